This is an optimization exercise on Yosys and OpenROAD, whose aim is small area, a short achievable clock period and few clock cycles per item, not a production implementation. RTL that was checked went through simulation tests only; none was proved equivalent to the original. Runs are listed by start time; runs that overlapped did not see each other's results, and the first one shown may already differ from the original design. The series may have gaps, and a smaller design here may also do less where the tests do not look. The RTL of run 3 was laid out without a check of its function.

<file path="flow/config.mk">
export PLATFORM = sky130hd
export DESIGN_NAME = rail_loop
export DESIGN_NICKNAME = rail_loop
export VERILOG_FILES = /design/flow/design.v
export SDC_FILE = /design/flow/constraint.sdc
export NUM_CORES = 8
export LEC_CHECK = 0
export CAP_MARGIN = 20
export CORE_MARGIN = 2
export CORE_UTILIZATION = 40
export SLEW_MARGIN = 20
</file>
<file path="flow/constraint.sdc">
create_clock -name core_clock -period 17.0 [get_ports {clk}]
set_input_delay 3.4000 -clock core_clock [delete_from_list [all_inputs] [get_ports {clk}]]
set_output_delay 3.4000 -clock core_clock [all_outputs]
set_load 0.01 [all_outputs]
</file>
<file path="flow/design.v">
module fp32_mul (
    input  wire [31:0] a,
    input  wire [31:0] b,
    output reg  [31:0] y,
    output reg         nonfinite
);
    localparam [30:0] SAT_MAG = 31'h49742400;
    wire        sa = a[31];
    wire        sb = b[31];
    wire [7:0]  ea = a[30:23];
    wire [7:0]  eb = b[30:23];
    wire        za = (ea == 8'd0);
    wire        zb = (eb == 8'd0);
    wire        sy = sa ^ sb;
    wire [23:0] ma = {1'b1, a[22:0]};
    wire [23:0] mb = {1'b1, b[22:0]};
    wire [47:0] p  = ma * mb;
    reg  [23:0] m;
    reg         g, st, inc;
    reg  [24:0] mr;
    reg  signed [10:0] e;
    always @* begin
        e = $signed({3'b000, ea}) + $signed({3'b000, eb}) - 11'sd127;
        if (p[47]) begin
            m  = p[47:24];
            g  = p[23];
            st = |p[22:0];
            e  = e + 11'sd1;
        end else begin
            m  = p[46:23];
            g  = p[22];
            st = |p[21:0];
        end
        inc = g & (st | m[0]);
        mr  = {1'b0, m} + {24'd0, inc};
        if (mr[24]) begin
            mr = {1'b0, mr[24:1]};
            e  = e + 11'sd1;
        end
        nonfinite = 1'b0;
        if (za | zb) begin
            y = {sy, 31'd0};
        end else if (e >= 11'sd255) begin
            y = {sy, SAT_MAG};
            nonfinite = 1'b1;
        end else if (e <= 11'sd0) begin
            y = {sy, 31'd0};
        end else begin
            y = {sy, e[7:0], mr[22:0]};
        end
    end
endmodule
module fp32_add (
    input  wire [31:0] a,
    input  wire [31:0] b,
    input  wire        sub,
    output reg  [31:0] y,
    output reg         nonfinite
);
    localparam [30:0] SAT_MAG = 31'h49742400;
    wire [31:0] bb = {b[31] ^ sub, b[30:0]};
    wire        za = (a[30:23] == 8'd0);
    wire        zb = (bb[30:23] == 8'd0);
    wire        swap = (a[30:0] < bb[30:0]);
    wire [31:0] lg = swap ? bb : a;
    wire [31:0] sm = swap ? a : bb;
    wire [7:0]  d  = lg[30:23] - sm[30:23];
    wire        eff_sub = lg[31] ^ sm[31];
    wire [26:0] ml = {1'b1, lg[22:0], 3'b000};
    wire [26:0] ms = {1'b1, sm[22:0], 3'b000};
    wire [53:0] sh = {ms, 27'd0} >> d;
    reg  [26:0] al;
    reg  [27:0] s;
    reg  [26:0] n;
    reg  [4:0]  lz;
    reg         found;
    reg  [23:0] m;
    reg         g, st, inc;
    reg  [24:0] mr;
    reg  signed [10:0] e;
    integer     i;
    always @* begin
        if (d >= 8'd27)
            al = 27'd1;
        else
            al = {sh[53:28], sh[27] | (|sh[26:0])};
        e     = $signed({3'b000, lg[30:23]});
        lz    = 5'd0;
        found = 1'b0;
        if (!eff_sub) begin
            s = {1'b0, ml} + {1'b0, al};
            if (s[27]) begin
                n = {s[27:2], s[1] | s[0]};
                e = e + 11'sd1;
            end else begin
                n = s[26:0];
            end
        end else begin
            s = {1'b0, ml} - {1'b0, al};
            for (i = 26; i >= 0; i = i - 1) begin
                if (!found && s[i]) begin
                    found = 1'b1;
                    lz = 5'd26 - i[4:0];
                end
            end
            n = s[26:0] << lz;
            e = e - $signed({6'd0, lz});
        end
        m   = n[26:3];
        g   = n[2];
        st  = n[1] | n[0];
        inc = g & (st | m[0]);
        mr  = {1'b0, m} + {24'd0, inc};
        if (mr[24]) begin
            mr = {1'b0, mr[24:1]};
            e  = e + 11'sd1;
        end
        nonfinite = 1'b0;
        if (za && zb) begin
            y = {a[31] & bb[31], 31'd0};
        end else if (za) begin
            y = bb;
        end else if (zb) begin
            y = a;
        end else if (eff_sub && s[26:0] == 27'd0) begin
            y = 32'd0;
        end else if (e >= 11'sd255) begin
            y = {lg[31], SAT_MAG};
            nonfinite = 1'b1;
        end else if (e <= 11'sd0) begin
            y = {lg[31], 31'd0};
        end else begin
            y = {lg[31], e[7:0], mr[22:0]};
        end
    end
endmodule
module rail_loop (
    input  wire        clk,
    input  wire        rst,           
    input  wire        cfg_we,
    input  wire [5:0]  cfg_addr,
    input  wire [31:0] cfg_wdata,
    input  wire        start,
    input  wire [31:0] i_k,           
    input  wire [31:0] i_sum,         
    output wire        ready,
    output reg         done,
    output reg  [31:0] c_out,         
    output reg  [15:0] insertion,     
    output reg  [3:0]  flags          
);
    localparam [31:0] SAT     = 32'h49742400;    
    localparam [31:0] DELTA   = 32'h3D4CCCCD;    
    localparam [31:0] K500    = 32'h43FA0000;    
    localparam [31:0] L_RESET = 32'h42700000;    
    localparam [5:0] A_SECTIONS = 6'd40;
    localparam [5:0] A_LIMIT    = 6'd41;
    localparam [5:0] A_SLEW     = 6'd42;
    localparam [5:0] A_SHARE    = 6'd43;
    localparam [5:0] A_ENABLE   = 6'd44;
    localparam [3:0] S_IDLE  = 4'd0,
                     S_REF   = 4'd1,    
                     S_ERR   = 4'd2,    
                     S_SEC   = 4'd3,    
                     S_LIM   = 4'd4,    
                     S_DMUL  = 4'd5,    
                     S_LO    = 4'd6,    
                     S_HI    = 4'd7,    
                     S_SLEW  = 4'd8,    
                     S_INSM  = 4'd9,    
                     S_INSC  = 4'd10;   
    reg  [31:0] coef [0:39];
    reg  [3:0]  sections;
    reg  [31:0] out_limit;
    reg  [31:0] out_slew;
    reg  [31:0] share;
    reg         enable;
    reg  [31:0] s1  [0:7];
    reg  [31:0] s2  [0:7];
    reg  [31:0] s1n [0:7];
    reg  [31:0] s2n [0:7];
    reg  [31:0] c_prev;
    reg  [3:0]  state;
    reg  [3:0]  step;
    reg  [2:0]  sec;
    reg  [31:0] r_ik;
    reg  [31:0] r_is;
    reg  [31:0] x;
    reg  [31:0] inp;
    reg  [31:0] y;
    reg  [31:0] ma;
    reg  [31:0] mb;
    reg  [31:0] u;
    reg  [31:0] c;
    reg  [31:0] d;
    reg  [31:0] lo;
    reg  [31:0] hi;
    reg  [31:0] p;
    reg  [3:0]  fl;
    reg         discard;
    integer j;
    assign ready = (state == S_IDLE);
    wire [31:0] wdata_daz = (cfg_wdata[30:23] == 8'd0) ? {cfg_wdata[31], 31'd0} : cfg_wdata;
    wire [3:0]  wsec      = cfg_wdata[3] ? 4'd8 : cfg_wdata[3:0];
    wire [31:0] ik_daz    = (i_k[30:23] == 8'd0)       ? {i_k[31], 31'd0}       : i_k;
    wire [31:0] is_daz    = (i_sum[30:23] == 8'd0)     ? {i_sum[31], 31'd0}     : i_sum;
    wire [5:0]  cbase = {3'd0, sec} * 6'd5;
    wire [31:0] cb0 = coef[cbase];
    wire [31:0] cb1 = coef[cbase + 6'd1];
    wire [31:0] cb2 = coef[cbase + 6'd2];
    wire [31:0] ca1 = coef[cbase + 6'd3];
    wire [31:0] ca2 = coef[cbase + 6'd4];
    reg  [31:0] mul_a, mul_b;
    reg  [31:0] add_a, add_b;
    reg         add_sub;
    wire [31:0] mul_y, add_y;
    wire        mul_nf, add_nf;
    fp32_mul u_mul (.a(mul_a), .b(mul_b), .y(mul_y), .nonfinite(mul_nf));
    fp32_add u_add (.a(add_a), .b(add_b), .sub(add_sub), .y(add_y), .nonfinite(add_nf));
    always @* begin
        mul_a   = 32'd0;
        mul_b   = 32'd0;
        add_a   = 32'd0;
        add_b   = 32'd0;
        add_sub = 1'b0;
        case (state)
            S_REF:  begin mul_a = share; mul_b = r_is; end
            S_ERR:  begin add_a = r_ik;  add_b = ma; add_sub = 1'b1; end
            S_SEC: begin
                case (step)
                    4'd0: begin mul_a = cb0; mul_b = inp; end
                    4'd1: begin add_a = ma;  add_b = s1[sec]; end
                    4'd2: begin mul_a = cb1; mul_b = inp; end
                    4'd3: begin mul_a = ca1; mul_b = y; end
                    4'd4: begin add_a = ma;  add_b = mb; add_sub = 1'b1; end
                    4'd5: begin add_a = ma;  add_b = s2[sec]; end
                    4'd6: begin mul_a = cb2; mul_b = inp; end
                    4'd7: begin mul_a = ca2; mul_b = y; end
                    default: begin add_a = ma; add_b = mb; add_sub = 1'b1; end
                endcase
            end
            S_DMUL: begin mul_a = out_slew; mul_b = DELTA; end
            S_LO:   begin add_a = c_prev; add_b = d; add_sub = 1'b1; end
            S_HI:   begin add_a = c_prev; add_b = d; end
            S_INSM: begin mul_a = c; mul_b = K500; end
            default: ;
        endcase
    end
    wire        add_over = (add_y[30:0] > SAT[30:0]);
    wire [31:0] add_lim  = add_over ? {add_y[31], SAT[30:0]} : add_y;
    wire signed [32:0] k_u   = u[31]      ? -$signed({2'b00, u[30:0]})      : $signed({2'b00, u[30:0]});
    wire signed [32:0] k_c   = c[31]      ? -$signed({2'b00, c[30:0]})      : $signed({2'b00, c[30:0]});
    wire signed [32:0] k_lo  = lo[31]     ? -$signed({2'b00, lo[30:0]})     : $signed({2'b00, lo[30:0]});
    wire signed [32:0] k_hi  = hi[31]     ? -$signed({2'b00, hi[30:0]})     : $signed({2'b00, hi[30:0]});
    wire signed [32:0] k_x   = x[31]      ? -$signed({2'b00, x[30:0]})      : $signed({2'b00, x[30:0]});
    wire        slew_lo = (out_slew[30:23] != 8'd0) && !out_slew[31] && (k_c < k_lo);
    wire        slew_hi = (out_slew[30:23] != 8'd0) && !out_slew[31] && !(k_c < k_lo) && (k_c > k_hi);
    wire [31:0] c_slew  = slew_lo ? lo : (slew_hi ? hi : c);
    wire signed [32:0] k_cs = c_slew[31] ? -$signed({2'b00, c_slew[30:0]}) : $signed({2'b00, c_slew[30:0]});
    wire        c_ne_u  = (k_cs != k_u);
    wire        x_nz    = (k_x != 33'sd0);
    wire        disc    = c_ne_u && x_nz && ((k_x > 33'sd0) == (k_u > k_cs));
    wire signed [10:0] pe   = $signed({3'b000, p[30:23]}) - 11'sd127;
    wire [24:0]        pm2  = {1'b1, p[22:0], 1'b0};         
    reg  [31:0]        pint;
    reg  [15:0]        ins_v;
    always @* begin
        if (p[30:23] == 8'd0 || pe < -11'sd1)
            pint = 32'd0;
        else if (pe > 11'sd15)
            pint = 32'h0001_0000;
        else
            pint = (({7'd0, pm2} >> (6'd23 - pe[5:0])) + 32'd1) >> 1;
        if (p[31])
            ins_v = (pint > 32'd32768) ? 16'h8000 : (16'd0 - pint[15:0]);
        else
            ins_v = (pint > 32'd32767) ? 16'h7FFF : pint[15:0];
    end
    always @(posedge clk) begin
        if (rst) begin
            state     <= S_IDLE;
            step      <= 4'd0;
            sec       <= 3'd0;
            done      <= 1'b0;
            c_out     <= 32'd0;
            insertion <= 16'd0;
            flags     <= 4'd0;
            sections  <= 4'd0;
            out_limit <= L_RESET;
            out_slew  <= 32'd0;
            share     <= 32'd0;
            enable    <= 1'b0;
            c_prev    <= 32'd0;
            fl        <= 4'd0;
            discard   <= 1'b0;
            r_ik      <= 32'd0;
            r_is      <= 32'd0;
            x         <= 32'd0;
            inp       <= 32'd0;
            y         <= 32'd0;
            ma        <= 32'd0;
            mb        <= 32'd0;
            u         <= 32'd0;
            c         <= 32'd0;
            d         <= 32'd0;
            lo        <= 32'd0;
            hi        <= 32'd0;
            p         <= 32'd0;
            for (j = 0; j < 40; j = j + 1)
                coef[j] <= 32'd0;
            for (j = 0; j < 8; j = j + 1) begin
                s1[j]  <= 32'd0;
                s2[j]  <= 32'd0;
                s1n[j] <= 32'd0;
                s2n[j] <= 32'd0;
            end
        end else begin
            done <= 1'b0;
            case (state)
                S_IDLE: begin
                    if (cfg_we) begin
                        if (cfg_addr < 6'd40)
                            coef[cfg_addr] <= wdata_daz;
                        case (cfg_addr)
                            A_SECTIONS: begin
                                sections <= wsec;
                                for (j = 0; j < 8; j = j + 1)
                                    if (j >= wsec) begin
                                        s1[j] <= 32'd0;
                                        s2[j] <= 32'd0;
                                    end
                            end
                            A_LIMIT: out_limit <= wdata_daz;
                            A_SLEW:  out_slew  <= wdata_daz;
                            A_SHARE: share     <= wdata_daz;
                            A_ENABLE: begin
                                enable <= cfg_wdata[0];
                                if (!cfg_wdata[0]) begin
                                    c_prev <= 32'd0;
                                    for (j = 0; j < 8; j = j + 1) begin
                                        s1[j] <= 32'd0;
                                        s2[j] <= 32'd0;
                                    end
                                end
                            end
                            default: ;
                        endcase
                    end else if (start) begin
                        if (enable) begin
                            r_ik  <= ik_daz;
                            r_is  <= is_daz;
                            fl    <= 4'd0;
                            sec   <= 3'd0;
                            step  <= 4'd0;
                            state <= S_REF;
                        end else begin
                            c_out     <= 32'd0;
                            insertion <= 16'd0;
                            flags     <= 4'd0;
                            done      <= 1'b1;
                        end
                    end
                end
                S_REF: begin
                    ma    <= mul_y;
                    fl[1] <= fl[1] | mul_nf;
                    state <= S_ERR;
                end
                S_ERR: begin
                    x     <= add_y;
                    inp   <= add_y;
                    y     <= 32'd0;
                    fl[1] <= fl[1] | add_nf;
                    state <= (sections == 4'd0) ? S_LIM : S_SEC;
                end
                S_SEC: begin
                    case (step)
                        4'd0, 4'd2, 4'd6: begin
                            ma    <= mul_y;
                            fl[1] <= fl[1] | mul_nf;
                        end
                        4'd3, 4'd7: begin
                            mb    <= mul_y;
                            fl[1] <= fl[1] | mul_nf;
                        end
                        4'd1: begin
                            y     <= add_lim;
                            fl[1] <= fl[1] | add_nf;
                            fl[0] <= fl[0] | add_over;
                        end
                        4'd4: begin
                            ma    <= add_y;
                            fl[1] <= fl[1] | add_nf;
                        end
                        4'd5: begin
                            s1n[sec] <= add_lim;
                            fl[1]    <= fl[1] | add_nf;
                            fl[0]    <= fl[0] | add_over;
                        end
                        default: begin
                            s2n[sec] <= add_lim;
                            fl[1]    <= fl[1] | add_nf;
                            fl[0]    <= fl[0] | add_over;
                        end
                    endcase
                    if (step == 4'd8) begin
                        step <= 4'd0;
                        inp  <= y;
                        sec  <= sec + 3'd1;
                        if ({1'b0, sec} + 4'd1 >= sections)
                            state <= S_LIM;
                    end else begin
                        step <= step + 4'd1;
                    end
                end
                S_LIM: begin
                    if (y[30:0] == 31'd0) begin
                        u <= 32'd0;
                        c <= 32'd0;
                    end else begin
                        u <= y;
                        if (!y[31] && y[30:0] > out_limit[30:0]) begin
                            c     <= {1'b0, out_limit[30:0]};
                            fl[2] <= 1'b1;
                        end else if (y[31] && y[30:0] > out_limit[30:0]) begin
                            c     <= {1'b1, out_limit[30:0]};
                            fl[2] <= 1'b1;
                        end else begin
                            c <= y;
                        end
                    end
                    state <= S_DMUL;
                end
                S_DMUL: begin
                    d     <= mul_y;
                    fl[1] <= fl[1] | mul_nf;
                    state <= S_LO;
                end
                S_LO: begin
                    lo    <= add_y;
                    fl[1] <= fl[1] | add_nf;
                    state <= S_HI;
                end
                S_HI: begin
                    hi    <= add_y;
                    fl[1] <= fl[1] | add_nf;
                    state <= S_SLEW;
                end
                S_SLEW: begin
                    c       <= c_slew;
                    fl[3]   <= slew_lo | slew_hi;
                    discard <= disc;
                    state   <= S_INSM;
                end
                S_INSM: begin
                    p     <= mul_y;
                    fl[1] <= fl[1] | mul_nf;
                    state <= S_INSC;
                end
                S_INSC: begin
                    if (!discard) begin
                        for (j = 0; j < 8; j = j + 1)
                            if (j < sections) begin
                                s1[j] <= s1n[j];
                                s2[j] <= s2n[j];
                            end
                    end
                    c_prev    <= c;
                    c_out     <= c;
                    insertion <= ins_v;
                    flags     <= fl;
                    done      <= 1'b1;
                    state     <= S_IDLE;
                end
                default: state <= S_IDLE;
            endcase
        end
    end
endmodule
</file>
<file path="flow/run.sh">
#!/bin/bash
# synth_recipe.tcl (not shown) runs the flow's synth.tcl, then flattens the netlist and writes it again
# the make line also repeats each setting of config.mk as NAME=value (left out here)
make -C /OpenROAD-flow-scripts/flow DESIGN_CONFIG=/design/flow/config.mk WORK_HOME=/design/flow/orfs CLKGATE_MAP_FILE= SYNTH_SCRIPT=/design/flow/synth_recipe.tcl finish
</file>
==> flow_summary.json, run 1 <==
{
  "outcome": "finished clean",
  "synth_comb_area_leader": "multiplexers",
  "synth_xor_area_frac": 0.01187,
  "max_stage_delay_ps": 630,
  "slew_headroom": 0.1750,
  "async_flop_share": 0,
  "dieArea_um2": 624000,
  "netlist_top_cells_area": "edfxtp_1 31%, mux4_2 25%, dfxtp_1 9.1%, fa_1 3.9%, nand2_1 3.3%",
  "n_fill_cell": 55235,
  "initial_utilization": 0.4017,
  "cts_sinks": 3689,
  "synth_warnings": 5,
  "detail-route-antenna-nets": 0,
  "drc": 0,
  "setup_ws_ps": 542.1,
  "numCtsBuffers": 411,
  "grt_pass1_wl_um": 1388000,
  "synth_top_cell_area_share": 0.3111,
  "yosysTopAreaCell": "edfxtp_1",
  "synth_seq_cells": 3689,
  "postSynthCellCount": 20880,
  "syn_area_um2": 247100,
  "cts_tree": "done",
  "timing.fmax_mhz": 60.76,
  "synth-seq-area-share": 0.4026,
  "gr-usage-all-layers": 0.3044,
  "core-area_um2": 615100,
  "critPathArrivalTime_ps": 17160,
  "worst-path-max-fanout": 29,
  "cts_max_level": 5,
  "path_clk_slew_ps": 60,
  "synth_cell_type_count": 124,
  "wl_um": 982400,
  "cp_data_required_time_ps": 17700,
  "min_period_ps": 16460,
  "final_common_cell": "mux4_2",
  "postCtsHoldBufs": 0,
  "chipHeight_um": 790.0,
  "wl_per_cell_um": 32.40,
  "seq_area_um2": 99490,
  "pre_cts_slack_ps": 199.5,
  "crit_path_frequent_cell": "buf_4",
  "worstMarginPinSlew_ps": 1237,
  "insertion_delay_ps": 1100,
  "grt_max_degree": 203,
  "first_pass_iters": 12,
  "hpwl_um": 643400,
  "multi_input_area_um2": 141600,
  "area_delta_synth_final_pct": 15.11,
  "die_w_um": 790.0,
  "viasPerCell": 6.590,
  "setup-tns-final_ps": 0,
  "synthSimpleGateAreaFrac": 0.1137,
  "synth_edf_count": 2560,
  "fin_worst_skew_ps": 143.3,
  "fin_crit_sh": 0.9681,
  "synth-compound-area-share": 0.09673,
  "fin_nets": 22855,
  "maxCapViolations": 0,
  "cts_root_buf": "clkbuf_16",
  "slew_violations": 0,
  "start_kind": "flop",
  "drt_iter0_drc": 28276,
  "synth_ff_type": "edfxtp_1",
  "antenna_found_initial": 48,
  "row_count": 288,
  "routed-via-count": 199862,
  "synth_mux_area_frac": 0.2689,
  "yosys.area_share.adder": 0.06152,
  "critPathKind": "reg -> reg",
  "io_pins": 160,
  "grt_pass1_vias": 190580,
  "avgSynthCellArea_um2": 11.83,
  "port-buffer-count": 159,
  "end_kind": "flop",
  "gr-total-overflow": 0,
  "min_path_type": "reg -> reg",
  "hold_violations": 0,
  "regToRegSetupSlack_ps": 540,
  "cts_max_path_buffers": 4,
  "setup_violations": 0,
  "slowest_stage": "or4_1",
  "final_cell_mix": "2750 x mux4_2, 2560 x edfxtp_1, 2077 x nand2_1",
  "place.gp.congestion": 1.034,
  "drive_above_1_share": 0.2542
}
==> stage by stage <==
stage	instance area (µm²)	std cells	utilization	hold WS, ps
2_1_floorplan	250500	21647	-	427.3
3_3_place_gp	269500	29510	0.4382	434.4
3_5_place_dp	269600	29510	0.4382	439.8
4_1_cts	283600	30281	0.4611	420.1
5_1_grt	284400	30309	0.4623	448.6
6_report	284400	30327	0.4624	412.8
==> cells in the mapped netlist, drive strengths merged (173+ instances only) <==
cell type / number
a21oi: 1309
buf: 503
clkbuf: 1507
xnor2: 211
nor3: 196
nand3: 732
ha: 439
edfxtp: 2560
fa: 485
mux2i: 256
nand2: 2203
mux4: 2750
o21ai: 379
and3: 419
dfxtp: 1129
inv: 845
a211oi: 642
nor2: 2004
mux2: 173
==> routing by layer <==
| layer | vias to the layer above | share of wire | routed length [µm] | global-route usage |
|---|---|---|---|---|
| met5 | - | 0.00028 | 275 | 0.001602 |
| met4 | 23 | 0.074 | 72930 | 0.1784 |
| met3 | 3049 | 0.13 | 128800 | 0.08996 |
| met2 | 14619 | 0.44 | 435200 | 0.4649 |
| met1 | 100795 | 0.35 | 345300 | 0.3849 |
| li1 | 81376 | - | - | - |
==> area by class of cell <==
| type | count | share of cell area |
|---|---|---|
| clock inverter | 248 | 0.01018 |
| tap | 8120 | 0.03572 |
| timing repair buffer | 1775 | 0.05572 |
| multi-input combinational | 15098 | 0.4979 |
| clock buffer | 523 | 0.03923 |
| sequential | 3689 | 0.3498 |
| antenna | 24 | 0.0002112 |
| inverter | 850 | 0.01124 |
==> path summary, 6_finish.rpt <==
kind,start,end,cells past startpoint
worst max-delay path,step[0]$_SDFFE_PP0P_,s1n[4][5]$_SDFFCE_PN0P_,65
worst min-delay path,s1n[2][31]$_SDFFCE_PN0P_,s1[2][31]$_SDFFE_PP0P_,2
worst max register to register,step[0]$_SDFFE_PP0P_,s1n[4][5]$_SDFFCE_PN0P_,65
worst min register to register,s1n[2][31]$_SDFFCE_PN0P_,s1[2][31]$_SDFFE_PP0P_,2
==> critical path: cells and delay by family (launching register included) <==
kind	cells	cell delay [ps]
AOI/OAI and AO/OA	26	5900
and+or+nand+nor	17	4730
buffers and inverters	15	2710
adders and majority gates	5	1560
muxes	1	520
DFF	1	490
xor gates and xnor gates	1	160
==> registers in the layout, indices dropped and copies added (netlist names), 256 cells and up <==
signal and flops:
s1n 256, coef 2048, s2n 256, s1 256, s2 256
==> cells by family (layout without fill, tap and decap cells) <==
kind of cell	count (synthesis)	after routing
flops	3689	3689
compound gates	3612	3612
mux	3179	3179
fa+ha+maj	924	924
xor+xnor	334	334
simple gates	6281	6281
buf+inv	2860	3396
other cells	1	792
==> timing repair <==
action / in CTS / in global routing
gates resized for setup: 0 / 65
setup endpoints to repair: 0 / 619
setup buffers: 0 / 9
Testbench counts, summed over its fixed seeds: cycles 142,945, ticks 2,880.
Power of run 1 is not shown: the default activity estimate is doubtful for this run.
==> run 2: too many edits to list; what changed since run 1 <==
flow/design.v: 479 -> 3641 lines; modules unchanged: 0
  fp32_mul: edited, 52 -> 37 lines
  mul24_tree: new, 3180 lines, shown in part
  fp32_add: edited, 84 -> 94 lines
  rail_loop: edited, 343 -> 330 lines
==> module fp32_mul as of run 2 <==
module fp32_mul (
    input  wire [31:0] a,
    input  wire [31:0] b,
    output reg  [31:0] y,
    output reg         nonfinite
);
    localparam [30:0] SAT_MAG = 31'h49742400;
    wire        sy = a[31] ^ b[31];
    wire [7:0]  ea = a[30:23];
    wire [7:0]  eb = b[30:23];
    wire        za = (ea == 8'd0);
    wire        zb = (eb == 8'd0);
    wire [47:0] ra, rb;
    mul24_tree u_tree (.a({1'b1, a[22:0]}), .b({1'b1, b[22:0]}), .ra(ra), .rb(rb));
    wire [48:0] q0 = {1'b0, ra} + {1'b0, rb} + 49'h0_0000_0040_0000;    
    wire [48:0] q1 = {1'b0, ra} + {1'b0, rb} + 49'h0_0000_0080_0000;    
    wire        hi  = q0[47];               
    wire        tie0 = (q0[22:0] == 23'd0);
    wire        tie1 = (q1[23:0] == 24'd0);
    wire [22:0] f0 = {q0[45:24], q0[23] & ~tie0};
    wire [22:0] f1 = q1[48] ? 23'd0 : {q1[46:25], q1[24] & ~tie1};
    wire signed [10:0] eb0 = $signed({3'b000, ea}) + $signed({3'b000, eb}) - 11'sd127;
    wire signed [10:0] e   = eb0 + $signed({9'd0, hi & q1[48], hi});
    wire [22:0] f = hi ? f1 : f0;
    always @* begin
        nonfinite = 1'b0;
        if (za | zb)
            y = {sy, 31'd0};
        else if (e >= 11'sd255) begin
            y = {sy, SAT_MAG};
            nonfinite = 1'b1;
        end else if (e <= 11'sd0)
            y = {sy, 31'd0};
        else
            y = {sy, e[7:0], f};
    end
endmodule
==> module mul24_tree as of run 2, first 129 of 3180 lines <==
module mul24_tree (input wire [23:0] a, input wire [23:0] b, output wire [47:0] ra, output wire [47:0] rb);
  wire pp1;
  wire pp2;
  wire pp3;
  wire pp4;
  wire pp5;
  wire pp6;
  wire pp7;
  wire pp8;
  wire pp9;
  wire pp10;
  wire pp11;
  wire pp12;
  wire pp13;
  wire pp14;
  wire pp15;
  wire pp16;
  wire pp17;
  wire pp18;
  wire pp19;
  wire pp20;
  wire pp21;
  wire pp22;
  wire pp23;
  wire pp24;
  wire pp25;
  wire pp26;
  wire pp27;
  wire pp28;
  wire pp29;
  wire pp30;
  wire pp31;
  wire pp32;
  wire pp33;
  wire pp34;
  wire pp35;
  wire pp36;
  wire pp37;
  wire pp38;
  wire pp39;
  wire pp40;
  wire pp41;
  wire pp42;
  wire pp43;
  wire pp44;
  wire pp45;
  wire pp46;
  wire pp47;
  wire pp48;
  wire pp49;
  wire pp50;
  wire pp51;
  wire pp52;
  wire pp53;
  wire pp54;
  wire pp55;
  wire pp56;
  wire pp57;
  wire pp58;
  wire pp59;
  wire pp60;
  wire pp61;
  wire pp62;
  wire pp63;
  wire pp64;
  wire pp65;
  wire pp66;
  wire pp67;
  wire pp68;
  wire pp69;
  wire pp70;
  wire pp71;
  wire pp72;
  wire pp73;
  wire pp74;
  wire pp75;
  wire pp76;
  wire pp77;
  wire pp78;
  wire pp79;
  wire pp80;
  wire pp81;
  wire pp82;
  wire pp83;
  wire pp84;
  wire pp85;
  wire pp86;
  wire pp87;
  wire pp88;
  wire pp89;
  wire pp90;
  wire pp91;
  wire pp92;
  wire pp93;
  wire pp94;
  wire pp95;
  wire pp96;
  wire pp97;
  wire pp98;
  wire pp99;
  wire pp100;
  wire pp101;
  wire pp102;
  wire pp103;
  wire pp104;
  wire pp105;
  wire pp106;
  wire pp107;
  wire pp108;
  wire pp109;
  wire pp110;
  wire pp111;
  wire pp112;
  wire pp113;
  wire pp114;
  wire pp115;
  wire pp116;
  wire pp117;
  wire pp118;
  wire pp119;
  wire pp120;
  wire pp121;
  wire pp122;
  wire pp123;
  wire pp124;
  wire pp125;
  wire pp126;
  wire pp127;
  wire pp128;
==> module fp32_add as of run 2 <==
module fp32_add (
    input  wire [31:0] a,
    input  wire [31:0] b,
    input  wire        sub,
    output reg  [31:0] y,
    output reg         nonfinite
);
    localparam [30:0] SAT_MAG = 31'h49742400;
    wire [31:0] bb = {b[31] ^ sub, b[30:0]};
    wire [7:0]  ea = a[30:23];
    wire [7:0]  eb = bb[30:23];
    wire        za = (ea == 8'd0);
    wire        zb = (eb == 8'd0);
    wire        swap = (a[30:0] < bb[30:0]);
    wire        same = (a[30:0] == bb[30:0]);
    wire [8:0]  dab = {1'b0, ea} - {1'b0, eb};
    wire [8:0]  dba = {1'b0, eb} - {1'b0, ea};
    wire [7:0]  d   = swap ? dba[7:0] : dab[7:0];
    wire [31:0] lg  = swap ? bb : a;
    wire [31:0] sm  = swap ? a : bb;
    wire        eff_sub = a[31] ^ bb[31];
    wire [7:0]  el  = lg[30:23];
    wire [23:0] ml  = {1'b1, lg[22:0]};
    wire [23:0] ms  = {1'b1, sm[22:0]};
    reg  [4:0]  tzs;
    integer     i;
    always @* begin
        tzs = 5'd23;
        for (i = 22; i >= 0; i = i - 1)
            if (ms[i]) tzs = i[4:0];
    end
    wire [4:0]  dsh = (d > 8'd27) ? 5'd27 : d[4:0];
    wire [26:0] shf = {ms, 3'b000} >> dsh;
    wire        stk = ({1'b0, d} > {4'd0, tzs} + 9'd3);
    wire [26:0] al  = {shf[26:1], shf[0] | stk};
    wire [27:0] sf  = eff_sub ? ({1'b0, ml, 3'b000} - {1'b0, al})
                              : ({1'b0, ml, 3'b000} + {1'b0, al});
    reg  [26:0] nf;
    reg  [1:0]  eadj;    
    always @* begin
        if (sf[27]) begin
            nf   = {sf[27:2], sf[1] | sf[0]};
            eadj = 2'd2;
        end else if (sf[26]) begin
            nf   = sf[26:0];
            eadj = 2'd1;
        end else begin
            nf   = {sf[25:0], 1'b0};
            eadj = 2'd0;
        end
    end
    wire        g   = nf[2];
    wire        st  = nf[1] | nf[0];
    wire        inc = g & (st | nf[3]);
    wire [24:0] mr  = {1'b0, nf[26:3]} + {24'd0, inc};
    wire signed [10:0] ef = $signed({3'b000, el}) + $signed({9'd0, eadj}) - 11'sd1
                            + $signed({10'd0, mr[24]});
    wire [22:0] ff  = mr[24] ? mr[23:1] : mr[22:0];
    wire [24:0] sn  = {ml, 1'b0} - (d[0] ? {1'b0, ms} : {ms, 1'b0});
    reg  [4:0]  lz;
    always @* begin
        lz = 5'd24;
        for (i = 0; i <= 24; i = i + 1)
            if (sn[i]) lz = 5'd24 - i[4:0];
    end
    wire [24:0] nn  = sn << lz;
    wire signed [10:0] en = $signed({3'b000, el}) - $signed({6'd0, lz});
    wire        near = eff_sub && (d[7:1] == 7'd0) && !sn[24];
    always @* begin
        nonfinite = 1'b0;
        if (za && zb)
            y = {a[31] & bb[31], 31'd0};
        else if (za)
            y = bb;
        else if (zb)
            y = a;
        else if (eff_sub && same)
            y = 32'd0;
        else if (near) begin
            if (en <= 11'sd0)
                y = {lg[31], 31'd0};
            else
                y = {lg[31], en[7:0], nn[23:1]};
        end else begin
            if (ef >= 11'sd255) begin
                y = {lg[31], SAT_MAG};
                nonfinite = 1'b1;
            end else if (ef <= 11'sd0)
                y = {lg[31], 31'd0};
            else
                y = {lg[31], ef[7:0], ff};
        end
    end
endmodule
==> module rail_loop as of run 2 <==
module rail_loop (
    input  wire        clk,
    input  wire        rst,           
    input  wire        cfg_we,
    input  wire [5:0]  cfg_addr,
    input  wire [31:0] cfg_wdata,
    input  wire        start,
    input  wire [31:0] i_k,           
    input  wire [31:0] i_sum,         
    output wire        ready,
    output reg         done,
    output reg  [31:0] c_out,         
    output reg  [15:0] insertion,     
    output reg  [3:0]  flags          
);
    localparam [31:0] SAT     = 32'h49742400;    
    localparam [31:0] DELTA   = 32'h3D4CCCCD;    
    localparam [31:0] L_RESET = 32'h42700000;    
    localparam [5:0] A_SECTIONS = 6'd40;
    localparam [5:0] A_LIMIT    = 6'd41;
    localparam [5:0] A_SLEW     = 6'd42;
    localparam [5:0] A_SHARE    = 6'd43;
    localparam [5:0] A_ENABLE   = 6'd44;
    localparam [1:0] S_IDLE = 2'd0,
                     S_P1   = 2'd1,
                     S_P2   = 2'd2,
                     S_LOOP = 2'd3;
    reg  [31:0] coef [0:39];
    reg  [39:0] cv;                   
    reg  [3:0]  sections;
    reg  [31:0] out_limit;
    reg  [31:0] out_slew;
    reg  [31:0] share;
    reg         enable;
    reg  [31:0] s1  [0:7];
    reg  [31:0] s2  [0:7];
    reg  [7:0]  sv;                   
    reg  [31:0] s1n [0:7];
    reg  [31:0] s2n [0:7];
    reg  [31:0] c_prev;
    reg  [1:0]  state;
    reg         ph;                   
    reg  [3:0]  idx;                  
    reg         commit;               
    reg  [31:0] ca1, ca2, ca3;        
    reg  [31:0] y;                    
    reg  [31:0] yb3;                  
    reg  [31:0] sa;                   
    reg  [31:0] r1, r1d;              
    reg  [31:0] r2, r2d, r2dd;        
    reg  [31:0] r3, r3d;              
    reg  [31:0] tr;                   
    reg  [31:0] lo, hi;
    reg         x_nz, x_pos;
    reg  [31:0] c;
    reg         disc;
    reg  [3:0]  fl;
    integer j;
    assign ready = (state == S_IDLE);
    wire [31:0] wdata_daz = (cfg_wdata[30:23] == 8'd0) ? {cfg_wdata[31], 31'd0} : cfg_wdata;
    wire [3:0]  wsec      = cfg_wdata[3] ? 4'd8 : cfg_wdata[3:0];
    wire [31:0] ik_daz    = (i_k[30:23] == 8'd0)       ? {i_k[31], 31'd0}       : i_k;
    wire [31:0] is_daz    = (i_sum[30:23] == 8'd0)     ? {i_sum[31], 31'd0}     : i_sum;
    wire [31:0] kb0 [0:7];
    wire [31:0] kb1 [0:7];
    wire [31:0] kb2 [0:7];
    wire [31:0] ka1 [0:7];
    wire [31:0] ka2 [0:7];
    wire [31:0] ks1 [0:7];
    wire [31:0] ks2 [0:7];
    genvar g;
    generate
        for (g = 0; g < 8; g = g + 1) begin : gk
            assign kb0[g] = coef[5*g+0] & {32{cv[5*g+0]}};
            assign kb1[g] = coef[5*g+1] & {32{cv[5*g+1]}};
            assign kb2[g] = coef[5*g+2] & {32{cv[5*g+2]}};
            assign ka1[g] = coef[5*g+3] & {32{cv[5*g+3]}};
            assign ka2[g] = coef[5*g+4] & {32{cv[5*g+4]}};
            assign ks1[g] = s1[g] & {32{sv[g]}};
            assign ks2[g] = s2[g] & {32{sv[g]}};
        end
    endgenerate
    wire [3:0] n     = sections;
    wire [2:0] i3    = idx[2:0];
    wire [2:0] i3p   = idx[2:0] + 3'd1;
    wire [2:0] i3m   = idx[2:0] - 3'd1;
    wire       in_e  = (state == S_LOOP) && !ph;
    wire       in_o  = (state == S_LOOP) && ph;
    wire       i_lt_n   = (idx < n);
    wire       i_ge1_le = (idx != 4'd0) && (idx <= n);
    wire       i_ge2    = (idx[3:1] != 3'd0);
    wire       last     = in_e && (idx == n + 4'd1);    
    wire       post     = in_o && (idx == n);           
    wire v_m1 = (state == S_P1) || ((in_e || in_o) && i_lt_n);
    wire v_m2 = (in_e && i_ge1_le) || (in_o && i_lt_n);
    wire v_m3 = (state == S_P1) || (in_e && i_ge1_le);
    wire v_a1 = (state == S_P2) || (in_o && i_lt_n) || (in_e && i_ge2);
    wire v_a2 = (state == S_P2) || (in_e && (idx == 4'd0)) || (in_o && i_ge1_le) || (in_e && i_ge2);
    wire l_a1 = (in_o && i_lt_n) || (in_e && i_ge2);          
    wire l_a2 = in_e && i_ge2;                                 
    wire [31:0] m1_y, m2_y, m3_y;
    wire        m1_nf, m2_nf, m3_nf;
    fp32_mul u_mul1 (.a(ca1), .b(y),   .y(m1_y), .nonfinite(m1_nf));
    fp32_mul u_mul2 (.a(ca2), .b(y),   .y(m2_y), .nonfinite(m2_nf));
    fp32_mul u_mul3 (.a(ca3), .b(yb3), .y(m3_y), .nonfinite(m3_nf));
    wire [31:0] a1_b   = in_e ? tr : r1;
    wire        a1_sub = (state == S_P2);
    wire [31:0] a1_y;
    wire        a1_nf;
    fp32_add u_add1 (.a(sa), .b(a1_b), .sub(a1_sub), .y(a1_y), .nonfinite(a1_nf));
    reg  [31:0] a2_a, a2_b;
    reg         a2_sub;
    always @* begin
        if (state == S_P2) begin
            a2_a = c_prev; a2_b = r3;  a2_sub = 1'b1;
        end else if (in_o) begin
            a2_a = r1d;    a2_b = r2;  a2_sub = 1'b1;
        end else if (idx == 4'd0) begin
            a2_a = c_prev; a2_b = r3d; a2_sub = 1'b0;
        end else begin
            a2_a = r2dd;   a2_b = r3d; a2_sub = 1'b1;
        end
    end
    wire [31:0] a2_y;
    wire        a2_nf;
    fp32_add u_add2 (.a(a2_a), .b(a2_b), .sub(a2_sub), .y(a2_y), .nonfinite(a2_nf));
    wire        a1_over = (a1_y[30:0] > SAT[30:0]);
    wire [31:0] a1_lim  = a1_over ? {a1_y[31], SAT[30:0]} : a1_y;
    wire        a2_over = (a2_y[30:0] > SAT[30:0]);
    wire [31:0] a2_lim  = a2_over ? {a2_y[31], SAT[30:0]} : a2_y;
    wire [31:0] yu   = (n == 4'd0 || y[30:0] == 31'd0) ? 32'd0 : y;    
    wire signed [32:0] k_u   = yu[31]     ? -$signed({2'b00, yu[30:0]})     : $signed({2'b00, yu[30:0]});
    wire signed [32:0] k_lo  = lo[31]     ? -$signed({2'b00, lo[30:0]})     : $signed({2'b00, lo[30:0]});
    wire signed [32:0] k_hi  = hi[31]     ? -$signed({2'b00, hi[30:0]})     : $signed({2'b00, hi[30:0]});
    wire        lim_hi = !yu[31] && (yu[30:0] > out_limit[30:0]);
    wire        lim_lo =  yu[31] && (yu[30:0] > out_limit[30:0]);
    wire [31:0] c_l    = lim_hi ? {1'b0, out_limit[30:0]} : (lim_lo ? {1'b1, out_limit[30:0]} : yu);
    wire signed [32:0] k_c  = c_l[31] ? -$signed({2'b00, c_l[30:0]}) : $signed({2'b00, c_l[30:0]});
    wire        s_on    = (out_slew[30:23] != 8'd0) && !out_slew[31];
    wire        slew_lo = s_on && (k_c < k_lo);
    wire        slew_hi = s_on && !(k_c < k_lo) && (k_c > k_hi);
    wire [31:0] c_s     = slew_lo ? lo : (slew_hi ? hi : c_l);
    wire signed [32:0] k_cs = c_s[31] ? -$signed({2'b00, c_s[30:0]}) : $signed({2'b00, c_s[30:0]});
    wire        c_ne_u  = (k_cs != k_u);
    wire        disc_v  = c_ne_u && x_nz && (x_pos == (k_u > k_cs));
    wire [23:0] cm   = {1'b1, c[22:0]};
    wire [32:0] cp   = cm * 9'd500;
    wire        cp_h = cp[32];
    wire [23:0] pm   = cp_h ? cp[32:9] : cp[31:8];
    wire        pg   = cp_h ? cp[8] : cp[7];
    wire        pst  = cp_h ? (|cp[7:0]) : (|cp[6:0]);
    wire        pinc = pg & (pst | pm[0]);
    wire [24:0] pmr  = {1'b0, pm} + {24'd0, pinc};
    wire [22:0] pf   = pmr[24] ? pmr[23:1] : pmr[22:0];
    wire signed [10:0] pe = $signed({3'b000, c[30:23]}) + (cp_h ? 11'sd9 : 11'sd8)
                            + $signed({10'd0, pmr[24]}) - 11'sd127;
    wire [24:0] pm2 = {1'b1, pf, 1'b0};
    reg  [31:0] pint;
    reg  [15:0] ins_v;
    always @* begin
        if (c[30:23] == 8'd0 || pe < -11'sd1)
            pint = 32'd0;
        else if (pe > 11'sd15)
            pint = 32'h0001_0000;
        else
            pint = (({7'd0, pm2} >> (6'd23 - pe[5:0])) + 32'd1) >> 1;
        if (c[31])
            ins_v = (pint > 32'd32768) ? 16'h8000 : (16'd0 - pint[15:0]);
        else
            ins_v = (pint > 32'd32767) ? 16'h7FFF : pint[15:0];
    end
    reg [31:0] ca1_n, ca2_n, ca3_n, sa_n;
    always @* begin
        ca1_n = ph ? kb0[i3p] : kb1[i3];
        ca2_n = ph ? ka1[i3]  : kb2[i3];
        ca3_n = ka2[i3];
        sa_n  = ph ? ks2[i3m] : ks1[i3];
        if (state == S_IDLE) begin
            ca1_n = share;
            ca3_n = out_slew;
            sa_n  = ik_daz;
        end else if (state == S_P1) begin
            sa_n  = sa;
        end else if (state == S_P2) begin
            ca1_n = kb0[0];
        end
    end
    always @(posedge clk) begin
        ca1  <= ca1_n;
        ca2  <= ca2_n;
        ca3  <= ca3_n;
        sa   <= sa_n;
        r1   <= m1_y;
        r1d  <= r1;
        r2   <= m2_y;
        r2d  <= r2;
        r2dd <= r2d;
        r3   <= m3_y;
        r3d  <= r3;
        tr   <= a2_y;
        if (state == S_IDLE) begin
            y   <= is_daz;
            yb3 <= DELTA;
        end else if (state == S_P2) begin
            y   <= a1_y;
            yb3 <= a1_y;
            x_nz  <= (a1_y[30:0] != 31'd0);
            x_pos <= !a1_y[31] && (a1_y[30:0] != 31'd0);
        end else if (in_o && i_lt_n) begin
            y   <= a1_lim;
            yb3 <= a1_lim;
        end
        if (state == S_P2)
            lo <= a2_y;
        if (in_e && idx == 4'd0)
            hi <= a2_y;
        if (in_e && i_ge2) begin
            for (j = 0; j < 8; j = j + 1)
                if (j == idx - 4'd2) begin
                    s1n[j] <= a1_lim;
                    s2n[j] <= a2_lim;
                end
        end
        if (post) begin
            c    <= c_s;
            disc <= disc_v;
        end
        if (last) begin
            c_out     <= c;
            insertion <= ins_v;
        end else if (state == S_IDLE) begin
            c_out     <= 32'd0;
            insertion <= 16'd0;
        end
        if (rst) begin
            state     <= S_IDLE;
            ph        <= 1'b0;
            idx       <= 4'd0;
            done      <= 1'b0;
            commit    <= 1'b0;
            flags     <= 4'd0;
            fl        <= 4'd0;
            sections  <= 4'd0;
            out_limit <= L_RESET;
            out_slew  <= 32'd0;
            share     <= 32'd0;
            enable    <= 1'b0;
            c_prev    <= 32'd0;
            cv        <= 40'd0;
            sv        <= 8'd0;
        end else begin
            done   <= 1'b0;
            commit <= 1'b0;
            fl[1] <= fl[1] | (m1_nf & v_m1) | (m2_nf & v_m2) | (m3_nf & v_m3)
                           | (a1_nf & v_a1) | (a2_nf & v_a2);
            fl[0] <= fl[0] | (a1_over & l_a1) | (a2_over & l_a2);
            case (state)
                S_IDLE: begin
                    if (commit) begin
                        for (j = 0; j < 8; j = j + 1)
                            if (j < n) begin
                                s1[j] <= s1n[j];
                                s2[j] <= s2n[j];
                                sv[j] <= 1'b1;
                            end
                    end
                    fl <= 4'd0;
                    if (cfg_we) begin
                        for (j = 0; j < 40; j = j + 1)
                            if (cfg_addr == j) begin
                                coef[j] <= wdata_daz;
                                cv[j]   <= 1'b1;
                            end
                        case (cfg_addr)
                            A_SECTIONS: begin
                                sections <= wsec;
                                for (j = 0; j < 8; j = j + 1)
                                    if (j >= wsec)
                                        sv[j] <= 1'b0;
                            end
                            A_LIMIT: out_limit <= wdata_daz;
                            A_SLEW:  out_slew  <= wdata_daz;
                            A_SHARE: share     <= wdata_daz;
                            A_ENABLE: begin
                                enable <= cfg_wdata[0];
                                if (!cfg_wdata[0]) begin
                                    c_prev <= 32'd0;
                                    sv     <= 8'd0;
                                end
                            end
                            default: ;
                        endcase
                    end else if (start) begin
                        if (enable) begin
                            state <= S_P1;
                        end else begin
                            flags     <= 4'd0;
                            done      <= 1'b1;
                        end
                    end
                end
                S_P1: state <= S_P2;
                S_P2: begin
                    state <= S_LOOP;
                    ph    <= 1'b0;
                    idx   <= 4'd0;
                end
                default: begin
                    if (post) begin
                        fl[2] <= lim_hi | lim_lo;
                        fl[3] <= slew_lo | slew_hi;
                    end
                    if (last) begin
                        flags  <= {fl[3:2], fl[1] | (a1_nf & v_a1) | (a2_nf & v_a2),
                                   fl[0] | (a1_over & l_a1) | (a2_over & l_a2)};
                        done   <= 1'b1;
                        commit <= !disc;
                        c_prev <= c;
                        state  <= S_IDLE;
                    end else if (ph) begin
                        ph  <= 1'b0;
                        idx <= idx + 4'd1;
                    end else begin
                        ph  <= 1'b1;
                    end
                end
            endcase
        end
    end
endmodule
--- a/flow/config.mk
+++ b/flow/config.mk
@@ -8,4 +8,5 @@
 export CAP_MARGIN = 20
 export CORE_MARGIN = 2
 export CORE_UTILIZATION = 40
+export SETUP_SLACK_MARGIN = 5
 export SLEW_MARGIN = 20
==> run 2 against run 1 <==
Register-to-register slack better by 1900 ps; flip-flop and latch count down 593; clock-buffer cell count down 74; still clean; worst setup slack better by 1900 ps; design area down 14%; global-route usage down 1.3 points.
==> flow_summary.json, run 2 <==
{
  "outcome": "finished clean",
  "path_clk_slew_ps": 60,
  "hold_violations": 0,
  "antenna_found_initial": 61,
  "max_stage_delay_ps": 590,
  "synth_comb_area_leader": "adder cells",
  "numCtsBuffers": 323,
  "worstMarginPinSlew_ps": 1220,
  "fin_crit_sh": 0.8572,
  "async_flop_share": 0,
  "slowest_stage": "or4_4",
  "drt-met1-wl_um": 318300,
  "area_delta_synth_final_pct": 17.58,
  "highest_layer": "met5",
  "r2r_cells": 66,
  "cts_max_level": 5,
  "cts_tree": "done",
  "min_period_ps": 14570,
  "final_cell_mix": "2515 x edfxtp_1, 2203 x inv_1, 1663 x nand2_1",
  "synthSimpleGateAreaFrac": 0.1417,
  "first_pass_iters": 6,
  "slew_violations": 0,
  "critPathArrivalTime_ps": 15270,
  "place.gp.congestion": 0.9871,
  "detail-route-antenna-nets": 0,
  "wl_met3_um": 79590,
  "io_pins": 160,
  "postSynthCellCount": 19899,
  "final_common_cell": "edfxtp_1",
  "crit_path_frequent_cell": "a21o_1",
  "synth_top_cell_area_share": 0.3646,
  "cts_max_path_buffers": 4,
  "routed-via-count": 164961,
  "top_register": "coef",
  "r2r-start": "state[1]$_SDFFE_PP0P_",
  "synth_seq_cells": 3096,
  "row_count": 264,
  "grt_pass1_wl_um": 1124000,
  "rsz0062_at_grt": "yes",
  "slew_headroom": 0.1800,
  "worst-path-max-fanout": 7,
  "regToRegSetupSlack_ps": 2430,
  "netlist_top_cells_area": "edfxtp_1 36%, fa_1 15%, dfxtp_1 5.6%, ha_1 4.4%, inv_1 4.1%",
  "fin_hold_ws_ps": 303.6,
  "critPathKind": "reg -> reg",
  "hpwl_um": 541400,
  "gr-total-overflow": 0,
  "cts_sinks": 3096,
  "setup-tns-final_ps": 0,
  "wl_um": 783100,
  "min_path_type": "reg -> reg",
  "initial_utilization": 0.4012,
  "synth_mux_area_frac": 0.01523,
  "wl_per_cell_um": 28.00,
  "end_kind": "flop",
  "port-buffer-count": 159,
  "synth_cell_type_count": 113,
  "cts_root_buf": "clkbuf_16",
  "setup_violations": 0,
  "timing.fmax_mhz": 68.62,
  "syn_area_um2": 207200,
  "fin_nets": 23147,
  "endpoint": "y[23]$_DFFE_PP_",
  "chipHeight_um": 723.7,
  "drt_iter0_drc": 19190,
  "postCtsHoldBufs": 0,
  "core-area_um2": 516300,
  "dieArea_um2": 523700,
  "avgSynthCellArea_um2": 10.41,
  "grt_pass1_vias": 160713,
  "synthTopCellsByCount": "2515 x edfxtp_1, 2261 x inv_1, 1705 x nand2_1, 1554 x fa_1, 1209 x and2_1",
  "crit_path_start": "state[1]$_SDFFE_PP0P_",
  "drive_above_1_share": 0.1526,
  "viasPerCell": 5.899,
  "insertion_delay_ps": 1050,
  "synth_xor_area_frac": 0.02524,
  "maxCapViolations": 0,
  "synth.most_common_cell": "edfxtp_1",
  "reg2reg_to": "y[23]$_DFFE_PP_",
  "yosysTopAreaCell": "edfxtp_1",
  "n_fill_cell": 47421,
  "start_kind": "flop",
  "synth_ff_type": "edfxtp_1",
  "synth-compound-area-share": 0.1413,
  "yosys.area_share.adder": 0.1947,
  "dr_wl_met2_um": 347900,
  "cp_data_required_time_ps": 17690,
  "gr-usage-all-layers": 0.2913,
  "synth_edf_count": 2515,
  "synth_warnings": 8,
  "largest_register_ff_count": 1280,
  "fin_worst_skew_ps": 137.6,
  "synth-seq-area-share": 0.4207,
  "drc": 0,
  "die_w_um": 723.7,
  "grt_max_degree": 134
}
## run 2: changes by cell type in the layout (fill, tap and decap cells not counted), moves of 301 or more
cell	delta
nand2_1	-414
dfxtp_1	-557
inv_1	+1366
and3_1	-312
nor2_1	-917
a21oi_1	-301
fa_1	+1063
mux4_2	-2739
a211oi_1	-511
and2_1	+1084
conb_1	-766
nand3_1	-342
a22oi_1	+313
## run 2: cell families (layout without fill, tap and decap cells)
| logic type | after synthesis | after routing |
|---|---|---|
| AOI/OAI and AO/OA | 4343 | 4345 |
| xor gates and xnor gates | 597 | 597 |
| adders and majority gates | 2291 | 2291 |
| buffers and inverters | 3355 | 4463 |
| DFF | 3096 | 3096 |
| muxes | 295 | 295 |
| other | 1 | 34 |
| and+or+nand+nor | 5921 | 5925 |
## run 2: cell type report
class	instances	area, µm²	area share
multi-input cells	13455	114300	0.4693
flip-flops and latches	3096	87190	0.3580
repair buffers	1586	14120	0.05796
clock buffers	449	8771	0.03601
inverters	2285	8756	0.03595
well taps	6916	8653	0.03553
clock inverters	139	1680	0.006899
diodes	32	80.08	0.0003288
repair inverters	4	27.53	0.0001130
## run 2: what timing repair did
action,in CTS,in global routing
endpoints found under the setup margin,770,758
setup buffers,430,174
resized for setup,892,445
gates cloned,17,5
pin swaps,262,240
## run 2: critical path, delay by kind of cell, from the launching register on
family	cells	cell delay (ps)
buffers and inverters	7	1260
XOR/XNOR	1	150
multiplexers	5	1250
flip-flops	1	360
AO/OA/AOI/OAI	30	5540
AND/OR/NAND/NOR	16	3940
adder cells (fa/ha/maj)	7	1750
## run 2: how the worst min path moves through the flow
stage | startpoint | endpoint | slack, ps | cells past startpoint
after floorplan | r2d[0]$_DFF_P_ | r2dd[0]$_DFF_P_ | 310 | 0
after global placement | r2d[8]$_DFF_P_ | r2dd[8]$_DFF_P_ | 310 | 0
after detailed placement | r2d[16]$_DFF_P_ | r2dd[16]$_DFF_P_ | 310 | 0
after CTS | r2d[31]$_DFF_P_ | r2dd[31]$_DFF_P_ | 290 | 0
after global routing | r2d[31]$_DFF_P_ | r2dd[31]$_DFF_P_ | 320 | 0
final | r2d[31]$_DFF_P_ | r2dd[31]$_DFF_P_ | 300 | 0
## run 2: through the flow
stage / util / worst slack (ps) / instances / area, µm²
floorplan: - / 2974 / 19900 / 209100
global placement: 0.4292 / 489.3 / 26711 / 221600
detailed placement: 0.4292 / 425.4 / 26713 / 221600
CTS: 0.4648 / 2532 / 27748 / 240000
global route: 0.4717 / 1886 / 27936 / 243500
finish: 0.4718 / 2428 / 27962 / 243600
## run 2: routing by layer
layer	GRT usage	vias up
li1	-	71530
met2	0.4524	8482
met1	0.3978	83328
met5	0.002015	-
met3	0.06211	1591
met4	0.1155	30
Testbench counts for the RTL of run 2, summed over its fixed seeds: cycles 43,645, ticks 2,880.
Power of run 2 is not shown: the default activity estimate is doubtful for this run.
==> inputs of run 3 (changes only) <==
--- a/flow/design.v
+++ b/flow/design.v
@@ -10,29 +10,56 @@
     wire [7:0]  eb = b[30:23];
     wire        za = (ea == 8'd0);
     wire        zb = (eb == 8'd0);
+    wire [23:0] ma = {1'b1, a[22:0]};
+    wire [23:0] mb = {1'b1, b[22:0]};
     wire [47:0] ra, rb;
-    mul24_tree u_tree (.a({1'b1, a[22:0]}), .b({1'b1, b[22:0]}), .ra(ra), .rb(rb));
-    wire [48:0] q0 = {1'b0, ra} + {1'b0, rb} + 49'h0_0000_0040_0000;    
-    wire [48:0] q1 = {1'b0, ra} + {1'b0, rb} + 49'h0_0000_0080_0000;    
-    wire        hi  = q0[47];               
-    wire        tie0 = (q0[22:0] == 23'd0);
-    wire        tie1 = (q1[23:0] == 24'd0);
-    wire [22:0] f0 = {q0[45:24], q0[23] & ~tie0};
-    wire [22:0] f1 = q1[48] ? 23'd0 : {q1[46:25], q1[24] & ~tie1};
-    wire signed [10:0] eb0 = $signed({3'b000, ea}) + $signed({3'b000, eb}) - 11'sd127;
-    wire signed [10:0] e   = eb0 + $signed({9'd0, hi & q1[48], hi});
-    wire [22:0] f = hi ? f1 : f0;
+    mul24_tree u_tree (.a(ma), .b(mb), .ra(ra), .rb(rb));
+    wire [47:0] q0 = ra + rb;
+    wire [47:0] hs = ra ^ rb ^ 48'h0000_0040_0000;
+    wire [48:0] hc = {(ra & rb) | ((ra | rb) & 48'h0000_0040_0000), 1'b0};
+    wire [48:0] q1 = {1'b0, hs} + hc;
+    wire [5:0]  tza, tzb;
+    lzc32 u_tza (.x({ma[0], ma[1], ma[2], ma[3], ma[4], ma[5], ma[6], ma[7],
+                     ma[8], ma[9], ma[10], ma[11], ma[12], ma[13], ma[14], ma[15],
+                     ma[16], ma[17], ma[18], ma[19], ma[20], ma[21], ma[22], ma[23], 8'd0}),
+                 .n(tza));
+    lzc32 u_tzb (.x({mb[0], mb[1], mb[2], mb[3], mb[4], mb[5], mb[6], mb[7],
+                     mb[8], mb[9], mb[10], mb[11], mb[12], mb[13], mb[14], mb[15],
+                     mb[16], mb[17], mb[18], mb[19], mb[20], mb[21], mb[22], mb[23], 8'd0}),
+                 .n(tzb));
+    wire [5:0]  tzp = {1'b0, tza[4:0]} + {1'b0, tzb[4:0]};
+    wire        z22 = (tzp >= 6'd22);
+    wire        z23 = (tzp >= 6'd23);
+    wire        hi   = q0[47];                  
+    wire        tie0 = z22 & !q0[22];
+    wire        tie1 = z23 & !q1[23];
+    wire        top  = q1[48];                  
+    wire [22:0] f0 = {q0[45:24], q0[23] & !tie0};
+    wire [22:0] f1 = top ? 23'd0 : {q1[46:25], q1[24] & !tie1};
+    wire [22:0] f  = hi ? f1 : f0;
+    wire [9:0]  e0 = {2'b00, ea} + {2'b00, eb} - 10'd127;      
+    wire [9:0]  e1 = {2'b00, ea} + {2'b00, eb} - 10'd126;
+    wire [9:0]  e2 = {2'b00, ea} + {2'b00, eb} - 10'd125;
+    wire        o0 = !e0[9] && (e0[8:0] >= 9'd255);
+    wire        o1 = !e1[9] && (e1[8:0] >= 9'd255);
+    wire        o2 = !e2[9] && (e2[8:0] >= 9'd255);
+    wire        u0 = e0[9] || (e0 == 10'd0);
+    wire        u1 = e1[9] || (e1 == 10'd0);
+    wire        u2 = e2[9] || (e2 == 10'd0);
+    wire [7:0]  ex  = hi ? (top ? e2[7:0] : e1[7:0]) : e0[7:0];
+    wire        ovf = hi ? (top ? o2 : o1) : o0;
+    wire        unf = hi ? (top ? u2 : u1) : u0;
     always @* begin
         nonfinite = 1'b0;
         if (za | zb)
             y = {sy, 31'd0};
-        else if (e >= 11'sd255) begin
+        else if (ovf) begin
             y = {sy, SAT_MAG};
             nonfinite = 1'b1;
-        end else if (e <= 11'sd0)
+        end else if (unf)
             y = {sy, 31'd0};
         else
-            y = {sy, e[7:0], f};
+            y = {sy, ex, f};
     end
 endmodule
 module mul24_tree (input wire [23:0] a, input wire [23:0] b, output wire [47:0] ra, output wire [47:0] rb);
@@ -2218,8 +2245,8 @@
   assign c592 = (pp92 & pp115) | (pp92 & pp138) | (pp115 & pp138);
   assign s593 = pp161 ^ pp184 ^ pp207;
   assign c594 = (pp161 & pp184) | (pp161 & pp207) | (pp184 & pp207);
-  assign s595 = pp230 ^ pp253;
-  assign c596 = pp230 & pp253;
+  assign s595 = pp230 ^ pp253 ^ pp276;
+  assign c596 = (pp230 & pp253) | (pp230 & pp276) | (pp253 & pp276);
   assign s597 = pp24 ^ pp47 ^ pp70;
   assign c598 = (pp24 & pp47) | (pp24 & pp70) | (pp47 & pp70);
   assign s599 = pp93 ^ pp116 ^ pp139;
@@ -2342,14 +2369,14 @@
   assign c716 = (c584 & c586) | (c584 & c588) | (c586 & c588);
   assign s717 = s589 ^ s591 ^ s593;
   assign c718 = (s589 & s591) | (s589 & s593) | (s591 & s593);
-  assign s719 = s595 ^ pp276 ^ pp299;
-  assign c720 = (s595 & pp276) | (s595 & pp299) | (pp276 & pp299);
-  assign s721 = pp322 ^ pp345 ^ pp368;
-  assign c722 = (pp322 & pp345) | (pp322 & pp368) | (pp345 & pp368);
-  assign s723 = pp391 ^ pp414 ^ pp437;
-  assign c724 = (pp391 & pp414) | (pp391 & pp437) | (pp414 & pp437);
-  assign s725 = pp460 ^ pp483 ^ pp506;
-  assign c726 = (pp460 & pp483) | (pp460 & pp506) | (pp483 & pp506);
+  assign s719 = s595 ^ pp299 ^ pp322;
+  assign c720 = (s595 & pp299) | (s595 & pp322) | (pp299 & pp322);
+  assign s721 = pp345 ^ pp368 ^ pp391;
+  assign c722 = (pp345 & pp368) | (pp345 & pp391) | (pp368 & pp391);
+  assign s723 = pp414 ^ pp437 ^ pp460;
+  assign c724 = (pp414 & pp437) | (pp414 & pp460) | (pp437 & pp460);
+  assign s725 = pp483 ^ pp506 ^ pp529;
+  assign c726 = (pp483 & pp506) | (pp483 & pp529) | (pp506 & pp529);
   assign s727 = c590 ^ c592 ^ c594;
   assign c728 = (c590 & c592) | (c590 & c594) | (c592 & c594);
   assign s729 = c596 ^ s597 ^ s599;
@@ -2774,8 +2801,8 @@
   assign c1148 = (c926 & c928) | (c926 & c930) | (c928 & c930);
   assign s1149 = c932 ^ s933 ^ s935;
   assign c1150 = (c932 & s933) | (c932 & s935) | (s933 & s935);
-  assign s1151 = s937 ^ s939 ^ pp529;
-  assign c1152 = (s937 & s939) | (s937 & pp529) | (s939 & pp529);
+  assign s1151 = s937 ^ s939 ^ 1'b1;
+  assign c1152 = (s937 & s939) | (s937 & 1'b1) | (s939 & 1'b1);
   assign s1153 = c934 ^ c936 ^ c938;
   assign c1154 = (c934 & c936) | (c934 & c938) | (c936 & c938);
   assign s1155 = c940 ^ s941 ^ s943;
@@ -3228,60 +3255,91 @@
     wire [7:0]  eb = bb[30:23];
     wire        za = (ea == 8'd0);
     wire        zb = (eb == 8'd0);
-    wire        swap = (a[30:0] < bb[30:0]);
+    wire        eff_sub = a[31] ^ bb[31];
     wire        same = (a[30:0] == bb[30:0]);
+    wire [23:0] ma = {1'b1, a[22:0]};
+    wire [23:0] mb = {1'b1, bb[22:0]};
     wire [8:0]  dab = {1'b0, ea} - {1'b0, eb};
     wire [8:0]  dba = {1'b0, eb} - {1'b0, ea};
-    wire [7:0]  d   = swap ? dba[7:0] : dab[7:0];
-    wire [31:0] lg  = swap ? bb : a;
-    wire [31:0] sm  = swap ? a : bb;
-    wire        eff_sub = a[31] ^ bb[31];
-    wire [7:0]  el  = lg[30:23];
-    wire [23:0] ml  = {1'b1, lg[22:0]};
-    wire [23:0] ms  = {1'b1, sm[22:0]};
-    reg  [4:0]  tzs;
-    integer     i;
-    always @* begin
-        tzs = 5'd23;
-        for (i = 22; i >= 0; i = i - 1)
-            if (ms[i]) tzs = i[4:0];
-    end
+    wire        bx  = dab[8];                  
+    wire [7:0]  d   = bx ? dba[7:0] : dab[7:0];
+    wire [7:0]  el  = bx ? eb : ea;
+    wire        sl  = bx ? bb[31] : a[31];
+    wire [23:0] ml  = bx ? mb : ma;
+    wire [23:0] ms  = bx ? ma : mb;
+    wire [5:0]  tza, tzb;
+    lzc32 u_tza (.x({ma[0], ma[1], ma[2], ma[3], ma[4], ma[5], ma[6], ma[7],
+                     ma[8], ma[9], ma[10], ma[11], ma[12], ma[13], ma[14], ma[15],
+                     ma[16], ma[17], ma[18], ma[19], ma[20], ma[21], ma[22], ma[23], 8'd0}),
+                 .n(tza));
+    lzc32 u_tzb (.x({mb[0], mb[1], mb[2], mb[3], mb[4], mb[5], mb[6], mb[7],
+                     mb[8], mb[9], mb[10], mb[11], mb[12], mb[13], mb[14], mb[15],
+                     mb[16], mb[17], mb[18], mb[19], mb[20], mb[21], mb[22], mb[23], 8'd0}),
+                 .n(tzb));
+    wire [4:0]  tzs = bx ? tza[4:0] : tzb[4:0];
+    wire        stk = (d > {3'd0, tzs} + 8'd3);
     wire [4:0]  dsh = (d > 8'd27) ? 5'd27 : d[4:0];
     wire [26:0] shf = {ms, 3'b000} >> dsh;
-    wire        stk = ({1'b0, d} > {4'd0, tzs} + 9'd3);
     wire [26:0] al  = {shf[26:1], shf[0] | stk};
-    wire [27:0] sf  = eff_sub ? ({1'b0, ml, 3'b000} - {1'b0, al})
-                              : ({1'b0, ml, 3'b000} + {1'b0, al});
-    reg  [26:0] nf;
-    reg  [1:0]  eadj;    
+    wire [27:0] sf  = {1'b0, ml, 3'b000} + ({1'b0, al} ^ {28{eff_sub}}) + {27'd0, eff_sub};
+    wire        f_up = sf[27];                 
+    wire        f_dn = !sf[27] && !sf[26];     
+    wire [23:0] mA = sf[27:4];
+    wire        gA = sf[3];
+    wire        sA = |sf[2:0];
+    wire [23:0] mB = sf[26:3];
+    wire        gB = sf[2];
+    wire        sB = sf[1] | sf[0];
+    wire [23:0] mC = sf[25:2];
+    wire        gC = sf[1];
+    wire        sC = sf[0];
+    wire [24:0] pA = {1'b0, mA} + 25'd1;
+    wire [24:0] pB = {1'b0, mB} + 25'd1;
+    wire [24:0] pC = {1'b0, mC} + 25'd1;
+    wire        iA = gA & (sA | mA[0]);
+    wire        iB = gB & (sB | mB[0]);
+    wire        iC = gC & (sC | mC[0]);
+    reg  [22:0] ff;
+    reg         cy;
     always @* begin
-        if (sf[27]) begin
-            nf   = {sf[27:2], sf[1] | sf[0]};
-            eadj = 2'd2;
-        end else if (sf[26]) begin
-            nf   = sf[26:0];
-            eadj = 2'd1;
+        if (f_up) begin
+            ff = iA ? pA[22:0] : mA[22:0];
+            cy = iA & pA[24];
+        end else if (f_dn) begin
+            ff = iC ? pC[22:0] : mC[22:0];
+            cy = iC & pC[24];
         end else begin
-            nf   = {sf[25:0], 1'b0};
-            eadj = 2'd0;
+            ff = iB ? pB[22:0] : mB[22:0];
+            cy = iB & pB[24];
         end
     end
-    wire        g   = nf[2];
-    wire        st  = nf[1] | nf[0];
-    wire        inc = g & (st | nf[3]);
-    wire [24:0] mr  = {1'b0, nf[26:3]} + {24'd0, inc};
-    wire signed [10:0] ef = $signed({3'b000, el}) + $signed({9'd0, eadj}) - 11'sd1
-                            + $signed({10'd0, mr[24]});
-    wire [22:0] ff  = mr[24] ? mr[23:1] : mr[22:0];
-    wire [24:0] sn  = {ml, 1'b0} - (d[0] ? {1'b0, ms} : {ms, 1'b0});
-    reg  [4:0]  lz;
+    wire [8:0]  el_m1 = {1'b0, el} - 9'd1;
+    wire [8:0]  el_p1 = {1'b0, el} + 9'd1;
+    wire [8:0]  el_p2 = {1'b0, el} + 9'd2;
+    reg  [7:0]  efx;
+    reg         fovf, funf;
     always @* begin
-        lz = 5'd24;
-        for (i = 0; i <= 24; i = i + 1)
-            if (sn[i]) lz = 5'd24 - i[4:0];
+        case ({f_up, f_dn, cy})
+            3'b100:  begin efx = el_p1[7:0]; fovf = (el >= 8'd254); funf = 1'b0; end
+            3'b101:  begin efx = el_p2[7:0]; fovf = (el >= 8'd253); funf = 1'b0; end
+            3'b010:  begin efx = el_m1[7:0]; fovf = 1'b0;           funf = (el <= 8'd1); end
+            3'b011:  begin efx = el;         fovf = (el == 8'd255); funf = 1'b0; end
+            3'b001:  begin efx = el_p1[7:0]; fovf = (el >= 8'd254); funf = 1'b0; end
+            default: begin efx = el;         fovf = (el == 8'd255); funf = 1'b0; end
+        endcase
     end
-    wire [24:0] nn  = sn << lz;
-    wire signed [10:0] en = $signed({3'b000, el}) - $signed({6'd0, lz});
+    wire        sw  = (a[30:0] < bb[30:0]);
+    wire [7:0]  eln = sw ? eb : ea;
+    wire        sln = sw ? bb[31] : a[31];
+    wire [23:0] mln = sw ? mb : ma;
+    wire [23:0] msn = sw ? ma : mb;
+    wire        d0  = (ea == eb);
+    wire [24:0] sn  = {mln, 1'b0} - (d0 ? {msn, 1'b0} : {1'b0, msn});
+    wire [5:0]  lz;
+    lzc32 u_lz (.x({sn, 7'h40}), .n(lz));
+    wire [24:0] nn  = sn << lz[4:0];
+    wire [8:0]  en  = {1'b0, eln} - {3'd0, lz};
+    wire        nunf = en[8] || (en[7:0] == 8'd0);
     wire        near = eff_sub && (d[7:1] == 7'd0) && !sn[24];
     always @* begin
         nonfinite = 1'b0;
@@ -3293,22 +3351,54 @@
             y = a;
         else if (eff_sub && same)
             y = 32'd0;
-        else if (near) begin
-            if (en <= 11'sd0)
-                y = {lg[31], 31'd0};
-            else
-                y = {lg[31], en[7:0], nn[23:1]};
-        end else begin
-            if (ef >= 11'sd255) begin
-                y = {lg[31], SAT_MAG};
-                nonfinite = 1'b1;
-            end else if (ef <= 11'sd0)
-                y = {lg[31], 31'd0};
-            else
-                y = {lg[31], ef[7:0], ff};
-        end
+        else if (near)
+            y = nunf ? {sln, 31'd0} : {sln, en[7:0], nn[23:1]};
+        else if (fovf) begin
+            y = {sl, SAT_MAG};
+            nonfinite = 1'b1;
+        end else if (funf)
+            y = {sl, 31'd0};
+        else
+            y = {sl, efx, ff};
     end
 endmodule
+module lzc32 (
+    input  wire [31:0] x,
+    output wire [5:0]  n
+);
+    wire [15:0] v1;
+    wire [15:0] c1;
+    wire [7:0]  v2;
+    wire [15:0] c2;
+    wire [3:0]  v3;
+    wire [11:0] c3;
+    wire [1:0]  v4;
+    wire [7:0]  c4;
+    wire        v5;
+    wire [4:0]  c5;
+    genvar k;
+    generate
+        for (k = 0; k < 16; k = k + 1) begin : l1
+            assign v1[k] = x[2*k+1] | x[2*k];
+            assign c1[k] = !x[2*k+1];
+        end
+        for (k = 0; k < 8; k = k + 1) begin : l2
+            assign v2[k] = v1[2*k+1] | v1[2*k];
+            assign c2[2*k+1:2*k] = v1[2*k+1] ? {1'b0, c1[2*k+1]} : {1'b1, c1[2*k]};
+        end
+        for (k = 0; k < 4; k = k + 1) begin : l3
+            assign v3[k] = v2[2*k+1] | v2[2*k];
+            assign c3[3*k+2:3*k] = v2[2*k+1] ? {1'b0, c2[4*k+3:4*k+2]} : {1'b1, c2[4*k+1:4*k]};
+        end
+        for (k = 0; k < 2; k = k + 1) begin : l4
+            assign v4[k] = v3[2*k+1] | v3[2*k];
+            assign c4[4*k+3:4*k] = v3[2*k+1] ? {1'b0, c3[6*k+5:6*k+3]} : {1'b1, c3[6*k+2:6*k]};
+        end
+    endgenerate
+    assign v5 = v4[1] | v4[0];
+    assign c5 = v4[1] ? {1'b0, c4[7:4]} : {1'b1, c4[3:0]};
+    assign n  = v5 ? {1'b0, c5} : 6'd32;
+endmodule
 module rail_loop (
     input  wire        clk,
     input  wire        rst,           
@@ -3357,10 +3447,15 @@
     reg  [31:0] y;                    
     reg  [31:0] yb3;                  
     reg  [31:0] sa;                   
-    reg  [31:0] r1, r1d;              
-    reg  [31:0] r2, r2d, r2dd;        
-    reg  [31:0] r3, r3d;              
-    reg  [31:0] tr;                   
+    reg  [31:0] sb;                   
+    reg  [31:0] a2a, a2b;             
+    reg         a2s;                  
+    reg  [31:0] r1;                   
+    reg  [31:0] r2, r2d;              
+    reg  [31:0] r3;                   
+    reg         p_s, p_z;             
+    reg  [24:0] p_m2;                 
+    reg  [10:0] p_e;                  
     reg  [31:0] lo, hi;
     reg         x_nz, x_pos;
     reg  [31:0] c;
@@ -3401,12 +3496,13 @@
     wire       i_ge1_le = (idx != 4'd0) && (idx <= n);
     wire       i_ge2    = (idx[3:1] != 3'd0);
     wire       last     = in_e && (idx == n + 4'd1);    
-    wire       post     = in_o && (idx == n);           
+    wire       post     = in_e && (idx == n);           
+    wire       ins1     = in_o && (idx == n);           
     wire v_m1 = (state == S_P1) || ((in_e || in_o) && i_lt_n);
     wire v_m2 = (in_e && i_ge1_le) || (in_o && i_lt_n);
-    wire v_m3 = (state == S_P1) || (in_e && i_ge1_le);
+    wire v_m3 = in_e && i_ge1_le;           
     wire v_a1 = (state == S_P2) || (in_o && i_lt_n) || (in_e && i_ge2);
-    wire v_a2 = (state == S_P2) || (in_e && (idx == 4'd0)) || (in_o && i_ge1_le) || (in_e && i_ge2);
+    wire v_a2 = (state == S_P1) || (state == S_P2) || (in_o && i_ge1_le) || (in_e && i_ge2);
     wire l_a1 = (in_o && i_lt_n) || (in_e && i_ge2);          
     wire l_a2 = in_e && i_ge2;                                 
     wire [31:0] m1_y, m2_y, m3_y;
@@ -3414,27 +3510,13 @@
     fp32_mul u_mul1 (.a(ca1), .b(y),   .y(m1_y), .nonfinite(m1_nf));
     fp32_mul u_mul2 (.a(ca2), .b(y),   .y(m2_y), .nonfinite(m2_nf));
     fp32_mul u_mul3 (.a(ca3), .b(yb3), .y(m3_y), .nonfinite(m3_nf));
-    wire [31:0] a1_b   = in_e ? tr : r1;
     wire        a1_sub = (state == S_P2);
     wire [31:0] a1_y;
     wire        a1_nf;
-    fp32_add u_add1 (.a(sa), .b(a1_b), .sub(a1_sub), .y(a1_y), .nonfinite(a1_nf));
-    reg  [31:0] a2_a, a2_b;
-    reg         a2_sub;
-    always @* begin
-        if (state == S_P2) begin
-            a2_a = c_prev; a2_b = r3;  a2_sub = 1'b1;
-        end else if (in_o) begin
-            a2_a = r1d;    a2_b = r2;  a2_sub = 1'b1;
-        end else if (idx == 4'd0) begin
-            a2_a = c_prev; a2_b = r3d; a2_sub = 1'b0;
-        end else begin
-            a2_a = r2dd;   a2_b = r3d; a2_sub = 1'b1;
-        end
-    end
+    fp32_add u_add1 (.a(sa), .b(sb), .sub(a1_sub), .y(a1_y), .nonfinite(a1_nf));
     wire [31:0] a2_y;
     wire        a2_nf;
-    fp32_add u_add2 (.a(a2_a), .b(a2_b), .sub(a2_sub), .y(a2_y), .nonfinite(a2_nf));
+    fp32_add u_add2 (.a(a2a), .b(a2b), .sub(a2s), .y(a2_y), .nonfinite(a2_nf));
     wire        a1_over = (a1_y[30:0] > SAT[30:0]);
     wire [31:0] a1_lim  = a1_over ? {a1_y[31], SAT[30:0]} : a1_y;
     wire        a2_over = (a2_y[30:0] > SAT[30:0]);
@@ -3443,17 +3525,29 @@
     wire signed [32:0] k_u   = yu[31]     ? -$signed({2'b00, yu[30:0]})     : $signed({2'b00, yu[30:0]});
     wire signed [32:0] k_lo  = lo[31]     ? -$signed({2'b00, lo[30:0]})     : $signed({2'b00, lo[30:0]});
     wire signed [32:0] k_hi  = hi[31]     ? -$signed({2'b00, hi[30:0]})     : $signed({2'b00, hi[30:0]});
-    wire        lim_hi = !yu[31] && (yu[30:0] > out_limit[30:0]);
-    wire        lim_lo =  yu[31] && (yu[30:0] > out_limit[30:0]);
+    wire signed [32:0] k_lp  = $signed({2'b00, out_limit[30:0]});
+    wire signed [32:0] k_ln  = -$signed({2'b00, out_limit[30:0]});
+    wire        u_big  = (yu[30:0] > out_limit[30:0]);
+    wire        lim_hi = !yu[31] && u_big;
+    wire        lim_lo =  yu[31] && u_big;
     wire [31:0] c_l    = lim_hi ? {1'b0, out_limit[30:0]} : (lim_lo ? {1'b1, out_limit[30:0]} : yu);
-    wire signed [32:0] k_c  = c_l[31] ? -$signed({2'b00, c_l[30:0]}) : $signed({2'b00, c_l[30:0]});
+    wire        u_lt_lo  = (k_u < k_lo);
+    wire        u_gt_lo  = (k_u > k_lo);
+    wire        u_gt_hi  = (k_u > k_hi);
+    wire        u_lt_hi  = (k_u < k_hi);
+    wire        lp_lt_lo = (k_lp < k_lo);
+    wire        lp_gt_hi = (k_lp > k_hi);
+    wire        ln_lt_lo = (k_ln < k_lo);
+    wire        ln_gt_hi = (k_ln > k_hi);
     wire        s_on    = (out_slew[30:23] != 8'd0) && !out_slew[31];
-    wire        slew_lo = s_on && (k_c < k_lo);
-    wire        slew_hi = s_on && !(k_c < k_lo) && (k_c > k_hi);
+    wire        c_lt_lo = lim_hi ? lp_lt_lo : (lim_lo ? ln_lt_lo : u_lt_lo);
+    wire        c_gt_hi = lim_hi ? lp_gt_hi : (lim_lo ? ln_gt_hi : u_gt_hi);
+    wire        slew_lo = s_on && c_lt_lo;
+    wire        slew_hi = s_on && !c_lt_lo && c_gt_hi;
     wire [31:0] c_s     = slew_lo ? lo : (slew_hi ? hi : c_l);
-    wire signed [32:0] k_cs = c_s[31] ? -$signed({2'b00, c_s[30:0]}) : $signed({2'b00, c_s[30:0]});
-    wire        c_ne_u  = (k_cs != k_u);
-    wire        disc_v  = c_ne_u && x_nz && (x_pos == (k_u > k_cs));
+    wire        c_ne_u  = slew_lo ? (u_lt_lo | u_gt_lo) : (slew_hi ? (u_lt_hi | u_gt_hi) : (lim_hi | lim_lo));
+    wire        u_gt_c  = slew_lo ? u_gt_lo : (slew_hi ? u_gt_hi : lim_hi);
+    wire        disc_v  = c_ne_u && x_nz && (x_pos == u_gt_c);
     wire [23:0] cm   = {1'b1, c[22:0]};
     wire [32:0] cp   = cm * 9'd500;
     wire        cp_h = cp[32];
@@ -3466,16 +3560,17 @@
     wire signed [10:0] pe = $signed({3'b000, c[30:23]}) + (cp_h ? 11'sd9 : 11'sd8)
                             + $signed({10'd0, pmr[24]}) - 11'sd127;
     wire [24:0] pm2 = {1'b1, pf, 1'b0};
+    wire signed [10:0] pes = $signed(p_e);
     reg  [31:0] pint;
     reg  [15:0] ins_v;
     always @* begin
-        if (c[30:23] == 8'd0 || pe < -11'sd1)
+        if (p_z || pes < -11'sd1)
             pint = 32'd0;
-        else if (pe > 11'sd15)
+        else if (pes > 11'sd15)
             pint = 32'h0001_0000;
         else
-            pint = (({7'd0, pm2} >> (6'd23 - pe[5:0])) + 32'd1) >> 1;
-        if (c[31])
+            pint = (({7'd0, p_m2} >> (6'd23 - pes[5:0])) + 32'd1) >> 1;
+        if (p_s)
             ins_v = (pint > 32'd32768) ? 16'h8000 : (16'd0 - pint[15:0]);
         else
             ins_v = (pint > 32'd32767) ? 16'h7FFF : pint[15:0];
@@ -3486,9 +3581,11 @@
         ca2_n = ph ? ka1[i3]  : kb2[i3];
         ca3_n = ka2[i3];
         sa_n  = ph ? ks2[i3m] : ks1[i3];
-        if (state == S_IDLE) begin
-            ca1_n = share;
+        if (last)
             ca3_n = out_slew;
+        if (state == S_IDLE || rst) begin
+            ca1_n = share;
+            ca3_n = rst ? 32'd0 : ((cfg_we && cfg_addr == A_SLEW) ? wdata_daz : out_slew);
             sa_n  = ik_daz;
         end else if (state == S_P1) begin
             sa_n  = sa;
@@ -3502,14 +3599,29 @@
         ca3  <= ca3_n;
         sa   <= sa_n;
         r1   <= m1_y;
-        r1d  <= r1;
         r2   <= m2_y;
         r2d  <= r2;
-        r2dd <= r2d;
         r3   <= m3_y;
-        r3d  <= r3;
-        tr   <= a2_y;
+        sb   <= in_o ? a2_y : m1_y;
         if (state == S_IDLE) begin
+            a2a <= c_prev;
+            a2b <= m3_y;
+            a2s <= 1'b1;
+        end else if (state == S_P1) begin
+            a2a <= c_prev;
+            a2s <= 1'b0;
+        end else if (in_e) begin
+            a2a <= r1;
+            a2b <= m2_y;
+            a2s <= 1'b1;
+        end else begin
+            a2a <= r2d;
+            a2b <= r3;
+            a2s <= 1'b1;
+        end
+        if (last)
+            yb3 <= DELTA;
+        if (state == S_IDLE || rst) begin
             y   <= is_daz;
             yb3 <= DELTA;
         end else if (state == S_P2) begin
@@ -3521,9 +3633,9 @@
             y   <= a1_lim;
             yb3 <= a1_lim;
         end
-        if (state == S_P2)
+        if (state == S_P1)
             lo <= a2_y;
-        if (in_e && idx == 4'd0)
+        if (state == S_P2)
             hi <= a2_y;
         if (in_e && i_ge2) begin
             for (j = 0; j < 8; j = j + 1)
@@ -3536,6 +3648,12 @@
             c    <= c_s;
             disc <= disc_v;
         end
+        if (ins1) begin
+            p_s  <= c[31];
+            p_z  <= (c[30:23] == 8'd0);
+            p_e  <= pe;
+            p_m2 <= pm2;
+        end
         if (last) begin
             c_out     <= c;
             insertion <= ins_v;
==> flow/flow/run.sh (new file) <==
#!/bin/bash
# Standard layout, with timing repair aimed at a tighter setup margin than
# the default so that the achieved period shrinks (the SDC is unchanged).
set -euo pipefail
export SETUP_SLACK_MARGIN=9
bash standard.sh finish > flow_make.log 2>&1
==> flow/standard.sh (new file) <==
#!/bin/bash
# synth_recipe.tcl (not shown) runs the flow's synth.tcl, then flattens the netlist and writes it again
# the make line also repeats each setting of config.mk as NAME=value (left out here)
make -C /OpenROAD-flow-scripts/flow DESIGN_CONFIG=/design/flow/config.mk WORK_HOME=/design/flow/orfs CLKGATE_MAP_FILE= SYNTH_SCRIPT=/design/flow/synth_recipe.tcl "${@:-finish}"
--- a/flow/config.mk
+++ b/flow/config.mk
@@ -8,5 +8,4 @@
 export CAP_MARGIN = 20
 export CORE_MARGIN = 2
 export CORE_UTILIZATION = 40
-export SETUP_SLACK_MARGIN = 5
 export SLEW_MARGIN = 20
removed: flow/run.sh
==> run 3 against run 2 <==
Still clean; flip-flop and latch count up 5; global-route usage up 0.97 points; first-iteration DRC count up 8.4%; final cell count up 1.7%; register-to-register slack better by 3200 ps; maximum frequency up 28%; wire length up 7.2%; critical path depth down 16; non-clock buffer count down 10; synthesized cell count up 1.9%; highest routed layer unchanged.
==> flow_summary.json, run 3 <==
{
  "min_period_ps": 11420,
  "grt_pass1_vias": 163809,
  "postCtsHoldBufs": 0,
  "final_common_cell": "edfxtp_1",
  "row_count": 268,
  "fin_worst_skew_ps": 95.92,
  "critPathArrivalTime_ps": 12240,
  "hpwl_um": 580000,
  "dp.cells": 26817,
  "drt_iter0_drc": 20807,
  "hold_violations": 0,
  "min_path_type": "reg -> reg",
  "slew_headroom": 0.1498,
  "final_cell_mix": "2583 x edfxtp_1, 2179 x inv_1, 1636 x fa_1",
  "start_kind": "flop",
  "detail-route-antenna-nets": 0,
  "gr-usage-all-layers": 0.3010,
  "synth_cell_type_count": 130,
  "end_kind": "flop",
  "path_clk_slew_ps": 60,
  "cts_max_level": 5,
  "port-buffer-count": 159,
  "antenna_found_initial": 92,
  "cts_max_path_buffers": 4,
  "fin_nets": 23838,
  "dieArea_um2": 539500,
  "rsz0062_at_grt": "yes",
  "viasPerCell": 5.941,
  "routed-via-count": 168891,
  "slowest_stage": "or4b_4",
  "max_stage_delay_ps": 540,
  "setup-tns-final_ps": 0,
  "grt_pass1_wl_um": 1187000,
  "cts_tree": "done",
  "numCtsBuffers": 328,
  "synth_top_cell_area_share": 0.3633,
  "fin_hold_ws_ps": 318.7,
  "synth_ff_type": "edfxtp_1",
  "die_w_um": 734.5,
  "initial_utilization": 0.4012,
  "netlist_top_cells_area": "edfxtp_1 36%, fa_1 16%, ha_1 5.7%, dfxtp_1 4.9%, inv_1 4.0%",
  "slew_violations": 0,
  "syn_area_um2": 213500,
  "synthTopCellsByCount": "2583 x edfxtp_1, 2273 x inv_1, 1670 x fa_1, 1648 x nand2_1, 1461 x nor2_1",
  "wl_um": 839400,
  "postSynthCellCount": 20269,
  "area_delta_synth_final_pct": 19.57,
  "avgSynthCellArea_um2": 10.53,
  "setup_violations": 0,
  "cp.buffers_inverters": 11,
  "critPathKind": "reg -> reg",
  "synth-seq-area-share": 0.4119,
  "grt_max_degree": 131,
  "io_pins": 160,
  "maxCapViolations": 0,
  "cp_data_required_time_ps": 17830,
  "place.gp.congestion": 1.012,
  "gr-total-overflow": 0,
  "synth.most_common_cell": "edfxtp_1",
  "cts_sinks": 3101,
  "largest_register_ff_count": 1280,
  "core-area_um2": 532200,
  "synth_warnings": 8,
  "final_cells": 28426,
  "synth_edf_count": 2583,
  "cts_root_buf": "clkbuf_16",
  "n_fill_cell": 48030,
  "fin_crit_sh": 0.6715,
  "crit_family": "simple AND/OR/NAND/NOR gates",
  "insertion_delay_ps": 1010,
  "timing.fmax_mhz": 87.60,
  "worst-path-max-fanout": 25,
  "first_pass_iters": 7,
  "worstMarginPinSlew_ps": 1275,
  "fin_util": 0.4796,
  "drive_above_1_share": 0.1705,
  "top_register": "coef",
  "outcome": "finished clean",
  "synth_seq_cells": 3101,
  "drc": 0,
  "wl_per_cell_um": 29.53,
  "async_flop_share": 0,
  "yosysTopAreaCell": "edfxtp_1",
  "chipHeight_um": 734.5
}
run 3: changes by cell type after synthesis, moves of 66 or more:
cell      change
nor2_1      +275
xnor2_1      +66
a31oi_1     +107
ha_1        +229
and2_1      -145
nand3_1     -103
edfxtp_1     +68
a222oi_1     -69
fa_1        +116
a22o_1      +130
run 3: kinds of logic after synthesis:
| kind of cell | synth area share |
|---|---|
| fa+ha+maj | 0.2132 |
| simple gates | 0.1286 |
| flops | 0.4119 |
| compound gates | 0.1395 |
| xor+xnor | 0.02751 |
| buf+inv | 0.06035 |
| other cells | 0.00001757 |
| mux | 0.01895 |
run 3: through the flow:
stage,area (µm²),setup slack [ps]
2_1_floorplan,216200,6478
3_3_place_gp,225700,2453
3_5_place_dp,225700,2414
4_1_cts,249700,5633
5_1_grt,255200,5326
6_report,255200,5585
run 3: layout make-up:
cell class,count,area (µm²),area share
antenna,46,115.1,0.0004510
tap,7020,8783,0.03441
sequential,3101,88020,0.3448
inverter,2302,8946,0.03505
clock buffer,403,8611,0.03374
timing repair inverter,1,8.758,0.00003431
clock inverter,190,2147,0.008412
timing repair buffer,1576,16060,0.06293
multi-input combinational,13787,122600,0.4801
run 3: worst reg2reg max path, delay by kind of cell (launching register included):
family	cells	cell delay, ps
muxes	1	160
and+or+nand+nor	16	3680
AOI/OAI and AO/OA	16	3520
buffers and inverters	11	1810
DFF	1	400
xor gates and xnor gates	2	320
adders and majority gates	4	1370
run 3: path summary, 6_finish.rpt:
check,slack (ps),startpoint,to,cells after the start
setup / recovery,5580,sa[25]$_DFFE_PP_,s1n[6][16]$_DFFE_PP_,50
hold / removal,320,r2[25]$_DFF_P_,r2d[25]$_DFF_P_,0
setup reg to reg,5580,sa[25]$_DFFE_PP_,s1n[6][16]$_DFFE_PP_,50
hold reg to reg,320,r2[25]$_DFF_P_,r2d[25]$_DFF_P_,0
run 3: repair_timing:
item | CTS | global route
setup buffers | 631 | 274
resized for setup | 1448 | 586
pin swaps | 433 | 353
setup endpoints to repair | 870 | 850
gates cloned | 45 | 16
run 3: routing by layer:
layer / vias to the layer above / global-route usage / part of all wire
li1: 72566 / - / -
met1: 85348 / 0.4179 / 0.41
met2: 9109 / 0.4530 / 0.43
met3: 1830 / 0.06296 / 0.10
met4: 38 / 0.1369 / 0.056
met5: - / 0 / 0.00031
Power of run 3 is not shown: the default activity estimate is doubtful for this run.
==> inputs of run 4 (changes only) <==
--- a/flow/design.v
+++ b/flow/design.v
@@ -3246,8 +3246,10 @@
     input  wire [31:0] a,
     input  wire [31:0] b,
     input  wire        sub,
+    input  wire        lim,
     output reg  [31:0] y,
-    output reg         nonfinite
+    output reg         nonfinite,
+    output reg         over
 );
     localparam [30:0] SAT_MAG = 31'h49742400;
     wire [31:0] bb = {b[31] ^ sub, b[30:0]};
@@ -3293,41 +3295,54 @@
     wire [23:0] mC = sf[25:2];
     wire        gC = sf[1];
     wire        sC = sf[0];
-    wire [24:0] pA = {1'b0, mA} + 25'd1;
-    wire [24:0] pB = {1'b0, mB} + 25'd1;
-    wire [24:0] pC = {1'b0, mC} + 25'd1;
+    wire [22:0] pA = mA[22:0] + 23'd1;
+    wire [22:0] pB = mB[22:0] + 23'd1;
+    wire [22:0] pC = mC[22:0] + 23'd1;
     wire        iA = gA & (sA | mA[0]);
     wire        iB = gB & (sB | mB[0]);
     wire        iC = gC & (sC | mC[0]);
+    wire        cA = iA & (&mA);                   
+    wire        cB = iB & (&mB);
+    wire        cC = iC & (&mC);
+    localparam [22:0] SAT_F = 23'h742400;
+    wire        gtA = (mA[22:0] > SAT_F), geA = (mA[22:0] >= SAT_F);
+    wire        gtB = (mB[22:0] > SAT_F), geB = (mB[22:0] >= SAT_F);
+    wire        gtC = (mC[22:0] > SAT_F), geC = (mC[22:0] >= SAT_F);
+    wire [8:0]  el_m1 = {1'b0, el} - 9'd1;
+    wire [8:0]  el_p1 = {1'b0, el} + 9'd1;
+    wire [8:0]  el_p2 = {1'b0, el} + 9'd2;
+    localparam [7:0] SAT_E = 8'h92;
+    wire        ovA  = (el >= 8'd254), ovAc = (el >= 8'd253);
+    wire        ovB  = (el == 8'd255), ovBc = (el >= 8'd254);
+    wire        ovC  = 1'b0,           ovCc = (el == 8'd255);
+    wire        unC  = (el <= 8'd1);
+    wire        xA_gt = (el_p1 > {1'b0, SAT_E}), xA_eq = (el_p1 == {1'b0, SAT_E}), xAc_gt = (el_p2 > {1'b0, SAT_E});
+    wire        xB_gt = (el > SAT_E),            xB_eq = (el == SAT_E),            xBc_gt = (el_p1 > {1'b0, SAT_E});
+    wire        xC_gt = (el_m1 > {1'b0, SAT_E}), xC_eq = (el_m1 == {1'b0, SAT_E}), xCc_gt = (el > SAT_E);
+    reg  [7:0]  efx;
     reg  [22:0] ff;
-    reg         cy;
+    reg         fovf, funf, fover;
     always @* begin
         if (f_up) begin
-            ff = iA ? pA[22:0] : mA[22:0];
-            cy = iA & pA[24];
+            efx   = cA ? el_p2[7:0] : el_p1[7:0];
+            ff    = cA ? 23'd0 : (iA ? pA : mA[22:0]);
+            fovf  = cA ? ovAc : ovA;
+            funf  = 1'b0;
+            fover = cA ? xAc_gt : (xA_gt | (xA_eq & (iA ? geA : gtA)));
         end else if (f_dn) begin
-            ff = iC ? pC[22:0] : mC[22:0];
-            cy = iC & pC[24];
+            efx   = cC ? el : el_m1[7:0];
+            ff    = cC ? 23'd0 : (iC ? pC : mC[22:0]);
+            fovf  = cC ? ovCc : ovC;
+            funf  = cC ? 1'b0 : unC;
+            fover = cC ? xCc_gt : (xC_gt | (xC_eq & (iC ? geC : gtC)));
         end else begin
-            ff = iB ? pB[22:0] : mB[22:0];
-            cy = iB & pB[24];
+            efx   = cB ? el_p1[7:0] : el;
+            ff    = cB ? 23'd0 : (iB ? pB : mB[22:0]);
+            fovf  = cB ? ovBc : ovB;
+            funf  = 1'b0;
+            fover = cB ? xBc_gt : (xB_gt | (xB_eq & (iB ? geB : gtB)));
         end
     end
-    wire [8:0]  el_m1 = {1'b0, el} - 9'd1;
-    wire [8:0]  el_p1 = {1'b0, el} + 9'd1;
-    wire [8:0]  el_p2 = {1'b0, el} + 9'd2;
-    reg  [7:0]  efx;
-    reg         fovf, funf;
-    always @* begin
-        case ({f_up, f_dn, cy})
-            3'b100:  begin efx = el_p1[7:0]; fovf = (el >= 8'd254); funf = 1'b0; end
-            3'b101:  begin efx = el_p2[7:0]; fovf = (el >= 8'd253); funf = 1'b0; end
-            3'b010:  begin efx = el_m1[7:0]; fovf = 1'b0;           funf = (el <= 8'd1); end
-            3'b011:  begin efx = el;         fovf = (el == 8'd255); funf = 1'b0; end
-            3'b001:  begin efx = el_p1[7:0]; fovf = (el >= 8'd254); funf = 1'b0; end
-            default: begin efx = el;         fovf = (el == 8'd255); funf = 1'b0; end
-        endcase
-    end
     wire        sw  = (a[30:0] < bb[30:0]);
     wire [7:0]  eln = sw ? eb : ea;
     wire        sln = sw ? bb[31] : a[31];
@@ -3341,25 +3356,35 @@
     wire [8:0]  en  = {1'b0, eln} - {3'd0, lz};
     wire        nunf = en[8] || (en[7:0] == 8'd0);
     wire        near = eff_sub && (d[7:1] == 7'd0) && !sn[24];
+    wire        ova = (a[30:0] > SAT_MAG);
+    wire        ovb = (bb[30:0] > SAT_MAG);
+    wire        nover = ({en[7:0], nn[23:1]} > SAT_MAG);
     always @* begin
         nonfinite = 1'b0;
+        over      = 1'b0;
         if (za && zb)
             y = {a[31] & bb[31], 31'd0};
-        else if (za)
-            y = bb;
-        else if (zb)
-            y = a;
-        else if (eff_sub && same)
+        else if (za) begin
+            over = ovb;
+            y = (lim && ovb) ? {bb[31], SAT_MAG} : bb;
+        end else if (zb) begin
+            over = ova;
+            y = (lim && ova) ? {a[31], SAT_MAG} : a;
+        end else if (eff_sub && same)
             y = 32'd0;
-        else if (near)
-            y = nunf ? {sln, 31'd0} : {sln, en[7:0], nn[23:1]};
-        else if (fovf) begin
+        else if (near) begin
+            over = !nunf && nover;
+            y = nunf ? {sln, 31'd0} : ((lim && nover) ? {sln, SAT_MAG} : {sln, en[7:0], nn[23:1]});
+        end else if (fovf) begin
             y = {sl, SAT_MAG};
             nonfinite = 1'b1;
         end else if (funf)
             y = {sl, 31'd0};
-        else
-            y = {sl, efx, ff};
+        else begin
+            over = fover;
+            y = (lim && fover) ? {sl, SAT_MAG} : {sl, efx, ff};
+        end
+        over = over & lim;
     end
 endmodule
 module lzc32 (
@@ -3512,15 +3537,13 @@
     fp32_mul u_mul3 (.a(ca3), .b(yb3), .y(m3_y), .nonfinite(m3_nf));
     wire        a1_sub = (state == S_P2);
     wire [31:0] a1_y;
-    wire        a1_nf;
-    fp32_add u_add1 (.a(sa), .b(sb), .sub(a1_sub), .y(a1_y), .nonfinite(a1_nf));
+    wire        a1_nf, a1_over;
+    fp32_add u_add1 (.a(sa), .b(sb), .sub(a1_sub), .lim(state == S_LOOP),
+                     .y(a1_y), .nonfinite(a1_nf), .over(a1_over));
     wire [31:0] a2_y;
-    wire        a2_nf;
-    fp32_add u_add2 (.a(a2a), .b(a2b), .sub(a2s), .y(a2_y), .nonfinite(a2_nf));
-    wire        a1_over = (a1_y[30:0] > SAT[30:0]);
-    wire [31:0] a1_lim  = a1_over ? {a1_y[31], SAT[30:0]} : a1_y;
-    wire        a2_over = (a2_y[30:0] > SAT[30:0]);
-    wire [31:0] a2_lim  = a2_over ? {a2_y[31], SAT[30:0]} : a2_y;
+    wire        a2_nf, a2_over;
+    fp32_add u_add2 (.a(a2a), .b(a2b), .sub(a2s), .lim(in_e),
+                     .y(a2_y), .nonfinite(a2_nf), .over(a2_over));
     wire [31:0] yu   = (n == 4'd0 || y[30:0] == 31'd0) ? 32'd0 : y;    
     wire signed [32:0] k_u   = yu[31]     ? -$signed({2'b00, yu[30:0]})     : $signed({2'b00, yu[30:0]});
     wire signed [32:0] k_lo  = lo[31]     ? -$signed({2'b00, lo[30:0]})     : $signed({2'b00, lo[30:0]});
@@ -3630,8 +3653,8 @@
             x_nz  <= (a1_y[30:0] != 31'd0);
             x_pos <= !a1_y[31] && (a1_y[30:0] != 31'd0);
         end else if (in_o && i_lt_n) begin
-            y   <= a1_lim;
-            yb3 <= a1_lim;
+            y   <= a1_y;
+            yb3 <= a1_y;
         end
         if (state == S_P1)
             lo <= a2_y;
@@ -3640,8 +3663,8 @@
         if (in_e && i_ge2) begin
             for (j = 0; j < 8; j = j + 1)
                 if (j == idx - 4'd2) begin
-                    s1n[j] <= a1_lim;
-                    s2n[j] <= a2_lim;
+                    s1n[j] <= a1_y;
+                    s2n[j] <= a2_y;
                 end
         end
         if (post) begin
==> run 4 against run 3 <==
Register-to-register slack better by 920 ps; area after synthesis up 1.9%; clock-buffer cell count up 34; maximum frequency up 8.8%; first-iteration DRC count up 6.8%; design area up 3.1%; synthesized cell count up 3.8%; worst hold slack worse by 9.6 ps; non-clock buffer count up 335; critical endpoint is now x_nz$_DFFE_PP_.
==> flow_summary.json, run 4 <==
{
  "n_fill_cell": 48784,
  "critPathKind": "reg -> reg",
  "io_pins": 160,
  "cts_root_buf": "clkbuf_16",
  "routed-via-count": 177922,
  "gr-usage-all-layers": 0.3103,
  "pre_cts_slack_ps": 3616,
  "insertion_delay_ps": 990,
  "syn_area_um2": 217600,
  "antenna_found_initial": 83,
  "async_flop_share": 0,
  "final_cell_mix": "2583 x edfxtp_1, 2072 x inv_1, 1718 x nand2_1",
  "outcome": "finished clean",
  "core-area_um2": 541200,
  "min_period_ps": 10490,
  "drive_above_1_share": 0.1817,
  "dieArea_um2": 550000,
  "hpwl_um": 599300,
  "cts_tree": "done",
  "top_register": "coef",
  "cts_max_level": 5,
  "postSynthCellCount": 21039,
  "grt_pass1_wl_um": 1248000,
  "avgSynthCellArea_um2": 10.34,
  "place.gp.congestion": 1.000,
  "path_clk_slew_ps": 70,
  "rsz0062_at_grt": "yes",
  "first_pass_iters": 7,
  "drt_iter0_drc": 22216,
  "die_w_um": 741.6,
  "min_path_type": "reg -> reg",
  "netlist_top_cells_area": "edfxtp_1 36%, fa_1 15%, ha_1 5.6%, dfxtp_1 4.8%, inv_1 3.8%",
  "wl_um": 885500,
  "cp_data_required_time_ps": 17730,
  "row_count": 270,
  "detail-route-antenna-nets": 0,
  "fin_crit_sh": 0.6173,
  "wl_per_cell_um": 29.88,
  "synth-seq-area-share": 0.4041,
  "end_kind": "flop",
  "synth_ff_type": "edfxtp_1",
  "synth_seq_cells": 3101,
  "max_stage_delay_ps": 560,
  "hold_violations": 0,
  "synth_warnings": 8,
  "worst-path-max-fanout": 6,
  "setup_ws_ps": 6506,
  "fin_nets": 24865,
  "gr-total-overflow": 0,
  "start_kind": "flop",
  "synth_cell_type_count": 128,
  "worstMarginPinSlew_ps": 1306,
  "setup-tns-final_ps": 0,
  "setup_violations": 0,
  "slew_violations": 0,
  "synth_edf_count": 2583,
  "numCtsBuffers": 314,
  "slew_headroom": 0.1274,
  "largest_register_ff_count": 1280,
  "maxCapViolations": 0,
  "synthTopCellsByCount": "2583 x edfxtp_1, 2179 x inv_1, 1805 x nand2_1, 1670 x fa_1, 1554 x nor2_1",
  "final_common_cell": "edfxtp_1",
  "critPathArrivalTime_ps": 11230,
  "area_delta_synth_final_pct": 20.93,
  "initial_utilization": 0.4021,
  "timing.fmax_mhz": 95.29,
  "drc": 0,
  "grt_max_degree": 113,
  "chipHeight_um": 741.6,
  "yosysTopAreaCell": "edfxtp_1",
  "crit_path_frequent_cell": "buf_4",
  "grt_pass1_vias": 171214,
  "cts_sinks": 3101,
  "synth.most_common_cell": "edfxtp_1",
  "slowest_stage": "edfxtp_1",
  "cts_max_path_buffers": 4,
  "viasPerCell": 6.003,
  "port-buffer-count": 159,
  "fin_worst_skew_ps": 96.90,
  "synth_top_cell_area_share": 0.3564
}
-- run 4: cell count changes in the layout (fill, tap and decap cells not counted), moves of 48 or more --
cell,before,now
nor2_4,176,128
nand3_1,270,341
nor2_1,1238,1382
a221oi_1,130,199
buf_4,986,1202
buf_12,142,201
o21ai_0,542,603
nand2_1,1574,1718
inv_1,2179,2072
-- run 4: final timing paths --
| kind | from | to | slack, ps | cells after the start |
|---|---|---|---|---|
| max | sa[4]$_DFFE_PP_ | x_nz$_DFFE_PP_ | 6510 | 46 |
| min | r2[26]$_DFF_P_ | r2d[26]$_DFF_P_ | 310 | 0 |
| max reg2reg | sa[4]$_DFFE_PP_ | x_nz$_DFFE_PP_ | 6510 | 46 |
| min reg2reg | r2[26]$_DFF_P_ | r2d[26]$_DFF_P_ | 310 | 0 |
-- run 4: what timing repair did --
item / CTS / global route
endpoints found under the setup margin: 860 / 849
setup buffers: 874 / 279
gates resized for setup: 1772 / 602
hold buffers: 0 / 0
gates cloned: 84 / 16
pin swaps: 535 / 428
-- run 4: cell type report --
type                    instances  area (µm²)  share of cell area
diodes                         52       130.1           0.0004945
clock buffers                 437        8706             0.03308
clock inverters               142        1373            0.005216
inverters                    2212        8681             0.03299
multi-input cells           14572      127200              0.4832
flip-flops and latches       3101       88070              0.3347
well taps                    7208        9019             0.03427
repair buffers               1911       20000             0.07599
repair inverters                3       30.03           0.0001141
-- run 4: cells by family after synthesis --
group / count (synthesis) / share of synthesized area
other: 1 / 0.00001723
DFF: 3101 / 0.4041
muxes: 321 / 0.01645
buffers and inverters: 3395 / 0.05921
adders and majority gates: 2644 / 0.2096
AOI/OAI and AO/OA: 4674 / 0.1440
xor gates and xnor gates: 706 / 0.02875
and+or+nand+nor: 6197 / 0.1379
-- run 4: through the flow --
stage / instance area, µm² / utilization / instances / hold WS, ps
final: 263200 / 0.4863 / 29638 / 309.1
after global routing: 263100 / 0.4861 / 29600 / 319.0
after detailed placement: 230300 / 0.4256 / 27752 / 312.1
after floorplan: 220200 / - / 21040 / 309.6
after global placement: 230200 / 0.4254 / 27750 / 309.7
after CTS: 257900 / 0.4765 / 29289 / 309.4
-- run 4: metal layers --
metal / up-vias / wire (µm) / track usage
met4: 48 / 54660 / 0.1552
met5: - / 313 / 0
met3: 2109 / 101800 / 0.07784
met1: 89459 / 350300 / 0.4217
met2: 10261 / 378400 / 0.4610
li1: 76045 / - / -
-- run 4: critical path, delay by kind of cell, from the launching register on --
kind,cells,cell delay [ps]
and+or+nand+nor,13,2570
xor gates and xnor gates,2,320
muxes,1,110
DFF,1,560
adders and majority gates,3,1140
buffers and inverters,6,800
AOI/OAI and AO/OA,21,4750
Testbench counts for the RTL of run 4, summed over its fixed seeds: cycles 43,645, ticks 2,880.
Power of run 4 is not shown: the default activity estimate is doubtful for this run.
--- run 5: outline of the changes from run 4 ---
flow/design.v: 3782 -> 2004 lines; modules unchanged: 1
  fp32_mul: edited, 64 -> 62 lines
  mul24_r8: new, 1373 lines, shown in part
  fp32_add: edited, 145 -> 151 lines
  rail_loop: edited, 356 -> 381 lines
  removed: mul24_tree
==> module fp32_mul as of run 5 <==
module fp32_mul (
    input  wire [25:0] a3,       
    input  wire [31:0] a,
    input  wire [31:0] b,
    output reg  [31:0] y,
    output reg         nonfinite
);
    localparam [30:0] SAT_MAG = 31'h49742400;
    wire        sy = a[31] ^ b[31];
    wire [7:0]  ea = a[30:23];
    wire [7:0]  eb = b[30:23];
    wire        za = (ea == 8'd0);
    wire        zb = (eb == 8'd0);
    wire [23:0] ma = {1'b1, a[22:0]};
    wire [23:0] mb = {1'b1, b[22:0]};
    wire [47:0] ra, rb;
    mul24_r8 u_tree (.a(ma), .a3(a3), .b(mb), .ra(ra), .rb(rb));
    wire [47:0] q0 = ra + rb;
    wire [47:0] hs = ra ^ rb ^ 48'h0000_0040_0000;
    wire [47:0] hc = {(ra[46:0] & rb[46:0]) | ((ra[46:0] | rb[46:0]) & 47'h0000_0040_0000), 1'b0};
    wire [47:0] q1 = hs + hc;           
    wire [5:0]  tza, tzb;
    lzc32 u_tza (.x({ma[0], ma[1], ma[2], ma[3], ma[4], ma[5], ma[6], ma[7],
                     ma[8], ma[9], ma[10], ma[11], ma[12], ma[13], ma[14], ma[15],
                     ma[16], ma[17], ma[18], ma[19], ma[20], ma[21], ma[22], ma[23], 8'd0}),
                 .n(tza));
    lzc32 u_tzb (.x({mb[0], mb[1], mb[2], mb[3], mb[4], mb[5], mb[6], mb[7],
                     mb[8], mb[9], mb[10], mb[11], mb[12], mb[13], mb[14], mb[15],
                     mb[16], mb[17], mb[18], mb[19], mb[20], mb[21], mb[22], mb[23], 8'd0}),
                 .n(tzb));
    wire [5:0]  tzp = {1'b0, tza[4:0]} + {1'b0, tzb[4:0]};
    wire        z22 = (tzp >= 6'd22);
    wire        z23 = (tzp >= 6'd23);
    wire        hi   = q0[47];                  
    wire        tie0 = z22 & !q0[22];
    wire        tie1 = z23 & !q1[23];
    wire        top  = hi & !q1[47];            
    wire [22:0] f0 = {q0[45:24], q0[23] & !tie0};
    wire [22:0] f1 = {q1[46:25], q1[24] & !tie1};
    wire [9:0]  e0 = {2'b00, ea} + {2'b00, eb} - 10'd127;      
    wire [9:0]  e1 = {2'b00, ea} + {2'b00, eb} - 10'd126;
    wire [9:0]  e2 = {2'b00, ea} + {2'b00, eb} - 10'd125;
    wire        o0 = !e0[9] && (e0[8:0] >= 9'd255);
    wire        o1 = !e1[9] && (e1[8:0] >= 9'd255);
    wire        o2 = !e2[9] && (e2[8:0] >= 9'd255);
    wire        u0 = e0[9] || (e0 == 10'd0);
    wire        u1 = e1[9] || (e1 == 10'd0);
    wire        u2 = e2[9] || (e2 == 10'd0);
    wire        nz   = !(za | zb);
    wire        k0   = nz & !o0 & !u0;          
    wire        k1   = nz & !o1 & !u1;          
    wire        k2   = nz & !o2 & !u2;          
    wire        n_lo = !hi & k0;
    wire        n_h1 = hi & !top & k1;
    wire        n_h2 = top & k2;
    wire        ovf  = nz & (hi ? (top ? o2 : o1) : o0);
    always @* begin
        nonfinite = ovf;
        y = {sy, ({31{n_lo}} & {e0[7:0], f0}) | ({31{n_h1}} & {e1[7:0], f1})
               | ({31{n_h2}} & {e2[7:0], 23'd0}) | ({31{ovf}} & SAT_MAG)};
    end
endmodule
==> module mul24_r8 as of run 5, first 126 of 1373 lines <==
module mul24_r8 (input wire [23:0] a, input wire [25:0] a3, input wire [23:0] b,
                output wire [47:0] ra, output wire [47:0] rb);
  wire s1_1;
  wire s2_2;
  wire s3_3;
  wire s4_4;
  wire pp5;
  wire pp6;
  wire pp7;
  wire pp8;
  wire pp9;
  wire pp10;
  wire pp11;
  wire pp12;
  wire pp13;
  wire pp14;
  wire pp15;
  wire pp16;
  wire pp17;
  wire pp18;
  wire pp19;
  wire pp20;
  wire pp21;
  wire pp22;
  wire pp23;
  wire pp24;
  wire pp25;
  wire pp26;
  wire pp27;
  wire pp28;
  wire pp29;
  wire pp30;
  wire nn31;
  wire s1_32;
  wire s2_33;
  wire s3_34;
  wire s4_35;
  wire pp36;
  wire pp37;
  wire pp38;
  wire pp39;
  wire pp40;
  wire pp41;
  wire pp42;
  wire pp43;
  wire pp44;
  wire pp45;
  wire pp46;
  wire pp47;
  wire pp48;
  wire pp49;
  wire pp50;
  wire pp51;
  wire pp52;
  wire pp53;
  wire pp54;
  wire pp55;
  wire pp56;
  wire pp57;
  wire pp58;
  wire pp59;
  wire pp60;
  wire pp61;
  wire nn62;
  wire s1_63;
  wire s2_64;
  wire s3_65;
  wire s4_66;
  wire pp67;
  wire pp68;
  wire pp69;
  wire pp70;
  wire pp71;
  wire pp72;
  wire pp73;
  wire pp74;
  wire pp75;
  wire pp76;
  wire pp77;
  wire pp78;
  wire pp79;
  wire pp80;
  wire pp81;
  wire pp82;
  wire pp83;
  wire pp84;
  wire pp85;
  wire pp86;
  wire pp87;
  wire pp88;
  wire pp89;
  wire pp90;
  wire pp91;
  wire pp92;
  wire nn93;
  wire s1_94;
  wire s2_95;
  wire s3_96;
  wire s4_97;
  wire pp98;
  wire pp99;
  wire pp100;
  wire pp101;
  wire pp102;
  wire pp103;
  wire pp104;
  wire pp105;
  wire pp106;
  wire pp107;
  wire pp108;
  wire pp109;
  wire pp110;
  wire pp111;
  wire pp112;
  wire pp113;
  wire pp114;
  wire pp115;
  wire pp116;
  wire pp117;
  wire pp118;
  wire pp119;
  wire pp120;
  wire pp121;
  wire pp122;
  wire pp123;
  wire nn124;
==> module fp32_add, changes in run 5 <==
@@ -24,7 +24,6 @@
     wire [7:0]  el  = bx ? eb : ea;
     wire        sl  = bx ? bb[31] : a[31];
     wire [23:0] ml  = bx ? mb : ma;
-    wire [23:0] ms  = bx ? ma : mb;
     wire [5:0]  tza, tzb;
     lzc32 u_tza (.x({ma[0], ma[1], ma[2], ma[3], ma[4], ma[5], ma[6], ma[7],
                      ma[8], ma[9], ma[10], ma[11], ma[12], ma[13], ma[14], ma[15],
@@ -34,10 +33,12 @@
                      mb[8], mb[9], mb[10], mb[11], mb[12], mb[13], mb[14], mb[15],
                      mb[16], mb[17], mb[18], mb[19], mb[20], mb[21], mb[22], mb[23], 8'd0}),
                  .n(tzb));
-    wire [4:0]  tzs = bx ? tza[4:0] : tzb[4:0];
-    wire        stk = (d > {3'd0, tzs} + 8'd3);
-    wire [4:0]  dsh = (d > 8'd27) ? 5'd27 : d[4:0];
-    wire [26:0] shf = {ms, 3'b000} >> dsh;
+    wire        stka = (dab[7:0] > {3'd0, tzb[4:0]} + 8'd3);    
+    wire        stkb = (dba[7:0] > {3'd0, tza[4:0]} + 8'd3);    
+    wire [26:0] sha  = (|dab[7:5]) ? 27'd0 : ({mb, 3'b000} >> dab[4:0]);
+    wire [26:0] shb  = (|dba[7:5]) ? 27'd0 : ({ma, 3'b000} >> dba[4:0]);
+    wire [26:0] shf  = bx ? shb : sha;
+    wire        stk  = bx ? stkb : stka;
     wire [26:0] al  = {shf[26:1], shf[0] | stk};
     wire [27:0] sf  = {1'b0, ml, 3'b000} + ({1'b0, al} ^ {28{eff_sub}}) + {27'd0, eff_sub};
     wire        f_up = sf[27];                 
@@ -99,22 +100,27 @@
             fover = cB ? xBc_gt : (xB_gt | (xB_eq & (iB ? geB : gtB)));
         end
     end
-    wire        sw  = (a[30:0] < bb[30:0]);
-    wire [7:0]  eln = sw ? eb : ea;
-    wire        sln = sw ? bb[31] : a[31];
-    wire [23:0] mln = sw ? mb : ma;
-    wire [23:0] msn = sw ? ma : mb;
     wire        d0  = (ea == eb);
-    wire [24:0] sn  = {mln, 1'b0} - (d0 ? {msn, 1'b0} : {1'b0, msn});
+    wire [25:0] xab = {1'b0, ma, 1'b0} - (d0 ? {1'b0, mb, 1'b0} : {2'b00, mb});
+    wire [25:0] xba = {1'b0, mb, 1'b0} - (d0 ? {1'b0, ma, 1'b0} : {2'b00, ma});
+    wire        pba = d0 ? xab[25] : bx;
+    wire [24:0] sn  = pba ? xba[24:0] : xab[24:0];
+    wire [7:0]  eln = pba ? eb : ea;
+    wire        sln = pba ? bb[31] : a[31];
     wire [5:0]  lz;
     lzc32 u_lz (.x({sn, 7'h40}), .n(lz));
     wire [24:0] nn  = sn << lz[4:0];
     wire [8:0]  en  = {1'b0, eln} - {3'd0, lz};
-    wire        nunf = en[8] || (en[7:0] == 8'd0);
+    wire        nunf = ({3'd0, lz} >= {1'b0, eln});
     wire        near = eff_sub && (d[7:1] == 7'd0) && !sn[24];
+    wire [8:0]  ka  = {1'b0, ea} - 9'd146;
+    wire [8:0]  kb  = {1'b0, eb} - 9'd146;
+    wire [8:0]  kn  = pba ? kb : ka;
+    wire        n_egt = !kn[8] && (kn > {3'd0, lz});
+    wire        n_eeq = !kn[8] && (kn == {3'd0, lz});
+    wire        nover = n_egt || (n_eeq && (nn[23:1] > 23'h742400));
     wire        ova = (a[30:0] > SAT_MAG);
     wire        ovb = (bb[30:0] > SAT_MAG);
-    wire        nover = ({en[7:0], nn[23:1]} > SAT_MAG);
     always @* begin
         nonfinite = 1'b0;
         over      = 1'b0;
==> module rail_loop, changes in run 5 <==
@@ -42,8 +42,14 @@
     reg         ph;                   
     reg  [3:0]  idx;                  
     reg         commit;               
+    reg  [7:0]  cpend;                
+    reg  [31:0] a1r, a2r;             
+    reg         wr_s;                 
+    reg  [2:0]  wr_i;
     reg  [31:0] ca1, ca2, ca3;        
+    reg  [25:0] c3a1, c3a2, c3a3;     
     reg  [31:0] y;                    
+    reg  [31:0] yb2;                  
     reg  [31:0] yb3;                  
     reg  [31:0] sa;                   
     reg  [31:0] sb;                   
@@ -53,8 +59,8 @@
     reg  [31:0] r2, r2d;              
     reg  [31:0] r3;                   
     reg         p_s, p_z;             
-    reg  [24:0] p_m2;                 
-    reg  [10:0] p_e;                  
+    reg  [32:0] p_cp;                 
+    reg  [7:0]  p_ce;                 
     reg  [31:0] lo, hi;
     reg         x_nz, x_pos;
     reg  [31:0] c;
@@ -106,9 +112,9 @@
     wire l_a2 = in_e && i_ge2;                                 
     wire [31:0] m1_y, m2_y, m3_y;
     wire        m1_nf, m2_nf, m3_nf;
-    fp32_mul u_mul1 (.a(ca1), .b(y),   .y(m1_y), .nonfinite(m1_nf));
-    fp32_mul u_mul2 (.a(ca2), .b(y),   .y(m2_y), .nonfinite(m2_nf));
-    fp32_mul u_mul3 (.a(ca3), .b(yb3), .y(m3_y), .nonfinite(m3_nf));
+    fp32_mul u_mul1 (.a(ca1), .a3(c3a1), .b(y),   .y(m1_y), .nonfinite(m1_nf));
+    fp32_mul u_mul2 (.a(ca2), .a3(c3a2), .b(yb2), .y(m2_y), .nonfinite(m2_nf));
+    fp32_mul u_mul3 (.a(ca3), .a3(c3a3), .b(yb3), .y(m3_y), .nonfinite(m3_nf));
     wire        a1_sub = (state == S_P2);
     wire [31:0] a1_y;
     wire        a1_nf, a1_over;
@@ -144,20 +150,21 @@
     wire [31:0] c_s     = slew_lo ? lo : (slew_hi ? hi : c_l);
     wire        c_ne_u  = slew_lo ? (u_lt_lo | u_gt_lo) : (slew_hi ? (u_lt_hi | u_gt_hi) : (lim_hi | lim_lo));
     wire        u_gt_c  = slew_lo ? u_gt_lo : (slew_hi ? u_gt_hi : lim_hi);
-    wire        disc_v  = c_ne_u && x_nz && (x_pos == u_gt_c);
+    wire        xnz_v   = (idx == 4'd0) ? (y[30:0] != 31'd0) : x_nz;
+    wire        xpos_v  = (idx == 4'd0) ? (!y[31] && y[30:0] != 31'd0) : x_pos;
+    wire        disc_v  = c_ne_u && xnz_v && (xpos_v == u_gt_c);
     wire [23:0] cm   = {1'b1, c[22:0]};
     wire [32:0] cp   = cm * 9'd500;
-    wire        cp_h = cp[32];
-    wire [23:0] pm   = cp_h ? cp[32:9] : cp[31:8];
-    wire        pg   = cp_h ? cp[8] : cp[7];
-    wire        pst  = cp_h ? (|cp[7:0]) : (|cp[6:0]);
+    wire        cp_h = p_cp[32];
+    wire [23:0] pm   = cp_h ? p_cp[32:9] : p_cp[31:8];
+    wire        pg   = cp_h ? p_cp[8] : p_cp[7];
+    wire        pst  = cp_h ? (|p_cp[7:0]) : (|p_cp[6:0]);
     wire        pinc = pg & (pst | pm[0]);
     wire [24:0] pmr  = {1'b0, pm} + {24'd0, pinc};
     wire [22:0] pf   = pmr[24] ? pmr[23:1] : pmr[22:0];
-    wire signed [10:0] pe = $signed({3'b000, c[30:23]}) + (cp_h ? 11'sd9 : 11'sd8)
-                            + $signed({10'd0, pmr[24]}) - 11'sd127;
-    wire [24:0] pm2 = {1'b1, pf, 1'b0};
-    wire signed [10:0] pes = $signed(p_e);
+    wire signed [10:0] pes = $signed({3'b000, p_ce}) + (cp_h ? 11'sd9 : 11'sd8)
+                             + $signed({10'd0, pmr[24]}) - 11'sd127;
+    wire [24:0] p_m2 = {1'b1, pf, 1'b0};
     reg  [31:0] pint;
     reg  [15:0] ins_v;
     always @* begin
@@ -194,6 +201,9 @@
         ca1  <= ca1_n;
         ca2  <= ca2_n;
         ca3  <= ca3_n;
+        c3a1 <= 26'd3 * {2'b00, 1'b1, ca1_n[22:0]};
+        c3a2 <= 26'd3 * {2'b00, 1'b1, ca2_n[22:0]};
+        c3a3 <= 26'd3 * {2'b00, 1'b1, ca3_n[22:0]};
         sa   <= sa_n;
         r1   <= m1_y;
         r2   <= m2_y;
@@ -220,36 +230,45 @@
             yb3 <= DELTA;
         if (state == S_IDLE || rst) begin
             y   <= is_daz;
+            yb2 <= is_daz;
             yb3 <= DELTA;
         end else if (state == S_P2) begin
             y   <= a1_y;
+            yb2 <= a1_y;
             yb3 <= a1_y;
-            x_nz  <= (a1_y[30:0] != 31'd0);
-            x_pos <= !a1_y[31] && (a1_y[30:0] != 31'd0);
         end else if (in_o && i_lt_n) begin
             y   <= a1_y;
+            yb2 <= a1_y;
             yb3 <= a1_y;
         end
         if (state == S_P1)
             lo <= a2_y;
         if (state == S_P2)
             hi <= a2_y;
-        if (in_e && i_ge2) begin
+        a1r  <= a1_y;
+        a2r  <= a2_y;
+        wr_s <= in_e && i_ge2;
+        wr_i <= i3 - 3'd2;
+        if (wr_s) begin
             for (j = 0; j < 8; j = j + 1)
-                if (j == idx - 4'd2) begin
-                    s1n[j] <= a1_y;
-                    s2n[j] <= a2_y;
+                if (j == wr_i) begin
+                    s1n[j] <= a1r;
+                    s2n[j] <= a2r;
                 end
         end
         if (post) begin
             c    <= c_s;
             disc <= disc_v;
         end
+        if (in_e && idx == 4'd0) begin
+            x_nz  <= (y[30:0] != 31'd0);
+            x_pos <= !y[31] && (y[30:0] != 31'd0);
+        end
         if (ins1) begin
             p_s  <= c[31];
             p_z  <= (c[30:23] == 8'd0);
-            p_e  <= pe;
-            p_m2 <= pm2;
+            p_cp <= cp;
+            p_ce <= c[30:23];
         end
         if (last) begin
             c_out     <= c;
@@ -264,6 +283,7 @@
             idx       <= 4'd0;
             done      <= 1'b0;
             commit    <= 1'b0;
+            cpend     <= 8'd0;
             flags     <= 4'd0;
             fl        <= 4'd0;
             sections  <= 4'd0;
@@ -277,6 +297,13 @@
         end else begin
             done   <= 1'b0;
             commit <= 1'b0;
+            cpend  <= 8'd0;
+            for (j = 0; j < 8; j = j + 1)
+                if (cpend[j]) begin
+                    s1[j] <= s1n[j];
+                    s2[j] <= s2n[j];
+                    sv[j] <= 1'b1;
+                end
             fl[1] <= fl[1] | (m1_nf & v_m1) | (m2_nf & v_m2) | (m3_nf & v_m3)
                            | (a1_nf & v_a1) | (a2_nf & v_a2);
             fl[0] <= fl[0] | (a1_over & l_a1) | (a2_over & l_a2);
@@ -284,11 +311,9 @@
                 S_IDLE: begin
                     if (commit) begin
                         for (j = 0; j < 8; j = j + 1)
-                            if (j < n) begin
-                                s1[j] <= s1n[j];
-                                s2[j] <= s2n[j];
-                                sv[j] <= 1'b1;
-                            end
+                            if (j < n && !(cfg_we && ((cfg_addr == A_SECTIONS && j >= wsec)
+                                                   || (cfg_addr == A_ENABLE && !cfg_wdata[0]))))
+                                cpend[j] <= 1'b1;
                     end
                     fl <= 4'd0;
                     if (cfg_we) begin
==> run 5 against run 4 <==
Still clean on timing, DRC and antenna; final cell count barely moved; clock skew rose by 2.6 ps; core utilization is essentially flat; register-to-register slack better by 1100 ps; flip-flop and latch count up 156; non-clock buffer count is 84 higher; die area decreased by 0.98%; critical path depth shrank 11; via count up 5.4%; critical endpoint is now a2b[30]$_DFFE_PP_; highest routed layer unchanged.
==> flow_summary.json, run 5 <==
{
  "hold_depth": 0,
  "slowest_stage": "edfxtp_1",
  "synth-seq-area-share": 0.4228,
  "first_pass_iters": 17,
  "synth_seq_cells": 3257,
  "cp_data_required_time_ps": 17710,
  "wl_per_cell_um": 31.49,
  "critPathArrivalTime_ps": 10110,
  "largest_register_ff_count": 1280,
  "drive_above_1_share": 0.1943,
  "gr-total-overflow": 0,
  "synthTopCellsByCount": "2588 x edfxtp_1, 1914 x nand2_1, 1403 x nor2_1, 1349 x clkbuf_1, 1301 x a21oi_1",
  "crit_path_frequent_cell": "fa_1",
  "insertion_delay_ps": 1010,
  "numCtsBuffers": 332,
  "routed-via-count": 187527,
  "slew_headroom": 0.1178,
  "postSynthCellCount": 21168,
  "place.gp.congestion": 1.026,
  "row_count": 269,
  "yosysTopAreaCell": "edfxtp_1",
  "hold_violations": 0,
  "min_path_type": "reg -> reg",
  "top_register": "coef",
  "detail-route-antenna-nets": 0,
  "grt_max_degree": 79,
  "core-area_um2": 536500,
  "cp.buffers_inverters": 6,
  "port-buffer-count": 159,
  "r2r_cells": 35,
  "final_cells": 29646,
  "gr-usage-all-layers": 0.3261,
  "wl_um": 933400,
  "cts_root_buf": "clkbuf_16",
  "dieArea_um2": 544600,
  "r2r-start": "yb2[3]$_DFFE_PP_",
  "rsz0062_at_grt": "yes",
  "end_kind": "flop",
  "post-route-cell-area_um2": 261100,
  "outcome": "finished clean",
  "die_w_um": 738.0,
  "setup-tns-final_ps": 0,
  "chipHeight_um": 738.0,
  "synth_cell_type_count": 139,
  "initial_utilization": 0.4016,
  "worstHoldStart": "r2[20]$_DFF_P_",
  "final_common_cell": "edfxtp_1",
  "cts_sinks": 3257,
  "path_clk_slew_ps": 60,
  "postCtsHoldBufs": 0,
  "holdPathEnd": "r2d[20]$_DFF_P_",
  "max_stage_delay_ps": 630,
  "fin_nets": 23839,
  "synth_ff_type": "edfxtp_1",
  "drt_iter0_drc": 26789,
  "setup_violations": 0,
  "avgSynthCellArea_um2": 10.18,
  "worstMarginPinSlew_ps": 1309,
  "grt_pass1_vias": 173671,
  "timing.fmax_mhz": 106.3,
  "cts_tree": "done",
  "netlist_top_cells_area": "edfxtp_1 36%, ha_1 6.5%, fa_1 6.3%, dfxtp_1 6.2%, xnor2_1 3.8%",
  "fin_crit_sh": 0.5533,
  "drc": 0,
  "syn_area_um2": 215500,
  "antenna_found_initial": 86,
  "crit_family": "adder cells",
  "synth_warnings": 8,
  "fin_worst_skew_ps": 99.47,
  "grt_pass1_wl_um": 1297000,
  "reg2reg_to": "a2b[30]$_DFFE_PP_",
  "synth.most_common_cell": "edfxtp_1",
  "cts_max_path_buffers": 4,
  "critPathKind": "reg -> reg",
  "dpl_cell_area_um2": 226700,
  "start_kind": "flop",
  "slew_violations": 0,
  "io_pins": 160,
  "async_flop_share": 0,
  "regToRegSetupSlack_ps": 7590,
  "cts_max_level": 5,
  "worst-path-max-fanout": 7,
  "area_delta_synth_final_pct": 21.17,
  "synth_edf_count": 2588,
  "viasPerCell": 6.326,
  "maxCapViolations": 0,
  "dp.cells": 27645,
  "synth_top_cell_area_share": 0.3607,
  "hpwl_um": 639300,
  "final_cell_mix": "2588 x edfxtp_1, 1842 x nand2_1, 1356 x buf_4",
  "min_period_ps": 9407
}
## run 5: logic make-up (layout without fill, tap and decap cells)
kind of cell	after synthesis	count (layout)	synth area share
compound gates	5921	5925	0.1939
xor+xnor	1327	1328	0.05415
fa+ha+maj	1802	1802	0.1279
buf+inv	2846	3881	0.05051
flops	3257	3257	0.4228
mux	641	643	0.03424
other cells	1	249	0.00001740
simple gates	5373	5380	0.1165
## run 5: through the flow
| step | utilization | hold slack, ps | setup WS (ps) |
|---|---|---|---|
| finish | 0.4867 | 286.7 | 7593 |
| floorplan | - | 309.6 | 8999 |
| CTS | 0.4687 | 279.0 | 7621 |
| detailed placement | 0.4225 | 313.6 | 4256 |
| global route | 0.4864 | 293.0 | 7423 |
| global placement | 0.4224 | 312.5 | 4243 |
## run 5: repair_timing
item                                    in CTS  in global routing
gates cloned                                67                 25
hold endpoints to repair                     0                  0
endpoints found under the setup margin     419                416
gates resized for setup                   1543               1195
pin swaps                                  360                567
setup buffers                              634                420
## run 5: layout make-up
cell class	instances	area, µm²
diodes	245	613.1
fillers	49099	275400
inverters	1273	4970
clock inverters	189	2168
clock buffers	419	8980
repair buffers	1995	19650
repair inverters	5	40.04
flip-flops and latches	3257	91200
multi-input cells	15082	124500
well taps	7181	8985
## run 5: how the worst max path moves through the flow
| stage | startpoint | cells after the start | end | slack, ps |
|---|---|---|---|---|
| after global placement | yb2[4]$_DFFE_PP_ | 32 | sb[14]$_DFF_P_ | 4240 |
| after global routing | yb2[3]$_DFFE_PP_ | 35 | a2b[30]$_DFFE_PP_ | 7420 |
| after CTS | yb2[3]$_DFFE_PP_ | 34 | a2b[30]$_DFFE_PP_ | 7620 |
| after detailed placement | yb2[4]$_DFFE_PP_ | 32 | sb[14]$_DFF_P_ | 4260 |
| final | yb2[3]$_DFFE_PP_ | 35 | a2b[30]$_DFFE_PP_ | 7590 |
| after floorplan | p_cp[32]$_DFFE_PP_ | 37 | insertion[13]$_SDFFCE_PN0P_ | 9000 |
## run 5: metal layers
layer / global-route usage / share of wire
met5: 0 / 0.00021
met4: 0.2120 / 0.081
met3: 0.06619 / 0.10
met2: 0.4787 / 0.42
met1: 0.4378 / 0.39
Testbench counts for the RTL of run 5, summed over its fixed seeds: cycles 43,645, ticks 2,880.
Power of run 5 is not shown: the default activity estimate is doubtful for this run.
==> inputs of run 6 (changes only) <==
==> flow/flow/run.sh (replaced) <==
#!/bin/bash
# Standard layout, with timing repair aimed at a tighter setup margin than
# the default so that the achieved period shrinks (the SDC is unchanged).
set -euo pipefail
export SETUP_SLACK_MARGIN=7
bash standard.sh finish > flow_make.log 2>&1
==> run 6 against run 5 <==
Worst hold slack better by 40 ps; area after synthesis stayed put; wire length is 3.0% lower; largest cell class unchanged.
==> flow_summary.json, run 6 <==
{
  "synthTopCellsByCount": "2588 x edfxtp_1, 1914 x nand2_1, 1403 x nor2_1, 1349 x clkbuf_1, 1301 x a21oi_1",
  "path_clk_slew_ps": 60,
  "cp_data_required_time_ps": 17810,
  "chipHeight_um": 738.0,
  "row_count": 269,
  "critPathArrivalTime_ps": 10640,
  "gr-usage-all-layers": 0.3203,
  "cts_tree": "done",
  "final_cell_mix": "2588 x edfxtp_1, 1910 x nand2_1, 1324 x nor2_1",
  "outcome": "finished clean",
  "area_delta_synth_final_pct": 11.83,
  "insertion_delay_ps": 1030,
  "antenna_found_initial": 66,
  "die_w_um": 738.0,
  "wl_um": 905300,
  "drc": 0,
  "hold_depth": 0,
  "rsz0062_at_grt": "yes",
  "grt_pass1_wl_um": 1270000,
  "detail-route-antenna-nets": 0,
  "postSynthCellCount": 21168,
  "crit_path_frequent_cell": "fa_1",
  "min_period_ps": 9831,
  "slowest_stage": "fa_1",
  "port-buffer-count": 159,
  "maxCapViolations": 0,
  "numCtsBuffers": 345,
  "drt_iter0_drc": 25254,
  "io_pins": 160,
  "grt_use_met3": 0.06192,
  "start_kind": "flop",
  "initial_utilization": 0.4016,
  "fin_worst_skew_ps": 98.64,
  "synth_edf_count": 2588,
  "async_flop_share": 0,
  "core-area_um2": 536500,
  "netlist_top_cells_area": "edfxtp_1 36%, ha_1 6.5%, fa_1 6.3%, dfxtp_1 6.2%, xnor2_1 3.8%",
  "slew_headroom": 0.1457,
  "synth_warnings": 8,
  "syn_area_um2": 215500,
  "timing.fmax_mhz": 101.7,
  "r2r_cells": 32,
  "min_path_type": "reg -> reg",
  "synth.most_common_cell": "edfxtp_1",
  "grt_use_met1": 0.4297,
  "max_stage_delay_ps": 590,
  "worstHoldStart": "r2[9]$_DFF_P_",
  "gr-total-overflow": 0,
  "setup_violations": 0,
  "worstMarginPinSlew_ps": 1280,
  "top_register": "coef",
  "yosysTopAreaCell": "edfxtp_1",
  "place.gp.congestion": 1.032,
  "synth_top_cell_area_share": 0.3607,
  "slew_violations": 0,
  "synth_ff_type": "edfxtp_1",
  "critPathKind": "reg -> reg",
  "first_pass_iters": 14,
  "synth_seq_cells": 3257,
  "top_usage_layer": "met2",
  "postCtsHoldBufs": 0,
  "met2_usage": 0.4792,
  "synth_cell_type_count": 139,
  "final_common_cell": "edfxtp_1",
  "grt_max_degree": 85,
  "worst-path-max-fanout": 23,
  "holdPathEnd": "r2d[9]$_DFF_P_",
  "avgSynthCellArea_um2": 10.18,
  "fin_nets": 22830,
  "wl_per_cell_um": 31.69,
  "drive_above_1_share": 0.09971,
  "reg2reg_to": "sb[0]$_DFF_P_",
  "dieArea_um2": 544600,
  "cts_max_level": 5,
  "hpwl_um": 642500,
  "routed-via-count": 180096,
  "hold_violations": 0,
  "setup-tns-final_ps": 0,
  "synth-seq-area-share": 0.4228,
  "cts_max_path_buffers": 4,
  "fin_crit_sh": 0.5783,
  "regToRegSetupSlack_ps": 7170,
  "end_kind": "flop",
  "largest_register_ff_count": 1280,
  "grt_pass1_vias": 168147,
  "viasPerCell": 6.304,
  "cts_root_buf": "clkbuf_16",
  "cts_sinks": 3257,
  "r2r-start": "yb2[14]$_DFFE_PP_"
}
[run 6: cell counts after synthesis]
No cell type changed its count.
[run 6: area by class of cell]
cell class / count / area, µm²
clock buffers: 457 / 9320
repair buffers: 980 / 8399
clock inverters: 174 / 1896
repair inverters: 4 / 20.02
inverters: 1273 / 4843
fillers: 50470 / 295500
multi-input cells: 15076 / 116000
diodes: 168 / 420.4
well taps: 7181 / 8985
flip-flops and latches: 3257 / 91140
[run 6: stage by stage]
stage / area [µm²] / std cells / utilization / setup slack, ps / hold slack (ps)
3_3_place_gp: 226500 / 27650 / 0.4222 / 3629 / 315.7
5_1_grt: 240900 / 28546 / 0.4490 / 6956 / 332.2
4_1_cts: 239200 / 28347 / 0.4459 / 7011 / 306.7
2_1_floorplan: 215500 / 21171 / - / 8042 / 309.6
3_5_place_dp: 226600 / 27653 / 0.4223 / 4398 / 315.4
6_report: 241000 / 28570 / 0.4492 / 7169 / 326.2
[run 6: kinds of logic after synthesis]
group                    count (synthesis)  synth area share
buffers and inverters                 2846           0.05051
flip-flops                            3257            0.4228
multiplexers                           641           0.03424
AO/OA/AOI/OAI                         5921            0.1939
adder cells (fa/ha/maj)               1802            0.1279
AND/OR/NAND/NOR                       5373            0.1165
XOR/XNOR                              1327           0.05415
other                                    1        0.00001740
[run 6: how the worst max path moves through the flow]
stage / start / endpoint / slack (ps) / depth (start not counted)
after global routing: sa[23]$_DFFE_PP_ / yb2[19]$_DFFE_PP_ / 6960 / 39
after detailed placement: yb2[2]$_DFFE_PP_ / sb[2]$_DFF_P_ / 4400 / 36
final: yb2[14]$_DFFE_PP_ / sb[0]$_DFF_P_ / 7170 / 32
after CTS: yb2[5]$_DFFE_PP_ / a2b[28]$_DFFE_PP_ / 7010 / 40
after floorplan: p_cp[32]$_DFFE_PP_ / insertion[13]$_SDFFCE_PN0P_ / 8040 / 37
after global placement: yb2[4]$_DFFE_PP_ / sb[2]$_DFF_P_ / 3630 / 35
[run 6: worst max-delay path, delay by kind of cell (launching register included)]
family | cells | cell delay (ps)
DFF | 1 | 390
buffers and inverters | 6 | 1330
adders and majority gates | 5 | 2540
AOI/OAI and AO/OA | 15 | 4000
xor gates and xnor gates | 2 | 390
and+or+nand+nor | 4 | 870
[run 6: what timing repair did]
| item | CTS | global route |
|---|---|---|
| setup buffers | 53 | 44 |
| endpoints found under the hold margin | 0 | 0 |
| pin swaps | 21 | 33 |
| setup endpoints to repair | 321 | 299 |
| resized for setup | 186 | 184 |
| gates cloned | 10 | 8 |
[run 6: per-layer routing]
layer  vias up  routed length, µm
met2     10341             387700
met3      1885              89100
met5         -                 91
met1     89471             361500
met4        14              66910
li1      78385                  -
Power of run 6 is not shown: the default activity estimate is doubtful for this run.
==> inputs of run 7 (changes only) <==
--- a/flow/design.v
+++ b/flow/design.v
@@ -48,20 +48,20 @@
     wire        u2 = e2[9] || (e2 == 10'd0);
     wire        nz   = !(za | zb);
     wire        k0   = nz & !o0 & !u0;          
-    wire        k1   = nz & !o1 & !u1;          
-    wire        k2   = nz & !o2 & !u2;          
-    wire        n_lo = !hi & k0;
-    wire        n_h1 = hi & !top & k1;
-    wire        n_h2 = top & k2;
-    wire        ovf  = nz & (hi ? (top ? o2 : o1) : o0);
+    wire        v0   = nz & o0;                 
+    wire        k1h  = top ? (nz & !o2 & !u2) : (nz & !o1 & !u1);
+    wire        v1h  = nz & (top ? o2 : o1);
+    wire [7:0]  e1h  = top ? e2[7:0] : e1[7:0];
+    wire [30:0] y_lo = ({31{k0}} & {e0[7:0], f0}) | ({31{v0}} & SAT_MAG);
+    wire [30:0] y_hi = ({31{k1h}} & {e1h, f1}) | ({31{v1h}} & SAT_MAG);
     always @* begin
-        nonfinite = ovf;
-        y = {sy, ({31{n_lo}} & {e0[7:0], f0}) | ({31{n_h1}} & {e1[7:0], f1})
-               | ({31{n_h2}} & {e2[7:0], 23'd0}) | ({31{ovf}} & SAT_MAG)};
+        nonfinite = hi ? v1h : v0;
+        y = {sy, hi ? y_hi : y_lo};
     end
 endmodule
 module mul24_r8 (input wire [23:0] a, input wire [25:0] a3, input wire [23:0] b,
                 output wire [47:0] ra, output wire [47:0] rb);
+  wire [47:0] kr;
   wire s1_1;
   wire s2_2;
   wire s3_3;
@@ -310,34 +310,34 @@
   wire pp246;
   wire pp247;
   wire nn248;
-  wire s1_249;
-  wire s2_250;
-  wire s3_251;
-  wire s4_252;
-  wire pp253;
-  wire pp254;
-  wire pp255;
-  wire pp256;
-  wire pp257;
-  wire pp258;
-  wire pp259;
-  wire pp260;
-  wire pp261;
-  wire pp262;
-  wire pp263;
-  wire pp264;
-  wire pp265;
-  wire pp266;
-  wire pp267;
-  wire pp268;
-  wire pp269;
-  wire pp270;
-  wire pp271;
-  wire pp272;
-  wire pp273;
-  wire pp274;
-  wire pp275;
-  wire pp276;
+  wire s249;
+  wire k250;
+  wire s251;
+  wire k252;
+  wire s253;
+  wire k254;
+  wire s255;
+  wire k256;
+  wire s257;
+  wire k258;
+  wire s259;
+  wire k260;
+  wire s261;
+  wire k262;
+  wire s263;
+  wire k264;
+  wire s265;
+  wire k266;
+  wire s267;
+  wire k268;
+  wire s269;
+  wire k270;
+  wire s271;
+  wire k272;
+  wire s273;
+  wire k274;
+  wire s275;
+  wire k276;
   wire s277;
   wire k278;
   wire s279;
@@ -688,64 +688,6 @@
   wire k624;
   wire s625;
   wire k626;
-  wire s627;
-  wire k628;
-  wire s629;
-  wire k630;
-  wire s631;
-  wire k632;
-  wire s633;
-  wire k634;
-  wire s635;
-  wire k636;
-  wire s637;
-  wire k638;
-  wire s639;
-  wire k640;
-  wire s641;
-  wire k642;
-  wire s643;
-  wire k644;
-  wire s645;
-  wire k646;
-  wire s647;
-  wire k648;
-  wire s649;
-  wire k650;
-  wire s651;
-  wire k652;
-  wire s653;
-  wire k654;
-  wire s655;
-  wire k656;
-  wire s657;
-  wire k658;
-  wire s659;
-  wire k660;
-  wire s661;
-  wire k662;
-  wire s663;
-  wire k664;
-  wire s665;
-  wire k666;
-  wire s667;
-  wire k668;
-  wire s669;
-  wire k670;
-  wire s671;
-  wire k672;
-  wire s673;
-  wire k674;
-  wire s675;
-  wire k676;
-  wire s677;
-  wire k678;
-  wire s679;
-  wire k680;
-  wire s681;
-  wire k682;
-  wire s683;
-  wire k684;
   assign s1_1 = (~b[2] & ~b[1] & ~b[0] & 1'b0) | (~b[2] & ~b[1] & b[0] & ~1'b0) | (b[2] & b[1] & ~b[0] & 1'b0) | (b[2] & b[1] & b[0] & ~1'b0);
   assign s2_2 = (~b[2] & ~b[1] & b[0] & 1'b0) | (~b[2] & b[1] & ~b[0] & ~1'b0) | (b[2] & ~b[1] & b[0] & 1'b0) | (b[2] & b[1] & ~b[0] & ~1'b0);
   assign s3_3 = (~b[2] & b[1] & ~b[0] & 1'b0) | (~b[2] & b[1] & b[0] & ~1'b0) | (b[2] & ~b[1] & ~b[0] & 1'b0) | (b[2] & ~b[1] & b[0] & ~1'b0);
@@ -994,444 +936,387 @@
   assign pp246 = ((s2_219 & a[23]) | (s3_220 & a3[24]) | (s4_221 & a[22])) ^ b[23];
   assign pp247 = ((s3_220 & a3[25]) | (s4_221 & a[23])) ^ b[23];
   assign nn248 = ~b[23];
-  assign s1_249 = (~1'b0 & ~1'b0 & ~1'b0 & b[23]) | (~1'b0 & ~1'b0 & 1'b0 & ~b[23]) | (1'b0 & 1'b0 & ~1'b0 & b[23]) | (1'b0 & 1'b0 & 1'b0 & ~b[23]);
-  assign s2_250 = (~1'b0 & ~1'b0 & 1'b0 & b[23]) | (~1'b0 & 1'b0 & ~1'b0 & ~b[23]) | (1'b0 & ~1'b0 & 1'b0 & b[23]) | (1'b0 & 1'b0 & ~1'b0 & ~b[23]);
-  assign s3_251 = (~1'b0 & 1'b0 & ~1'b0 & b[23]) | (~1'b0 & 1'b0 & 1'b0 & ~b[23]) | (1'b0 & ~1'b0 & ~1'b0 & b[23]) | (1'b0 & ~1'b0 & 1'b0 & ~b[23]);
-  assign s4_252 = (~1'b0 & 1'b0 & 1'b0 & b[23]) | (1'b0 & ~1'b0 & ~1'b0 & ~b[23]);
-  assign pp253 = ((s1_249 & a[0]) | (s3_251 & a3[0]));
-  assign pp254 = ((s1_249 & a[1]) | (s2_250 & a[0]) | (s3_251 & a3[1]));
-  assign pp255 = ((s1_249 & a[2]) | (s2_250 & a[1]) | (s3_251 & a3[2]) | (s4_252 & a[0]));
-  assign pp256 = ((s1_249 & a[3]) | (s2_250 & a[2]) | (s3_251 & a3[3]) | (s4_252 & a[1]));
-  assign pp257 = ((s1_249 & a[4]) | (s2_250 & a[3]) | (s3_251 & a3[4]) | (s4_252 & a[2]));
-  assign pp258 = ((s1_249 & a[5]) | (s2_250 & a[4]) | (s3_251 & a3[5]) | (s4_252 & a[3]));
-  assign pp259 = ((s1_249 & a[6]) | (s2_250 & a[5]) | (s3_251 & a3[6]) | (s4_252 & a[4]));
-  assign pp260 = ((s1_249 & a[7]) | (s2_250 & a[6]) | (s3_251 & a3[7]) | (s4_252 & a[5]));
-  assign pp261 = ((s1_249 & a[8]) | (s2_250 & a[7]) | (s3_251 & a3[8]) | (s4_252 & a[6]));
-  assign pp262 = ((s1_249 & a[9]) | (s2_250 & a[8]) | (s3_251 & a3[9]) | (s4_252 & a[7]));
-  assign pp263 = ((s1_249 & a[10]) | (s2_250 & a[9]) | (s3_251 & a3[10]) | (s4_252 & a[8]));
-  assign pp264 = ((s1_249 & a[11]) | (s2_250 & a[10]) | (s3_251 & a3[11]) | (s4_252 & a[9]));
-  assign pp265 = ((s1_249 & a[12]) | (s2_250 & a[11]) | (s3_251 & a3[12]) | (s4_252 & a[10]));
-  assign pp266 = ((s1_249 & a[13]) | (s2_250 & a[12]) | (s3_251 & a3[13]) | (s4_252 & a[11]));
-  assign pp267 = ((s1_249 & a[14]) | (s2_250 & a[13]) | (s3_251 & a3[14]) | (s4_252 & a[12]));
-  assign pp268 = ((s1_249 & a[15]) | (s2_250 & a[14]) | (s3_251 & a3[15]) | (s4_252 & a[13]));
-  assign pp269 = ((s1_249 & a[16]) | (s2_250 & a[15]) | (s3_251 & a3[16]) | (s4_252 & a[14]));
-  assign pp270 = ((s1_249 & a[17]) | (s2_250 & a[16]) | (s3_251 & a3[17]) | (s4_252 & a[15]));
-  assign pp271 = ((s1_249 & a[18]) | (s2_250 & a[17]) | (s3_251 & a3[18]) | (s4_252 & a[16]));
-  assign pp272 = ((s1_249 & a[19]) | (s2_250 & a[18]) | (s3_251 & a3[19]) | (s4_252 & a[17]));
-  assign pp273 = ((s1_249 & a[20]) | (s2_250 & a[19]) | (s3_251 & a3[20]) | (s4_252 & a[18]));
-  assign pp274 = ((s1_249 & a[21]) | (s2_250 & a[20]) | (s3_251 & a3[21]) | (s4_252 & a[19]));
-  assign pp275 = ((s1_249 & a[22]) | (s2_250 & a[21]) | (s3_251 & a3[22]) | (s4_252 & a[20]));
-  assign pp276 = ((s1_249 & a[23]) | (s2_250 & a[22]) | (s3_251 & a3[23]) | (s4_252 & a[21]));
-  assign s277 = nn31 ^ pp59;
-  assign k278 = nn31 & pp59;
-  assign s279 = pp60 ^ pp88;
-  assign k280 = pp60 & pp88;
-  assign s281 = pp61 ^ pp89;
-  assign k282 = pp61 & pp89;
-  assign s283 = pp20 ^ pp48;
-  assign k284 = pp20 & pp48;
-  assign s285 = pp21 ^ pp49;
-  assign k286 = pp21 & pp49;
-  assign s287 = pp22 ^ pp50;
-  assign k288 = pp22 & pp50;
-  assign s289 = pp23 ^ pp51 ^ pp79;
-  assign k290 = (pp23 & pp51) | (pp23 & pp79) | (pp51 & pp79);
-  assign s291 = pp107 ^ pp135;
-  assign k292 = pp107 & pp135;
-  assign s293 = pp24 ^ pp52 ^ pp80;
-  assign k294 = (pp24 & pp52) | (pp24 & pp80) | (pp52 & pp80);
-  assign s295 = pp108 ^ pp136;
-  assign k296 = pp108 & pp136;
-  assign s297 = pp25 ^ pp53 ^ pp81;
-  assign k298 = (pp25 & pp53) | (pp25 & pp81) | (pp53 & pp81);
-  assign s299 = pp109 ^ pp137;
-  assign k300 = pp109 & pp137;
-  assign s301 = pp26 ^ pp54 ^ pp82;
-  assign k302 = (pp26 & pp54) | (pp26 & pp82) | (pp54 & pp82);
-  assign s303 = pp110 ^ pp138 ^ pp166;
-  assign k304 = (pp110 & pp138) | (pp110 & pp166) | (pp138 & pp166);
-  assign s305 = pp194 ^ pp222;
-  assign k306 = pp194 & pp222;
-  assign s307 = pp27 ^ pp55 ^ pp83;
-  assign k308 = (pp27 & pp55) | (pp27 & pp83) | (pp55 & pp83);
-  assign s309 = pp111 ^ pp139 ^ pp167;
-  assign k310 = (pp111 & pp139) | (pp111 & pp167) | (pp139 & pp167);
-  assign s311 = pp195 ^ pp223 ^ 1'b1;
-  assign k312 = (pp195 & pp223) | (pp195 & 1'b1) | (pp223 & 1'b1);
-  assign s313 = pp28 ^ pp56 ^ pp84;
-  assign k314 = (pp28 & pp56) | (pp28 & pp84) | (pp56 & pp84);
-  assign s315 = pp112 ^ pp140 ^ pp168;
-  assign k316 = (pp112 & pp140) | (pp112 & pp168) | (pp140 & pp168);
-  assign s317 = pp196 ^ pp224;
-  assign k318 = pp196 & pp224;
-  assign s319 = pp29 ^ pp57 ^ pp85;
-  assign k320 = (pp29 & pp57) | (pp29 & pp85) | (pp57 & pp85);
-  assign s321 = pp113 ^ pp141 ^ pp169;
-  assign k322 = (pp113 & pp141) | (pp113 & pp169) | (pp141 & pp169);
-  assign s323 = pp197 ^ pp225 ^ pp253;
-  assign k324 = (pp197 & pp225) | (pp197 & pp253) | (pp225 & pp253);
-  assign s325 = pp30 ^ pp58 ^ pp86;
-  assign k326 = (pp30 & pp58) | (pp30 & pp86) | (pp58 & pp86);
-  assign s327 = pp114 ^ pp142 ^ pp170;
-  assign k328 = (pp114 & pp142) | (pp114 & pp170) | (pp142 & pp170);
-  assign s329 = pp198 ^ pp226 ^ pp254;
-  assign k330 = (pp198 & pp226) | (pp198 & pp254) | (pp226 & pp254);
-  assign s331 = s277 ^ pp87 ^ pp115;
-  assign k332 = (s277 & pp87) | (s277 & pp115) | (pp87 & pp115);
-  assign s333 = pp143 ^ pp171 ^ pp199;
-  assign k334 = (pp143 & pp171) | (pp143 & pp199) | (pp171 & pp199);
-  assign s335 = pp227 ^ pp255 ^ 1'b1;
-  assign k336 = (pp227 & pp255) | (pp227 & 1'b1) | (pp255 & 1'b1);
-  assign s337 = k278 ^ s279 ^ pp116;
-  assign k338 = (k278 & s279) | (k278 & pp116) | (s279 & pp116);
-  assign s339 = pp144 ^ pp172 ^ pp200;
-  assign k340 = (pp144 & pp172) | (pp144 & pp200) | (pp172 & pp200);
-  assign s341 = pp228 ^ pp256 ^ 1'b1;
-  assign k342 = (pp228 & pp256) | (pp228 & 1'b1) | (pp256 & 1'b1);
-  assign s343 = k280 ^ s281 ^ pp117;
-  assign k344 = (k280 & s281) | (k280 & pp117) | (s281 & pp117);
-  assign s345 = pp145 ^ pp173 ^ pp201;
-  assign k346 = (pp145 & pp173) | (pp145 & pp201) | (pp173 & pp201);
-  assign s347 = pp229 ^ pp257 ^ 1'b1;
-  assign k348 = (pp229 & pp257) | (pp229 & 1'b1) | (pp257 & 1'b1);
-  assign s349 = k282 ^ nn62 ^ pp90;
-  assign k350 = (k282 & nn62) | (k282 & pp90) | (nn62 & pp90);
-  assign s351 = pp118 ^ pp146 ^ pp174;
-  assign k352 = (pp118 & pp146) | (pp118 & pp174) | (pp146 & pp174);
-  assign s353 = pp202 ^ pp230 ^ pp258;
-  assign k354 = (pp202 & pp230) | (pp202 & pp258) | (pp230 & pp258);
-  assign s355 = pp91 ^ pp119 ^ pp147;
-  assign k356 = (pp91 & pp119) | (pp91 & pp147) | (pp119 & pp147);
-  assign s357 = pp175 ^ pp203 ^ pp231;
-  assign k358 = (pp175 & pp203) | (pp175 & pp231) | (pp203 & pp231);
-  assign s359 = pp259 ^ 1'b1;
-  assign k360 = pp259 & 1'b1;
-  assign s361 = pp92 ^ pp120 ^ pp148;
-  assign k362 = (pp92 & pp120) | (pp92 & pp148) | (pp120 & pp148);
-  assign s363 = pp176 ^ pp204 ^ pp232;
-  assign k364 = (pp176 & pp204) | (pp176 & pp232) | (pp204 & pp232);
-  assign s365 = pp260 ^ 1'b1;
-  assign k366 = pp260 & 1'b1;
-  assign s367 = nn93 ^ pp121 ^ pp149;
-  assign k368 = (nn93 & pp121) | (nn93 & pp149) | (pp121 & pp149);
-  assign s369 = pp177 ^ pp205 ^ pp233;
-  assign k370 = (pp177 & pp205) | (pp177 & pp233) | (pp205 & pp233);
-  assign s371 = pp122 ^ pp150 ^ pp178;
-  assign k372 = (pp122 & pp150) | (pp122 & pp178) | (pp150 & pp178);
-  assign s373 = pp206 ^ pp234;
-  assign k374 = pp206 & pp234;
-  assign s375 = pp123 ^ pp151 ^ pp179;
-  assign k376 = (pp123 & pp151) | (pp123 & pp179) | (pp151 & pp179);
-  assign s377 = pp207 ^ pp235;
-  assign k378 = pp207 & pp235;
-  assign s379 = nn124 ^ pp152 ^ pp180;
-  assign k380 = (nn124 & pp152) | (nn124 & pp180) | (pp152 & pp180);
-  assign s381 = pp153 ^ pp181;
-  assign k382 = pp153 & pp181;
-  assign s383 = pp154 ^ pp182;
-  assign k384 = pp154 & pp182;
-  assign s385 = pp14 ^ pp42;
-  assign k386 = pp14 & pp42;
-  assign s387 = pp15 ^ pp43;
-  assign k388 = pp15 & pp43;
-  assign s389 = pp16 ^ pp44;
-  assign k390 = pp16 & pp44;
-  assign s391 = pp17 ^ pp45 ^ pp73;
-  assign k392 = (pp17 & pp45) | (pp17 & pp73) | (pp45 & pp73);
-  assign s393 = pp101 ^ pp129;
-  assign k394 = pp101 & pp129;
-  assign s395 = pp18 ^ pp46 ^ pp74;
-  assign k396 = (pp18 & pp46) | (pp18 & pp74) | (pp46 & pp74);
-  assign s397 = pp102 ^ pp130;
-  assign k398 = pp102 & pp130;
-  assign s399 = pp19 ^ pp47 ^ pp75;
-  assign k400 = (pp19 & pp47) | (pp19 & pp75) | (pp47 & pp75);
-  assign s401 = pp103 ^ pp131;
-  assign k402 = pp103 & pp131;
-  assign s403 = s283 ^ pp76 ^ pp104;
-  assign k404 = (s283 & pp76) | (s283 & pp104) | (pp76 & pp104);
-  assign s405 = pp132 ^ pp160 ^ b[17];
-  assign k406 = (pp132 & pp160) | (pp132 & b[17]) | (pp160 & b[17]);
-  assign s407 = k284 ^ s285 ^ pp77;
-  assign k408 = (k284 & s285) | (k284 & pp77) | (s285 & pp77);
-  assign s409 = pp105 ^ pp133 ^ pp161;
-  assign k410 = (pp105 & pp133) | (pp105 & pp161) | (pp133 & pp161);
-  assign s411 = k286 ^ s287 ^ pp78;
-  assign k412 = (k286 & s287) | (k286 & pp78) | (s287 & pp78);
-  assign s413 = pp106 ^ pp134 ^ pp162;
-  assign k414 = (pp106 & pp134) | (pp106 & pp162) | (pp134 & pp162);
-  assign s415 = k288 ^ s289 ^ s291;
-  assign k416 = (k288 & s289) | (k288 & s291) | (s289 & s291);
-  assign s417 = pp163 ^ pp191 ^ b[20];
-  assign k418 = (pp163 & pp191) | (pp163 & b[20]) | (pp191 & b[20]);
-  assign s419 = k290 ^ k292 ^ s293;
-  assign k420 = (k290 & k292) | (k290 & s293) | (k292 & s293);
-  assign s421 = s295 ^ pp164 ^ pp192;
-  assign k422 = (s295 & pp164) | (s295 & pp192) | (pp164 & pp192);
-  assign s423 = k294 ^ k296 ^ s297;
-  assign k424 = (k294 & k296) | (k294 & s297) | (k296 & s297);
-  assign s425 = s299 ^ pp165 ^ pp193;
-  assign k426 = (s299 & pp165) | (s299 & pp193) | (pp165 & pp193);
-  assign s427 = k298 ^ k300 ^ s301;
-  assign k428 = (k298 & k300) | (k298 & s301) | (k300 & s301);
-  assign s429 = s303 ^ s305 ^ b[23];
-  assign k430 = (s303 & s305) | (s303 & b[23]) | (s305 & b[23]);
-  assign s431 = k302 ^ k304 ^ k306;
-  assign k432 = (k302 & k304) | (k302 & k306) | (k304 & k306);
-  assign s433 = s307 ^ s309 ^ s311;
-  assign k434 = (s307 & s309) | (s307 & s311) | (s309 & s311);
-  assign s435 = k308 ^ k310 ^ k312;
-  assign k436 = (k308 & k310) | (k308 & k312) | (k310 & k312);
-  assign s437 = s313 ^ s315 ^ s317;
-  assign k438 = (s313 & s315) | (s313 & s317) | (s315 & s317);
-  assign s439 = k314 ^ k316 ^ k318;
-  assign k440 = (k314 & k316) | (k314 & k318) | (k316 & k318);
-  assign s441 = s319 ^ s321 ^ s323;
-  assign k442 = (s319 & s321) | (s319 & s323) | (s321 & s323);
-  assign s443 = k320 ^ k322 ^ k324;
-  assign k444 = (k320 & k322) | (k320 & k324) | (k322 & k324);
-  assign s445 = s325 ^ s327 ^ s329;
-  assign k446 = (s325 & s327) | (s325 & s329) | (s327 & s329);
-  assign s447 = k326 ^ k328 ^ k330;
-  assign k448 = (k326 & k328) | (k326 & k330) | (k328 & k330);
-  assign s449 = s331 ^ s333 ^ s335;
-  assign k450 = (s331 & s333) | (s331 & s335) | (s333 & s335);
-  assign s451 = k332 ^ k334 ^ k336;
-  assign k452 = (k332 & k334) | (k332 & k336) | (k334 & k336);
-  assign s453 = s337 ^ s339 ^ s341;
-  assign k454 = (s337 & s339) | (s337 & s341) | (s339 & s341);
-  assign s455 = k338 ^ k340 ^ k342;
-  assign k456 = (k338 & k340) | (k338 & k342) | (k340 & k342);
-  assign s457 = s343 ^ s345 ^ s347;
-  assign k458 = (s343 & s345) | (s343 & s347) | (s345 & s347);
-  assign s459 = k344 ^ k346 ^ k348;
-  assign k460 = (k344 & k346) | (k344 & k348) | (k346 & k348);
-  assign s461 = s349 ^ s351 ^ s353;
-  assign k462 = (s349 & s351) | (s349 & s353) | (s351 & s353);
-  assign s463 = k350 ^ k352 ^ k354;
-  assign k464 = (k350 & k352) | (k350 & k354) | (k352 & k354);
-  assign s465 = s355 ^ s357 ^ s359;
-  assign k466 = (s355 & s357) | (s355 & s359) | (s357 & s359);
-  assign s467 = k356 ^ k358 ^ k360;
-  assign k468 = (k356 & k358) | (k356 & k360) | (k358 & k360);
-  assign s469 = s361 ^ s363 ^ s365;
-  assign k470 = (s361 & s363) | (s361 & s365) | (s363 & s365);
-  assign s471 = k362 ^ k364 ^ k366;
-  assign k472 = (k362 & k364) | (k362 & k366) | (k364 & k366);
-  assign s473 = s367 ^ s369 ^ pp261;
-  assign k474 = (s367 & s369) | (s367 & pp261) | (s369 & pp261);
-  assign s475 = k368 ^ k370 ^ s371;
-  assign k476 = (k368 & k370) | (k368 & s371) | (k370 & s371);
-  assign s477 = s373 ^ pp262 ^ 1'b1;
-  assign k478 = (s373 & pp262) | (s373 & 1'b1) | (pp262 & 1'b1);
-  assign s479 = k372 ^ k374 ^ s375;
-  assign k480 = (k372 & k374) | (k372 & s375) | (k374 & s375);
-  assign s481 = s377 ^ pp263 ^ 1'b1;
-  assign k482 = (s377 & pp263) | (s377 & 1'b1) | (pp263 & 1'b1);
-  assign s483 = k376 ^ k378 ^ s379;
-  assign k484 = (k376 & k378) | (k376 & s379) | (k378 & s379);
-  assign s485 = pp208 ^ pp236 ^ pp264;
-  assign k486 = (pp208 & pp236) | (pp208 & pp264) | (pp236 & pp264);
-  assign s487 = k380 ^ s381 ^ pp209;
-  assign k488 = (k380 & s381) | (k380 & pp209) | (s381 & pp209);
-  assign s489 = pp237 ^ pp265 ^ 1'b1;
-  assign k490 = (pp237 & pp265) | (pp237 & 1'b1) | (pp265 & 1'b1);
-  assign s491 = k382 ^ s383 ^ pp210;
-  assign k492 = (k382 & s383) | (k382 & pp210) | (s383 & pp210);
-  assign s493 = pp238 ^ pp266 ^ 1'b1;
-  assign k494 = (pp238 & pp266) | (pp238 & 1'b1) | (pp266 & 1'b1);
-  assign s495 = k384 ^ nn155 ^ pp183;
-  assign k496 = (k384 & nn155) | (k384 & pp183) | (nn155 & pp183);
-  assign s497 = pp211 ^ pp239 ^ pp267;
-  assign k498 = (pp211 & pp239) | (pp211 & pp267) | (pp239 & pp267);
-  assign s499 = pp184 ^ pp212 ^ pp240;
-  assign k500 = (pp184 & pp212) | (pp184 & pp240) | (pp212 & pp240);
-  assign s501 = pp268 ^ 1'b1;
-  assign k502 = pp268 & 1'b1;
-  assign s503 = pp185 ^ pp213 ^ pp241;
-  assign k504 = (pp185 & pp213) | (pp185 & pp241) | (pp213 & pp241);
-  assign s505 = pp269 ^ 1'b1;
-  assign k506 = pp269 & 1'b1;
-  assign s507 = nn186 ^ pp214 ^ pp242;
-  assign k508 = (nn186 & pp214) | (nn186 & pp242) | (pp214 & pp242);
-  assign s509 = pp215 ^ pp243;
-  assign k510 = pp215 & pp243;
-  assign s511 = pp216 ^ pp244;
-  assign k512 = pp216 & pp244;
-  assign s513 = pp11 ^ pp39;
-  assign k514 = pp11 & pp39;
-  assign s515 = pp12 ^ pp40;
-  assign k516 = pp12 & pp40;
-  assign s517 = pp13 ^ pp41;
-  assign k518 = pp13 & pp41;
-  assign s519 = s385 ^ pp70 ^ pp98;
-  assign k520 = (s385 & pp70) | (s385 & pp98) | (pp70 & pp98);
-  assign s521 = k386 ^ s387 ^ pp71;
-  assign k522 = (k386 & s387) | (k386 & pp71) | (s387 & pp71);
-  assign s523 = k388 ^ s389 ^ pp72;
-  assign k524 = (k388 & s389) | (k388 & pp72) | (s389 & pp72);
-  assign s525 = k390 ^ s391 ^ s393;
-  assign k526 = (k390 & s391) | (k390 & s393) | (s391 & s393);
-  assign s527 = k392 ^ k394 ^ s395;
-  assign k528 = (k392 & k394) | (k392 & s395) | (k394 & s395);
-  assign s529 = k396 ^ k398 ^ s399;
-  assign k530 = (k396 & k398) | (k396 & s399) | (k398 & s399);
-  assign s531 = k400 ^ k402 ^ s403;
-  assign k532 = (k400 & k402) | (k400 & s403) | (k402 & s403);
-  assign s533 = k404 ^ k406 ^ s407;
-  assign k534 = (k404 & k406) | (k404 & s407) | (k406 & s407);
-  assign s535 = k408 ^ k410 ^ s411;
-  assign k536 = (k408 & k410) | (k408 & s411) | (k410 & s411);
-  assign s537 = k412 ^ k414 ^ s415;
-  assign k538 = (k412 & k414) | (k412 & s415) | (k414 & s415);
-  assign s539 = k416 ^ k418 ^ s419;
-  assign k540 = (k416 & k418) | (k416 & s419) | (k418 & s419);
-  assign s541 = k420 ^ k422 ^ s423;
-  assign k542 = (k420 & k422) | (k420 & s423) | (k422 & s423);
-  assign s543 = k424 ^ k426 ^ s427;
-  assign k544 = (k424 & k426) | (k424 & s427) | (k426 & s427);
-  assign s545 = k428 ^ k430 ^ s431;
-  assign k546 = (k428 & k430) | (k428 & s431) | (k430 & s431);
-  assign s547 = k432 ^ k434 ^ s435;
-  assign k548 = (k432 & k434) | (k432 & s435) | (k434 & s435);
-  assign s549 = k436 ^ k438 ^ s439;
-  assign k550 = (k436 & k438) | (k436 & s439) | (k438 & s439);
-  assign s551 = k440 ^ k442 ^ s443;
-  assign k552 = (k440 & k442) | (k440 & s443) | (k442 & s443);
-  assign s553 = k444 ^ k446 ^ s447;
-  assign k554 = (k444 & k446) | (k444 & s447) | (k446 & s447);
-  assign s555 = k448 ^ k450 ^ s451;
-  assign k556 = (k448 & k450) | (k448 & s451) | (k450 & s451);
-  assign s557 = k452 ^ k454 ^ s455;
-  assign k558 = (k452 & k454) | (k452 & s455) | (k454 & s455);
-  assign s559 = k456 ^ k458 ^ s459;
-  assign k560 = (k456 & k458) | (k456 & s459) | (k458 & s459);
-  assign s561 = k460 ^ k462 ^ s463;
-  assign k562 = (k460 & k462) | (k460 & s463) | (k462 & s463);
-  assign s563 = k464 ^ k466 ^ s467;
-  assign k564 = (k464 & k466) | (k464 & s467) | (k466 & s467);
-  assign s565 = k468 ^ k470 ^ s471;
-  assign k566 = (k468 & k470) | (k468 & s471) | (k470 & s471);
-  assign s567 = k472 ^ k474 ^ s475;
-  assign k568 = (k472 & k474) | (k472 & s475) | (k474 & s475);
-  assign s569 = k476 ^ k478 ^ s479;
-  assign k570 = (k476 & k478) | (k476 & s479) | (k478 & s479);
-  assign s571 = k480 ^ k482 ^ s483;
-  assign k572 = (k480 & k482) | (k480 & s483) | (k482 & s483);
-  assign s573 = k484 ^ k486 ^ s487;
-  assign k574 = (k484 & k486) | (k484 & s487) | (k486 & s487);
-  assign s575 = k488 ^ k490 ^ s491;
-  assign k576 = (k488 & k490) | (k488 & s491) | (k490 & s491);
-  assign s577 = k492 ^ k494 ^ s495;
-  assign k578 = (k492 & k494) | (k492 & s495) | (k494 & s495);
-  assign s579 = k496 ^ k498 ^ s499;
-  assign k580 = (k496 & k498) | (k496 & s499) | (k498 & s499);
-  assign s581 = k500 ^ k502 ^ s503;
-  assign k582 = (k500 & k502) | (k500 & s503) | (k502 & s503);
-  assign s583 = k504 ^ k506 ^ s507;
-  assign k584 = (k504 & k506) | (k504 & s507) | (k506 & s507);
-  assign s585 = k508 ^ s509 ^ pp271;
-  assign k586 = (k508 & s509) | (k508 & pp271) | (s509 & pp271);
-  assign s587 = k510 ^ s511 ^ pp272;
-  assign k588 = (k510 & s511) | (k510 & pp272) | (s511 & pp272);
-  assign s589 = k512 ^ nn217 ^ pp245;
-  assign k590 = (k512 & nn217) | (k512 & pp245) | (nn217 & pp245);
-  assign s591 = pp246 ^ pp274;
-  assign k592 = pp246 & pp274;
-  assign s593 = pp247 ^ pp275;
-  assign k594 = pp247 & pp275;
-  assign s595 = pp8 ^ pp36;
-  assign k596 = pp8 & pp36;
-  assign s597 = pp9 ^ pp37;
-  assign k598 = pp9 & pp37;
-  assign s599 = pp10 ^ pp38;
-  assign k600 = pp10 & pp38;
-  assign s601 = s513 ^ pp67 ^ b[8];
-  assign k602 = (s513 & pp67) | (s513 & b[8]) | (pp67 & b[8]);
-  assign s603 = k514 ^ s515 ^ pp68;
-  assign k604 = (k514 & s515) | (k514 & pp68) | (s515 & pp68);
-  assign s605 = k516 ^ s517 ^ pp69;
-  assign k606 = (k516 & s517) | (k516 & pp69) | (s517 & pp69);
-  assign s607 = k518 ^ s519 ^ b[11];
-  assign k608 = (k518 & s519) | (k518 & b[11]) | (s519 & b[11]);
-  assign s609 = k520 ^ s521 ^ pp99;
-  assign k610 = (k520 & s521) | (k520 & pp99) | (s521 & pp99);
-  assign s611 = k522 ^ s523 ^ pp100;
-  assign k612 = (k522 & s523) | (k522 & pp100) | (s523 & pp100);
-  assign s613 = k524 ^ s525 ^ b[14];
-  assign k614 = (k524 & s525) | (k524 & b[14]) | (s525 & b[14]);
-  assign s615 = k526 ^ s527 ^ s397;
-  assign k616 = (k526 & s527) | (k526 & s397) | (s527 & s397);
-  assign s617 = k528 ^ s529 ^ s401;
-  assign k618 = (k528 & s529) | (k528 & s401) | (s529 & s401);
-  assign s619 = k530 ^ s531 ^ s405;
-  assign k620 = (k530 & s531) | (k530 & s405) | (s531 & s405);
-  assign s621 = k532 ^ s533 ^ s409;
-  assign k622 = (k532 & s533) | (k532 & s409) | (s533 & s409);
-  assign s623 = k534 ^ s535 ^ s413;
-  assign k624 = (k534 & s535) | (k534 & s413) | (s535 & s413);
-  assign s625 = k536 ^ s537 ^ s417;
-  assign k626 = (k536 & s537) | (k536 & s417) | (s537 & s417);
-  assign s627 = k538 ^ s539 ^ s421;
-  assign k628 = (k538 & s539) | (k538 & s421) | (s539 & s421);
-  assign s629 = k540 ^ s541 ^ s425;
-  assign k630 = (k540 & s541) | (k540 & s425) | (s541 & s425);
-  assign s631 = k542 ^ s543 ^ s429;
-  assign k632 = (k542 & s543) | (k542 & s429) | (s543 & s429);
-  assign s633 = k544 ^ s545 ^ s433;
-  assign k634 = (k544 & s545) | (k544 & s433) | (s545 & s433);
-  assign s635 = k546 ^ s547 ^ s437;
-  assign k636 = (k546 & s547) | (k546 & s437) | (s547 & s437);
-  assign s637 = k548 ^ s549 ^ s441;
-  assign k638 = (k548 & s549) | (k548 & s441) | (s549 & s441);
-  assign s639 = k550 ^ s551 ^ s445;
-  assign k640 = (k550 & s551) | (k550 & s445) | (s551 & s445);
-  assign s641 = k552 ^ s553 ^ s449;
-  assign k642 = (k552 & s553) | (k552 & s449) | (s553 & s449);
-  assign s643 = k554 ^ s555 ^ s453;
-  assign k644 = (k554 & s555) | (k554 & s453) | (s555 & s453);
-  assign s645 = k556 ^ s557 ^ s457;
-  assign k646 = (k556 & s557) | (k556 & s457) | (s557 & s457);
-  assign s647 = k558 ^ s559 ^ s461;
-  assign k648 = (k558 & s559) | (k558 & s461) | (s559 & s461);
-  assign s649 = k560 ^ s561 ^ s465;
-  assign k650 = (k560 & s561) | (k560 & s465) | (s561 & s465);
-  assign s651 = k562 ^ s563 ^ s469;
-  assign k652 = (k562 & s563) | (k562 & s469) | (s563 & s469);
-  assign s653 = k564 ^ s565 ^ s473;
-  assign k654 = (k564 & s565) | (k564 & s473) | (s565 & s473);
-  assign s655 = k566 ^ s567 ^ s477;
-  assign k656 = (k566 & s567) | (k566 & s477) | (s567 & s477);
-  assign s657 = k568 ^ s569 ^ s481;
-  assign k658 = (k568 & s569) | (k568 & s481) | (s569 & s481);
-  assign s659 = k570 ^ s571 ^ s485;
-  assign k660 = (k570 & s571) | (k570 & s485) | (s571 & s485);
-  assign s661 = k572 ^ s573 ^ s489;
-  assign k662 = (k572 & s573) | (k572 & s489) | (s573 & s489);
-  assign s663 = k574 ^ s575 ^ s493;
-  assign k664 = (k574 & s575) | (k574 & s493) | (s575 & s493);
-  assign s665 = k576 ^ s577 ^ s497;
-  assign k666 = (k576 & s577) | (k576 & s497) | (s577 & s497);
-  assign s667 = k578 ^ s579 ^ s501;
-  assign k668 = (k578 & s579) | (k578 & s501) | (s579 & s501);
-  assign s669 = k580 ^ s581 ^ s505;
-  assign k670 = (k580 & s581) | (k580 & s505) | (s581 & s505);
-  assign s671 = k582 ^ s583 ^ pp270;
-  assign k672 = (k582 & s583) | (k582 & pp270) | (s583 & pp270);
-  assign s673 = k584 ^ s585 ^ 1'b1;
-  assign k674 = (k584 & s585) | (k584 & 1'b1) | (s585 & 1'b1);
-  assign s675 = k586 ^ s587 ^ 1'b1;
-  assign k676 = (k586 & s587) | (k586 & 1'b1) | (s587 & 1'b1);
-  assign s677 = k588 ^ s589 ^ pp273;
-  assign k678 = (k588 & s589) | (k588 & pp273) | (s589 & pp273);
-  assign s679 = k590 ^ s591 ^ 1'b1;
-  assign k680 = (k590 & s591) | (k590 & 1'b1) | (s591 & 1'b1);
-  assign s681 = k592 ^ s593 ^ 1'b1;
-  assign k682 = (k592 & s593) | (k592 & 1'b1) | (s593 & 1'b1);
-  assign s683 = k594 ^ nn248 ^ pp276;
-  assign k684 = (k594 & nn248) | (k594 & pp276) | (nn248 & pp276);
-  assign ra = {k682, k680, k678, k676, k674, k672, k670, k668, k666, k664, k662, k660, k658, k656, k654, k652, k650, k648, k646, k644, k642, k640, k638, k636, k634, k632, k630, k628, k626, k624, k622, k620, k618, k616, k614, k612, k610, k608, k606, k604, k602, k600, k598, k596, s595, pp7, pp6, pp5};
-  assign rb = {s683, s681, s679, s677, s675, s673, s671, s669, s667, s665, s663, s661, s659, s657, s655, s653, s651, s649, s647, s645, s643, s641, s639, s637, s635, s633, s631, s629, s627, s625, s623, s621, s619, s617, s615, s613, s611, s609, s607, s605, s603, s601, s599, s597, b[5], 1'b0, 1'b0, b[2]};
+  assign kr = {a, 24'd0} + 48'd120632146657280;
+  assign s249 = pp20 ^ pp48;
+  assign k250 = pp20 & pp48;
+  assign s251 = pp21 ^ pp49;
+  assign k252 = pp21 & pp49;
+  assign s253 = pp22 ^ pp50;
+  assign k254 = pp22 & pp50;
+  assign s255 = pp23 ^ pp51 ^ pp79;
+  assign k256 = (pp23 & pp51) | (pp23 & pp79) | (pp51 & pp79);
+  assign s257 = pp107 ^ pp135;
+  assign k258 = pp107 & pp135;
+  assign s259 = pp24 ^ pp52 ^ pp80;
+  assign k260 = (pp24 & pp52) | (pp24 & pp80) | (pp52 & pp80);
+  assign s261 = pp108 ^ pp136;
+  assign k262 = pp108 & pp136;
+  assign s263 = pp25 ^ pp53 ^ pp81;
+  assign k264 = (pp25 & pp53) | (pp25 & pp81) | (pp53 & pp81);
+  assign s265 = pp109 ^ pp137;
+  assign k266 = pp109 & pp137;
+  assign s267 = pp26 ^ pp54 ^ pp82;
+  assign k268 = (pp26 & pp54) | (pp26 & pp82) | (pp54 & pp82);
+  assign s269 = pp110 ^ pp138 ^ pp166;
+  assign k270 = (pp110 & pp138) | (pp110 & pp166) | (pp138 & pp166);
+  assign s271 = pp194 ^ pp222;
+  assign k272 = pp194 & pp222;
+  assign s273 = pp27 ^ pp55 ^ pp83;
+  assign k274 = (pp27 & pp55) | (pp27 & pp83) | (pp55 & pp83);
+  assign s275 = pp111 ^ pp139 ^ pp167;
+  assign k276 = (pp111 & pp139) | (pp111 & pp167) | (pp139 & pp167);
+  assign s277 = pp195 ^ pp223 ^ 1'b1;
+  assign k278 = (pp195 & pp223) | (pp195 & 1'b1) | (pp223 & 1'b1);
+  assign s279 = pp28 ^ pp56 ^ pp84;
+  assign k280 = (pp28 & pp56) | (pp28 & pp84) | (pp56 & pp84);
+  assign s281 = pp112 ^ pp140 ^ pp168;
+  assign k282 = (pp112 & pp140) | (pp112 & pp168) | (pp140 & pp168);
+  assign s283 = pp196 ^ pp224;
+  assign k284 = pp196 & pp224;
+  assign s285 = pp29 ^ pp57 ^ pp85;
+  assign k286 = (pp29 & pp57) | (pp29 & pp85) | (pp57 & pp85);
+  assign s287 = pp113 ^ pp141 ^ pp169;
+  assign k288 = (pp113 & pp141) | (pp113 & pp169) | (pp141 & pp169);
+  assign s289 = pp197 ^ pp225 ^ kr[24];
+  assign k290 = (pp197 & pp225) | (pp197 & kr[24]) | (pp225 & kr[24]);
+  assign s291 = pp30 ^ pp58 ^ pp86;
+  assign k292 = (pp30 & pp58) | (pp30 & pp86) | (pp58 & pp86);
+  assign s293 = pp114 ^ pp142 ^ pp170;
+  assign k294 = (pp114 & pp142) | (pp114 & pp170) | (pp142 & pp170);
+  assign s295 = pp198 ^ pp226 ^ kr[25];
+  assign k296 = (pp198 & pp226) | (pp198 & kr[25]) | (pp226 & kr[25]);
+  assign s297 = nn31 ^ pp59 ^ pp87;
+  assign k298 = (nn31 & pp59) | (nn31 & pp87) | (pp59 & pp87);
+  assign s299 = pp115 ^ pp143 ^ pp171;
+  assign k300 = (pp115 & pp143) | (pp115 & pp171) | (pp143 & pp171);
+  assign s301 = pp199 ^ pp227 ^ kr[26];
+  assign k302 = (pp199 & pp227) | (pp199 & kr[26]) | (pp227 & kr[26]);
+  assign s303 = pp60 ^ pp88 ^ pp116;
+  assign k304 = (pp60 & pp88) | (pp60 & pp116) | (pp88 & pp116);
+  assign s305 = pp144 ^ pp172 ^ pp200;
+  assign k306 = (pp144 & pp172) | (pp144 & pp200) | (pp172 & pp200);
+  assign s307 = pp228 ^ kr[27];
+  assign k308 = pp228 & kr[27];
+  assign s309 = pp61 ^ pp89 ^ pp117;
+  assign k310 = (pp61 & pp89) | (pp61 & pp117) | (pp89 & pp117);
+  assign s311 = pp145 ^ pp173 ^ pp201;
+  assign k312 = (pp145 & pp173) | (pp145 & pp201) | (pp173 & pp201);
+  assign s313 = pp229 ^ kr[28];
+  assign k314 = pp229 & kr[28];
+  assign s315 = nn62 ^ pp90 ^ pp118;
+  assign k316 = (nn62 & pp90) | (nn62 & pp118) | (pp90 & pp118);
+  assign s317 = pp146 ^ pp174 ^ pp202;
+  assign k318 = (pp146 & pp174) | (pp146 & pp202) | (pp174 & pp202);
+  assign s319 = pp230 ^ kr[29];
+  assign k320 = pp230 & kr[29];
+  assign s321 = pp91 ^ pp119 ^ pp147;
+  assign k322 = (pp91 & pp119) | (pp91 & pp147) | (pp119 & pp147);
+  assign s323 = pp175 ^ pp203 ^ pp231;
+  assign k324 = (pp175 & pp203) | (pp175 & pp231) | (pp203 & pp231);
+  assign s325 = pp92 ^ pp120 ^ pp148;
+  assign k326 = (pp92 & pp120) | (pp92 & pp148) | (pp120 & pp148);
+  assign s327 = pp176 ^ pp204;
+  assign k328 = pp176 & pp204;
+  assign s329 = nn93 ^ pp121 ^ pp149;
+  assign k330 = (nn93 & pp121) | (nn93 & pp149) | (pp121 & pp149);
+  assign s331 = pp177 ^ pp205;
+  assign k332 = pp177 & pp205;
+  assign s333 = pp122 ^ pp150 ^ pp178;
+  assign k334 = (pp122 & pp150) | (pp122 & pp178) | (pp150 & pp178);
+  assign s335 = pp123 ^ pp151;
+  assign k336 = pp123 & pp151;
+  assign s337 = nn124 ^ pp152;
+  assign k338 = nn124 & pp152;
+  assign s339 = pp14 ^ pp42;
+  assign k340 = pp14 & pp42;
+  assign s341 = pp15 ^ pp43;
+  assign k342 = pp15 & pp43;
+  assign s343 = pp16 ^ pp44;
+  assign k344 = pp16 & pp44;
+  assign s345 = pp17 ^ pp45 ^ pp73;
+  assign k346 = (pp17 & pp45) | (pp17 & pp73) | (pp45 & pp73);
+  assign s347 = pp101 ^ pp129;
+  assign k348 = pp101 & pp129;
+  assign s349 = pp18 ^ pp46 ^ pp74;
+  assign k350 = (pp18 & pp46) | (pp18 & pp74) | (pp46 & pp74);
+  assign s351 = pp102 ^ pp130;
+  assign k352 = pp102 & pp130;
+  assign s353 = pp19 ^ pp47 ^ pp75;
+  assign k354 = (pp19 & pp47) | (pp19 & pp75) | (pp47 & pp75);
+  assign s355 = pp103 ^ pp131;
+  assign k356 = pp103 & pp131;
+  assign s357 = s249 ^ pp76 ^ pp104;
+  assign k358 = (s249 & pp76) | (s249 & pp104) | (pp76 & pp104);
+  assign s359 = pp132 ^ pp160 ^ b[17];
+  assign k360 = (pp132 & pp160) | (pp132 & b[17]) | (pp160 & b[17]);
+  assign s361 = k250 ^ s251 ^ pp77;
+  assign k362 = (k250 & s251) | (k250 & pp77) | (s251 & pp77);
+  assign s363 = pp105 ^ pp133 ^ pp161;
+  assign k364 = (pp105 & pp133) | (pp105 & pp161) | (pp133 & pp161);
+  assign s365 = k252 ^ s253 ^ pp78;
+  assign k366 = (k252 & s253) | (k252 & pp78) | (s253 & pp78);
+  assign s367 = pp106 ^ pp134 ^ pp162;
+  assign k368 = (pp106 & pp134) | (pp106 & pp162) | (pp134 & pp162);
+  assign s369 = k254 ^ s255 ^ s257;
+  assign k370 = (k254 & s255) | (k254 & s257) | (s255 & s257);
+  assign s371 = pp163 ^ pp191 ^ b[20];
+  assign k372 = (pp163 & pp191) | (pp163 & b[20]) | (pp191 & b[20]);
+  assign s373 = k256 ^ k258 ^ s259;
+  assign k374 = (k256 & k258) | (k256 & s259) | (k258 & s259);
+  assign s375 = s261 ^ pp164 ^ pp192;
+  assign k376 = (s261 & pp164) | (s261 & pp192) | (pp164 & pp192);
+  assign s377 = k260 ^ k262 ^ s263;
+  assign k378 = (k260 & k262) | (k260 & s263) | (k262 & s263);
+  assign s379 = s265 ^ pp165 ^ pp193;
+  assign k380 = (s265 & pp165) | (s265 & pp193) | (pp165 & pp193);
+  assign s381 = k264 ^ k266 ^ s267;
+  assign k382 = (k264 & k266) | (k264 & s267) | (k266 & s267);
+  assign s383 = s269 ^ s271 ^ b[23];
+  assign k384 = (s269 & s271) | (s269 & b[23]) | (s271 & b[23]);
+  assign s385 = k268 ^ k270 ^ k272;
+  assign k386 = (k268 & k270) | (k268 & k272) | (k270 & k272);
+  assign s387 = s273 ^ s275 ^ s277;
+  assign k388 = (s273 & s275) | (s273 & s277) | (s275 & s277);
+  assign s389 = k274 ^ k276 ^ k278;
+  assign k390 = (k274 & k276) | (k274 & k278) | (k276 & k278);
+  assign s391 = s279 ^ s281 ^ s283;
+  assign k392 = (s279 & s281) | (s279 & s283) | (s281 & s283);
+  assign s393 = k280 ^ k282 ^ k284;
+  assign k394 = (k280 & k282) | (k280 & k284) | (k282 & k284);
+  assign s395 = s285 ^ s287 ^ s289;
+  assign k396 = (s285 & s287) | (s285 & s289) | (s287 & s289);
+  assign s397 = k286 ^ k288 ^ k290;
+  assign k398 = (k286 & k288) | (k286 & k290) | (k288 & k290);
+  assign s399 = s291 ^ s293 ^ s295;
+  assign k400 = (s291 & s293) | (s291 & s295) | (s293 & s295);
+  assign s401 = k292 ^ k294 ^ k296;
+  assign k402 = (k292 & k294) | (k292 & k296) | (k294 & k296);
+  assign s403 = s297 ^ s299 ^ s301;
+  assign k404 = (s297 & s299) | (s297 & s301) | (s299 & s301);
+  assign s405 = k298 ^ k300 ^ k302;
+  assign k406 = (k298 & k300) | (k298 & k302) | (k300 & k302);
+  assign s407 = s303 ^ s305 ^ s307;
+  assign k408 = (s303 & s305) | (s303 & s307) | (s305 & s307);
+  assign s409 = k304 ^ k306 ^ k308;
+  assign k410 = (k304 & k306) | (k304 & k308) | (k306 & k308);
+  assign s411 = s309 ^ s311 ^ s313;
+  assign k412 = (s309 & s311) | (s309 & s313) | (s311 & s313);
+  assign s413 = k310 ^ k312 ^ k314;
+  assign k414 = (k310 & k312) | (k310 & k314) | (k312 & k314);
+  assign s415 = s315 ^ s317 ^ s319;
+  assign k416 = (s315 & s317) | (s315 & s319) | (s317 & s319);
+  assign s417 = k316 ^ k318 ^ k320;
+  assign k418 = (k316 & k318) | (k316 & k320) | (k318 & k320);
+  assign s419 = s321 ^ s323 ^ kr[30];
+  assign k420 = (s321 & s323) | (s321 & kr[30]) | (s323 & kr[30]);
+  assign s421 = k322 ^ k324 ^ s325;
+  assign k422 = (k322 & k324) | (k322 & s325) | (k324 & s325);
+  assign s423 = s327 ^ pp232 ^ kr[31];
+  assign k424 = (s327 & pp232) | (s327 & kr[31]) | (pp232 & kr[31]);
+  assign s425 = k326 ^ k328 ^ s329;
+  assign k426 = (k326 & k328) | (k326 & s329) | (k328 & s329);
+  assign s427 = s331 ^ pp233 ^ kr[32];
+  assign k428 = (s331 & pp233) | (s331 & kr[32]) | (pp233 & kr[32]);
+  assign s429 = k330 ^ k332 ^ s333;
+  assign k430 = (k330 & k332) | (k330 & s333) | (k332 & s333);
+  assign s431 = pp206 ^ pp234 ^ kr[33];
+  assign k432 = (pp206 & pp234) | (pp206 & kr[33]) | (pp234 & kr[33]);
+  assign s433 = k334 ^ s335 ^ pp179;
+  assign k434 = (k334 & s335) | (k334 & pp179) | (s335 & pp179);
+  assign s435 = pp207 ^ pp235 ^ kr[34];
+  assign k436 = (pp207 & pp235) | (pp207 & kr[34]) | (pp235 & kr[34]);
+  assign s437 = k336 ^ s337 ^ pp180;
+  assign k438 = (k336 & s337) | (k336 & pp180) | (s337 & pp180);
+  assign s439 = pp208 ^ pp236 ^ kr[35];
+  assign k440 = (pp208 & pp236) | (pp208 & kr[35]) | (pp236 & kr[35]);
+  assign s441 = k338 ^ pp153 ^ pp181;
+  assign k442 = (k338 & pp153) | (k338 & pp181) | (pp153 & pp181);
+  assign s443 = pp209 ^ pp237 ^ kr[36];
+  assign k444 = (pp209 & pp237) | (pp209 & kr[36]) | (pp237 & kr[36]);
+  assign s445 = pp154 ^ pp182 ^ pp210;
+  assign k446 = (pp154 & pp182) | (pp154 & pp210) | (pp182 & pp210);
+  assign s447 = pp238 ^ kr[37];
+  assign k448 = pp238 & kr[37];
+  assign s449 = nn155 ^ pp183 ^ pp211;
+  assign k450 = (nn155 & pp183) | (nn155 & pp211) | (pp183 & pp211);
+  assign s451 = pp239 ^ kr[38];
+  assign k452 = pp239 & kr[38];
+  assign s453 = pp184 ^ pp212 ^ pp240;
+  assign k454 = (pp184 & pp212) | (pp184 & pp240) | (pp212 & pp240);
+  assign s455 = pp185 ^ pp213;
+  assign k456 = pp185 & pp213;
+  assign s457 = nn186 ^ pp214;
+  assign k458 = nn186 & pp214;
+  assign s459 = pp11 ^ pp39;
+  assign k460 = pp11 & pp39;
+  assign s461 = pp12 ^ pp40;
+  assign k462 = pp12 & pp40;
+  assign s463 = pp13 ^ pp41;
+  assign k464 = pp13 & pp41;
+  assign s465 = s339 ^ pp70 ^ pp98;
+  assign k466 = (s339 & pp70) | (s339 & pp98) | (pp70 & pp98);
+  assign s467 = k340 ^ s341 ^ pp71;
+  assign k468 = (k340 & s341) | (k340 & pp71) | (s341 & pp71);
+  assign s469 = k342 ^ s343 ^ pp72;
+  assign k470 = (k342 & s343) | (k342 & pp72) | (s343 & pp72);
+  assign s471 = k344 ^ s345 ^ s347;
+  assign k472 = (k344 & s345) | (k344 & s347) | (s345 & s347);
+  assign s473 = k346 ^ k348 ^ s349;
+  assign k474 = (k346 & k348) | (k346 & s349) | (k348 & s349);
+  assign s475 = k350 ^ k352 ^ s353;
+  assign k476 = (k350 & k352) | (k350 & s353) | (k352 & s353);
+  assign s477 = k354 ^ k356 ^ s357;
+  assign k478 = (k354 & k356) | (k354 & s357) | (k356 & s357);
+  assign s479 = k358 ^ k360 ^ s361;
+  assign k480 = (k358 & k360) | (k358 & s361) | (k360 & s361);
+  assign s481 = k362 ^ k364 ^ s365;
+  assign k482 = (k362 & k364) | (k362 & s365) | (k364 & s365);
+  assign s483 = k366 ^ k368 ^ s369;
+  assign k484 = (k366 & k368) | (k366 & s369) | (k368 & s369);
+  assign s485 = k370 ^ k372 ^ s373;
+  assign k486 = (k370 & k372) | (k370 & s373) | (k372 & s373);
+  assign s487 = k374 ^ k376 ^ s377;
+  assign k488 = (k374 & k376) | (k374 & s377) | (k376 & s377);
+  assign s489 = k378 ^ k380 ^ s381;
+  assign k490 = (k378 & k380) | (k378 & s381) | (k380 & s381);
+  assign s491 = k382 ^ k384 ^ s385;
+  assign k492 = (k382 & k384) | (k382 & s385) | (k384 & s385);
+  assign s493 = k386 ^ k388 ^ s389;
+  assign k494 = (k386 & k388) | (k386 & s389) | (k388 & s389);
+  assign s495 = k390 ^ k392 ^ s393;
+  assign k496 = (k390 & k392) | (k390 & s393) | (k392 & s393);
+  assign s497 = k394 ^ k396 ^ s397;
+  assign k498 = (k394 & k396) | (k394 & s397) | (k396 & s397);
+  assign s499 = k398 ^ k400 ^ s401;
+  assign k500 = (k398 & k400) | (k398 & s401) | (k400 & s401);
+  assign s501 = k402 ^ k404 ^ s405;
+  assign k502 = (k402 & k404) | (k402 & s405) | (k404 & s405);
+  assign s503 = k406 ^ k408 ^ s409;
+  assign k504 = (k406 & k408) | (k406 & s409) | (k408 & s409);
+  assign s505 = k410 ^ k412 ^ s413;
+  assign k506 = (k410 & k412) | (k410 & s413) | (k412 & s413);
+  assign s507 = k414 ^ k416 ^ s417;
+  assign k508 = (k414 & k416) | (k414 & s417) | (k416 & s417);
+  assign s509 = k418 ^ k420 ^ s421;
+  assign k510 = (k418 & k420) | (k418 & s421) | (k420 & s421);
+  assign s511 = k422 ^ k424 ^ s425;
+  assign k512 = (k422 & k424) | (k422 & s425) | (k424 & s425);
+  assign s513 = k426 ^ k428 ^ s429;
+  assign k514 = (k426 & k428) | (k426 & s429) | (k428 & s429);
+  assign s515 = k430 ^ k432 ^ s433;
+  assign k516 = (k430 & k432) | (k430 & s433) | (k432 & s433);
+  assign s517 = k434 ^ k436 ^ s437;
+  assign k518 = (k434 & k436) | (k434 & s437) | (k436 & s437);
+  assign s519 = k438 ^ k440 ^ s441;
+  assign k520 = (k438 & k440) | (k438 & s441) | (k440 & s441);
+  assign s521 = k442 ^ k444 ^ s445;
+  assign k522 = (k442 & k444) | (k442 & s445) | (k444 & s445);
+  assign s523 = k446 ^ k448 ^ s449;
+  assign k524 = (k446 & k448) | (k446 & s449) | (k448 & s449);
+  assign s525 = k450 ^ k452 ^ s453;
+  assign k526 = (k450 & k452) | (k450 & s453) | (k452 & s453);
+  assign s527 = k454 ^ s455 ^ pp241;
+  assign k528 = (k454 & s455) | (k454 & pp241) | (s455 & pp241);
+  assign s529 = k456 ^ s457 ^ pp242;
+  assign k530 = (k456 & s457) | (k456 & pp242) | (s457 & pp242);
+  assign s531 = k458 ^ pp215 ^ pp243;
+  assign k532 = (k458 & pp215) | (k458 & pp243) | (pp215 & pp243);
+  assign s533 = pp216 ^ pp244;
+  assign k534 = pp216 & pp244;
+  assign s535 = nn217 ^ pp245;
+  assign k536 = nn217 & pp245;
+  assign s537 = pp8 ^ pp36;
+  assign k538 = pp8 & pp36;
+  assign s539 = pp9 ^ pp37;
+  assign k540 = pp9 & pp37;
+  assign s541 = pp10 ^ pp38;
+  assign k542 = pp10 & pp38;
+  assign s543 = s459 ^ pp67 ^ b[8];
+  assign k544 = (s459 & pp67) | (s459 & b[8]) | (pp67 & b[8]);
+  assign s545 = k460 ^ s461 ^ pp68;
+  assign k546 = (k460 & s461) | (k460 & pp68) | (s461 & pp68);
+  assign s547 = k462 ^ s463 ^ pp69;
+  assign k548 = (k462 & s463) | (k462 & pp69) | (s463 & pp69);
+  assign s549 = k464 ^ s465 ^ b[11];
+  assign k550 = (k464 & s465) | (k464 & b[11]) | (s465 & b[11]);
+  assign s551 = k466 ^ s467 ^ pp99;
+  assign k552 = (k466 & s467) | (k466 & pp99) | (s467 & pp99);
+  assign s553 = k468 ^ s469 ^ pp100;
+  assign k554 = (k468 & s469) | (k468 & pp100) | (s469 & pp100);
+  assign s555 = k470 ^ s471 ^ b[14];
+  assign k556 = (k470 & s471) | (k470 & b[14]) | (s471 & b[14]);
+  assign s557 = k472 ^ s473 ^ s351;
+  assign k558 = (k472 & s473) | (k472 & s351) | (s473 & s351);
+  assign s559 = k474 ^ s475 ^ s355;
+  assign k560 = (k474 & s475) | (k474 & s355) | (s475 & s355);
+  assign s561 = k476 ^ s477 ^ s359;
+  assign k562 = (k476 & s477) | (k476 & s359) | (s477 & s359);
+  assign s563 = k478 ^ s479 ^ s363;
+  assign k564 = (k478 & s479) | (k478 & s363) | (s479 & s363);
+  assign s565 = k480 ^ s481 ^ s367;
+  assign k566 = (k480 & s481) | (k480 & s367) | (s481 & s367);
+  assign s567 = k482 ^ s483 ^ s371;
+  assign k568 = (k482 & s483) | (k482 & s371) | (s483 & s371);
+  assign s569 = k484 ^ s485 ^ s375;
+  assign k570 = (k484 & s485) | (k484 & s375) | (s485 & s375);
+  assign s571 = k486 ^ s487 ^ s379;
+  assign k572 = (k486 & s487) | (k486 & s379) | (s487 & s379);
+  assign s573 = k488 ^ s489 ^ s383;
+  assign k574 = (k488 & s489) | (k488 & s383) | (s489 & s383);
+  assign s575 = k490 ^ s491 ^ s387;
+  assign k576 = (k490 & s491) | (k490 & s387) | (s491 & s387);
+  assign s577 = k492 ^ s493 ^ s391;
+  assign k578 = (k492 & s493) | (k492 & s391) | (s493 & s391);
+  assign s579 = k494 ^ s495 ^ s395;
+  assign k580 = (k494 & s495) | (k494 & s395) | (s495 & s395);
+  assign s581 = k496 ^ s497 ^ s399;
+  assign k582 = (k496 & s497) | (k496 & s399) | (s497 & s399);
+  assign s583 = k498 ^ s499 ^ s403;
+  assign k584 = (k498 & s499) | (k498 & s403) | (s499 & s403);
+  assign s585 = k500 ^ s501 ^ s407;
+  assign k586 = (k500 & s501) | (k500 & s407) | (s501 & s407);
+  assign s587 = k502 ^ s503 ^ s411;
+  assign k588 = (k502 & s503) | (k502 & s411) | (s503 & s411);
+  assign s589 = k504 ^ s505 ^ s415;
+  assign k590 = (k504 & s505) | (k504 & s415) | (s505 & s415);
+  assign s591 = k506 ^ s507 ^ s419;
+  assign k592 = (k506 & s507) | (k506 & s419) | (s507 & s419);
+  assign s593 = k508 ^ s509 ^ s423;
+  assign k594 = (k508 & s509) | (k508 & s423) | (s509 & s423);
+  assign s595 = k510 ^ s511 ^ s427;
+  assign k596 = (k510 & s511) | (k510 & s427) | (s511 & s427);
+  assign s597 = k512 ^ s513 ^ s431;
+  assign k598 = (k512 & s513) | (k512 & s431) | (s513 & s431);
+  assign s599 = k514 ^ s515 ^ s435;
+  assign k600 = (k514 & s515) | (k514 & s435) | (s515 & s435);
+  assign s601 = k516 ^ s517 ^ s439;
+  assign k602 = (k516 & s517) | (k516 & s439) | (s517 & s439);
+  assign s603 = k518 ^ s519 ^ s443;
+  assign k604 = (k518 & s519) | (k518 & s443) | (s519 & s443);
+  assign s605 = k520 ^ s521 ^ s447;
+  assign k606 = (k520 & s521) | (k520 & s447) | (s521 & s447);
+  assign s607 = k522 ^ s523 ^ s451;
+  assign k608 = (k522 & s523) | (k522 & s451) | (s523 & s451);
+  assign s609 = k524 ^ s525 ^ kr[39];
+  assign k610 = (k524 & s525) | (k524 & kr[39]) | (s525 & kr[39]);
+  assign s611 = k526 ^ s527 ^ kr[40];
+  assign k612 = (k526 & s527) | (k526 & kr[40]) | (s527 & kr[40]);
+  assign s613 = k528 ^ s529 ^ kr[41];
+  assign k614 = (k528 & s529) | (k528 & kr[41]) | (s529 & kr[41]);
+  assign s615 = k530 ^ s531 ^ kr[42];
+  assign k616 = (k530 & s531) | (k530 & kr[42]) | (s531 & kr[42]);
+  assign s617 = k532 ^ s533 ^ kr[43];
+  assign k618 = (k532 & s533) | (k532 & kr[43]) | (s533 & kr[43]);
+  assign s619 = k534 ^ s535 ^ kr[44];
+  assign k620 = (k534 & s535) | (k534 & kr[44]) | (s535 & kr[44]);
+  assign s621 = k536 ^ pp246 ^ kr[45];
+  assign k622 = (k536 & pp246) | (k536 & kr[45]) | (pp246 & kr[45]);
+  assign s623 = pp247 ^ kr[46];
+  assign k624 = pp247 & kr[46];
+  assign s625 = nn248 ^ kr[47];
+  assign k626 = nn248 & kr[47];
+  assign ra = {k624, k622, k620, k618, k616, k614, k612, k610, k608, k606, k604, k602, k600, k598, k596, k594, k592, k590, k588, k586, k584, k582, k580, k578, k576, k574, k572, k570, k568, k566, k564, k562, k560, k558, k556, k554, k552, k550, k548, k546, k544, k542, k540, k538, s537, pp7, pp6, pp5};
+  assign rb = {s625, s623, s621, s619, s617, s615, s613, s611, s609, s607, s605, s603, s601, s599, s597, s595, s593, s591, s589, s587, s585, s583, s581, s579, s577, s575, s573, s571, s569, s567, s565, s563, s561, s559, s557, s555, s553, s551, s549, s547, s545, s543, s541, s539, b[5], 1'b0, 1'b0, b[2]};
 endmodule
 module fp32_add (
     input  wire [31:0] a,
@@ -1459,19 +1344,18 @@
     wire [7:0]  el  = bx ? eb : ea;
     wire        sl  = bx ? bb[31] : a[31];
     wire [23:0] ml  = bx ? mb : ma;
-    wire [5:0]  tza, tzb;
-    lzc32 u_tza (.x({ma[0], ma[1], ma[2], ma[3], ma[4], ma[5], ma[6], ma[7],
-                     ma[8], ma[9], ma[10], ma[11], ma[12], ma[13], ma[14], ma[15],
-                     ma[16], ma[17], ma[18], ma[19], ma[20], ma[21], ma[22], ma[23], 8'd0}),
-                 .n(tza));
-    lzc32 u_tzb (.x({mb[0], mb[1], mb[2], mb[3], mb[4], mb[5], mb[6], mb[7],
-                     mb[8], mb[9], mb[10], mb[11], mb[12], mb[13], mb[14], mb[15],
-                     mb[16], mb[17], mb[18], mb[19], mb[20], mb[21], mb[22], mb[23], 8'd0}),
-                 .n(tzb));
-    wire        stka = (dab[7:0] > {3'd0, tzb[4:0]} + 8'd3);    
-    wire        stkb = (dba[7:0] > {3'd0, tza[4:0]} + 8'd3);    
-    wire [26:0] sha  = (|dab[7:5]) ? 27'd0 : ({mb, 3'b000} >> dab[4:0]);
-    wire [26:0] shb  = (|dba[7:5]) ? 27'd0 : ({ma, 3'b000} >> dba[4:0]);
+    wire [4:0]  da5  = ea[4:0] - eb[4:0];
+    wire [4:0]  db5  = eb[4:0] - ea[4:0];
+    wire        biga = (dab[7:5] != 3'd0);
+    wire        bigb = (dba[7:5] != 3'd0);
+    wire [26:0] mska = ~(27'h7FF_FFFF << da5);
+    wire [26:0] mskb = ~(27'h7FF_FFFF << db5);
+    wire        stka = biga | (|({mb, 3'b000} & mska));    
+    wire        stkb = bigb | (|({ma, 3'b000} & mskb));    
+    wire [26:0] sha0 = {mb, 3'b000} >> da5;
+    wire [26:0] shb0 = {ma, 3'b000} >> db5;
+    wire [26:0] sha  = sha0 & {27{!biga}};
+    wire [26:0] shb  = shb0 & {27{!bigb}};
     wire [26:0] shf  = bx ? shb : sha;
     wire        stk  = bx ? stkb : stka;
     wire [26:0] al  = {shf[26:1], shf[0] | stk};
@@ -1682,8 +1566,8 @@
     reg  [31:0] r2, r2d;              
     reg  [31:0] r3;                   
     reg         p_s, p_z;             
-    reg  [32:0] p_cp;                 
-    reg  [7:0]  p_ce;                 
+    reg  [24:0] p_m2;                 
+    reg  [10:0] p_e;                  
     reg  [31:0] lo, hi;
     reg         x_nz, x_pos;
     reg  [31:0] c;
@@ -1727,8 +1611,8 @@
     wire       post     = in_e && (idx == n);           
     wire       ins1     = in_o && (idx == n);           
     wire v_m1 = (state == S_P1) || ((in_e || in_o) && i_lt_n);
-    wire v_m2 = (in_e && i_ge1_le) || (in_o && i_lt_n);
-    wire v_m3 = in_e && i_ge1_le;           
+    wire v_m2 = (in_e && i_ge1_le) || (in_o && i_lt_n);    
+    wire v_m3 = in_e && i_ge1_le;
     wire v_a1 = (state == S_P2) || (in_o && i_lt_n) || (in_e && i_ge2);
     wire v_a2 = (state == S_P1) || (state == S_P2) || (in_o && i_ge1_le) || (in_e && i_ge2);
     wire l_a1 = (in_o && i_lt_n) || (in_e && i_ge2);          
@@ -1778,16 +1662,16 @@
     wire        disc_v  = c_ne_u && xnz_v && (xpos_v == u_gt_c);
     wire [23:0] cm   = {1'b1, c[22:0]};
     wire [32:0] cp   = cm * 9'd500;
-    wire        cp_h = p_cp[32];
-    wire [23:0] pm   = cp_h ? p_cp[32:9] : p_cp[31:8];
-    wire        pg   = cp_h ? p_cp[8] : p_cp[7];
-    wire        pst  = cp_h ? (|p_cp[7:0]) : (|p_cp[6:0]);
+    wire        cp_h = cp[32];
+    wire [23:0] pm   = cp_h ? cp[32:9] : cp[31:8];
+    wire        pg   = cp_h ? cp[8] : cp[7];
+    wire        pst  = cp_h ? (|cp[7:0]) : (|cp[6:0]);
     wire        pinc = pg & (pst | pm[0]);
     wire [24:0] pmr  = {1'b0, pm} + {24'd0, pinc};
     wire [22:0] pf   = pmr[24] ? pmr[23:1] : pmr[22:0];
-    wire signed [10:0] pes = $signed({3'b000, p_ce}) + (cp_h ? 11'sd9 : 11'sd8)
-                             + $signed({10'd0, pmr[24]}) - 11'sd127;
-    wire [24:0] p_m2 = {1'b1, pf, 1'b0};
+    wire signed [10:0] pe = $signed({3'b000, c[30:23]}) + (cp_h ? 11'sd9 : 11'sd8)
+                            + $signed({10'd0, pmr[24]}) - 11'sd127;
+    wire signed [10:0] pes = $signed(p_e);
     reg  [31:0] pint;
     reg  [15:0] ins_v;
     always @* begin
@@ -1809,10 +1693,10 @@
         ca3_n = ka2[i3];
         sa_n  = ph ? ks2[i3m] : ks1[i3];
         if (last)
-            ca3_n = out_slew;
+            ca2_n = out_slew;
         if (state == S_IDLE || rst) begin
             ca1_n = share;
-            ca3_n = rst ? 32'd0 : ((cfg_we && cfg_addr == A_SLEW) ? wdata_daz : out_slew);
+            ca2_n = rst ? 32'd0 : ((cfg_we && cfg_addr == A_SLEW) ? wdata_daz : out_slew);
             sa_n  = ik_daz;
         end else if (state == S_P1) begin
             sa_n  = sa;
@@ -1835,7 +1719,7 @@
         sb   <= in_o ? a2_y : m1_y;
         if (state == S_IDLE) begin
             a2a <= c_prev;
-            a2b <= m3_y;
+            a2b <= m2_y;
             a2s <= 1'b1;
         end else if (state == S_P1) begin
             a2a <= c_prev;
@@ -1850,11 +1734,10 @@
             a2s <= 1'b1;
         end
         if (last)
-            yb3 <= DELTA;
+            yb2 <= DELTA;
         if (state == S_IDLE || rst) begin
             y   <= is_daz;
-            yb2 <= is_daz;
-            yb3 <= DELTA;
+            yb2 <= DELTA;
         end else if (state == S_P2) begin
             y   <= a1_y;
             yb2 <= a1_y;
@@ -1890,8 +1773,8 @@
         if (ins1) begin
             p_s  <= c[31];
             p_z  <= (c[30:23] == 8'd0);
-            p_cp <= cp;
-            p_ce <= c[30:23];
+            p_e  <= pe;
+            p_m2 <= {1'b1, pf, 1'b0};
         end
         if (last) begin
             c_out     <= c;
==> run 7 against run 6 <==
Global-route usage shrank 0.22 points; via count rose by 0.49%; synthesized cell count is 0.95% lower; register-to-register slack about the same; critical endpoint is now a2b[28]$_DFFE_PP_; largest cell class unchanged.
==> flow_summary.json, run 7 <==
{
  "outcome": "finished clean",
  "drt_iter0_drc": 27108,
  "antenna_found_initial": 100,
  "cts_root_buf": "clkbuf_16",
  "fin_crit_sh": 0.5775,
  "synth_warnings": 8,
  "die_w_um": 737.5,
  "pre_cts_slack_ps": 5116,
  "critPathKind": "reg -> reg",
  "synth-compound-area-share": 0.1961,
  "cts_sinks": 3284,
  "cp_data_required_time_ps": 17970,
  "postCtsHoldBufs": 0,
  "rsz0062_at_grt": "no",
  "first_pass_iters": 12,
  "drc": 0,
  "worst-path-max-fanout": 32,
  "postSynthCellCount": 20966,
  "worstMarginPinSlew_ps": 1268,
  "maxCapViolations": 0,
  "slowest_stage": "a31oi_1",
  "area_delta_synth_final_pct": 11.71,
  "detail-route-antenna-nets": 0,
  "grt_pass1_vias": 167299,
  "max_stage_delay_ps": 680,
  "wl_um": 902100,
  "dieArea_um2": 544000,
  "timing.fmax_mhz": 101.9,
  "final_cells": 28229,
  "synth_mux_area_frac": 0.03472,
  "setup_violations": 0,
  "synth_xor_area_frac": 0.05818,
  "critPathArrivalTime_ps": 10780,
  "slew_headroom": 0.1455,
  "drive_above_1_share": 0.1029,
  "crit_path_frequent_cell": "fa_1",
  "cts_tree": "done",
  "viasPerCell": 6.411,
  "largest_register_ff_count": 1280,
  "cts_max_path_buffers": 4,
  "syn_area_um2": 215200,
  "cts_max_level": 5,
  "gr-total-overflow": 0,
  "netlist_top_cells_area": "edfxtp_1 36%, fa_1 6.3%, dfxtp_1 6.2%, ha_1 6.2%, xnor2_1 3.9%",
  "hpwl_um": 641100,
  "end_kind": "flop",
  "min_path_type": "reg -> reg",
  "crit_family": "compound AO/OA/AOI/OAI gates",
  "yosys.area_share.adder": 0.1248,
  "synth.most_common_cell": "edfxtp_1",
  "cp.buffers_inverters": 10,
  "synth_comb_area_leader": "compound AO/OA/AOI/OAI gates",
  "start_kind": "flop",
  "final_cell_mix": "2615 x edfxtp_1, 1669 x nand2_1, 1349 x nor2_1",
  "row_count": 269,
  "chipHeight_um": 737.5,
  "dp.cells": 27443,
  "n_fill_cell": 50082,
  "io_pins": 160,
  "core-area_um2": 536200,
  "routed-via-count": 180985,
  "synth-seq-area-share": 0.4271,
  "synth_cell_type_count": 121,
  "port-buffer-count": 159,
  "path_clk_slew_ps": 60,
  "fin_worst_skew_ps": 151.2,
  "fin_hold_ws_ps": 286.7,
  "fin_nets": 22567,
  "initial_utilization": 0.4014,
  "min_period_ps": 9817,
  "insertion_delay_ps": 1100,
  "hold_violations": 0,
  "slew_violations": 0,
  "avgSynthCellArea_um2": 10.27,
  "gr-usage-all-layers": 0.3180,
  "numCtsBuffers": 343,
  "synthSimpleGateAreaFrac": 0.1118,
  "synthTopCellsByCount": "2615 x edfxtp_1, 1681 x nand2_1, 1423 x nor2_1, 1378 x clkbuf_1, 1288 x a21oi_1",
  "final_common_cell": "edfxtp_1",
  "synth_seq_cells": 3284,
  "async_flop_share": 0,
  "yosysTopAreaCell": "edfxtp_1",
  "setup_ws_ps": 7183,
  "place.gp.congestion": 1.030,
  "wl_per_cell_um": 31.96,
  "synth_top_cell_area_share": 0.3648,
  "grt_max_degree": 72,
  "synth_ff_type": "edfxtp_1",
  "setup-tns-final_ps": 0,
  "grt_pass1_wl_um": 1260000,
  "top_register": "coef",
  "synth_edf_count": 2615
}
==> run 7: stage by stage <==
stage | instance area, µm² | util
floorplan | 215200 | -
finish | 240400 | 0.4484
CTS | 238700 | 0.4452
global placement | 226100 | 0.4216
detailed placement | 226200 | 0.4218
global route | 240400 | 0.4483
==> run 7: logic make-up after synthesis <==
| kind of cell | Yosys count |
|---|---|
| AO/OA/AOI/OAI | 6041 |
| AND/OR/NAND/NOR | 5155 |
| flip-flops | 3284 |
| buffers and inverters | 2681 |
| adder cells (fa/ha/maj) | 1744 |
| XOR/XNOR | 1428 |
| multiplexers | 633 |
==> run 7: metal layers <==
layer | share of wire | up-vias | GRT usage
li1 | - | 77855 | -
met1 | 0.40 | 89548 | 0.4352
met2 | 0.42 | 11469 | 0.4625
met3 | 0.12 | 2065 | 0.07929
met4 | 0.065 | 48 | 0.1707
met5 | 0.00037 | - | 0
==> run 7: final cells by class <==
| cell class | instances | area, µm² | area share |
|---|---|---|---|
| inverters | 1087 | 4109 | 0.01709 |
| repair buffers | 999 | 8543 | 0.03553 |
| flip-flops and latches | 3284 | 91970 | 0.3825 |
| well taps | 7181 | 8985 | 0.03737 |
| clock buffers | 478 | 9615 | 0.03999 |
| diodes | 42 | 105.1 | 0.0004371 |
| multi-input cells | 15003 | 115500 | 0.4805 |
| clock inverters | 155 | 1579 | 0.006567 |
==> run 7: final timing paths <==
check | start | to | slack, ps | cells after the start
setup reg to reg | yb2[20]$_SDFFE_PN0P_ | a2b[28]$_DFFE_PP_ | 7180 | 38
hold reg to reg | r2[28]$_DFF_P_ | r2d[28]$_DFF_P_ | 290 | 0
setup / recovery | yb2[20]$_SDFFE_PN0P_ | a2b[28]$_DFFE_PP_ | 7180 | 38
hold / removal | r2[28]$_DFF_P_ | r2d[28]$_DFF_P_ | 290 | 0
==> run 7: timing repair <==
action	4_1_cts	5_1_grt
cloned	2	8
pin swaps	12	34
setup buffers	51	49
resized for setup	197	222
setup endpoints to repair	385	371
==> run 7: worst register-to-register path: cells and delay by family, from the launching register on <==
kind | cells | cell delay, ps
AOI/OAI and AO/OA | 14 | 3160
adders and majority gates | 5 | 2240
muxes | 1 | 300
xor gates and xnor gates | 2 | 380
and+or+nand+nor | 6 | 1430
DFF | 1 | 450
buffers and inverters | 10 | 1870
Testbench counts for the RTL of run 7, summed over its fixed seeds: cycles 43,645, ticks 2,880.
Power of run 7 is not shown: the default activity estimate is doubtful for this run.
==> inputs of run 8 (changes only) <==
--- a/flow/design.v
+++ b/flow/design.v
@@ -19,21 +19,9 @@
     wire [47:0] hs = ra ^ rb ^ 48'h0000_0040_0000;
     wire [47:0] hc = {(ra[46:0] & rb[46:0]) | ((ra[46:0] | rb[46:0]) & 47'h0000_0040_0000), 1'b0};
     wire [47:0] q1 = hs + hc;           
-    wire [5:0]  tza, tzb;
-    lzc32 u_tza (.x({ma[0], ma[1], ma[2], ma[3], ma[4], ma[5], ma[6], ma[7],
-                     ma[8], ma[9], ma[10], ma[11], ma[12], ma[13], ma[14], ma[15],
-                     ma[16], ma[17], ma[18], ma[19], ma[20], ma[21], ma[22], ma[23], 8'd0}),
-                 .n(tza));
-    lzc32 u_tzb (.x({mb[0], mb[1], mb[2], mb[3], mb[4], mb[5], mb[6], mb[7],
-                     mb[8], mb[9], mb[10], mb[11], mb[12], mb[13], mb[14], mb[15],
-                     mb[16], mb[17], mb[18], mb[19], mb[20], mb[21], mb[22], mb[23], 8'd0}),
-                 .n(tzb));
-    wire [5:0]  tzp = {1'b0, tza[4:0]} + {1'b0, tzb[4:0]};
-    wire        z22 = (tzp >= 6'd22);
-    wire        z23 = (tzp >= 6'd23);
     wire        hi   = q0[47];                  
-    wire        tie0 = z22 & !q0[22];
-    wire        tie1 = z23 & !q1[23];
+    wire        tie0 = (q0[22:0] == 23'd0);      
+    wire        tie1 = (q1[23:0] == 24'd0);
     wire        top  = hi & !q1[47];            
     wire [22:0] f0 = {q0[45:24], q0[23] & !tie0};
     wire [22:0] f1 = {q1[46:25], q1[24] & !tie1};
@@ -1362,63 +1350,27 @@
     wire [27:0] sf  = {1'b0, ml, 3'b000} + ({1'b0, al} ^ {28{eff_sub}}) + {27'd0, eff_sub};
     wire        f_up = sf[27];                 
     wire        f_dn = !sf[27] && !sf[26];     
-    wire [23:0] mA = sf[27:4];
-    wire        gA = sf[3];
-    wire        sA = |sf[2:0];
-    wire [23:0] mB = sf[26:3];
-    wire        gB = sf[2];
-    wire        sB = sf[1] | sf[0];
-    wire [23:0] mC = sf[25:2];
-    wire        gC = sf[1];
-    wire        sC = sf[0];
-    wire [22:0] pA = mA[22:0] + 23'd1;
-    wire [22:0] pB = mB[22:0] + 23'd1;
-    wire [22:0] pC = mC[22:0] + 23'd1;
-    wire        iA = gA & (sA | mA[0]);
-    wire        iB = gB & (sB | mB[0]);
-    wire        iC = gC & (sC | mC[0]);
-    wire        cA = iA & (&mA);                   
-    wire        cB = iB & (&mB);
-    wire        cC = iC & (&mC);
+    wire [26:0] nf  = f_up ? {sf[27:2], sf[1] | sf[0]} : (f_dn ? {sf[25:0], 1'b0} : sf[26:0]);
+    wire [23:0] mN  = nf[26:3];
+    wire        iN  = nf[2] & (nf[1] | nf[0] | mN[0]);
+    wire [22:0] pN  = mN[22:0] + 23'd1;
+    wire        cN  = iN & (&mN);                 
     localparam [22:0] SAT_F = 23'h742400;
-    wire        gtA = (mA[22:0] > SAT_F), geA = (mA[22:0] >= SAT_F);
-    wire        gtB = (mB[22:0] > SAT_F), geB = (mB[22:0] >= SAT_F);
-    wire        gtC = (mC[22:0] > SAT_F), geC = (mC[22:0] >= SAT_F);
+    wire        gtN = (mN[22:0] > SAT_F), geN = (mN[22:0] >= SAT_F);
     wire [8:0]  el_m1 = {1'b0, el} - 9'd1;
     wire [8:0]  el_p1 = {1'b0, el} + 9'd1;
     wire [8:0]  el_p2 = {1'b0, el} + 9'd2;
-    localparam [7:0] SAT_E = 8'h92;
-    wire        ovA  = (el >= 8'd254), ovAc = (el >= 8'd253);
-    wire        ovB  = (el == 8'd255), ovBc = (el >= 8'd254);
-    wire        ovC  = 1'b0,           ovCc = (el == 8'd255);
-    wire        unC  = (el <= 8'd1);
-    wire        xA_gt = (el_p1 > {1'b0, SAT_E}), xA_eq = (el_p1 == {1'b0, SAT_E}), xAc_gt = (el_p2 > {1'b0, SAT_E});
-    wire        xB_gt = (el > SAT_E),            xB_eq = (el == SAT_E),            xBc_gt = (el_p1 > {1'b0, SAT_E});
-    wire        xC_gt = (el_m1 > {1'b0, SAT_E}), xC_eq = (el_m1 == {1'b0, SAT_E}), xCc_gt = (el > SAT_E);
-    reg  [7:0]  efx;
-    reg  [22:0] ff;
-    reg         fovf, funf, fover;
-    always @* begin
-        if (f_up) begin
-            efx   = cA ? el_p2[7:0] : el_p1[7:0];
-            ff    = cA ? 23'd0 : (iA ? pA : mA[22:0]);
-            fovf  = cA ? ovAc : ovA;
-            funf  = 1'b0;
-            fover = cA ? xAc_gt : (xA_gt | (xA_eq & (iA ? geA : gtA)));
-        end else if (f_dn) begin
-            efx   = cC ? el : el_m1[7:0];
-            ff    = cC ? 23'd0 : (iC ? pC : mC[22:0]);
-            fovf  = cC ? ovCc : ovC;
-            funf  = cC ? 1'b0 : unC;
-            fover = cC ? xCc_gt : (xC_gt | (xC_eq & (iC ? geC : gtC)));
-        end else begin
-            efx   = cB ? el_p1[7:0] : el;
-            ff    = cB ? 23'd0 : (iB ? pB : mB[22:0]);
-            fovf  = cB ? ovBc : ovB;
-            funf  = 1'b0;
-            fover = cB ? xBc_gt : (xB_gt | (xB_eq & (iB ? geB : gtB)));
-        end
-    end
+    localparam [8:0] SAT_E = 9'h092;
+    wire [8:0]  eX  = f_up ? el_p1 : (f_dn ? el_m1 : {1'b0, el});
+    wire [8:0]  eXc = f_up ? el_p2 : (f_dn ? {1'b0, el} : el_p1);
+    wire        ovX  = (eX >= 9'd255), ovXc = (eXc >= 9'd255);
+    wire        unX  = (eX == 9'd0);
+    wire        xgt  = (eX > SAT_E), xeq = (eX == SAT_E), xcgt = (eXc > SAT_E);
+    wire [7:0]  efx   = cN ? eXc[7:0] : eX[7:0];
+    wire [22:0] ff    = cN ? 23'd0 : (iN ? pN : mN[22:0]);
+    wire        fovf  = cN ? ovXc : ovX;
+    wire        funf  = !cN & unX;
+    wire        fover = cN ? xcgt : (xgt | (xeq & (iN ? geN : gtN)));
     wire        d0  = (ea == eb);
     wire [25:0] xab = {1'b0, ma, 1'b0} - (d0 ? {1'b0, mb, 1'b0} : {2'b00, mb});
     wire [25:0] xba = {1'b0, mb, 1'b0} - (d0 ? {1'b0, ma, 1'b0} : {2'b00, ma});
@@ -1557,7 +1509,6 @@
     reg  [25:0] c3a1, c3a2, c3a3;     
     reg  [31:0] y;                    
     reg  [31:0] yb2;                  
-    reg  [31:0] yb3;                  
     reg  [31:0] sa;                   
     reg  [31:0] sb;                   
     reg  [31:0] a2a, a2b;             
@@ -1621,7 +1572,7 @@
     wire        m1_nf, m2_nf, m3_nf;
     fp32_mul u_mul1 (.a(ca1), .a3(c3a1), .b(y),   .y(m1_y), .nonfinite(m1_nf));
     fp32_mul u_mul2 (.a(ca2), .a3(c3a2), .b(yb2), .y(m2_y), .nonfinite(m2_nf));
-    fp32_mul u_mul3 (.a(ca3), .a3(c3a3), .b(yb3), .y(m3_y), .nonfinite(m3_nf));
+    fp32_mul u_mul3 (.a(ca3), .a3(c3a3), .b(y),   .y(m3_y), .nonfinite(m3_nf));
     wire        a1_sub = (state == S_P2);
     wire [31:0] a1_y;
     wire        a1_nf, a1_over;
@@ -1741,11 +1692,9 @@
         end else if (state == S_P2) begin
             y   <= a1_y;
             yb2 <= a1_y;
-            yb3 <= a1_y;
         end else if (in_o && i_lt_n) begin
             y   <= a1_y;
             yb2 <= a1_y;
-            yb3 <= a1_y;
         end
         if (state == S_P1)
             lo <= a2_y;
==> flow/flow/run.sh (replaced) <==
#!/bin/bash
# Standard layout, with timing repair aimed at a tighter setup margin than
# the default so that the achieved period shrinks (the SDC is unchanged).
set -euo pipefail
export SETUP_SLACK_MARGIN=8
bash standard.sh finish > flow_make.log 2>&1
--- a/flow/config.mk
+++ b/flow/config.mk
@@ -8,4 +8,6 @@
 export CAP_MARGIN = 20
 export CORE_MARGIN = 2
 export CORE_UTILIZATION = 40
+export CTS_CLUSTER_DIAMETER = 100
+export CTS_CLUSTER_SIZE = 20
 export SLEW_MARGIN = 20
==> run 8 against run 7 <==
Flip-flop and latch count shrank 32; clock skew decreased by 82 ps; synthesized cell count grew 1.9%; global-route usage decreased by 0.069 points; die area up 0.54%; final cell count grew 1.7%; non-clock buffer count up 314; area after synthesis rose by 0.54%; maximum frequency up 8.7%; critical path type unchanged.
==> flow_summary.json, run 8 <==
{
  "n_fill_cell": 50533,
  "min_path_type": "reg -> reg",
  "synth_warnings": 8,
  "regToRegSetupSlack_ps": 7970,
  "hold_violations": 0,
  "gr-usage-all-layers": 0.3173,
  "row_count": 270,
  "insertion_delay_ps": 1010,
  "synth_cell_type_count": 111,
  "dieArea_um2": 546900,
  "final_cell_mix": "2583 x edfxtp_1, 1877 x nand2_1, 1285 x nor2_1",
  "fin_nets": 23148,
  "synth_xor_area_frac": 0.05621,
  "fin_util": 0.4538,
  "final_common_cell": "edfxtp_1",
  "fin_crit_sh": 0.5310,
  "drc": 0,
  "worst-path-max-fanout": 5,
  "cts_max_level": 4,
  "setup-tns-final_ps": 0,
  "slew_headroom": 0.1378,
  "cp.buffers_inverters": 9,
  "crit_cells": 47,
  "grt_pass1_wl_um": 1276000,
  "rsz0062_at_grt": "yes",
  "synth_mux_area_frac": 0.03728,
  "synth_top_cell_area_share": 0.3584,
  "antenna_found_initial": 68,
  "critPathKind": "reg -> reg",
  "port-buffer-count": 159,
  "synth_edf_count": 2583,
  "critPathArrivalTime_ps": 9710,
  "chipHeight_um": 739.5,
  "synth.most_common_cell": "edfxtp_1",
  "avgSynthCellArea_um2": 10.13,
  "hold_depth": 0,
  "yosysTopAreaCell": "edfxtp_1",
  "reg2reg_to": "p_e[6]$_DFFE_PP_",
  "top_register": "coef",
  "cts_sinks": 3252,
  "synth-seq-area-share": 0.4203,
  "yosys.area_share.adder": 0.1227,
  "synth-compound-area-share": 0.1995,
  "initial_utilization": 0.4009,
  "wl_per_cell_um": 32.05,
  "postCtsHoldBufs": 0,
  "fin_hold_ws_ps": 325.4,
  "final_cells": 28718,
  "wl_um": 920300,
  "synthTopCellsByCount": "2583 x edfxtp_1, 1915 x nand2_1, 1394 x nor2_1, 1355 x clkbuf_1, 1349 x a21oi_1",
  "numCtsBuffers": 199,
  "r2r-start": "c[1]$_DFFE_PP_",
  "worstHoldStart": "r2[21]$_DFF_P_",
  "gr-total-overflow": 0,
  "worstMarginPinSlew_ps": 1293,
  "end_kind": "flop",
  "netlist_top_cells_area": "edfxtp_1 36%, fa_1 6.2%, dfxtp_1 6.2%, ha_1 6.0%, xnor2_1 3.8%",
  "async_flop_share": 0,
  "fin_worst_skew_ps": 69.25,
  "routed-via-count": 184416,
  "largest_register_ff_count": 1280,
  "crit_family": "adder cells",
  "cts_root_buf": "clkbuf_16",
  "drt_iter0_drc": 26630,
  "dp.cells": 27832,
  "die_w_um": 739.5,
  "synth_comb_area_leader": "compound AO/OA/AOI/OAI gates",
  "place.gp.congestion": 1.050,
  "grt_max_degree": 70,
  "first_pass_iters": 13,
  "io_pins": 160,
  "r2r_cells": 47,
  "synth_seq_cells": 3252,
  "grt_pass1_vias": 169707,
  "outcome": "finished clean",
  "postSynthCellCount": 21367,
  "viasPerCell": 6.422,
  "synth_ff_type": "edfxtp_1",
  "cp_data_required_time_ps": 17680,
  "timing.fmax_mhz": 110.8,
  "area_delta_synth_final_pct": 13.20,
  "cts_max_path_buffers": 4,
  "synthSimpleGateAreaFrac": 0.1166,
  "min_period_ps": 9028,
  "drive_above_1_share": 0.1294,
  "slowest_stage": "fa_1",
  "path_clk_slew_ps": 90,
  "cts_tree": "done",
  "setup_violations": 0,
  "holdPathEnd": "r2d[21]$_DFF_P_",
  "core-area_um2": 539800,
  "maxCapViolations": 0,
  "hpwl_um": 640800,
  "max_stage_delay_ps": 570,
  "start_kind": "flop",
  "syn_area_um2": 216400,
  "slew_violations": 0,
  "detail-route-antenna-nets": 0
}
==> run 8: cell count changes after synthesis, moves of 34 or more <==
| cell | delta |
|---|---|
| a21o_1 | +34 |
| a21oi_1 | +61 |
| a221oi_1 | -35 |
| a22oi_1 | -64 |
| inv_1 | +49 |
| mux2i_1 | +64 |
| nand2_1 | +234 |
==> run 8: repair_timing <==
| action | in CTS | in global routing |
|---|---|---|
| endpoints found under the setup margin | 421 | 368 |
| resized for setup | 676 | 746 |
| cloned | 32 | 40 |
| setup buffers | 195 | 230 |
| pin swaps | 93 | 265 |
==> run 8: final cells by class <==
type                       count  area [µm²]  share of cell area
antenna                       51       127.6           0.0005210
timing repair buffer        1313       13050             0.05326
inverter                    1137        4310             0.01760
sequential                  3252       91050              0.3717
multi-input combinational  15424      121400              0.4957
clock buffer                 293        5354             0.02186
clock inverter                40       625.6            0.002554
tap                         7208        9019             0.03682
==> run 8: cells by family after synthesis <==
logic type               after synthesis
AO/OA/AOI/OAI                       6194
AND/OR/NAND/NOR                     5427
flip-flops                          3252
buffers and inverters               2701
adder cells (fa/ha/maj)             1721
XOR/XNOR                            1387
multiplexers                         685
==> run 8: layer usage <==
layer,track usage,vias up,wire [µm]
li1,-,79593,-
met1,0.4341,91384,367800
met2,0.4713,11243,389200
met3,0.07731,2166,106800
met4,0.1519,30,56090
met5,0,-,250
==> run 8: worst max path at each step <==
stage | startpoint | endpoint | slack [ps]
floorplan | c[2]$_DFFE_PP_ | p_e[6]$_DFFE_PP_ | 7940
finish | c[1]$_DFFE_PP_ | p_e[6]$_DFFE_PP_ | 7970
detailed placement | y[11]$_DFFE_PP_ | r3[26]$_DFF_P_ | 4900
global route | c[1]$_DFFE_PP_ | p_e[6]$_DFFE_PP_ | 7600
global placement | sa[23]$_DFFE_PP_ | y[2]$_DFFE_PP_ | 4970
CTS | a2b[28]$_DFFE_PP_ | sb[29]$_DFF_P_ | 7970
==> run 8: stage by stage <==
step | setup WS, ps | area [µm²]
2_1_floorplan | 7940 | 216600
3_3_place_gp | 4973 | 227300
3_5_place_dp | 4900 | 227300
4_1_cts | 7972 | 238900
5_1_grt | 7595 | 244900
6_report | 7972 | 245000
Testbench counts for the RTL of run 8, summed over its fixed seeds: cycles 43,645, ticks 2,880.
Power of run 8 is left out: the tool's default activity adds up to more than one toggle a clock period on the data nets, which glitch-free logic cannot reach.
==> inputs of run 9 (changes only) <==
--- a/flow/design.v
+++ b/flow/design.v
@@ -1468,9 +1468,9 @@
     input  wire [31:0] i_sum,         
     output wire        ready,
     output reg         done,
-    output reg  [31:0] c_out,         
+    output wire [31:0] c_out,         
     output reg  [15:0] insertion,     
-    output reg  [3:0]  flags          
+    output wire [3:0]  flags          
 );
     localparam [31:0] SAT     = 32'h49742400;    
     localparam [31:0] DELTA   = 32'h3D4CCCCD;    
@@ -1516,9 +1516,8 @@
     reg  [31:0] r1;                   
     reg  [31:0] r2, r2d;              
     reg  [31:0] r3;                   
-    reg         p_s, p_z;             
-    reg  [24:0] p_m2;                 
-    reg  [10:0] p_e;                  
+    reg  [23:0] p_pm;                 
+    reg         p_inc, p_h;           
     reg  [31:0] lo, hi;
     reg         x_nz, x_pos;
     reg  [31:0] c;
@@ -1526,6 +1525,8 @@
     reg  [3:0]  fl;
     integer j;
     assign ready = (state == S_IDLE);
+    assign c_out = c;
+    assign flags = fl;
     wire [31:0] wdata_daz = (cfg_wdata[30:23] == 8'd0) ? {cfg_wdata[31], 31'd0} : cfg_wdata;
     wire [3:0]  wsec      = cfg_wdata[3] ? 4'd8 : cfg_wdata[3:0];
     wire [31:0] ik_daz    = (i_k[30:23] == 8'd0)       ? {i_k[31], 31'd0}       : i_k;
@@ -1618,21 +1619,21 @@
     wire        pg   = cp_h ? cp[8] : cp[7];
     wire        pst  = cp_h ? (|cp[7:0]) : (|cp[6:0]);
     wire        pinc = pg & (pst | pm[0]);
-    wire [24:0] pmr  = {1'b0, pm} + {24'd0, pinc};
+    wire [24:0] pmr  = {1'b0, p_pm} + {24'd0, p_inc};
     wire [22:0] pf   = pmr[24] ? pmr[23:1] : pmr[22:0];
-    wire signed [10:0] pe = $signed({3'b000, c[30:23]}) + (cp_h ? 11'sd9 : 11'sd8)
-                            + $signed({10'd0, pmr[24]}) - 11'sd127;
-    wire signed [10:0] pes = $signed(p_e);
+    wire signed [10:0] pes = $signed({3'b000, c[30:23]}) + (p_h ? 11'sd9 : 11'sd8)
+                             + $signed({10'd0, pmr[24]}) - 11'sd127;
+    wire [24:0] p_m2 = {1'b1, pf, 1'b0};
     reg  [31:0] pint;
     reg  [15:0] ins_v;
     always @* begin
-        if (p_z || pes < -11'sd1)
+        if (c[30:23] == 8'd0 || pes < -11'sd1)
             pint = 32'd0;
         else if (pes > 11'sd15)
             pint = 32'h0001_0000;
         else
             pint = (({7'd0, p_m2} >> (6'd23 - pes[5:0])) + 32'd1) >> 1;
-        if (p_s)
+        if (c[31])
             ins_v = (pint > 32'd32768) ? 16'h8000 : (16'd0 - pint[15:0]);
         else
             ins_v = (pint > 32'd32767) ? 16'h7FFF : pint[15:0];
@@ -1720,17 +1721,16 @@
             x_pos <= !y[31] && (y[30:0] != 31'd0);
         end
         if (ins1) begin
-            p_s  <= c[31];
-            p_z  <= (c[30:23] == 8'd0);
-            p_e  <= pe;
-            p_m2 <= {1'b1, pf, 1'b0};
+            p_pm  <= pm;
+            p_inc <= pinc;
+            p_h   <= cp_h;
         end
         if (last) begin
-            c_out     <= c;
             insertion <= ins_v;
         end else if (state == S_IDLE) begin
-            c_out     <= 32'd0;
             insertion <= 16'd0;
+            if (!cfg_we && start && !enable)
+                c <= 32'd0;
         end
         if (rst) begin
             state     <= S_IDLE;
@@ -1739,7 +1739,6 @@
             done      <= 1'b0;
             commit    <= 1'b0;
             cpend     <= 8'd0;
-            flags     <= 4'd0;
             fl        <= 4'd0;
             sections  <= 4'd0;
             out_limit <= L_RESET;
@@ -1800,7 +1799,6 @@
                         if (enable) begin
                             state <= S_P1;
                         end else begin
-                            flags     <= 4'd0;
                             done      <= 1'b1;
                         end
                     end
@@ -1817,8 +1815,6 @@
                         fl[3] <= slew_lo | slew_hi;
                     end
                     if (last) begin
-                        flags  <= {fl[3:2], fl[1] | (a1_nf & v_a1) | (a2_nf & v_a2),
-                                   fl[0] | (a1_over & l_a1) | (a2_over & l_a2)};
                         done   <= 1'b1;
                         commit <= !disc;
                         c_prev <= c;
==> run 9 against run 8 <==
Still clean; maximum frequency increased by 1.1%; register-to-register slack improved by 100 ps; worst hold slack got worse by 30 ps; worst setup slack improved by 100 ps; clock-buffer cell count increased by 30; non-clock buffer count decreased by 148; largest cell class unchanged.
==> flow_summary.json, run 9 <==
{
  "setup-tns-final_ps": 0,
  "drt_iter0_drc": 26589,
  "io_pins": 160,
  "initial_utilization": 0.4011,
  "crit_family": "adder cells",
  "hpwl_um": 613000,
  "area_delta_synth_final_pct": 11.72,
  "syn_area_um2": 213300,
  "antenna_found_initial": 80,
  "fin_crit_sh": 0.5250,
  "first_pass_iters": 16,
  "timing.fmax_mhz": 112.0,
  "min_path_type": "reg -> reg",
  "viasPerCell": 6.408,
  "yosysTopAreaCell": "edfxtp_1",
  "synth_cell_type_count": 112,
  "final_cell_mix": "2509 x edfxtp_1, 1657 x nand2_1, 1259 x a21oi_1",
  "drc": 0,
  "crit_path_frequent_cell": "fa_1",
  "maxCapViolations": 0,
  "cts_max_path_buffers": 4,
  "max_stage_delay_ps": 610,
  "largest_register_ff_count": 1280,
  "cts_tree": "done",
  "synth_warnings": 8,
  "postSynthCellCount": 21040,
  "synth_ff_type": "edfxtp_1",
  "port-buffer-count": 159,
  "cts_sinks": 3206,
  "hold_depth": 0,
  "gr-usage-all-layers": 0.3076,
  "r2r_cells": 30,
  "slowest_stage": "fa_1",
  "outcome": "finished clean",
  "chipHeight_um": 734.3,
  "critPathArrivalTime_ps": 9720,
  "setup_violations": 0,
  "avgSynthCellArea_um2": 10.14,
  "crit_cells": 30,
  "fin_nets": 22692,
  "slew_headroom": 0.1468,
  "synth-seq-area-share": 0.4186,
  "postCtsHoldBufs": 0,
  "wl_per_cell_um": 31.20,
  "gr-total-overflow": 0,
  "detail-route-antenna-nets": 0,
  "place.gp.congestion": 1.029,
  "row_count": 268,
  "synth.most_common_cell": "edfxtp_1",
  "die_w_um": 734.3,
  "worst-path-max-fanout": 46,
  "netlist_top_cells_area": "edfxtp_1 35%, dfxtp_1 6.5%, fa_1 6.3%, ha_1 6.1%, xnor2_1 3.9%",
  "critPathKind": "reg -> reg",
  "cts_root_buf": "clkbuf_16",
  "grt_max_degree": 108,
  "start_kind": "flop",
  "grt_pass1_vias": 165822,
  "cp_data_required_time_ps": 17800,
  "async_flop_share": 0,
  "cp.buffers_inverters": 5,
  "drive_above_1_share": 0.1163,
  "min_period_ps": 8926,
  "worstMarginPinSlew_ps": 1264,
  "top_register": "coef",
  "end_kind": "flop",
  "grt_pass1_wl_um": 1222000,
  "routed-via-count": 180149,
  "fin_worst_skew_ps": 95.94,
  "rsz0062_at_grt": "yes",
  "insertion_delay_ps": 1020,
  "wl_um": 877000,
  "synthTopCellsByCount": "2509 x edfxtp_1, 1684 x nand2_1, 1363 x clkbuf_1, 1319 x a21oi_1, 1318 x nor2_1",
  "synth_edf_count": 2509,
  "cts_max_level": 4,
  "core-area_um2": 531800,
  "final_common_cell": "edfxtp_1",
  "path_clk_slew_ps": 90,
  "hold_violations": 0,
  "synth_top_cell_area_share": 0.3532,
  "slew_violations": 0,
  "synth_seq_cells": 3206,
  "dieArea_um2": 539200,
  "numCtsBuffers": 197
}
## run 9: cell families (layout without fill, tap and decap cells)
kind of cell,Yosys count,in the layout,share of synthesized area
AO/OA/AOI/OAI,6131,6132,0.2010
AND/OR/NAND/NOR,5082,5088,0.1118
flip-flops,3206,3206,0.4186
buffers and inverters,2827,2813,0.05011
adder cells (fa/ha/maj),1720,1720,0.1244
XOR/XNOR,1389,1389,0.05706
multiplexers,685,685,0.03707
other,0,59,0
## run 9: area by class of cell
class	count	area (µm²)
repair inverters	3	15.01
repair buffers	1165	10960
multi-input cells	15014	118100
inverters	1281	4867
clock buffers	323	5477
diodes	59	147.6
flip-flops and latches	3206	89350
fillers	49998	293500
well taps	7020	8783
clock inverters	41	618.1
## run 9: layer usage
metal / GRT usage / share of wire / vias to the layer above
met5: 0 / 0.00027 / -
met2: 0.4583 / 0.42 / 11287
met4: 0.1605 / 0.066 / 34
met1: 0.4193 / 0.39 / 88717
met3: 0.06748 / 0.12 / 2155
li1: - / - / 77956
## run 9: path summary, 6_finish.rpt
path | slack (ps) | from | to
worst max-delay path | 8070 | y[19]$_DFFE_PP_ | sb[26]$_DFF_P_
worst min-delay path | 300 | r2[29]$_DFF_P_ | r2d[29]$_DFF_P_
worst max register to register | 8070 | y[19]$_DFFE_PP_ | sb[26]$_DFF_P_
worst min register to register | 300 | r2[29]$_DFF_P_ | r2d[29]$_DFF_P_
## run 9: metrics by stage
stage                 util  instances  cell area, µm²  setup slack (ps)  hold slack [ps]
finish              0.4482      28112          238300              8074            295.7
global route        0.4480      28083          238300              7813            321.5
CTS                 0.4401      27876          234100              8000            309.1
detailed placement  0.4212      27343          224000              4867            312.1
global placement    0.4212      27341          224000              4937            311.4
floorplan                -      21040          213500              7984            309.6
## run 9: repair_timing
action / 4_1_cts / 5_1_grt
cloned: 22 / 31
endpoints found under the setup margin: 403 / 363
endpoints found under the hold margin: 0 / 0
resized for setup: 517 / 555
pin swaps: 63 / 168
setup buffers: 147 / 146
Testbench counts for the RTL of run 9, summed over its fixed seeds: cycles 43,645, ticks 2,880.
Power of run 9 is not shown: the default activity estimate is doubtful for this run.
==> inputs of run 10 (changes only) <==
--- a/flow/config.mk
+++ b/flow/config.mk
@@ -7,7 +7,7 @@
 export LEC_CHECK = 0
 export CAP_MARGIN = 20
 export CORE_MARGIN = 2
-export CORE_UTILIZATION = 40
+export CORE_UTILIZATION = 46
 export CTS_CLUSTER_DIAMETER = 100
 export CTS_CLUSTER_SIZE = 20
 export SLEW_MARGIN = 20
==> run 10 against run 9 <==
Flip-flop and latch count is the same; wire length grew 1.2%; die area shrank 13%; still clean on timing, DRC and antenna; non-clock buffer count grew 73; worst setup slack lost 15 ps.
==> flow_summary.json, run 10 <==
{
  "crit_path_start": "sa[23]$_DFFE_PP_",
  "largest_register_ff_count": 1280,
  "critPathArrivalTime_ps": 9650,
  "hpwl_um": 627000,
  "final_cell_mix": "2509 x edfxtp_1, 1653 x nand2_1, 1256 x a21oi_1",
  "setup-tns-final_ps": 0,
  "io_pins": 160,
  "start_kind": "flop",
  "postCtsHoldBufs": 0,
  "avgSynthCellArea_um2": 10.14,
  "fin_crit_sh": 0.5259,
  "min_period_ps": 8941,
  "cts_max_path_buffers": 4,
  "grt_pass1_vias": 165198,
  "post-route-cell-area_um2": 238600,
  "rsz0062_at_grt": "yes",
  "grt_max_degree": 103,
  "synth_seq_cells": 3206,
  "wl_um": 887500,
  "gr-usage-all-layers": 0.3610,
  "antenna_found_initial": 79,
  "timing.fmax_mhz": 111.8,
  "row_count": 250,
  "max_stage_delay_ps": 580,
  "synthTopCellsByCount": "2509 x edfxtp_1, 1684 x nand2_1, 1363 x clkbuf_1, 1319 x a21oi_1, 1318 x nor2_1",
  "first_pass_iters": 10,
  "wl_met3_um": 93320,
  "synth_cell_type_count": 112,
  "async_flop_share": 0,
  "netlist_top_cells_area": "edfxtp_1 35%, dfxtp_1 6.5%, fa_1 6.3%, ha_1 6.1%, xnor2_1 3.9%",
  "n_fill_cell": 41573,
  "crit_cells": 41,
  "crit_path_frequent_cell": "a21o_1",
  "r2r-start": "sa[23]$_DFFE_PP_",
  "dr_wl_met2_um": 384100,
  "highest_layer": "met5",
  "port-buffer-count": 159,
  "hold_depth": 0,
  "worstHoldStart": "r2[10]$_DFF_P_",
  "final_common_cell": "edfxtp_1",
  "syn_area_um2": 213300,
  "min_path_type": "reg -> reg",
  "setup_violations": 0,
  "drive_above_1_share": 0.1234,
  "multi_input_area_um2": 118800,
  "drc": 0,
  "detail-route-antenna-nets": 0,
  "cp.buffers_inverters": 9,
  "worst-path-max-fanout": 7,
  "drt_iter0_drc": 26054,
  "cts_sinks": 3206,
  "outcome": "finished clean",
  "core-area_um2": 462600,
  "top_register": "coef",
  "critPathKind": "reg -> reg",
  "crit_family": "compound AO/OA/AOI/OAI gates",
  "slowest_stage": "or4_4",
  "hold_violations": 0,
  "cts_max_level": 4,
  "synth_top_cell_area_share": 0.3532,
  "fin_util": 0.5157,
  "path_clk_slew_ps": 90,
  "synth_edf_count": 2509,
  "yosysTopAreaCell": "edfxtp_1",
  "insertion_delay_ps": 1050,
  "fin_worst_skew_ps": 144.5,
  "routed-via-count": 179040,
  "numCtsBuffers": 201,
  "wl_per_cell_um": 32.50,
  "postSynthCellCount": 21040,
  "die_w_um": 685.0,
  "synth.most_common_cell": "edfxtp_1",
  "maxCapViolations": 0,
  "cp_data_required_time_ps": 17710,
  "gr-total-overflow": 0,
  "r2r_cells": 41,
  "grt_pass1_wl_um": 1237000,
  "fin_nets": 22767,
  "cts_root_buf": "clkbuf_16",
  "slew_headroom": 0.1448,
  "dieArea_um2": 469200,
  "dpl_cell_area_um2": 223200,
  "synth-seq-area-share": 0.4186,
  "regToRegSetupSlack_ps": 8060,
  "synth_warnings": 8,
  "viasPerCell": 6.556,
  "worstMarginPinSlew_ps": 1281,
  "slew_violations": 0,
  "drt-met1-wl_um": 358200,
  "synth_ff_type": "edfxtp_1",
  "chipHeight_um": 685.0,
  "seq_area_um2": 89350,
  "cts_tree": "done",
  "area_delta_synth_final_pct": 11.82,
  "initial_utilization": 0.4611,
  "place.gp.congestion": 1.010,
  "end_kind": "flop"
}
run 10: per-stage QoR:
| step | worst slack, ps | hold slack, ps | cells |
|---|---|---|---|
| CTS | 7996 | 321.4 | 27038 |
| global route | 7868 | 326.4 | 27269 |
| finish | 8059 | 321.9 | 27308 |
| detailed placement | 4326 | 313.6 | 26521 |
| global placement | 4377 | 310.1 | 26520 |
| floorplan | 7984 | 309.6 | 21040 |
run 10: worst register-to-register path: cells and delay by family, from the launching register on:
family	cells	cell delay, ps
AND/OR/NAND/NOR	8	1690
flip-flops	1	450
multiplexers	2	580
buffers and inverters	9	1180
adder cells (fa/ha/maj)	4	880
AO/OA/AOI/OAI	17	3690
XOR/XNOR	1	140
run 10: timing repair:
item	in CTS	in global routing
endpoints found under the setup margin	405	384
resized for setup	611	565
gates cloned	25	24
pin swaps	95	222
setup buffers	149	195
run 10: cell type report:
| cell class | instances | share of cell area |
|---|---|---|
| clock buffers | 296 | 0.02294 |
| repair buffers | 1238 | 0.04834 |
| inverters | 1281 | 0.02038 |
| multi-input cells | 15014 | 0.4978 |
| clock inverters | 47 | 0.003058 |
| repair inverters | 1 | 0.00002098 |
| well taps | 6174 | 0.03238 |
| flip-flops and latches | 3206 | 0.3746 |
| diodes | 51 | 0.0005350 |
run 10: logic make-up (layout without fill, tap and decap cells):
| group | Yosys count | after routing | synth area share |
|---|---|---|---|
| XOR/XNOR | 1389 | 1390 | 0.05706 |
| AND/OR/NAND/NOR | 5082 | 5087 | 0.1118 |
| flip-flops | 3206 | 3206 | 0.4186 |
| other | 0 | 51 | 0 |
| AO/OA/AOI/OAI | 6131 | 6132 | 0.2010 |
| multiplexers | 685 | 685 | 0.03707 |
| buffers and inverters | 2827 | 2863 | 0.05011 |
| adder cells (fa/ha/maj) | 1720 | 1720 | 0.1244 |
run 10: path summary, 6_finish.rpt:
kind                     end
min reg2reg  r2d[10]$_DFF_P_
max reg2reg  y[28]$_DFFE_PP_
max          y[28]$_DFFE_PP_
min          r2d[10]$_DFF_P_
run 10: per-layer routing:
metal  up-vias  track usage
li1      78071            -
met1     88659       0.4955
met2     10421       0.5490
met3      1871      0.07389
met4        18       0.1664
met5         -            0
Power of run 10 is not shown: the default activity estimate is doubtful for this run.

==> static timing again, ports no longer ideal <==
The results above use ideal ports. As a check the final layouts listed here were re-extracted and re-timed, cells and wires unchanged. Step 1, drivers: a clkbuf_16 drives clk and a buf_2 each remaining input, both assumed. Step 2, shift: input delay + t, output delay - t, t = (earliest + latest rising clock arrival at the registers) / 2. This alone moves slack from input paths to output paths. Slacks: no drivers / after step 1 / after step 2; pairs: no drivers / after step 1.
run	t, ns	setup WS [ns]	slew at the worst register clock pin (ns)
run 1	1.180	0.542 / 0.542 / 0.542	0.07 / 0.07
run 2	1.100	2.428 / 2.428 / 2.428	0.08 / 0.08
run 3	1.086	5.585 / 5.585 / 5.585	0.07 / 0.07
run 4	1.054	6.506 / 6.506 / 6.506	0.09 / 0.09
run 5	1.087	7.593 / 7.593 / 7.593	0.08 / 0.08
run 6	1.104	7.169 / 7.169 / 6.689	0.07 / 0.07
run 7	1.142	7.183 / 7.183 / 6.426	0.08 / 0.08
run 8	1.066	7.972 / 7.972 / 7.336	0.10 / 0.10
run 9	1.094	8.074 / 8.074 / 7.290	0.10 / 0.10
run 10	1.095	8.059 / 8.059 / 7.437	0.10 / 0.10
After both steps every run listed still meets setup and hold. The setup slack of run 9, which loses most, moves by 0.000 ns with the drivers and by -0.784 ns with both steps.
